This is an optimization exercise on Yosys and OpenROAD, whose aim is small area, a short achievable clock period and few clock cycles per item, not a production implementation.
RTL that was checked went through simulation tests only; none was proved equivalent to the original.
The runs stand in the order in which they began. Some may have run side by side, so a run need not build on the results above it, and the first need not be the original design.
Some runs may be left out. An edit can pass the tests and still lose a function that they never use.
Only the layout flow was run in run 1; the RTL was not checked for function there.
Power is estimated from default activity; no workload was simulated.

<file path="config.mk">
export PLATFORM = sky130hd
export DESIGN_NAME = kh_addr_decode
export DESIGN_NICKNAME = kh_addr_decode
export VERILOG_FILES = /design/flow/design.v
export SDC_FILE = /design/flow/constraint.sdc
export NUM_CORES = 4
export LEC_CHECK = 0
export CAP_MARGIN = 20
export CORE_MARGIN = 2
export CORE_UTILIZATION = 40
export SLEW_MARGIN = 20
</file>
<file path="constraint.sdc">
create_clock -name core_clock -period 105.0 [get_ports {clk}]
set_input_delay 21.0000 -clock core_clock [delete_from_list [all_inputs] [get_ports {clk}]]
set_output_delay 21.0000 -clock core_clock [all_outputs]
set_load 0.01 [all_outputs]
</file>
<file path="design.v">
module kh_addr_decode (
    input  wire        clk,
    input  wire        rst,           
    input  wire        cfg_we,
    input  wire [3:0]  cfg_idx,
    input  wire [63:0] cfg_wdata,
    input  wire        in_valid,
    output reg         in_ready,
    input  wire [51:0] in_addr,
    output reg         out_valid,
    input  wire        out_ready,
    output reg  [6:0]  out_slice,
    output reg  [12:0] out_sf_set,
    output reg  [7:0]  out_hlc_set,
    output reg  [9:0]  out_pred,
    output reg         out_hit,
    output reg  [3:0]  out_region,
    output reg  [3:0]  out_port
);
    function [3:0] mod9_6;
        input [5:0] i;
        begin
            case (i)
                6'd0: mod9_6 = 4'd0;
                6'd1: mod9_6 = 4'd1;
                6'd2: mod9_6 = 4'd2;
                6'd3: mod9_6 = 4'd3;
                6'd4: mod9_6 = 4'd4;
                6'd5: mod9_6 = 4'd5;
                6'd6: mod9_6 = 4'd6;
                6'd7: mod9_6 = 4'd7;
                6'd8: mod9_6 = 4'd8;
                6'd9: mod9_6 = 4'd0;
                6'd10: mod9_6 = 4'd1;
                6'd11: mod9_6 = 4'd2;
                6'd12: mod9_6 = 4'd3;
                6'd13: mod9_6 = 4'd4;
                6'd14: mod9_6 = 4'd5;
                6'd15: mod9_6 = 4'd6;
                6'd16: mod9_6 = 4'd7;
                6'd17: mod9_6 = 4'd8;
                6'd18: mod9_6 = 4'd0;
                6'd19: mod9_6 = 4'd1;
                6'd20: mod9_6 = 4'd2;
                6'd21: mod9_6 = 4'd3;
                6'd22: mod9_6 = 4'd4;
                6'd23: mod9_6 = 4'd5;
                6'd24: mod9_6 = 4'd6;
                6'd25: mod9_6 = 4'd7;
                6'd26: mod9_6 = 4'd8;
                6'd27: mod9_6 = 4'd0;
                6'd28: mod9_6 = 4'd1;
                6'd29: mod9_6 = 4'd2;
                6'd30: mod9_6 = 4'd3;
                6'd31: mod9_6 = 4'd4;
                6'd32: mod9_6 = 4'd5;
                6'd33: mod9_6 = 4'd6;
                6'd34: mod9_6 = 4'd7;
                6'd35: mod9_6 = 4'd8;
                6'd36: mod9_6 = 4'd0;
                6'd37: mod9_6 = 4'd1;
                6'd38: mod9_6 = 4'd2;
                6'd39: mod9_6 = 4'd3;
                6'd40: mod9_6 = 4'd4;
                6'd41: mod9_6 = 4'd5;
                6'd42: mod9_6 = 4'd6;
                6'd43: mod9_6 = 4'd7;
                6'd44: mod9_6 = 4'd8;
                6'd45: mod9_6 = 4'd0;
                6'd46: mod9_6 = 4'd1;
                6'd47: mod9_6 = 4'd2;
                6'd48: mod9_6 = 4'd3;
                6'd49: mod9_6 = 4'd4;
                6'd50: mod9_6 = 4'd5;
                6'd51: mod9_6 = 4'd6;
                6'd52: mod9_6 = 4'd7;
                6'd53: mod9_6 = 4'd8;
                6'd54: mod9_6 = 4'd0;
                6'd55: mod9_6 = 4'd1;
                6'd56: mod9_6 = 4'd2;
                6'd57: mod9_6 = 4'd3;
                6'd58: mod9_6 = 4'd4;
                6'd59: mod9_6 = 4'd5;
                6'd60: mod9_6 = 4'd6;
                6'd61: mod9_6 = 4'd7;
                6'd62: mod9_6 = 4'd8;
                6'd63: mod9_6 = 4'd0;
                default: mod9_6 = 4'd0;
            endcase
        end
    endfunction
    function [2:0] mod7_6;
        input [5:0] i;
        begin
            case (i)
                6'd0: mod7_6 = 3'd0;
                6'd1: mod7_6 = 3'd1;
                6'd2: mod7_6 = 3'd2;
                6'd3: mod7_6 = 3'd3;
                6'd4: mod7_6 = 3'd4;
                6'd5: mod7_6 = 3'd5;
                6'd6: mod7_6 = 3'd6;
                6'd7: mod7_6 = 3'd0;
                6'd8: mod7_6 = 3'd1;
                6'd9: mod7_6 = 3'd2;
                6'd10: mod7_6 = 3'd3;
                6'd11: mod7_6 = 3'd4;
                6'd12: mod7_6 = 3'd5;
                6'd13: mod7_6 = 3'd6;
                6'd14: mod7_6 = 3'd0;
                6'd15: mod7_6 = 3'd1;
                6'd16: mod7_6 = 3'd2;
                6'd17: mod7_6 = 3'd3;
                6'd18: mod7_6 = 3'd4;
                6'd19: mod7_6 = 3'd5;
                6'd20: mod7_6 = 3'd6;
                6'd21: mod7_6 = 3'd0;
                6'd22: mod7_6 = 3'd1;
                6'd23: mod7_6 = 3'd2;
                6'd24: mod7_6 = 3'd3;
                6'd25: mod7_6 = 3'd4;
                6'd26: mod7_6 = 3'd5;
                6'd27: mod7_6 = 3'd6;
                6'd28: mod7_6 = 3'd0;
                6'd29: mod7_6 = 3'd1;
                6'd30: mod7_6 = 3'd2;
                6'd31: mod7_6 = 3'd3;
                6'd32: mod7_6 = 3'd4;
                6'd33: mod7_6 = 3'd5;
                6'd34: mod7_6 = 3'd6;
                6'd35: mod7_6 = 3'd0;
                6'd36: mod7_6 = 3'd1;
                6'd37: mod7_6 = 3'd2;
                6'd38: mod7_6 = 3'd3;
                6'd39: mod7_6 = 3'd4;
                6'd40: mod7_6 = 3'd5;
                6'd41: mod7_6 = 3'd6;
                6'd42: mod7_6 = 3'd0;
                6'd43: mod7_6 = 3'd1;
                6'd44: mod7_6 = 3'd2;
                6'd45: mod7_6 = 3'd3;
                6'd46: mod7_6 = 3'd4;
                6'd47: mod7_6 = 3'd5;
                6'd48: mod7_6 = 3'd6;
                6'd49: mod7_6 = 3'd0;
                6'd50: mod7_6 = 3'd1;
                6'd51: mod7_6 = 3'd2;
                6'd52: mod7_6 = 3'd3;
                6'd53: mod7_6 = 3'd4;
                6'd54: mod7_6 = 3'd5;
                6'd55: mod7_6 = 3'd6;
                6'd56: mod7_6 = 3'd0;
                6'd57: mod7_6 = 3'd1;
                6'd58: mod7_6 = 3'd2;
                6'd59: mod7_6 = 3'd3;
                6'd60: mod7_6 = 3'd4;
                6'd61: mod7_6 = 3'd5;
                6'd62: mod7_6 = 3'd6;
                6'd63: mod7_6 = 3'd0;
                default: mod7_6 = 3'd0;
            endcase
        end
    endfunction
    function [2:0] mod5_4;
        input [3:0] i;
        begin
            case (i)
                4'd0: mod5_4 = 3'd0;
                4'd1: mod5_4 = 3'd1;
                4'd2: mod5_4 = 3'd2;
                4'd3: mod5_4 = 3'd3;
                4'd4: mod5_4 = 3'd4;
                4'd5: mod5_4 = 3'd0;
                4'd6: mod5_4 = 3'd1;
                4'd7: mod5_4 = 3'd2;
                4'd8: mod5_4 = 3'd3;
                4'd9: mod5_4 = 3'd4;
                4'd10: mod5_4 = 3'd0;
                4'd11: mod5_4 = 3'd1;
                4'd12: mod5_4 = 3'd2;
                4'd13: mod5_4 = 3'd3;
                4'd14: mod5_4 = 3'd4;
                4'd15: mod5_4 = 3'd0;
                default: mod5_4 = 3'd0;
            endcase
        end
    endfunction
    function [3:0] mod11_6;
        input [5:0] i;
        begin
            case (i)
                6'd0: mod11_6 = 4'd2;
                6'd1: mod11_6 = 4'd3;
                6'd2: mod11_6 = 4'd4;
                6'd3: mod11_6 = 4'd5;
                6'd4: mod11_6 = 4'd6;
                6'd5: mod11_6 = 4'd7;
                6'd6: mod11_6 = 4'd8;
                6'd7: mod11_6 = 4'd9;
                6'd8: mod11_6 = 4'd10;
                6'd9: mod11_6 = 4'd0;
                6'd10: mod11_6 = 4'd1;
                6'd11: mod11_6 = 4'd2;
                6'd12: mod11_6 = 4'd3;
                6'd13: mod11_6 = 4'd4;
                6'd14: mod11_6 = 4'd5;
                6'd15: mod11_6 = 4'd6;
                6'd16: mod11_6 = 4'd7;
                6'd17: mod11_6 = 4'd8;
                6'd18: mod11_6 = 4'd9;
                6'd19: mod11_6 = 4'd10;
                6'd20: mod11_6 = 4'd0;
                6'd21: mod11_6 = 4'd1;
                6'd22: mod11_6 = 4'd2;
                6'd23: mod11_6 = 4'd3;
                6'd24: mod11_6 = 4'd4;
                6'd25: mod11_6 = 4'd5;
                6'd26: mod11_6 = 4'd6;
                6'd27: mod11_6 = 4'd7;
                6'd28: mod11_6 = 4'd8;
                6'd29: mod11_6 = 4'd9;
                6'd30: mod11_6 = 4'd10;
                6'd31: mod11_6 = 4'd0;
                6'd32: mod11_6 = 4'd1;
                6'd33: mod11_6 = 4'd2;
                6'd34: mod11_6 = 4'd3;
                6'd35: mod11_6 = 4'd4;
                6'd36: mod11_6 = 4'd5;
                6'd37: mod11_6 = 4'd6;
                6'd38: mod11_6 = 4'd7;
                6'd39: mod11_6 = 4'd8;
                6'd40: mod11_6 = 4'd9;
                6'd41: mod11_6 = 4'd10;
                6'd42: mod11_6 = 4'd0;
                6'd43: mod11_6 = 4'd1;
                6'd44: mod11_6 = 4'd2;
                6'd45: mod11_6 = 4'd3;
                6'd46: mod11_6 = 4'd4;
                6'd47: mod11_6 = 4'd5;
                6'd48: mod11_6 = 4'd6;
                6'd49: mod11_6 = 4'd7;
                6'd50: mod11_6 = 4'd8;
                6'd51: mod11_6 = 4'd9;
                6'd52: mod11_6 = 4'd10;
                6'd53: mod11_6 = 4'd0;
                6'd54: mod11_6 = 4'd1;
                6'd55: mod11_6 = 4'd2;
                6'd56: mod11_6 = 4'd3;
                6'd57: mod11_6 = 4'd4;
                6'd58: mod11_6 = 4'd5;
                6'd59: mod11_6 = 4'd6;
                6'd60: mod11_6 = 4'd7;
                6'd61: mod11_6 = 4'd8;
                6'd62: mod11_6 = 4'd9;
                6'd63: mod11_6 = 4'd10;
                default: mod11_6 = 4'd0;
            endcase
        end
    endfunction
    reg [21:0] rgn_nbase [0:15];
    reg [21:0] rgn_limit [0:15];
    reg [11:0] rgn_mask  [0:15];
    reg [1:0]  rgn_gran  [0:15];
    wire        w_live  = cfg_wdata[63] & (|cfg_wdata[55:44]) & ~rst;
    wire [21:0] w_nbase = w_live ? ~cfg_wdata[21:0] : 22'd0;
    wire [21:0] w_limit = w_live ? cfg_wdata[43:22] : 22'd0;
    wire [11:0] w_mask  = rst ? 12'd0 : cfg_wdata[55:44];
    wire [1:0]  w_gran  = rst ? 2'd0  : cfg_wdata[57:56];
    genvar g;
    generate
        for (g = 0; g < 16; g = g + 1) begin : g_rgn
            always @(posedge clk) begin
                if (rst || (cfg_we && cfg_idx == g)) begin
                    rgn_nbase[g] <= w_nbase;
                    rgn_limit[g] <= w_limit;
                    rgn_mask[g]  <= w_mask;
                    rgn_gran[g]  <= w_gran;
                end
            end
        end
    endgenerate
    reg [51:6] a_r;
    reg        a_v;
    reg        s_v;
    wire in_fire  = in_valid && in_ready;
    wire out_take = !out_valid || out_ready;
    wire a_used   = a_v && (out_take || !s_v);
    always @(posedge clk)
        if (in_fire) a_r <= in_addr[51:6];
    wire [51:6] a = a_r;
    wire [6:0] slice_c = a[12:6] ^ a[19:13] ^ a[26:20] ^ a[33:27]
                       ^ a[40:34] ^ a[47:41] ^ {3'b000, a[51:48]};
    wire [12:0] sf_set_c = a[25:13] ^ a[38:26] ^ a[51:39];
    wire [7:0] hlc_set_c = a[20:13] ^ a[28:21] ^ a[36:29] ^ a[44:37]
                         ^ {1'b0, a[51:45]};
    wire [9:0] pred_c = a[15:6] ^ a[25:16] ^ a[35:26] ^ a[45:36]
                      ^ {4'b0000, a[51:46]};
    wire [21:0] gib  = a[51:30];
    wire [21:0] ngib = ~gib;
    wire [15:0] hit_v;
    generate
        for (g = 0; g < 16; g = g + 1) begin : g_cmp
            wire [22:0] cb;    
            wire [22:0] cl;    
            assign cb[0] = 1'b1;
            assign cl[0] = 1'b1;
            genvar i;
            for (i = 0; i < 22; i = i + 1) begin : g_bit
                assign cb[i+1] = (gib[i] & rgn_nbase[g][i]) | (cb[i] & (gib[i] | rgn_nbase[g][i]));
                assign cl[i+1] = (rgn_limit[g][i] & ngib[i]) | (cl[i] & (rgn_limit[g][i] | ngib[i]));
            end
            assign hit_v[g] = cb[22] & cl[22];
        end
    endgenerate
    wire [15:0] first;
    assign first = hit_v & ~(hit_v - 16'd1) ;
    reg [11:0] mask_s;
    reg [1:0]  gran_s;
    reg [3:0]  region_s;
    integer r;
    always @(*) begin
        mask_s   = 12'd0;
        gran_s   = 2'd0;
        region_s = 4'd0;
        for (r = 0; r < 16; r = r + 1) begin
            mask_s   = mask_s   | (rgn_mask[r] & {12{first[r]}});
            gran_s   = gran_s   | (rgn_gran[r] & {2{first[r]}});
            region_s = region_s | (r[3:0] & {4{first[r]}});
        end
    end
    wire hit_s = |hit_v;
    wire [20:8] ym;
    assign ym[11:8]  = a[11:8]  & {4{gran_s == 2'd0}};
    assign ym[15:12] = a[15:12] & {4{gran_s[1] == 1'b0}};
    assign ym[20:16] = a[20:16] & {5{gran_s != 2'd3}};
    wire f12_s1;
    wire f12_c2;
    wire f12_s3;
    wire f12_c4;
    wire f12_s5;
    wire f12_c6;
    wire f12_s7;
    wire f12_c8;
    wire f12_s9;
    wire f12_c10;
    wire f12_s11;
    wire f12_c12;
    wire f12_s13;
    wire f12_c14;
    wire f12_s15;
    wire f12_c16;
    wire f12_s17;
    wire f12_c18;
    wire f12_s19;
    wire f12_c20;
    wire f12_s21;
    wire f12_c22;
    wire f12_s23;
    wire f12_c24;
    wire f12_s25;
    wire f12_c26;
    wire f12_s27;
    wire f12_c28;
    wire f12_s29;
    wire f12_c30;
    wire f12_s31;
    wire f12_c32;
    wire f12_s33;
    wire f12_c34;
    wire f12_s35;
    wire f12_c36;
    wire f12_s37;
    wire f12_c38;
    wire f12_s39;
    wire f12_c40;
    wire f12_s41;
    wire f12_c42;
    wire f12_s43;
    wire f12_c44;
    wire f12_s45;
    wire f12_c46;
    wire f12_s47;
    wire f12_c48;
    wire f6_s49;
    wire f6_c50;
    wire f6_s51;
    wire f6_c52;
    wire f6_s53;
    wire f6_c54;
    wire f6_s55;
    wire f6_c56;
    wire f6_s57;
    wire f6_c58;
    wire f6_s59;
    wire f6_c60;
    wire f6_s61;
    wire f6_c62;
    wire f6_s63;
    wire f6_c64;
    wire f6_s65;
    wire f6_c66;
    wire f6_s67;
    wire f6_c68;
    wire f6_s69;
    wire f6_c70;
    wire f6_s71;
    wire f6_c72;
    wire [6:0] r6_v73;
    wire r6_hs74;
    wire r6_hc75;
    wire r6_s76;
    wire r6_c77;
    wire r6_hs78;
    wire r6_hc79;
    wire r6_hs80;
    wire r6_hc81;
    wire f4_s82;
    wire f4_c83;
    wire f4_s84;
    wire f4_c85;
    wire f4_s86;
    wire f4_c87;
    wire f4_s88;
    wire f4_c89;
    wire f4_s90;
    wire f4_c91;
    wire f4_s92;
    wire f4_c93;
    wire f4_s94;
    wire f4_c95;
    wire f4_s96;
    wire f4_c97;
    wire f4_s98;
    wire f4_c99;
    wire f4_s100;
    wire f4_c101;
    wire f4_s102;
    wire f4_c103;
    wire f4_s104;
    wire f4_c105;
    wire [4:0] r4_v106;
    wire r4_hs107;
    wire r4_hc108;
    wire r4_s109;
    wire r4_c110;
    wire r4_s111;
    wire r4_c112;
    wire r4_s113;
    wire r4_c114;
    wire f10_s115;
    wire f10_c116;
    wire f10_s117;
    wire f10_c118;
    wire f10_s119;
    wire f10_c120;
    wire f10_s121;
    wire f10_c122;
    wire f10_s123;
    wire f10_c124;
    wire f10_s125;
    wire f10_c126;
    wire f10_s127;
    wire f10_c128;
    wire f10_s129;
    wire f10_c130;
    wire f10_s131;
    wire f10_c132;
    wire f10_s133;
    wire f10_c134;
    wire f10_s135;
    wire f10_c136;
    wire f10_s137;
    wire f10_c138;
    wire f10_s139;
    wire f10_c140;
    wire f10_s141;
    wire f10_c142;
    wire f10_s143;
    wire f10_c144;
    wire f10_s145;
    wire f10_c146;
    wire f10_s147;
    wire f10_c148;
    wire f10_s149;
    wire f10_c150;
    wire f10_s151;
    wire f10_c152;
    wire f10_s153;
    wire f10_c154;
    wire f10_s155;
    wire f10_c156;
    wire f10_s157;
    wire f10_c158;
    wire f10_s159;
    wire f10_c160;
    wire f10_s161;
    wire f10_c162;
    wire f10_s163;
    wire f10_c164;
    wire f10_s165;
    wire f10_c166;
    wire f10_s167;
    wire f10_c168;
    wire f10_s169;
    wire f10_c170;
    wire f10_s171;
    wire f10_c172;
    wire f10_s173;
    wire f10_c174;
    wire [10:0] r10_v175;
    wire r10_hs176;
    wire r10_hc177;
    wire r10_s178;
    wire r10_c179;
    wire r10_hs180;
    wire r10_hc181;
    wire r10_hs182;
    wire r10_hc183;
    wire r10_hs184;
    wire r10_hc185;
    wire r10_hs186;
    wire r10_hc187;
    wire r10_hs188;
    wire r10_hc189;
    wire r10_hs190;
    wire r10_hc191;
    wire r10_s192;
    wire r10_c193;
    wire r10_s194;
    wire r10_c195;
    assign f12_s1 = a[24] ^ a[36] ^ a[48];
    assign f12_c2 = (a[24] & a[36]) | (a[24] & a[48]) | (a[36] & a[48]);
    assign f12_s3 = a[25] ^ a[37] ^ a[49];
    assign f12_c4 = (a[25] & a[37]) | (a[25] & a[49]) | (a[37] & a[49]);
    assign f12_s5 = a[26] ^ a[38] ^ a[50];
    assign f12_c6 = (a[26] & a[38]) | (a[26] & a[50]) | (a[38] & a[50]);
    assign f12_s7 = a[27] ^ a[39] ^ a[51];
    assign f12_c8 = (a[27] & a[39]) | (a[27] & a[51]) | (a[39] & a[51]);
    assign f12_s9 = a[21] ^ a[33] ^ a[45];
    assign f12_c10 = (a[21] & a[33]) | (a[21] & a[45]) | (a[33] & a[45]);
    assign f12_s11 = a[22] ^ a[34] ^ a[46];
    assign f12_c12 = (a[22] & a[34]) | (a[22] & a[46]) | (a[34] & a[46]);
    assign f12_s13 = a[23] ^ a[35] ^ a[47];
    assign f12_c14 = (a[23] & a[35]) | (a[23] & a[47]) | (a[35] & a[47]);
    assign f12_s15 = a[28] ^ a[40] ^ f12_c8;
    assign f12_c16 = (a[28] & a[40]) | (a[28] & f12_c8) | (a[40] & f12_c8);
    assign f12_s17 = a[29] ^ a[41] ^ f12_c16;
    assign f12_c18 = (a[29] & a[41]) | (a[29] & f12_c16) | (a[41] & f12_c16);
    assign f12_s19 = a[30] ^ a[42] ^ f12_c18;
    assign f12_c20 = (a[30] & a[42]) | (a[30] & f12_c18) | (a[42] & f12_c18);
    assign f12_s21 = a[31] ^ a[43] ^ f12_c20;
    assign f12_c22 = (a[31] & a[43]) | (a[31] & f12_c20) | (a[43] & f12_c20);
    assign f12_s23 = a[32] ^ a[44] ^ f12_c22;
    assign f12_c24 = (a[32] & a[44]) | (a[32] & f12_c22) | (a[44] & f12_c22);
    assign f12_s25 = f12_s1 ^ f12_c14 ^ ym[12];
    assign f12_c26 = (f12_s1 & f12_c14) | (f12_s1 & ym[12]) | (f12_c14 & ym[12]);
    assign f12_s27 = f12_c2 ^ f12_s3 ^ ym[13];
    assign f12_c28 = (f12_c2 & f12_s3) | (f12_c2 & ym[13]) | (f12_s3 & ym[13]);
    assign f12_s29 = f12_c4 ^ f12_s5 ^ ym[14];
    assign f12_c30 = (f12_c4 & f12_s5) | (f12_c4 & ym[14]) | (f12_s5 & ym[14]);
    assign f12_s31 = f12_c6 ^ f12_s7 ^ ym[15];
    assign f12_c32 = (f12_c6 & f12_s7) | (f12_c6 & ym[15]) | (f12_s7 & ym[15]);
    assign f12_s33 = f12_s23 ^ ym[8] ^ ym[20];
    assign f12_c34 = (f12_s23 & ym[8]) | (f12_s23 & ym[20]) | (ym[8] & ym[20]);
    assign f12_s35 = f12_s9 ^ f12_c24 ^ ym[9];
    assign f12_c36 = (f12_s9 & f12_c24) | (f12_s9 & ym[9]) | (f12_c24 & ym[9]);
    assign f12_s37 = f12_c10 ^ f12_s11 ^ ym[10];
    assign f12_c38 = (f12_c10 & f12_s11) | (f12_c10 & ym[10]) | (f12_s11 & ym[10]);
    assign f12_s39 = f12_c12 ^ f12_s13 ^ ym[11];
    assign f12_c40 = (f12_c12 & f12_s13) | (f12_c12 & ym[11]) | (f12_s13 & ym[11]);
    assign f12_s41 = f12_s15 ^ ym[16] ^ f12_c32;
    assign f12_c42 = (f12_s15 & ym[16]) | (f12_s15 & f12_c32) | (ym[16] & f12_c32);
    assign f12_s43 = f12_s17 ^ ym[17] ^ f12_c42;
    assign f12_c44 = (f12_s17 & ym[17]) | (f12_s17 & f12_c42) | (ym[17] & f12_c42);
    assign f12_s45 = f12_s19 ^ ym[18] ^ f12_c44;
    assign f12_c46 = (f12_s19 & ym[18]) | (f12_s19 & f12_c44) | (ym[18] & f12_c44);
    assign f12_s47 = f12_s21 ^ ym[19] ^ f12_c46;
    assign f12_c48 = (f12_s21 & ym[19]) | (f12_s21 & f12_c46) | (ym[19] & f12_c46);
    assign f6_s49 = f12_c28 ^ f12_s29 ^ f12_s33;
    assign f6_c50 = (f12_c28 & f12_s29) | (f12_c28 & f12_s33) | (f12_s29 & f12_s33);
    assign f6_s51 = f12_c30 ^ f12_s31 ^ f12_c34;
    assign f6_c52 = (f12_c30 & f12_s31) | (f12_c30 & f12_c34) | (f12_s31 & f12_c34);
    assign f6_s53 = f12_s35 ^ f6_c50 ^ f6_s51;
    assign f6_c54 = (f12_s35 & f6_c50) | (f12_s35 & f6_s51) | (f6_c50 & f6_s51);
    assign f6_s55 = f12_c36 ^ f12_s37 ^ f12_s41;
    assign f6_c56 = (f12_c36 & f12_s37) | (f12_c36 & f12_s41) | (f12_s37 & f12_s41);
    assign f6_s57 = f6_c52 ^ f6_c54 ^ f6_s55;
    assign f6_c58 = (f6_c52 & f6_c54) | (f6_c52 & f6_s55) | (f6_c54 & f6_s55);
    assign f6_s59 = f12_c38 ^ f12_s39 ^ f12_s43;
    assign f6_c60 = (f12_c38 & f12_s39) | (f12_c38 & f12_s43) | (f12_s39 & f12_s43);
    assign f6_s61 = f12_s25 ^ f12_c40 ^ f12_s45;
    assign f6_c62 = (f12_s25 & f12_c40) | (f12_s25 & f12_s45) | (f12_c40 & f12_s45);
    assign f6_s63 = f6_c56 ^ f6_c58 ^ f6_s59;
    assign f6_c64 = (f6_c56 & f6_c58) | (f6_c56 & f6_s59) | (f6_c58 & f6_s59);
    assign f6_s65 = f6_c60 ^ f6_s61 ^ f6_c64;
    assign f6_c66 = (f6_c60 & f6_s61) | (f6_c60 & f6_c64) | (f6_s61 & f6_c64);
    assign f6_s67 = f12_c26 ^ f12_s27 ^ f12_s47;
    assign f6_c68 = (f12_c26 & f12_s27) | (f12_c26 & f12_s47) | (f12_s27 & f12_s47);
    assign f6_s69 = f6_c62 ^ f6_c66 ^ f6_s67;
    assign f6_c70 = (f6_c62 & f6_c66) | (f6_c62 & f6_s67) | (f6_c66 & f6_s67);
    assign f6_s71 = f6_s49 ^ f12_c48 ^ f6_c68;
    assign f6_c72 = (f6_s49 & f12_c48) | (f6_s49 & f6_c68) | (f12_c48 & f6_c68);
    assign r6_v73[0] = f6_s65;
    assign r6_v73[1] = f6_s69;
    assign r6_hs74 = f6_c70 ^ f6_s71;
    assign r6_hc75 = f6_c70 & f6_s71;
    assign r6_v73[2] = r6_hs74;
    assign r6_s76 = f6_s53 ^ f6_c72 ^ r6_hc75;
    assign r6_c77 = (f6_s53 & f6_c72) | (f6_s53 & r6_hc75) | (f6_c72 & r6_hc75);
    assign r6_v73[3] = r6_s76;
    assign r6_hs78 = f6_s57 ^ r6_c77;
    assign r6_hc79 = f6_s57 & r6_c77;
    assign r6_v73[4] = r6_hs78;
    assign r6_hs80 = f6_s63 ^ r6_hc79;
    assign r6_hc81 = f6_s63 & r6_hc79;
    assign r6_v73[5] = r6_hs80;
    assign r6_v73[6] = r6_hc81;
    assign f4_s82 = f12_s25 ^ f12_c40 ^ f12_s33;
    assign f4_c83 = (f12_s25 & f12_c40) | (f12_s25 & f12_s33) | (f12_c40 & f12_s33);
    assign f4_s84 = f12_c26 ^ f12_s27 ^ f12_c34;
    assign f4_c85 = (f12_c26 & f12_s27) | (f12_c26 & f12_c34) | (f12_s27 & f12_c34);
    assign f4_s86 = f12_c28 ^ f12_s29 ^ f12_c36;
    assign f4_c87 = (f12_c28 & f12_s29) | (f12_c28 & f12_c36) | (f12_s29 & f12_c36);
    assign f4_s88 = f12_c30 ^ f12_s31 ^ f12_c38;
    assign f4_c89 = (f12_c30 & f12_s31) | (f12_c30 & f12_c38) | (f12_s31 & f12_c38);
    assign f4_s90 = f12_s41 ^ f4_s82 ^ f4_c89;
    assign f4_c91 = (f12_s41 & f4_s82) | (f12_s41 & f4_c89) | (f4_s82 & f4_c89);
    assign f4_s92 = f12_s35 ^ f4_c83 ^ f4_s84;
    assign f4_c93 = (f12_s35 & f4_c83) | (f12_s35 & f4_s84) | (f4_c83 & f4_s84);
    assign f4_s94 = f12_s37 ^ f4_c85 ^ f4_s86;
    assign f4_c95 = (f12_s37 & f4_c85) | (f12_s37 & f4_s86) | (f4_c85 & f4_s86);
    assign f4_s96 = f12_s39 ^ f4_c87 ^ f4_s88;
    assign f4_c97 = (f12_s39 & f4_c87) | (f12_s39 & f4_s88) | (f4_c87 & f4_s88);
    assign f4_s98 = f12_s43 ^ f4_c91 ^ f4_s92;
    assign f4_c99 = (f12_s43 & f4_c91) | (f12_s43 & f4_s92) | (f4_c91 & f4_s92);
    assign f4_s100 = f4_c93 ^ f4_s94 ^ f12_s45;
    assign f4_c101 = (f4_c93 & f4_s94) | (f4_c93 & f12_s45) | (f4_s94 & f12_s45);
    assign f4_s102 = f4_s90 ^ f4_c97 ^ f12_c48;
    assign f4_c103 = (f4_s90 & f4_c97) | (f4_s90 & f12_c48) | (f4_c97 & f12_c48);
    assign f4_s104 = f4_c95 ^ f4_s96 ^ f12_s47;
    assign f4_c105 = (f4_c95 & f4_s96) | (f4_c95 & f12_s47) | (f4_s96 & f12_s47);
    assign r4_hs107 = f4_s102 ^ f4_c105;
    assign r4_hc108 = f4_s102 & f4_c105;
    assign r4_v106[0] = r4_hs107;
    assign r4_s109 = f4_s98 ^ f4_c103 ^ r4_hc108;
    assign r4_c110 = (f4_s98 & f4_c103) | (f4_s98 & r4_hc108) | (f4_c103 & r4_hc108);
    assign r4_v106[1] = r4_s109;
    assign r4_s111 = f4_c99 ^ f4_s100 ^ r4_c110;
    assign r4_c112 = (f4_c99 & f4_s100) | (f4_c99 & r4_c110) | (f4_s100 & r4_c110);
    assign r4_v106[2] = r4_s111;
    assign r4_s113 = f4_c101 ^ f4_s104 ^ r4_c112;
    assign r4_c114 = (f4_c101 & f4_s104) | (f4_c101 & r4_c112) | (f4_s104 & r4_c112);
    assign r4_v106[3] = r4_s113;
    assign r4_v106[4] = r4_c114;
    assign f10_s115 = a[30] ^ a[40] ^ a[50];
    assign f10_c116 = (a[30] & a[40]) | (a[30] & a[50]) | (a[40] & a[50]);
    assign f10_s117 = a[21] ^ a[31] ^ a[41];
    assign f10_c118 = (a[21] & a[31]) | (a[21] & a[41]) | (a[31] & a[41]);
    assign f10_s119 = a[22] ^ a[32] ^ a[42];
    assign f10_c120 = (a[22] & a[32]) | (a[22] & a[42]) | (a[32] & a[42]);
    assign f10_s121 = a[23] ^ a[33] ^ a[43];
    assign f10_c122 = (a[23] & a[33]) | (a[23] & a[43]) | (a[33] & a[43]);
    assign f10_s123 = a[24] ^ a[34] ^ a[44];
    assign f10_c124 = (a[24] & a[34]) | (a[24] & a[44]) | (a[34] & a[44]);
    assign f10_s125 = a[25] ^ a[35] ^ a[45];
    assign f10_c126 = (a[25] & a[35]) | (a[25] & a[45]) | (a[35] & a[45]);
    assign f10_s127 = a[26] ^ a[36] ^ a[46];
    assign f10_c128 = (a[26] & a[36]) | (a[26] & a[46]) | (a[36] & a[46]);
    assign f10_s129 = a[27] ^ a[37] ^ a[47];
    assign f10_c130 = (a[27] & a[37]) | (a[27] & a[47]) | (a[37] & a[47]);
    assign f10_s131 = a[28] ^ a[38] ^ a[48];
    assign f10_c132 = (a[28] & a[38]) | (a[28] & a[48]) | (a[38] & a[48]);
    assign f10_s133 = a[29] ^ a[39] ^ a[49];
    assign f10_c134 = (a[29] & a[39]) | (a[29] & a[49]) | (a[39] & a[49]);
    assign f10_s135 = a[51] ^ f10_c116 ^ f10_s117;
    assign f10_c136 = (a[51] & f10_c116) | (a[51] & f10_s117) | (f10_c116 & f10_s117);
    assign f10_s137 = f10_c118 ^ f10_s119 ^ f10_c136;
    assign f10_c138 = (f10_c118 & f10_s119) | (f10_c118 & f10_c136) | (f10_s119 & f10_c136);
    assign f10_s139 = f10_c120 ^ f10_s121 ^ f10_c138;
    assign f10_c140 = (f10_c120 & f10_s121) | (f10_c120 & f10_c138) | (f10_s121 & f10_c138);
    assign f10_s141 = f10_c122 ^ f10_s123 ^ f10_c140;
    assign f10_c142 = (f10_c122 & f10_s123) | (f10_c122 & f10_c140) | (f10_s123 & f10_c140);
    assign f10_s143 = f10_c124 ^ f10_s125 ^ f10_c142;
    assign f10_c144 = (f10_c124 & f10_s125) | (f10_c124 & f10_c142) | (f10_s125 & f10_c142);
    assign f10_s145 = f10_c126 ^ f10_s127 ^ f10_c144;
    assign f10_c146 = (f10_c126 & f10_s127) | (f10_c126 & f10_c144) | (f10_s127 & f10_c144);
    assign f10_s147 = f10_c128 ^ f10_s129 ^ f10_c146;
    assign f10_c148 = (f10_c128 & f10_s129) | (f10_c128 & f10_c146) | (f10_s129 & f10_c146);
    assign f10_s149 = f10_c130 ^ f10_s131 ^ f10_c148;
    assign f10_c150 = (f10_c130 & f10_s131) | (f10_c130 & f10_c148) | (f10_s131 & f10_c148);
    assign f10_s151 = f10_c132 ^ f10_s133 ^ f10_c150;
    assign f10_c152 = (f10_c132 & f10_s133) | (f10_c132 & f10_c150) | (f10_s133 & f10_c150);
    assign f10_s153 = f10_s115 ^ f10_c134 ^ ym[10];
    assign f10_c154 = (f10_s115 & f10_c134) | (f10_s115 & ym[10]) | (f10_c134 & ym[10]);
    assign f10_s155 = f10_s149 ^ ym[8] ^ ym[18];
    assign f10_c156 = (f10_s149 & ym[8]) | (f10_s149 & ym[18]) | (ym[8] & ym[18]);
    assign f10_s157 = ym[9] ^ ym[19] ^ f10_s151;
    assign f10_c158 = (ym[9] & ym[19]) | (ym[9] & f10_s151) | (ym[19] & f10_s151);
    assign f10_s159 = ym[20] ^ f10_c152 ^ f10_s153;
    assign f10_c160 = (ym[20] & f10_c152) | (ym[20] & f10_s153) | (f10_c152 & f10_s153);
    assign f10_s161 = f10_s135 ^ ym[11] ^ f10_c154;
    assign f10_c162 = (f10_s135 & ym[11]) | (f10_s135 & f10_c154) | (ym[11] & f10_c154);
    assign f10_s163 = f10_s137 ^ ym[12] ^ f10_c162;
    assign f10_c164 = (f10_s137 & ym[12]) | (f10_s137 & f10_c162) | (ym[12] & f10_c162);
    assign f10_s165 = f10_s139 ^ ym[13] ^ f10_c164;
    assign f10_c166 = (f10_s139 & ym[13]) | (f10_s139 & f10_c164) | (ym[13] & f10_c164);
    assign f10_s167 = f10_s141 ^ ym[14] ^ f10_c166;
    assign f10_c168 = (f10_s141 & ym[14]) | (f10_s141 & f10_c166) | (ym[14] & f10_c166);
    assign f10_s169 = f10_s143 ^ ym[15] ^ f10_c168;
    assign f10_c170 = (f10_s143 & ym[15]) | (f10_s143 & f10_c168) | (ym[15] & f10_c168);
    assign f10_s171 = f10_s145 ^ ym[16] ^ f10_c170;
    assign f10_c172 = (f10_s145 & ym[16]) | (f10_s145 & f10_c170) | (ym[16] & f10_c170);
    assign f10_s173 = f10_s147 ^ ym[17] ^ f10_c172;
    assign f10_c174 = (f10_s147 & ym[17]) | (f10_s147 & f10_c172) | (ym[17] & f10_c172);
    assign r10_hs176 = f10_c158 ^ f10_s159;
    assign r10_hc177 = f10_c158 & f10_s159;
    assign r10_v175[0] = r10_hs176;
    assign r10_s178 = f10_c160 ^ f10_s161 ^ r10_hc177;
    assign r10_c179 = (f10_c160 & f10_s161) | (f10_c160 & r10_hc177) | (f10_s161 & r10_hc177);
    assign r10_v175[1] = r10_s178;
    assign r10_hs180 = f10_s163 ^ r10_c179;
    assign r10_hc181 = f10_s163 & r10_c179;
    assign r10_v175[2] = r10_hs180;
    assign r10_hs182 = f10_s165 ^ r10_hc181;
    assign r10_hc183 = f10_s165 & r10_hc181;
    assign r10_v175[3] = r10_hs182;
    assign r10_hs184 = f10_s167 ^ r10_hc183;
    assign r10_hc185 = f10_s167 & r10_hc183;
    assign r10_v175[4] = r10_hs184;
    assign r10_hs186 = f10_s169 ^ r10_hc185;
    assign r10_hc187 = f10_s169 & r10_hc185;
    assign r10_v175[5] = r10_hs186;
    assign r10_hs188 = f10_s171 ^ r10_hc187;
    assign r10_hc189 = f10_s171 & r10_hc187;
    assign r10_v175[6] = r10_hs188;
    assign r10_hs190 = f10_s173 ^ r10_hc189;
    assign r10_hc191 = f10_s173 & r10_hc189;
    assign r10_v175[7] = r10_hs190;
    assign r10_s192 = f10_s155 ^ f10_c174 ^ r10_hc191;
    assign r10_c193 = (f10_s155 & f10_c174) | (f10_s155 & r10_hc191) | (f10_c174 & r10_hc191);
    assign r10_v175[8] = r10_s192;
    assign r10_s194 = f10_c156 ^ f10_s157 ^ r10_c193;
    assign r10_c195 = (f10_c156 & f10_s157) | (f10_c156 & r10_c193) | (f10_s157 & r10_c193);
    assign r10_v175[9] = r10_s194;
    assign r10_v175[10] = r10_c195;
    wire [5:0] t63   = r6_v73[5:0] + {5'd0, r6_v73[6]};
    wire [3:0] t15   = r4_v106[3:0] + {3'd0, r4_v106[4]};
    wire [9:0] t1023 = r10_v175[9:0] + {9'd0, r10_v175[10]};
    reg  [5:0] u63;
    reg  [3:0] u15;
    reg  [9:0] u1023;
    always @(*) begin
        case (gran_s)    
            2'd0: begin u63 = {t63[1:0], t63[5:2]}; u15 = t15;             u1023 = {t1023[7:0], t1023[9:8]}; end
            2'd1: begin u63 = t63;                  u15 = t15;             u1023 = {t1023[1:0], t1023[9:2]}; end
            2'd2: begin u63 = {t63[3:0], t63[5:4]}; u15 = t15;             u1023 = {t1023[5:0], t1023[9:6]}; end
            default: begin u63 = {t63[2:0], t63[5:3]}; u15 = {t15[0], t15[3:1]}; u1023 = {t1023[0], t1023[9:1]}; end
        endcase
    end
    wire [5:0] d11 = {1'b0, u1023[4:0]} + {1'b0, ~u1023[9:5]};
    wire [3:0] r9  = mod9_6(u63);
    wire [2:0] r7  = mod7_6(u63);
    wire [2:0] r5  = mod5_4(u15);
    wire [3:0] r11 = mod11_6(d11);
    reg  [2:0] r8;
    always @(*) begin
        case (gran_s)
            2'd0:    r8 = a[10:8];
            2'd1:    r8 = a[14:12];
            2'd2:    r8 = a[18:16];
            default: r8 = a[23:21];
        endcase
    end
    wire [1:0] r3 = (r9 >= 4'd6) ? r9 - 4'd6 : (r9 >= 4'd3) ? r9 - 4'd3 : r9;
    reg [3:0] nports;
    integer m;
    always @(*) begin
        nports = 4'd0;
        for (m = 0; m < 12; m = m + 1)
            nports = nports + {3'b000, mask_s[m]};
    end
    reg [3:0] k_c;
    always @(*) begin
        case (nports)
            4'd2:    k_c = {3'd0, r8[0]};
            4'd3:    k_c = {2'd0, r3};
            4'd4:    k_c = {2'd0, r8[1:0]};
            4'd5:    k_c = {1'b0, r5};
            4'd6:    k_c = (r8[0] == r3[0]) ? {2'd0, r3} : {2'd0, r3} + 4'd3;
            4'd7:    k_c = {1'b0, r7};
            4'd8:    k_c = {1'b0, r8};
            4'd9:    k_c = r9;
            4'd10:   k_c = (r8[0] == r5[0]) ? {1'b0, r5} : {1'b0, r5} + 4'd5;
            4'd11:   k_c = r11;
            4'd12:   k_c = (r3 == 2'd0) ? ((r8[1:0] == 2'd0) ? 4'd0 : (r8[1:0] == 2'd1) ? 4'd9 :
                                           (r8[1:0] == 2'd2) ? 4'd6 : 4'd3) :
                       (r3 == 2'd1) ? ((r8[1:0] == 2'd0) ? 4'd4 : (r8[1:0] == 2'd1) ? 4'd1 :
                                           (r8[1:0] == 2'd2) ? 4'd10 : 4'd7) :
                                      ((r8[1:0] == 2'd0) ? 4'd8 : (r8[1:0] == 2'd1) ? 4'd5 :
                                           (r8[1:0] == 2'd2) ? 4'd2 : 4'd11);
            default: k_c = 4'd0;
        endcase
    end
    reg [3:0] port_c;
    reg [3:0] seen;
    always @(*) begin
        port_c = 4'd0;
        seen   = 4'd0;
        for (m = 0; m < 12; m = m + 1) begin
            if (mask_s[m]) begin
                if (seen == k_c)
                    port_c = m[3:0];
                seen = seen + 4'd1;
            end
        end
    end
    wire [46:0] res_c = {slice_c, sf_set_c, hlc_set_c, pred_c, hit_s, region_s, port_c};
    reg [46:0] skid;
    wire       s_next = out_take ? (s_v && a_v) : (s_v || a_v);
    wire       a_next = in_fire || (a_v && !a_used);
    always @(posedge clk) begin
        if (rst) begin
            a_v       <= 1'b0;
            s_v       <= 1'b0;
            out_valid <= 1'b0;
            in_ready  <= 1'b1;
        end else begin
            a_v       <= a_next;
            s_v       <= s_next;
            if (out_take)
                out_valid <= s_v || a_v;
            in_ready  <= !(a_next && s_next);
        end
    end
    always @(posedge clk) begin
        if (a_v && (out_take ? s_v : !s_v))
            skid <= res_c;
    end
    always @(posedge clk) begin
        if (out_take && (s_v || a_v))
            {out_slice, out_sf_set, out_hlc_set, out_pred, out_hit, out_region, out_port}
                <= s_v ? skid : res_c;
    end
endmodule
</file>
<file path="run.sh">
#!/bin/bash
# synth_recipe.tcl (not shown) runs the flow's synth.tcl, then flattens the netlist and writes it again
# the make line also repeats each setting of config.mk as NAME=value (left out here)
make -C /OpenROAD-flow-scripts/flow DESIGN_CONFIG=/design/flow/config.mk WORK_HOME=/design/flow/orfs CLKGATE_MAP_FILE= SYNTH_SCRIPT=/design/flow/synth_recipe.tcl finish
</file>
==> results of run 1 <==
==> registers in the layout, indices dropped and copies added, names as in the netlist, 7 cells and up <==
name / cells
rgn_limit: 352
rgn_nbase: 352
rgn_mask: 192
skid: 47
a_r: 46
rgn_gran: 32
out_sf_set: 13
out_pred: 10
out_hlc_set: 8
out_slice: 7
==> worst paths after layout <==
check | startpoint | endpoint | cells past startpoint
worst max-delay path | rst | rgn_nbase[7][15]$_DFFE_PP_ | 4
worst max register to register | a_r[43]$_DFFE_PP_ | out_port[2]$_DFFE_PP_ | 61
worst min register to register | skid[21]$_DFFE_PP_ | out_hlc_set[2]$_DFFE_PP_ | 1
worst min-delay path | skid[21]$_DFFE_PP_ | out_hlc_set[2]$_DFFE_PP_ | 1
==> cell type report <==
cell class | count | area (µm²)
repair buffers | 268 | 2450
flip-flops and latches | 1072 | 32200
clock inverters | 65 | 674
multi-input cells | 2821 | 21100
clock buffers | 138 | 2900
inverters | 253 | 955
fillers | 12200 | 74900
well taps | 1794 | 2240
==> worst register-to-register path, delay by kind of cell, from the launching register on <==
kind	cells	cell delay [ns]
AOI/OAI and AO/OA	14	4.68
xor gates and xnor gates	6	1.60
adders and majority gates	16	5.27
buffers and inverters	6	1.66
DFF	1	0.93
muxes	2	0.56
and+or+nand+nor	17	3.93
==> per-layer routing <==
layer,up-vias,GRT usage
met2,1677,0.382
met4,4,0.0830
met3,289,0.0310
met5,-,0
met1,19600,0.311
li1,17200,-
==> cell usage after synthesis, types with 18 or more instances <==
master,number,share of area
edfxtp_1,1068,0.58
inv_1,236,0.016
nor2_1,221,0.015
nand2_1,220,0.015
xnor2_1,169,0.027
a21oi_1,149,0.014
o21ai_0,141,0.013
o22ai_1,126,0.014
nor2b_1,123,0.014
nand2b_1,116,0.013
nand3_1,112,0.010
buf_2,108,0.0098
a22oi_1,94,0.013
fa_1,91,0.033
nor3_1,87,0.0079
maj3_1,76,0.014
clkbuf_1,72,0.0049
ha_1,70,0.016
o211ai_1,62,0.0084
mux2_2,59,0.012
a211oi_1,57,0.0077
a222oi_1,50,0.0091
o221ai_1,49,0.0078
and2_1,43,0.0049
buf_4,39,0.0053
xor2_1,38,0.0060
a31oi_1,37,0.0042
nand4_1,37,0.0042
a221oi_1,36,0.0057
o31ai_1,33,0.0045
mux2i_1,31,0.0056
nor4_1,31,0.0035
o2111ai_1,27,0.0043
a22o_1,24,0.0038
buf_1,23,0.0016
a211o_1,22,0.0035
a2111oi_0,21,0.0033
and3_1,20,0.0023
or3_1,18,0.0020
==> cell families after synthesis <==
logic type / count (synthesis) / share of synthesized area
fa+ha+maj: 243 / 0.0638
simple gates: 1118 / 0.106
xor+xnor: 212 / 0.0346
flops: 1072 / 0.582
compound gates: 1149 / 0.152
mux: 99 / 0.0207
buf+inv: 504 / 0.0404
==> layout by cell type (no fill, tap or decap), types with 91 or more instances in the layout <==
| cell | count |
|---|---|
| nand2b_1 | 116 |
| o21ai_0 | 132 |
| edfxtp_1 | 1068 |
| nand2_1 | 217 |
| clkdlybuf4s50_1 | 162 |
| o22ai_1 | 126 |
| inv_1 | 235 |
| a22oi_1 | 94 |
| nor2_1 | 202 |
| clkbuf_16 | 112 |
| nand3_1 | 111 |
| nor2b_1 | 117 |
| a21oi_1 | 149 |
| xnor2_1 | 169 |
| fa_1 | 91 |
| buf_4 | 104 |
==> metrics by stage <==
stage          area [µm²]  cells   util  setup slack (ns)
2_1_floorplan       55200   4397      -             78.91
3_3_place_gp        58800   6205  0.428             79.55
3_5_place_dp        58800   6206  0.428             79.43
4_1_cts             62400   6409  0.454             80.23
5_1_grt             62500   6411  0.455             80.85
6_report            62500   6411  0.455             81.05
==> flow_summary.toml, run 1 <==
[setup_path]
critPathRequiredTime_ns = 105.37
path_buf_inv = 2
cp_data_arrival_time_ns = 24.31
crit_slowest_cell = "nor2_2"
critical_path.max_fanout = 22
start_kind = "input pin"
r2r_setup_slack_ns = 86.12
cp-end-kind = "flip-flop"
crit_chain = "clkdlybuf4s50_1, clkinv_1, nand3_2, nor2_2"
cpPeakStageDelay_ns = 1.21
criticalPathCategory = "input pin to flip-flop"
critPathTopFamily = "simple AND/OR/NAND/NOR gates"

[route]
dr.max_layer_used = "met5"
via_per_inst = 6.05
vias = 38800
drc = 0
dr.pass1.iters = 8
routed_wl_um = 166000
wl_per_cell_um = 26.0
drt-met1-wl_um = 69000
wl_met3_um = 13000
drtAntennaViolNets = 0
met2_length_um = 78600
detail_route.iter0.violations = 4360

[clock_tree]
post-cts-setup-buffer-count = 0
ctsResizeCount = 0
cts_tree = "done"
cts_buffers = 111
root_buffer = "clkbuf_16"
h-tree-depth = 3
clk_transition_reported_paths_ns = 0.06
clock_latency_ns = 0.74
clock_sinks = 1072
clk_path_buf_depth = 3
cts_hold_buf = 0

[yosys]
async_reset_ff_frac = 0
yosys_register_bits = 1072
synth-edff-count = 1068
syn_area_per_cell_um2 = 12.6
synth-main-ff-cell = "edfxtp_1"
yosysUniqueCellTypes = 126
ys_seq_area_frac = 0.582
synth_nets = 4683
yosysWarnings = 5
synthCells = 4397
syn-cell-area_mm2 = 0.0552

[cells_and_area]
num_antenna_cells = 0
syn2layout_area_growth_pct = 13.1
drive_gt1_frac = 0.0975
nNetsFinal = 4813

[run_status]
outcome = "complete, no violations"

[timing]
setup_violations = 0
worst_pin_slew_ns = 1.18
fmax_ghz = 0.0418
maxSlewViolCount = 0
max-slew-margin-rel = 0.216
period_minus_slack_ns = 23.95
clock_skew_ns = 0.0536
rsz0062_at_grt = "false"
timing.hold.ws_ns = 0.547
setup_tns_ns = 0
fin_crit_sh = 0.228
hold_viol_final = 0

[grt]
grt_start_max_net_pins = 59
grtUsageTotal = 0.231
grt_pass1_vias = 37300
grt_pass1_wl_um = 242000
antenna_found_initial = 3
grt_overflow_total = 0

[min_path]
hp-class = "flip-flop to flip-flop"

[job]
max_cap_viol_count = 0

[place]
port_buffers = 162
dp.final_hpwl_um = 108000
gp_congestion = 0.904

[floorplan]
fp.dieW_um = 376
die_h_um = 376
initial_core_util = 0.402
core_area_mm2 = 0.137
num_rows = 136
die_area_mm2 = 0.141
io_pins = 174
Power of run 1 is left out: the tool's default activity adds up to more than one toggle a clock period on the data nets, which glitch-free logic cannot reach.
==> inputs of run 2 (changes only) <==
--- a/design.v
+++ b/design.v
@@ -261,22 +261,26 @@
     reg [21:0] rgn_limit [0:15];
     reg [11:0] rgn_mask  [0:15];
     reg [1:0]  rgn_gran  [0:15];
-    wire        w_live  = cfg_wdata[63] & (|cfg_wdata[55:44]) & ~rst;
-    wire [21:0] w_nbase = w_live ? ~cfg_wdata[21:0] : 22'd0;
-    wire [21:0] w_limit = w_live ? cfg_wdata[43:22] : 22'd0;
-    wire [11:0] w_mask  = rst ? 12'd0 : cfg_wdata[55:44];
-    wire [1:0]  w_gran  = rst ? 2'd0  : cfg_wdata[57:56];
+    reg [15:0] rgn_ok;
+    wire w_ok = cfg_wdata[63] & (|cfg_wdata[55:44]);
     genvar g;
     generate
         for (g = 0; g < 16; g = g + 1) begin : g_rgn
+            wire sel = cfg_we && cfg_idx == g;
             always @(posedge clk) begin
-                if (rst || (cfg_we && cfg_idx == g)) begin
-                    rgn_nbase[g] <= w_nbase;
-                    rgn_limit[g] <= w_limit;
-                    rgn_mask[g]  <= w_mask;
-                    rgn_gran[g]  <= w_gran;
+                if (sel) begin
+                    rgn_nbase[g] <= ~cfg_wdata[21:0];
+                    rgn_limit[g] <= cfg_wdata[43:22];
+                    rgn_mask[g]  <= cfg_wdata[55:44];
+                    rgn_gran[g]  <= cfg_wdata[57:56];
                 end
             end
+            always @(posedge clk) begin
+                if (rst)
+                    rgn_ok[g] <= 1'b0;
+                else if (sel)
+                    rgn_ok[g] <= w_ok;
+            end
         end
     endgenerate
     reg [51:6] a_r;
@@ -309,11 +313,14 @@
                 assign cb[i+1] = (gib[i] & rgn_nbase[g][i]) | (cb[i] & (gib[i] | rgn_nbase[g][i]));
                 assign cl[i+1] = (rgn_limit[g][i] & ngib[i]) | (cl[i] & (rgn_limit[g][i] | ngib[i]));
             end
-            assign hit_v[g] = cb[22] & cl[22];
+            assign hit_v[g] = rgn_ok[g] & cb[22] & cl[22];
         end
     endgenerate
-    wire [15:0] first;
-    assign first = hit_v & ~(hit_v - 16'd1) ;
+    wire [15:0] pf1 = hit_v | {hit_v[14:0], 1'b0};
+    wire [15:0] pf2 = pf1 | {pf1[13:0], 2'b0};
+    wire [15:0] pf4 = pf2 | {pf2[11:0], 4'b0};
+    wire [15:0] pf8 = pf4 | {pf4[7:0], 8'b0};
+    wire [15:0] first = hit_v & ~{pf8[14:0], 1'b0};
     reg [11:0] mask_s;
     reg [1:0]  gran_s;
     reg [3:0]  region_s;
@@ -328,7 +335,7 @@
             region_s = region_s | (r[3:0] & {4{first[r]}});
         end
     end
-    wire hit_s = |hit_v;
+    wire hit_s = pf8[15];
     wire [20:8] ym;
     assign ym[11:8]  = a[11:8]  & {4{gran_s == 2'd0}};
     assign ym[15:12] = a[15:12] & {4{gran_s[1] == 1'b0}};
@@ -772,13 +779,13 @@
         endcase
     end
     wire [1:0] r3 = (r9 >= 4'd6) ? r9 - 4'd6 : (r9 >= 4'd3) ? r9 - 4'd3 : r9;
-    reg [3:0] nports;
-    integer m;
-    always @(*) begin
-        nports = 4'd0;
-        for (m = 0; m < 12; m = m + 1)
-            nports = nports + {3'b000, mask_s[m]};
-    end
+    wire [1:0] q0 = mask_s[0] + mask_s[1] + mask_s[2];
+    wire [1:0] q1 = mask_s[3] + mask_s[4] + mask_s[5];
+    wire [1:0] q2 = mask_s[6] + mask_s[7] + mask_s[8];
+    wire [1:0] q3 = mask_s[9] + mask_s[10] + mask_s[11];
+    wire [2:0] h0 = q0 + q1;
+    wire [2:0] h1 = q2 + q3;
+    wire [3:0] nports = h0 + h1;
     reg [3:0] k_c;
     always @(*) begin
         case (nports)
@@ -801,18 +808,19 @@
             default: k_c = 4'd0;
         endcase
     end
+    reg [3:0] below_n [0:11];
+    integer j;
+    always @(*) begin
+        below_n[0] = 4'd0;
+        for (j = 1; j < 12; j = j + 1)
+            below_n[j] = below_n[j-1] + {3'd0, mask_s[j-1]};
+    end
     reg [3:0] port_c;
-    reg [3:0] seen;
     always @(*) begin
         port_c = 4'd0;
-        seen   = 4'd0;
-        for (m = 0; m < 12; m = m + 1) begin
-            if (mask_s[m]) begin
-                if (seen == k_c)
-                    port_c = m[3:0];
-                seen = seen + 4'd1;
-            end
-        end
+        for (j = 0; j < 12; j = j + 1)
+            if (mask_s[j] && below_n[j] == k_c)
+                port_c = port_c | j[3:0];
     end
     wire [46:0] res_c = {slice_c, sf_set_c, hlc_set_c, pred_c, hit_s, region_s, port_c};
     reg [46:0] skid;
==> flow/run.sh (new file) <==
#!/bin/bash
set -euo pipefail
rm -rf scripts_mod
cp -r "$FLOW_HOME/scripts" scripts_mod
cp flow/abc_area.script scripts_mod/abc_area.script
export SCRIPTS_DIR="$PWD/scripts_mod"
export BUFFER_PORTS_ARGS="-buffer_cell sky130_fd_sc_hd__buf_1"
bash standard.sh > standard.log 2>&1
==> flow/abc_area.script (new file) <==
strash
dch -f
map -a
topo
==> standard.sh (new file) <==
#!/bin/bash
# synth_recipe.tcl (not shown) runs the flow's synth.tcl, then flattens the netlist and writes it again
# the make line also repeats each setting of config.mk as NAME=value (left out here)
make -C /OpenROAD-flow-scripts/flow DESIGN_CONFIG=/design/flow/config.mk WORK_HOME=/design/flow/orfs CLKGATE_MAP_FILE= SYNTH_SCRIPT=/design/flow/synth_recipe.tcl "${@:-finish}"
--- a/config.mk
+++ b/config.mk
@@ -5,7 +5,9 @@
 export SDC_FILE = /design/flow/constraint.sdc
 export NUM_CORES = 4
 export LEC_CHECK = 0
+export ABC_AREA = 1
 export CAP_MARGIN = 20
 export CORE_MARGIN = 2
 export CORE_UTILIZATION = 40
+export CTS_BUF_LIST = sky130_fd_sc_hd__clkbuf_8
 export SLEW_MARGIN = 20
removed: run.sh
==> run 2 against run 1 <==
Routed wire length down 21%. First-iteration DRC count down 32%. Fmax up 6.1%. Final cell count down 6.2%. Die area down 10%. Sequential share of layout area up 6.3 points. Area after synthesis down 10%. Core utilization up 0.49 points. Still clean on timing, DRC and antenna. Worst setup slack better by 1.4 ns. Clock-buffer cell count up 44. Worst hold slack worse by 0.052 ns.
==> flow_summary.toml, run 2 <==
[run_status]
outcome = "complete, no violations"

[clock_tree]
root_buffer = "clkbuf_8"
cts_hold_buf = 0
h-tree-depth = 4
clk_transition_reported_paths_ns = 0.08
ctsResizeCount = 0
cts_tree = "done"
clock_latency_ns = 0.92
post-cts-setup-buffer-count = 0
clk_path_buf_depth = 3
clock_sinks = 1088
cts_buffers = 178

[yosys]
yosysWarnings = 6
syn-cell-area_mm2 = 0.0494
yosysMostFrequentCell = "edfxtp_1"
yosysUniqueCellTypes = 49
yosys_register_bits = 1088
synth-edff-count = 1068
synth_nets = 4110
synthCells = 3817
synth_top_cells_by_count = "1068 x edfxtp_1, 526 x nand2_1, 331 x clkinv_1, 240 x nor2_1, 233 x o21ai_0"
synthTopCellsByArea = "edfxtp_1 65%, nand2_1 4.0%, fa_1 3.7%, o22ai_1 2.7%, a22oi_1 2.6%"
post-synth-top-area-cell = "edfxtp_1"
ys_seq_area_frac = 0.657
synth_top_area_share = 0.649
async_reset_ff_frac = 0
synth-main-ff-cell = "edfxtp_1"
syn_area_per_cell_um2 = 13.0

[cells_and_area]
layout_common_cells = "1068 x edfxtp_1, 526 x nand2_1, 361 x clkinv_1, 231 x o21ai_0, 222 x nor2_1"
final_common_cell = "edfxtp_1"
syn2layout_area_growth_pct = 13.6
nNetsFinal = 4538
reg_top3 = "rgn_limit (352), rgn_nbase (352), rgn_mask (192)"
drive_gt1_frac = 0.0821
nFillCells = 11000

[place]
port_buffers = 162
gp_congestion = 0.863
post-place-ws_ns = 81.54
dp.final_hpwl_um = 83200

[floorplan]
core_area_mm2 = 0.122
num_rows = 128
io_pins = 174
fp.dieW_um = 356
die_h_um = 356
initial_core_util = 0.405
die_area_mm2 = 0.126

[setup_path]
cpPeakStageDelay_ns = 0.50
cp_data_arrival_time_ns = 1.58
criticalPathCategory = "flip-flop to primary output"
cp-end-kind = "primary output"
start_kind = "flip-flop"
reg2regPathDepth = 94
crit_chain = "buf_1"
crit_slowest_cell = "edfxtp_1"
critPathRequiredTime_ns = 84.00
path_buf_inv = 1
critPathTopFamily = "flip-flops"
critical_path.max_fanout = 1
path_depth = 1

[route]
drc = 0
routed_wl_um = 131000
drtAntennaViolNets = 0
vias = 33900
dr.pass1.iters = 6
via_per_inst = 5.64
wl_per_cell_um = 21.8
detail_route.iter0.violations = 2959

[grt]
grt_pass1_wl_um = 198000
antenna_found_initial = 2
grt_start_max_net_pins = 70
grtUsageTotal = 0.206
grt_pass1_vias = 33400
grt_overflow_total = 0

[timing]
worst_pin_slew_ns = 1.07
hold_viol_final = 0
fmax_ghz = 0.0443
timing.hold.ws_ns = 0.495
fin_crit_sh = 0.215
period_minus_slack_ns = 22.58
max-slew-margin-rel = 0.280
maxSlewViolCount = 0
setup_violations = 0
setup_tns_ns = 0
rsz0062_at_grt = "false"
clock_skew_ns = 0.0485
setup_ws_ns = 82.42

[min_path]
hp-class = "flip-flop to flip-flop"
worstHoldPathCells = 2

[job]
max_cap_viol_count = 0
-- run 2: worst paths after layout --
check | from | to | slack (ns)
worst max-delay path | out_sf_set[8]$_DFFE_PP_ | out_sf_set[8] | 82.42
worst min-delay path | skid[33]$_DFFE_PP_ | out_sf_set[6]$_DFFE_PP_ | 0.49
worst max register to register | a_r[32]$_DFFE_PP_ | out_port[3]$_DFFE_PP_ | 85.47
worst min register to register | skid[33]$_DFFE_PP_ | out_sf_set[6]$_DFFE_PP_ | 0.49
-- run 2: layer usage --
metal | track usage | vias to the layer above | wire, µm
met5 | 0 | - | 0
met4 | 0.0614 | 0 | 3200
met3 | 0.0396 | 179 | 8290
met2 | 0.335 | 1020 | 61700
met1 | 0.280 | 17100 | 57600
li1 | - | 15600 | -
-- run 2: logic make-up after synthesis --
family,share of synthesized area
flip-flops,0.657
adder cells (fa/ha/maj),0.0632
AND/OR/NAND/NOR,0.0733
AO/OA/AOI/OAI,0.152
buffers and inverters,0.0251
XOR/XNOR,0.0298
-- run 2: tightest hold or removal path, cell delays in order, from the launching register on --
cell and delay [ns]:
edfxtp_1 0.32, nand2_1 0.05, nand2_1 0.05
-- run 2: cell type report --
class / count / area, µm² / area share
multi-input cells: 2398 / 15900 / 0.283
diodes: 4 / 10.0 / 0.000178
flip-flops and latches: 1088 / 32500 / 0.578
repair buffers: 248 / 1250 / 0.0223
well taps: 1625 / 2030 / 0.0362
clock inverters: 136 / 791 / 0.0141
clock buffers: 182 / 2500 / 0.0446
inverters: 331 / 1240 / 0.0221
-- run 2: stage by stage --
stage / instance area (µm²) / util / instances
after global placement: 52900 / 0.433 / 5689
after floorplan: 49400 / - / 3817
final: 56200 / 0.460 / 6012
after global routing: 56200 / 0.460 / 6010
after detailed placement: 52900 / 0.433 / 5690
after CTS: 56200 / 0.460 / 6008
Testbench counts for the RTL of run 2, summed over its fixed seeds: cycles 16,016, items 16,000.
Power of run 2 is not shown: the default activity estimate is doubtful for this run.
==> inputs of run 3 (changes only) <==
==> run.sh (new file) <==
#!/bin/bash
# synth_recipe.tcl (not shown) runs the flow's synth.tcl, then flattens the netlist and writes it again
# the make line also repeats each setting of config.mk as NAME=value (left out here)
make -C /OpenROAD-flow-scripts/flow DESIGN_CONFIG=/design/flow/config.mk WORK_HOME=/design/flow/orfs CLKGATE_MAP_FILE= SYNTH_SCRIPT=/design/flow/synth_recipe.tcl finish
--- a/config.mk
+++ b/config.mk
@@ -5,7 +5,6 @@
 export SDC_FILE = /design/flow/constraint.sdc
 export NUM_CORES = 4
 export LEC_CHECK = 0
-export ABC_AREA = 1
 export CAP_MARGIN = 20
 export CORE_MARGIN = 2
 export CORE_UTILIZATION = 40
removed: flow/run.sh
removed: flow/abc_area.script
removed: standard.sh
==> run 3 against run 2 <==
Critical endpoint is now rgn_limit[4][5]$_DFFE_PP_. Critical path depth increased by 3. Via count increased by 12%. Largest cell class unchanged. Routed wire length increased by 23%. Non-clock buffer count down 1. Core utilization shrank 0.83 points.
==> flow_summary.toml, run 3 <==
[run_status]
outcome = "complete, no violations"

[setup_path]
reg2reg_to = "out_port[0]$_DFFE_PP_"
critical_path.max_fanout = 32
crit_slowest_cell = "nor2_4"
r2r_start = "a_r[50]$_DFFE_PP_"
reg2regPathDepth = 60
start_kind = "input pin"
crit_chain = "clkdlybuf4s50_1, or3b_2, nor2_4, buf_4"
cp_data_arrival_time_ns = 23.54
r2r_setup_slack_ns = 86.85
criticalPathCategory = "input pin to flip-flop"
cp-end-kind = "flip-flop"
cpPeakStageDelay_ns = 0.78
critPathRequiredTime_ns = 105.54

[yosys]
synth-main-ff-cell = "edfxtp_1"
synth_top_area_share = 0.583
synth_top_cells_by_count = "1068 x edfxtp_1, 383 x nand2_1, 255 x inv_1, 239 x nor2_1, 164 x xnor2_1"
yosysWarnings = 6
syn_area_per_cell_um2 = 12.6
ys_seq_area_frac = 0.590
post-synth-top-area-cell = "edfxtp_1"
yosys_register_bits = 1088
synth_nets = 4674
synthTopCellsByArea = "edfxtp_1 58%, fa_1 3.3%, nand2_1 2.6%, xnor2_1 2.6%, inv_1 1.7%"
async_reset_ff_frac = 0
yosysMostFrequentCell = "edfxtp_1"
yosysUniqueCellTypes = 137
syn-cell-area_mm2 = 0.0550
synthCells = 4381
synth-edff-count = 1068

[cells_and_area]
multi_input_area_mm2 = 0.0203
nNetsFinal = 4870
layout_common_cells = "1068 x edfxtp_1, 383 x nand2_1, 325 x inv_1, 225 x nor2_1, 189 x clkbuf_8"
nFillCells = 12400
drive_gt1_frac = 0.0985
reg_top3 = "rgn_limit (352), rgn_nbase (352), rgn_mask (192)"
register_area_mm2 = 0.0325
final_common_cell = "edfxtp_1"
syn2layout_area_growth_pct = 12.4
design_area_mm2 = 0.0618

[route]
dr.pass1.iters = 6
drtAntennaViolNets = 0
vias = 38100
routed_wl_um = 161000
wl_per_cell_um = 24.6
drc = 0
detail_route.iter0.violations = 3709
via_per_inst = 5.84

[timing]
clock_skew_ns = 0.0461
rsz0062_at_grt = "false"
setup_tns_ns = 0
maxSlewViolCount = 0
fin_crit_sh = 0.219
setup_violations = 0
period_minus_slack_ns = 23.00
max-slew-margin-rel = 0.169
fmax_ghz = 0.0435
hold_viol_final = 0
worst_pin_slew_ns = 1.24

[job]
max_cap_viol_count = 0

[place]
dpl-instance-area_mm2 = 0.0583
dp.final_hpwl_um = 106000
gp_congestion = 0.878
port_buffers = 162

[grt]
antenna_found_initial = 11
grt_pass1_vias = 37300
grt_start_max_net_pins = 60
grt_pass1_wl_um = 236000
grt_overflow_total = 0
grtUsageTotal = 0.225

[floorplan]
core_area_mm2 = 0.137
die_h_um = 375
io_pins = 174
fp.dieW_um = 375
die_area_mm2 = 0.140
initial_core_util = 0.402
num_rows = 136

[min_path]
min_to = "rgn_ok[8]$_SDFFE_PP0P_"
hp-start = "rgn_ok[8]$_SDFFE_PP0P_"
hp-class = "flip-flop to flip-flop"
worstHoldPathCells = 2

[clock_tree]
ctsResizeCount = 0
clk_path_buf_depth = 3
clock_sinks = 1088
post-cts-setup-buffer-count = 0
cts_hold_buf = 0
h-tree-depth = 4
cts_tree = "done"
cts_buffers = 185
root_buffer = "clkbuf_8"
clk_transition_reported_paths_ns = 0.06
clock_latency_ns = 0.92
run 3: cell types whose count changed after synthesis, sizes merged, moves of 66 or more:
cell	change
nand2	-142
buf	+168
a21oi	-66
nor2b	+106
clkinv	-328
o21ai	-94
a221oi	-66
clkbuf	+70
o22ai	-75
nand2b	+110
inv	+272
xnor2	+92
a22oi	-77
run 3: metrics by stage:
stage | hold slack, ns | utilization | setup WS [ns] | cells
final | 0.496 | 0.451 | 82.00 | 6527
after global routing | 0.512 | 0.451 | 81.89 | 6526
after CTS | 0.500 | 0.451 | 82.01 | 6524
after detailed placement | 0.493 | 0.426 | 81.02 | 6184
after global placement | 0.478 | 0.426 | 81.07 | 6184
after floorplan | 0.449 | - | 78.74 | 4381
run 3: area by class of cell:
type                       count  share of cell area
sequential                  1088               0.525
multi-input combinational   2780               0.328
clock buffer                 189              0.0421
timing repair buffer         247              0.0365
tap                         1794              0.0363
inverter                     275              0.0167
clock inverter               151              0.0148
antenna                        3            0.000121
run 3: kinds of logic (layout without fill, tap and decap cells):
family	count (synthesis)	in the layout	share of synthesized area
buffers and inverters	513	862	0.0434
adders and majority gates	235	235	0.0631
muxes	57	57	0.0113
and+or+nand+nor	1152	1152	0.103
xor gates and xnor gates	204	204	0.0331
other	0	3	0
AOI/OAI and AO/OA	1132	1132	0.156
DFF	1088	1088	0.590
run 3: worst max path at each step:
stage | start | endpoint | slack (ns)
after global routing | cfg_idx[3] | rgn_limit[4][6]$_DFFE_PP_ | 81.89
after CTS | cfg_we | rgn_limit[4][1]$_DFFE_PP_ | 82.01
after global placement | cfg_we | rgn_limit[4][0]$_DFFE_PP_ | 81.07
after floorplan | cfg_idx[0] | rgn_ok[0]$_SDFFE_PP0P_ | 78.74
final | cfg_we | rgn_limit[4][5]$_DFFE_PP_ | 82.00
after detailed placement | cfg_we | rgn_limit[4][0]$_DFFE_PP_ | 81.02
run 3: layer usage:
metal / track usage / part of all wire
met1: 0.294 / 0.41
met4: 0.0734 / 0.027
met3: 0.0417 / 0.074
met2: 0.378 / 0.49
met5: 0 / 0.00061
run 3: worst max-delay path: cells and delay by family:
family / cells / cell delay (ns)
simple gates: 2 / 1.39
buf+inv: 2 / 1.12
Power of run 3 is not shown: the default activity estimate is doubtful for this run.
==> inputs of run 4 (changes only) <==
==> flow/run.sh (new file) <==
#!/bin/bash
set -euo pipefail
rm -rf scripts_mod
cp -r "$FLOW_HOME/scripts" scripts_mod
cp flow/abc_area.script scripts_mod/abc_area.script
export SCRIPTS_DIR="$PWD/scripts_mod"
export BUFFER_PORTS_ARGS="-buffer_cell sky130_fd_sc_hd__buf_1"
bash standard.sh > standard.log 2>&1
==> flow/abc_area.script (new file) <==
strash
dch -f
map -a
topo
==> standard.sh (new file) <==
#!/bin/bash
# synth_recipe.tcl (not shown) runs the flow's synth.tcl, then flattens the netlist and writes it again
# the make line also repeats each setting of config.mk as NAME=value (left out here)
make -C /OpenROAD-flow-scripts/flow DESIGN_CONFIG=/design/flow/config.mk WORK_HOME=/design/flow/orfs CLKGATE_MAP_FILE= SYNTH_SCRIPT=/design/flow/synth_recipe.tcl "${@:-finish}"
--- a/config.mk
+++ b/config.mk
@@ -5,8 +5,11 @@
 export SDC_FILE = /design/flow/constraint.sdc
 export NUM_CORES = 4
 export LEC_CHECK = 0
+export ABC_AREA = 1
 export CAP_MARGIN = 20
 export CORE_MARGIN = 2
 export CORE_UTILIZATION = 40
 export CTS_BUF_LIST = sky130_fd_sc_hd__clkbuf_8
+export CTS_CLUSTER_DIAMETER = 80
+export CTS_CLUSTER_SIZE = 16
 export SLEW_MARGIN = 20
removed: run.sh
==> run 4 against run 3 <==
Die area is 10% lower. Non-clock buffer count rose by 1. Global-route usage down 2.4 points. Register-to-register slack got worse by 1.3 ns. Still clean. Area after synthesis down 10%. Worst setup slack gained 0.33 ns. Core utilization decreased by 0.70 points. Critical path depth unchanged. Final cell count shrank 11%. Fmax up 1.4%. Sequential share of layout area up 7.3 points.
==> flow_summary.toml, run 4 <==
[run_status]
outcome = "complete, no violations"

[clock_tree]
cts_buffers = 82
root_buffer = "clkbuf_8"
cts_hold_buf = 0
clk_transition_reported_paths_ns = 0.09
clk_path_buf_depth = 3
h-tree-depth = 3
cts_tree = "done"
post-cts-setup-buffer-count = 0
ctsResizeCount = 0
clock_sinks = 1088
clock_latency_ns = 0.78

[grt]
grt_start_max_net_pins = 70
use_met2 = 0.332
grtUsageTotal = 0.201
grt_use_met3 = 0.0268
busiest_layer = "met2"
grt_pass1_vias = 32400
grt_overflow_total = 0
grt_pass1_wl_um = 194000
antenna_found_initial = 1
use_met1 = 0.280

[setup_path]
cpPeakStageDelay_ns = 0.82
critPathRequiredTime_ns = 105.37
critPathTopFamily = "simple AND/OR/NAND/NOR gates"
cp_data_arrival_time_ns = 23.05
start_kind = "input pin"
crit_chain = "buf_1, nand3_1, nor2_4, buf_4"
criticalPathCategory = "input pin to flip-flop"
cp-end-kind = "flip-flop"
critical_path.max_fanout = 39
path_buf_inv = 2
crit_slowest_cell = "nor2_4"

[cells_and_area]
reg_top3 = "rgn_limit (352), rgn_nbase (352), rgn_mask (192)"
nNetsFinal = 4442
design_area_mm2 = 0.0543
syn2layout_area_growth_pct = 9.83
final_common_cell = "edfxtp_1"
drive_gt1_frac = 0.0593
layout_common_cells = "1068 x edfxtp_1, 526 x nand2_1, 332 x clkinv_1, 231 x o21ai_0, 222 x nor2_1"

[timing]
setup_tns_ns = 0
rsz0062_at_grt = "false"
period_minus_slack_ns = 22.68
maxSlewViolCount = 0
worst_pin_slew_ns = 1.08
clock_skew_ns = 0.0575
setup_violations = 0
max-slew-margin-rel = 0.279
hold_viol_final = 0
fin_crit_sh = 0.216
fmax_ghz = 0.0441

[route]
dr.pass1.iters = 5
detail_route.iter0.violations = 3237
wl_per_cell_um = 22.2
vias = 33200
drtAntennaViolNets = 0
drc = 0
routed_wl_um = 129000
via_per_inst = 5.72

[yosys]
syn-cell-area_mm2 = 0.0494
yosysMostFrequentCell = "edfxtp_1"
yosys_register_bits = 1088
async_reset_ff_frac = 0
ys_seq_area_frac = 0.657
synth_nets = 4110
synthTopCellsByArea = "edfxtp_1 65%, nand2_1 4.0%, fa_1 3.7%, o22ai_1 2.7%, a22oi_1 2.6%"
yosysUniqueCellTypes = 49
synth-main-ff-cell = "edfxtp_1"
yosysWarnings = 6
syn_area_per_cell_um2 = 13.0
synthCells = 3817
synth_top_area_share = 0.649
synth-edff-count = 1068
synth_top_cells_by_count = "1068 x edfxtp_1, 526 x nand2_1, 331 x clkinv_1, 240 x nor2_1, 233 x o21ai_0"
post-synth-top-area-cell = "edfxtp_1"

[floorplan]
initial_core_util = 0.405
fp.dieW_um = 356
io_pins = 174
die_h_um = 356
num_rows = 128
core_area_mm2 = 0.122
die_area_mm2 = 0.126

[place]
dp.final_hpwl_um = 83200
port_buffers = 162
gp_congestion = 0.863
dpl-instance-area_mm2 = 0.0529

[job]
max_cap_viol_count = 0

[min_path]
hp-class = "flip-flop to flip-flop"
## run 4: cells by family (layout without fill, tap and decap cells)
kind of cell    count (synthesis)  after routing  share of synthesized area
simple gates                  898            898                     0.0733
other cells                     0              1                          0
compound gates               1131           1131                      0.152
flops                        1088           1088                      0.657
buf+inv                       331            697                     0.0251
xor+xnor                      168            168                     0.0298
fa+ha+maj                     201            201                     0.0632
## run 4: final timing paths
check | from | slack [ns] | depth (start not counted) | end
worst min register to register | skid[39]$_DFFE_PP_ | 0.53 | 2 | out_sf_set[12]$_DFFE_PP_
worst max-delay path | cfg_we | 82.32 | 4 | rgn_mask[13][0]$_DFFE_PP_
worst max register to register | a_r[32]$_DFFE_PP_ | 85.51 | 94 | out_port[3]$_DFFE_PP_
worst min-delay path | skid[39]$_DFFE_PP_ | 0.53 | 2 | out_sf_set[12]$_DFFE_PP_
## run 4: stage by stage
stage	hold slack (ns)	setup slack, ns	std cells	utilization
3_3_place_gp	0.501	81.53	5689	0.433
4_1_cts	0.528	82.36	5808	0.444
3_5_place_dp	0.505	81.54	5690	0.433
6_report	0.526	82.32	5809	0.444
5_1_grt	0.548	82.24	5809	0.444
2_1_floorplan	0.494	80.85	3817	-
## run 4: area by class of cell
class                      instances  area, µm²
fill                           11000      67900
sequential                      1088      32500
multi-input combinational       2398      15900
tap                             1625       2030
timing repair buffer             248       1250
inverter                         331       1240
clock buffer                      85       1170
clock inverter                    33        256
antenna                            1       2.50
## run 4: worst min-delay path: cells and delay by family (launching register included)
kind,cells,cell delay [ns]
flip-flops,1,0.33
AND/OR/NAND/NOR,2,0.10
## run 4: metal layers
metal	vias to the layer above	routed length [µm]
met4	0	2820
li1	15300	-
met5	-	0
met1	16800	57500
met3	140	7690
met2	930	60700
Power of run 4 is not shown: the default activity estimate is doubtful for this run.
==> inputs of run 5 (changes only) <==
--- a/config.mk
+++ b/config.mk
@@ -8,7 +8,7 @@
 export ABC_AREA = 1
 export CAP_MARGIN = 20
 export CORE_MARGIN = 2
-export CORE_UTILIZATION = 40
+export CORE_UTILIZATION = 60
 export CTS_BUF_LIST = sky130_fd_sc_hd__clkbuf_8
 export CTS_CLUSTER_DIAMETER = 80
 export CTS_CLUSTER_SIZE = 16
==> run 5 against run 4 <==
Critical endpoint is now rgn_nbase[2][21]$_DFFE_PP_. Non-clock buffer count decreased by 6. Worst hold slack got worse by 0.0068 ns. Synthesized cell count unchanged. Area after synthesis unchanged. Global-route usage increased by 10 points. Largest cell class unchanged. Still clean on timing, DRC and antenna.
==> flow_summary.toml, run 5 <==
[timing]
setup_tns_ns = 0
fmax_ghz = 0.0441
rsz0062_at_grt = "false"
fin_crit_sh = 0.216
maxSlewViolCount = 0
setup_ws_ns = 82.35
worst_pin_slew_ns = 1.11
max-slew-margin-rel = 0.258
clock_skew_ns = 0.0473
hold_viol_final = 0
setup_violations = 0
period_minus_slack_ns = 22.65

[setup_path]
critPathRequiredTime_ns = 105.37
cpPeakStageDelay_ns = 0.90
criticalPathCategory = "input pin to flip-flop"
cp_data_arrival_time_ns = 23.02
crit_chain = "buf_1, nand3_1, nor2_4, buf_4"
cp-end-kind = "flip-flop"
start_kind = "input pin"
crit_slowest_cell = "nor2_4"
critical_path.max_fanout = 33

[place]
dp.final_hpwl_um = 84400
gp_congestion = 0.904
post-place-ws_ns = 81.57
port_buffers = 162

[clock_tree]
clk_path_buf_depth = 3
cts_buffers = 80
ctsResizeCount = 0
cts_hold_buf = 0
clk_transition_reported_paths_ns = 0.10
post-cts-setup-buffer-count = 0
root_buffer = "clkbuf_8"
clock_sinks = 1088
clock_latency_ns = 0.75
h-tree-depth = 3
cts_tree = "done"

[cells_and_area]
layout_common_cells = "1068 x edfxtp_1, 526 x nand2_1, 331 x clkinv_1, 231 x o21ai_0, 222 x nor2_1"
nNetsFinal = 4434
drive_gt1_frac = 0.0562
final_common_cell = "edfxtp_1"
reg_top3 = "rgn_limit (352), rgn_nbase (352), rgn_mask (192)"
finalCoreUtilization = 0.654
syn2layout_area_growth_pct = 8.20

[floorplan]
io_pins = 174
fp.dieW_um = 291
core_area_mm2 = 0.0818
die_h_um = 291
num_rows = 105
initial_core_util = 0.604
die_area_mm2 = 0.0847

[yosys]
synth-adder-area-share = 0.0632
synthMuxAreaShare = 0
synth_compound_area_frac = 0.152
yosys.area_share.simple = 0.0733
async_reset_ff_frac = 0
syn-cell-area_mm2 = 0.0494
synthTopCellsByArea = "edfxtp_1 65%, nand2_1 4.0%, fa_1 3.7%, o22ai_1 2.7%, a22oi_1 2.6%"
yosysWarnings = 6
synth_comb_area_leader = "compound AO/OA/AOI/OAI gates"
post-synth-top-area-cell = "edfxtp_1"
synth-main-ff-cell = "edfxtp_1"
yosysUniqueCellTypes = 49
synth_nets = 4110
syn_area_per_cell_um2 = 13.0
synth_top_cells_by_count = "1068 x edfxtp_1, 526 x nand2_1, 331 x clkinv_1, 240 x nor2_1, 233 x o21ai_0"
yosysMostFrequentCell = "edfxtp_1"
ys_seq_area_frac = 0.657
synthCells = 3817
synth-edff-count = 1068
yosys_register_bits = 1088
synth-xor-area-share = 0.0298
synth_top_area_share = 0.649

[job]
max_cap_viol_count = 0

[run_status]
outcome = "complete, no violations"

[route]
dr.pass1.iters = 6
drc = 0
routed_wl_um = 130000
wl_per_cell_um = 24.8
drtAntennaViolNets = 0
vias = 34000
detail_route.iter0.violations = 3470
via_per_inst = 6.48

[grt]
grt_use_met3 = 0.0361
grt_overflow_total = 0
grt_pass1_wl_um = 196000
antenna_found_initial = 2
use_met2 = 0.518
use_met1 = 0.417
grt_start_max_net_pins = 71
busiest_layer = "met2"
grtUsageTotal = 0.305
grt_pass1_vias = 33600

[min_path]
hp-class = "flip-flop to flip-flop"
[run 5: through the flow]
step	hold WS, ns	instances	instance area (µm²)
3_3_place_gp	0.503	5127	52100
5_1_grt	0.548	5249	53500
4_1_cts	0.528	5246	53500
6_report	0.519	5249	53500
2_1_floorplan	0.494	3817	49400
3_5_place_dp	0.508	5127	52100
[run 5: kinds of logic (layout without fill, tap and decap cells)]
kind of cell               count (synthesis)  after routing
AOI/OAI and AO/OA                       1131           1131
xor gates and xnor gates                 168            168
adders and majority gates                201            201
buffers and inverters                    331            692
DFF                                     1088           1088
other                                      0              1
and+or+nand+nor                          898            898
[run 5: critical path: cells and delay by family]
| kind | cells | cell delay, ns |
|---|---|---|
| buf+inv | 2 | 0.71 |
| simple gates | 2 | 1.26 |
[run 5: layout make-up]
cell class                      instances  area [µm²]
Antenna cell                            1        2.50
Clock buffer                           80        1100
Clock inverter                         39         251
Fill cell                            6012       28300
Inverter                              331        1240
Multi-Input combinational cell       2398       15900
Sequential cell                      1088       32500
Tap cell                             1070        1340
Timing Repair Buffer                  242        1210
[run 5: final timing paths]
check,start,endpoint,slack [ns],cells past startpoint
max,cfg_we,rgn_nbase[2][21]$_DFFE_PP_,82.35,4
min,skid[41]$_DFFE_PP_,out_slice[1]$_DFFE_PP_,0.52,2
max reg2reg,a_r[31]$_DFFE_PP_,out_port[1]$_DFFE_PP_,84.43,94
min reg2reg,skid[41]$_DFFE_PP_,out_slice[1]$_DFFE_PP_,0.52,2
[run 5: per-layer routing]
layer,vias to the layer above,share of wire
li1,15300,-
met1,17100,0.41
met2,1418,0.49
met3,209,0.070
met4,0,0.027
met5,-,0
Power of run 5 is not shown: the default activity estimate is doubtful for this run.
==> inputs of run 6 (changes only) <==
--- a/config.mk
+++ b/config.mk
@@ -8,7 +8,7 @@
 export ABC_AREA = 1
 export CAP_MARGIN = 20
 export CORE_MARGIN = 2
-export CORE_UTILIZATION = 60
+export CORE_UTILIZATION = 75
 export CTS_BUF_LIST = sky130_fd_sc_hd__clkbuf_8
 export CTS_CLUSTER_DIAMETER = 80
 export CTS_CLUSTER_SIZE = 16
==> run 6 against run 5 <==
Still clean on timing, DRC and antenna. Core utilization rose by 16 points. Clock skew rose by 0.0091 ns. Final cell count fell by 4.1%. Clock-buffer cell count rose by 1. First-iteration DRC count rose by 72%. Critical path type unchanged.
==> flow_summary.toml, run 6 <==
[route]
detail_route.iter0.violations = 5965
dr.pass1.iters = 8
vias = 36400
drc = 0
via_per_inst = 7.22
routed_wl_um = 135000
drtAntennaViolNets = 0
wl_per_cell_um = 26.9

[clock_tree]
ctsResizeCount = 0
clk_transition_reported_paths_ns = 0.12
cts_tree = "done"
post-cts-setup-buffer-count = 0
cts_buffers = 80
clk_path_buf_depth = 3
clock_sinks = 1088
clock_latency_ns = 0.76
h-tree-depth = 3
root_buffer = "clkbuf_8"
cts_hold_buf = 0

[grt]
grt_start_max_net_pins = 71
antenna_found_initial = 7
grtUsageTotal = 0.402
grt_pass1_wl_um = 205000
grt_overflow_total = 0
grt_pass1_vias = 36000

[run_status]
outcome = "complete, no violations"

[timing]
rsz0062_at_grt = "false"
setup_ws_ns = 82.33
fmax_ghz = 0.0441
fin_crit_sh = 0.216
hold_viol_final = 0
clock_skew_ns = 0.0564
timing.hold.ws_ns = 0.525
max-slew-margin-rel = 0.316
setup_tns_ns = 0
maxSlewViolCount = 0
worst_pin_slew_ns = 1.03
setup_violations = 0
period_minus_slack_ns = 22.67

[cells_and_area]
layout_common_cells = "1068 x edfxtp_1, 526 x nand2_1, 331 x clkinv_1, 231 x o21ai_0, 222 x nor2_1"
drive_gt1_frac = 0.0554
nNetsFinal = 4431
finalCoreUtilization = 0.812
final_common_cell = "edfxtp_1"
syn2layout_area_growth_pct = 7.57
reg_top3 = "rgn_limit (352), rgn_nbase (352), rgn_mask (192)"

[yosys]
synth-edff-count = 1068
yosysWarnings = 6
synth_top_area_share = 0.649
syn-cell-area_mm2 = 0.0494
post-synth-top-area-cell = "edfxtp_1"
yosysUniqueCellTypes = 49
synthTopCellsByArea = "edfxtp_1 65%, nand2_1 4.0%, fa_1 3.7%, o22ai_1 2.7%, a22oi_1 2.6%"
synth_nets = 4110
async_reset_ff_frac = 0
yosysMostFrequentCell = "edfxtp_1"
yosys_register_bits = 1088
synthCells = 3817
synth-main-ff-cell = "edfxtp_1"
synth_top_cells_by_count = "1068 x edfxtp_1, 526 x nand2_1, 331 x clkinv_1, 240 x nor2_1, 233 x o21ai_0"
ys_seq_area_frac = 0.657
syn_area_per_cell_um2 = 13.0

[setup_path]
critical_path.max_fanout = 39
cpPeakStageDelay_ns = 0.78
crit_chain = "buf_1, nand3_1, nor2_4, buf_4, o21ai_0, a21oi_1"
cp_data_arrival_time_ns = 23.37
cp-end-kind = "flip-flop"
critPathTopFamily = "simple AND/OR/NAND/NOR gates"
path_buf_inv = 2
criticalPathCategory = "input pin to flip-flop"
start_kind = "input pin"
critPathRequiredTime_ns = 105.69
crit_slowest_cell = "nor2_4"

[place]
port_buffers = 162
dp.final_hpwl_um = 86400
gp_congestion = 0.925
post-place-ws_ns = 81.44

[floorplan]
initial_core_util = 0.755
core_area_mm2 = 0.0655
fp.dieW_um = 261
die_area_mm2 = 0.0680
num_rows = 94
io_pins = 174
die_h_um = 261

[job]
max_cap_viol_count = 0

[min_path]
hp-class = "flip-flop to flip-flop"
## run 6: cell counts after synthesis
Identical to the previous run, type by type.
## run 6: tightest hold or removal path: cells and delay by family, from the launching register on
kind | cells | cell delay, ns
and+or+nand+nor | 2 | 0.10
DFF | 1 | 0.33
## run 6: cell type report
cell class                      instances  area [µm²]
Sequential cell                      1088       32500
Multi-Input combinational cell       2398       15900
Fill cell                            3417       12300
Inverter                              331        1240
Timing Repair Buffer                  239        1200
Clock buffer                           81        1110
Tap cell                              864        1080
Clock inverter                         29         195
Antenna cell                            4        10.0
## run 6: per-stage QoR
stage	instances	area (µm²)
2_1_floorplan	3817	49400
3_3_place_gp	4919	51800
3_5_place_dp	4919	51800
4_1_cts	5029	53200
5_1_grt	5034	53200
6_report	5034	53200
## run 6: logic make-up after synthesis
logic type / Yosys count / share of synthesized area
flops: 1088 / 0.657
simple gates: 898 / 0.0733
xor+xnor: 168 / 0.0298
fa+ha+maj: 201 / 0.0632
compound gates: 1131 / 0.152
buf+inv: 331 / 0.0251
## run 6: metal layers
| layer | track usage | routed length [µm] | vias up |
|---|---|---|---|
| li1 | - | - | 15300 |
| met1 | 0.532 | 46400 | 17400 |
| met2 | 0.651 | 64700 | 3149 |
| met3 | 0.0798 | 18000 | 525 |
| met4 | 0.189 | 6410 | 6 |
| met5 | 0 | 44 | - |
## run 6: worst paths after layout
check                                       start                      to  slack (ns)  cells after the start
worst max-delay path                       cfg_we  rgn_ok[8]$_SDFFE_PP0P_       82.33                      6
worst min-delay path            skid[1]$_DFFE_PP_   out_port[1]$_DFFE_PP_        0.53                      2
worst max register to register  a_r[31]$_DFFE_PP_   out_port[3]$_DFFE_PP_       85.17                     92
worst min register to register  skid[1]$_DFFE_PP_   out_port[1]$_DFFE_PP_        0.53                      2
Power of run 6 is not shown: the default activity estimate is doubtful for this run.
==> inputs of run 7 (changes only) <==
--- a/config.mk
+++ b/config.mk
@@ -6,10 +6,10 @@
 export NUM_CORES = 4
 export LEC_CHECK = 0
 export ABC_AREA = 1
-export CAP_MARGIN = 20
+export CAP_MARGIN = 50
 export CORE_MARGIN = 2
-export CORE_UTILIZATION = 75
+export CORE_UTILIZATION = 60
 export CTS_BUF_LIST = sky130_fd_sc_hd__clkbuf_8
 export CTS_CLUSTER_DIAMETER = 80
 export CTS_CLUSTER_SIZE = 16
-export SLEW_MARGIN = 20
+export SLEW_MARGIN = 50
==> run 7 against run 6 <==
Synthesized cell count is the same. Routed wire length fell by 4.0%. Clock-buffer cell count is the same. Final cell count grew 4.6%. Sequential share of layout area shrank 0.82 points. Register-to-register slack got worse by 0.72 ns. First-iteration DRC count is 46% lower. Via count fell by 6.4%. Worst hold slack got worse by 0.018 ns.
==> flow_summary.toml, run 7 <==
[run_status]
outcome = "complete, no violations"

[floorplan]
io_pins = 174
die_area_mm2 = 0.0847
die_h_um = 291
initial_core_util = 0.604
num_rows = 105
fp.dieW_um = 291
core_area_mm2 = 0.0818

[setup_path]
crit_slowest_cell = "nor2_4"
reg2reg_to = "out_port[1]$_DFFE_PP_"
r2r_setup_slack_ns = 84.45
crit_start = "cfg_we"
critPathRequiredTime_ns = 105.67
cpPeakStageDelay_ns = 0.63
crit_chain = "buf_1, nand3_1, nor2_4, buf_6, o21ai_0, a21oi_1"
critical_path.max_fanout = 44
r2r_start = "a_r[31]$_DFFE_PP_"
criticalPathCategory = "input pin to flip-flop"
start_kind = "input pin"
critPathTopFamily = "simple AND/OR/NAND/NOR gates"
path_buf_inv = 2
cp_data_arrival_time_ns = 23.06
cp-end-kind = "flip-flop"
reg2regPathDepth = 94

[timing]
maxSlewViolCount = 0
max-slew-margin-rel = 0.495
setup_violations = 0
period_minus_slack_ns = 22.39
fmax_ghz = 0.0447
hold_viol_final = 0
clock_skew_ns = 0.0474
worst_pin_slew_ns = 0.750
setup_tns_ns = 0
rsz0062_at_grt = "false"
fin_crit_sh = 0.213

[place]
port_buffers = 162
gp_congestion = 0.904
dp.final_hpwl_um = 85200

[grt]
grt_start_max_net_pins = 61
grt_overflow_total = 0
grtUsageTotal = 0.305
grt_pass1_wl_um = 197000
grt_pass1_vias = 33700
antenna_found_initial = 1

[cells_and_area]
nFillCells = 6016
nNetsFinal = 4445
drive_gt1_frac = 0.0691
syn2layout_area_growth_pct = 9.03
reg_top3 = "rgn_limit (352), rgn_nbase (352), rgn_mask (192)"
multi_input_area_mm2 = 0.0160
final_common_cell = "edfxtp_1"
register_area_mm2 = 0.0325
layout_common_cells = "1068 x edfxtp_1, 526 x nand2_1, 331 x clkinv_1, 229 x o21ai_0, 220 x nor2_1"

[min_path]
worstHoldPathCells = 2
hp-start = "skid[41]$_DFFE_PP_"
min_to = "out_slice[1]$_DFFE_PP_"
hp-class = "flip-flop to flip-flop"

[yosys]
yosysMostFrequentCell = "edfxtp_1"
synthTopCellsByArea = "edfxtp_1 65%, nand2_1 4.0%, fa_1 3.7%, o22ai_1 2.7%, a22oi_1 2.6%"
synth_top_area_share = 0.649
yosys_register_bits = 1088
synthCells = 3817
synth_nets = 4110
async_reset_ff_frac = 0
ys_seq_area_frac = 0.657
synth_top_cells_by_count = "1068 x edfxtp_1, 526 x nand2_1, 331 x clkinv_1, 240 x nor2_1, 233 x o21ai_0"
syn_area_per_cell_um2 = 13.0
synth-main-ff-cell = "edfxtp_1"
yosysWarnings = 6
yosysUniqueCellTypes = 49
post-synth-top-area-cell = "edfxtp_1"
synth-edff-count = 1068
syn-cell-area_mm2 = 0.0494

[clock_tree]
cts_tree = "done"
clk_transition_reported_paths_ns = 0.10
cts_hold_buf = 0
ctsResizeCount = 0
root_buffer = "clkbuf_8"
clock_latency_ns = 0.76
post-cts-setup-buffer-count = 0
h-tree-depth = 3
clk_path_buf_depth = 3
clock_sinks = 1088
cts_buffers = 80

[route]
drc = 0
wl_per_cell_um = 24.7
via_per_inst = 6.46
routed_wl_um = 130000
vias = 34000
dr.pass1.iters = 5
drtAntennaViolNets = 0
detail_route.iter0.violations = 3210

[job]
max_cap_viol_count = 0
[run 7: cell counts after synthesis]
Identical to the previous run, type by type.
[run 7: how the worst max path moves through the flow]
stage / end / slack, ns / depth (start not counted)
finish: rgn_ok[8]$_SDFFE_PP0P_ / 82.61 / 6
global route: rgn_ok[8]$_SDFFE_PP0P_ / 82.49 / 6
CTS: rgn_nbase[9][20]$_DFFE_PP_ / 82.51 / 4
detailed placement: rgn_mask[9][0]$_DFFE_PP_ / 81.72 / 4
global placement: rgn_mask[0][2]$_DFFE_PP_ / 81.69 / 4
floorplan: rgn_ok[0]$_SDFFE_PP0P_ / 80.85 / 5
[run 7: area by class of cell]
type,instances,area share
Timing Repair Buffer,253,0.0283
Clock buffer,81,0.0207
Antenna cell,1,0.0000464
Inverter,331,0.0231
Multi-Input combinational cell,2398,0.296
Tap cell,1070,0.0248
Sequential cell,1088,0.602
Clock inverter,43,0.00490
[run 7: metrics by stage]
stage                     instance area [µm²]  setup slack, ns  hold slack [ns]  instances   util
after floorplan                         49400            80.85            0.494       3817      -
after global placement                  52100            81.69            0.503       5127  0.637
after detailed placement                52400            81.72            0.506       5135  0.640
after CTS                               53800            82.51            0.512       5259  0.657
after global routing                    53900            82.49            0.547       5265  0.659
final                                   53900            82.61            0.507       5265  0.659
[run 7: cell families after synthesis]
kind of cell	share of synthesized area
fa+ha+maj	0.0632
compound gates	0.152
xor+xnor	0.0298
flops	0.657
buf+inv	0.0251
simple gates	0.0733
[run 7: tightest hold or removal path, delay by kind of cell (launching register included)]
kind | cells | cell delay (ns)
AO/OA/AOI/OAI | 1 | 0.06
flip-flops | 1 | 0.33
AND/OR/NAND/NOR | 1 | 0.05
[run 7: metal layers]
metal,global-route usage,wire length [µm]
met5,0,0
met4,0.0943,3550
met3,0.0397,9530
met2,0.521,64100
met1,0.412,52900
Power of run 7 is not shown: the default activity estimate is doubtful for this run.
==> inputs of run 8 (changes only) <==
--- a/config.mk
+++ b/config.mk
@@ -9,7 +9,7 @@
 export CAP_MARGIN = 50
 export CORE_MARGIN = 2
 export CORE_UTILIZATION = 60
-export CTS_BUF_LIST = sky130_fd_sc_hd__clkbuf_8
-export CTS_CLUSTER_DIAMETER = 80
-export CTS_CLUSTER_SIZE = 16
+export CTS_BUF_LIST = sky130_fd_sc_hd__clkbuf_16
+export CTS_CLUSTER_DIAMETER = 150
+export CTS_CLUSTER_SIZE = 30
 export SLEW_MARGIN = 50
==> run 8 against run 7 <==
Sequential share of layout area rose by 0.13 points. Die area did not move. Global-route usage fell by 0.24 points. Synthesized cell count did not move. Worst hold slack improved by 0.025 ns. Critical path type unchanged. Critical endpoint unchanged.
==> flow_summary.toml, run 8 <==
[timing]
setup_ws_ns = 82.50
setup_tns_ns = 0
hold_viol_final = 0
maxSlewViolCount = 0
rsz0062_at_grt = "false"
setup_violations = 0
fmax_ghz = 0.0444
max-slew-margin-rel = 0.499
clock_skew_ns = 0.0448
timing.hold.ws_ns = 0.532
period_minus_slack_ns = 22.50
worst_pin_slew_ns = 0.752
fin_crit_sh = 0.214

[clock_tree]
cts_buffers = 42
cts_hold_buf = 0
clk_transition_reported_paths_ns = 0.11
post-cts-setup-buffer-count = 0
root_buffer = "clkbuf_16"
clk_path_buf_depth = 3
ctsResizeCount = 0
clock_latency_ns = 0.66
h-tree-depth = 2
cts_tree = "done"
clock_sinks = 1088

[yosys]
yosys_register_bits = 1088
synth-edff-count = 1068
yosysMostFrequentCell = "edfxtp_1"
ys_seq_area_frac = 0.657
synth_nets = 4110
synthTopCellsByArea = "edfxtp_1 65%, nand2_1 4.0%, fa_1 3.7%, o22ai_1 2.7%, a22oi_1 2.6%"
synthCells = 3817
yosysUniqueCellTypes = 49
synth_top_area_share = 0.649
synth-main-ff-cell = "edfxtp_1"
syn-cell-area_mm2 = 0.0494
syn_area_per_cell_um2 = 13.0
async_reset_ff_frac = 0
post-synth-top-area-cell = "edfxtp_1"
yosysWarnings = 6
synth_top_cells_by_count = "1068 x edfxtp_1, 526 x nand2_1, 331 x clkinv_1, 240 x nor2_1, 233 x o21ai_0"

[route]
routed_wl_um = 129000
dr.pass1.iters = 6
detail_route.iter0.violations = 3452
drtAntennaViolNets = 0
vias = 33700
wl_per_cell_um = 24.8
dr.max_layer_used = "met4"
wl_met3_um = 8630
drc = 0
drt-met1-wl_um = 53500
met2_length_um = 64400
via_per_inst = 6.45

[grt]
grt_pass1_vias = 33400
grt_pass1_wl_um = 196000
antenna_found_initial = 0
grt_overflow_total = 0
grtUsageTotal = 0.303
grt_start_max_net_pins = 61

[cells_and_area]
nFillCells = 5969
syn2layout_area_growth_pct = 8.80
nNetsFinal = 4407
num_antenna_cells = 0
drive_gt1_frac = 0.0591
final_common_cell = "edfxtp_1"
layout_common_cells = "1068 x edfxtp_1, 526 x nand2_1, 331 x clkinv_1, 228 x o21ai_0, 220 x nor2_1"
reg_top3 = "rgn_limit (352), rgn_nbase (352), rgn_mask (192)"
finalCoreUtilization = 0.657

[setup_path]
criticalPathCategory = "input pin to flip-flop"
cp-end-kind = "flip-flop"
critPathRequiredTime_ns = 105.57
start_kind = "input pin"
r2r_start = "a_r[31]$_DFFE_PP_"
reg2reg_to = "out_port[1]$_DFFE_PP_"
critical_path.max_fanout = 44
critPathCapture = "rgn_ok[8]$_SDFFE_PP0P_"
reg2regPathDepth = 94
crit_start = "cfg_we"
cp_data_arrival_time_ns = 23.07
r2r_setup_slack_ns = 84.34

[place]
gp_congestion = 0.904
dp.final_hpwl_um = 85200
post-place-ws_ns = 81.72
port_buffers = 162

[floorplan]
initial_core_util = 0.604
die_area_mm2 = 0.0847
num_rows = 105
io_pins = 174
die_h_um = 291
fp.dieW_um = 291
core_area_mm2 = 0.0818

[min_path]
hp-class = "flip-flop to flip-flop"

[run_status]
outcome = "complete, no violations"

[job]
max_cap_viol_count = 0
==> run 8: cell counts after synthesis <==
No cell type changed its count.
==> run 8: worst min-delay path by stage <==
stage | depth (start not counted) | endpoint | from
after floorplan | 2 | out_port[0]$_DFFE_PP_ | skid[0]$_DFFE_PP_
after global placement | 2 | out_port[3]$_DFFE_PP_ | skid[3]$_DFFE_PP_
after detailed placement | 2 | out_sf_set[1]$_DFFE_PP_ | skid[28]$_DFFE_PP_
after CTS | 2 | out_slice[1]$_DFFE_PP_ | skid[41]$_DFFE_PP_
after global routing | 2 | out_slice[3]$_DFFE_PP_ | skid[43]$_DFFE_PP_
final | 2 | out_sf_set[8]$_DFFE_PP_ | skid[35]$_DFFE_PP_
==> run 8: logic make-up (layout without fill, tap and decap cells) <==
group / Yosys count / count (layout) / synth area share
AOI/OAI and AO/OA: 1131 / 1131 / 0.152
xor gates and xnor gates: 168 / 168 / 0.0298
adders and majority gates: 201 / 201 / 0.0632
buffers and inverters: 331 / 662 / 0.0251
DFF: 1088 / 1088 / 0.657
and+or+nand+nor: 898 / 898 / 0.0733
==> run 8: layout make-up <==
cell class                 instances  area (µm²)  share of cell area
inverter                         331        1240              0.0231
tap                             1070        1340              0.0249
clock inverter                    35         189             0.00351
sequential                      1088       32500               0.604
clock buffer                      43        1080              0.0200
multi-input combinational       2398       16000               0.297
timing repair buffer             253        1520              0.0283
==> run 8: per-layer routing <==
layer | global-route usage | vias to the layer above
met2 | 0.524 | 1317
met4 | 0.0752 | 0
met3 | 0.0341 | 170
met1 | 0.414 | 16900
met5 | 0 | -
li1 | - | 15200
==> run 8: critical path: stages <==
cell	delay, ns
buf_1	0.16
nand3_1	0.37
nor2_4	0.63
buf_6	0.54
o21ai_0	0.15
a21oi_1	0.15
==> run 8: through the flow <==
| step | instance area, µm² | cells |
|---|---|---|
| 2_1_floorplan | 49400 | 3817 |
| 3_3_place_gp | 52100 | 5127 |
| 3_5_place_dp | 52400 | 5135 |
| 4_1_cts | 53700 | 5213 |
| 5_1_grt | 53800 | 5218 |
| 6_report | 53800 | 5218 |
Power of run 8 is not shown: the default activity estimate is doubtful for this run.
==> inputs of run 9 (changes only) <==
==> flow/run.sh (replaced) <==
#!/bin/bash
set -euo pipefail
rm -rf scripts_mod
cp -r "$FLOW_HOME/scripts" scripts_mod
cp flow/abc_area.script scripts_mod/abc_area.script
export SCRIPTS_DIR="$PWD/scripts_mod"
export SYNTH_ARGS="-noabc"
export BUFFER_PORTS_ARGS="-buffer_cell sky130_fd_sc_hd__buf_1"
bash standard.sh > standard.log 2>&1
--- a/config.mk
+++ b/config.mk
@@ -9,7 +9,7 @@
 export CAP_MARGIN = 50
 export CORE_MARGIN = 2
 export CORE_UTILIZATION = 60
-export CTS_BUF_LIST = sky130_fd_sc_hd__clkbuf_16
-export CTS_CLUSTER_DIAMETER = 150
-export CTS_CLUSTER_SIZE = 30
+export CTS_BUF_LIST = sky130_fd_sc_hd__clkbuf_8
+export CTS_CLUSTER_DIAMETER = 80
+export CTS_CLUSTER_SIZE = 16
 export SLEW_MARGIN = 50
==> run 9 against run 8 <==
Core utilization hardly changed. Non-clock buffer count is 8 higher. Routed wire length is 3.1% lower. Still clean on timing, DRC and antenna. Sequential share of layout area grew 1.2 points. Register-to-register slack improved by 0.66 ns. Clock skew fell by 0.0098 ns. Global-route usage shrank 0.18 points. Die area down 1.9%. Via count down 2.4%. Largest cell class unchanged. Worst hold slack got worse by 0.0057 ns. Final cell count shrank 4.0%.
==> flow_summary.toml, run 9 <==
[place]
dp.cells = 4898
port_buffers = 162
dp.final_hpwl_um = 80600
gp_congestion = 0.926
post-place-ws_ns = 81.67

[yosys]
post-synth-top-area-cell = "edfxtp_1"
synth_compound_area_frac = 0.155
synthMuxAreaShare = 0
yosys.area_share.simple = 0.0684
yosysMostFrequentCell = "edfxtp_1"
yosys_register_bits = 1088
synth_top_area_share = 0.662
synth-xor-area-share = 0.0318
yosysUniqueCellTypes = 42
synthCells = 3580
synth-adder-area-share = 0.0590
syn-cell-area_mm2 = 0.0485
synth_top_cells_by_count = "1068 x edfxtp_1, 445 x nand2_1, 243 x o22ai_1, 240 x nor2_1, 200 x clkinv_1"
ys_seq_area_frac = 0.670
async_reset_ff_frac = 0
yosysWarnings = 6
synth-edff-count = 1068
syn_area_per_cell_um2 = 13.5
synthTopCellsByArea = "edfxtp_1 66%, fa_1 3.9%, nand2_1 3.4%, o22ai_1 3.1%, a221oi_1 3.0%"
synth-main-ff-cell = "edfxtp_1"
synth_comb_area_leader = "compound AO/OA/AOI/OAI gates"
synth_nets = 3858

[grt]
grtUsageTotal = 0.301
grt_use_met3 = 0.0316
antenna_found_initial = 2
grt_pass1_vias = 32600
grt_overflow_total = 0
grt_pass1_wl_um = 189000
use_met1 = 0.400
grt_start_max_net_pins = 61
use_met2 = 0.523
busiest_layer = "met2"

[floorplan]
core_area_mm2 = 0.0803
die_area_mm2 = 0.0831
num_rows = 104
die_h_um = 288
io_pins = 174
fp.dieW_um = 288
initial_core_util = 0.604

[clock_tree]
cts_buffers = 79
clock_sinks = 1088
post-cts-setup-buffer-count = 0
cts_hold_buf = 0
ctsResizeCount = 0
clk_path_buf_depth = 3
clk_transition_reported_paths_ns = 0.10
cts_tree = "done"
clock_latency_ns = 0.73
root_buffer = "clkbuf_8"
h-tree-depth = 3

[route]
drc = 0
vias = 32800
routed_wl_um = 125000
wl_per_cell_um = 25.0
dr.pass1.iters = 5
via_per_inst = 6.55
detail_route.iter0.violations = 3276
drtAntennaViolNets = 0

[setup_path]
criticalPathCategory = "input pin to flip-flop"
reg2reg_to = "out_port[0]$_DFFE_PP_"
reg2regPathDepth = 85
start_kind = "input pin"
critical_path.max_fanout = 32
cp-end-kind = "flip-flop"
critPathCapture = "skid[40]$_DFFE_PP_"
r2r_start = "a_r[30]$_DFFE_PP_"
cp_data_arrival_time_ns = 22.96
critPathRequiredTime_ns = 105.35
r2r_setup_slack_ns = 85.00
crit_start = "out_ready"

[timing]
clock_skew_ns = 0.0350
fmax_ghz = 0.0442
setup_violations = 0
setup_ws_ns = 82.39
timing.hold.ws_ns = 0.526
hold_viol_final = 0
period_minus_slack_ns = 22.61
max-slew-margin-rel = 0.491
maxSlewViolCount = 0
setup_tns_ns = 0
worst_pin_slew_ns = 0.755
fin_crit_sh = 0.215
rsz0062_at_grt = "false"

[run_status]
outcome = "complete, no violations"

[cells_and_area]
nNetsFinal = 4200
reg_top3 = "rgn_limit (352), rgn_nbase (352), rgn_mask (192)"
syn2layout_area_growth_pct = 8.89
finalNonFillerCells = 5011
layout_common_cells = "1068 x edfxtp_1, 444 x nand2_1, 243 x o22ai_1, 221 x nor2_1, 197 x a21oi_1"
drive_gt1_frac = 0.0701
final_common_cell = "edfxtp_1"

[pwr]
power.density_mw_per_mm2 = 29.8
power_mw = 1.57
peakVddDrop_mv = 0.0644
p_leak_nw = 17.2

[min_path]
hp-class = "flip-flop to flip-flop"

[job]
max_cap_viol_count = 0
## run 9: cell types whose count changed in the layout (fill, tap and decap cells not counted), sizes merged, moves of 10 or more
cell / previous run / this run
clkinv: 333 / 198
nand2: 526 / 445
o21ai: 233 / 188
clkbuf: 50 / 90
a221oi: 127 / 164
o22ai: 216 / 243
ha: 76 / 58
nand3: 55 / 71
o211ai: 32 / 16
xor2: 95 / 106
maj3: 33 / 23
## run 9: cell type report
cell class | instances | area (µm²)
Sequential cell | 1088 | 32500
Fill cell | 5895 | 27500
Multi-Input combinational cell | 2292 | 15400
Timing Repair Buffer | 261 | 1510
Tap cell | 1060 | 1330
Clock buffer | 81 | 1110
Inverter | 200 | 753
Clock inverter | 27 | 179
Antenna cell | 2 | 5.00
## run 9: layer usage
layer / up-vias / share of wire
met2: 1282 / 0.50
met4: 0 / 0.030
met1: 16500 / 0.41
met3: 226 / 0.061
met5: - / 0
li1: 14800 / -
## run 9: power breakdown
group	internal, mW	switching, mW
combinational	0.292	0.579
sequential	0.490	0.00563
clock	0.0744	0.132
total	0.856	0.716
## run 9: critical path, stage by stage
cell	delay (ns)
buf_1	0.07
nor2_1	0.49
nand2_1	0.20
a21boi_4	0.60
buf_4	0.56
## run 9: worst min path at each step
| stage | startpoint | end | slack, ns | depth (start not counted) |
|---|---|---|---|---|
| final | skid[15]$_DFFE_PP_ | out_pred[6]$_DFFE_PP_ | 0.53 | 2 |
| after global routing | skid[5]$_DFFE_PP_ | out_region[1]$_DFFE_PP_ | 0.55 | 2 |
| after CTS | skid[17]$_DFFE_PP_ | out_pred[8]$_DFFE_PP_ | 0.52 | 2 |
| after detailed placement | skid[15]$_DFFE_PP_ | out_pred[6]$_DFFE_PP_ | 0.50 | 2 |
| after global placement | skid[18]$_DFFE_PP_ | out_pred[9]$_DFFE_PP_ | 0.50 | 2 |
| after floorplan | skid[2]$_DFFE_PP_ | out_port[2]$_DFFE_PP_ | 0.49 | 2 |
## run 9: kinds of logic after synthesis
family | Yosys count
XOR/XNOR | 176
adder cells (fa/ha/maj) | 176
AO/OA/AOI/OAI | 1118
flip-flops | 1088
AND/OR/NAND/NOR | 822
buffers and inverters | 200
## run 9: per-stage QoR
stage | utilization | cell area (µm²)
2_1_floorplan | - | 48500
3_3_place_gp | 0.638 | 51200
3_5_place_dp | 0.640 | 51400
4_1_cts | 0.656 | 52700
5_1_grt | 0.657 | 52800
6_report | 0.657 | 52800
==> inputs of run 10 (changes only) <==
--- a/config.mk
+++ b/config.mk
@@ -6,10 +6,10 @@
 export NUM_CORES = 4
 export LEC_CHECK = 0
 export ABC_AREA = 1
-export CAP_MARGIN = 50
+export CAP_MARGIN = 70
 export CORE_MARGIN = 2
 export CORE_UTILIZATION = 60
 export CTS_BUF_LIST = sky130_fd_sc_hd__clkbuf_8
 export CTS_CLUSTER_DIAMETER = 80
 export CTS_CLUSTER_SIZE = 16
-export SLEW_MARGIN = 50
+export SLEW_MARGIN = 70
==> run 10 against run 9 <==
Critical path depth shrank 4. Core utilization grew 1.2 points. Final cell count grew 1.1%. Clock-buffer cell count shrank 1. Area after synthesis is the same. Global-route usage grew 0.30 points. First-iteration DRC count grew 7.2%. Routed wire length grew 0.94%. Via count grew 0.80%. Highest routed layer is now met5.
==> flow_summary.toml, run 10 <==
[cells_and_area]
reg_top3 = "rgn_limit (352), rgn_nbase (352), rgn_mask (192)"
nFillCells = 5770
syn2layout_area_growth_pct = 10.9
multi_input_area_mm2 = 0.0156
layout_common_cells = "1068 x edfxtp_1, 443 x nand2_1, 243 x o22ai_1, 219 x nor2_1, 192 x a21oi_1"
register_area_mm2 = 0.0325
nNetsFinal = 4256
final_common_cell = "edfxtp_1"
drive_gt1_frac = 0.0969

[clock_tree]
cts_tree = "done"
clk_path_buf_depth = 3
clock_sinks = 1088
clock_latency_ns = 0.75
post-cts-setup-buffer-count = 0
clk_transition_reported_paths_ns = 0.10
cts_buffers = 79
h-tree-depth = 3
root_buffer = "clkbuf_8"
cts_hold_buf = 0
ctsResizeCount = 0

[place]
port_buffers = 162
gp_congestion = 0.926
dp.final_hpwl_um = 82700

[timing]
timing.hold.ws_ns = 0.526
rsz0062_at_grt = "false"
clock_skew_ns = 0.0415
maxSlewViolCount = 0
setup_tns_ns = 0
fin_crit_sh = 0.213
worst_pin_slew_ns = 0.453
hold_viol_final = 0
fmax_ghz = 0.0447
period_minus_slack_ns = 22.38
max-slew-margin-rel = 0.698
setup_violations = 0

[route]
wl_per_cell_um = 25.0
via_per_inst = 6.53
vias = 33100
routed_wl_um = 126000
drtAntennaViolNets = 0
dr.pass1.iters = 6
detail_route.iter0.violations = 3511
drc = 0

[yosys]
synthTopCellsByArea = "edfxtp_1 66%, fa_1 3.9%, nand2_1 3.4%, o22ai_1 3.1%, a221oi_1 3.0%"
yosysWarnings = 6
ys_seq_area_frac = 0.670
synth_top_area_share = 0.662
yosysMostFrequentCell = "edfxtp_1"
synth-edff-count = 1068
syn_area_per_cell_um2 = 13.5
synthCells = 3580
synth_top_cells_by_count = "1068 x edfxtp_1, 445 x nand2_1, 243 x o22ai_1, 240 x nor2_1, 200 x clkinv_1"
syn-cell-area_mm2 = 0.0485
synth_nets = 3858
yosys_register_bits = 1088
async_reset_ff_frac = 0
post-synth-top-area-cell = "edfxtp_1"
synth-main-ff-cell = "edfxtp_1"
yosysUniqueCellTypes = 42

[floorplan]
num_rows = 104
core_area_mm2 = 0.0803
die_h_um = 288
io_pins = 174
fp.dieW_um = 288
initial_core_util = 0.604
die_area_mm2 = 0.0831

[min_path]
hp-class = "flip-flop to flip-flop"
hp-start = "skid[15]$_DFFE_PP_"
worstHoldPathCells = 2
min_to = "out_pred[6]$_DFFE_PP_"

[grt]
antenna_found_initial = 2
grt_start_max_net_pins = 55
grtUsageTotal = 0.304
grt_pass1_wl_um = 190000
grt_pass1_vias = 33100
grt_overflow_total = 0

[setup_path]
critPathRequiredTime_ns = 84.00
criticalPathCategory = "flip-flop to primary output"
cp-end-kind = "primary output"
critical_path.max_fanout = 1
crit_slowest_cell = "edfxtp_1"
path_buf_inv = 1
critPathTopFamily = "flip-flops"
crit_chain = "buf_1"
reg2reg_to = "out_port[1]$_DFFE_PP_"
start_kind = "flip-flop"
r2r_setup_slack_ns = 86.19
r2r_start = "a_r[30]$_DFFE_PP_"
reg2regPathDepth = 89
cpPeakStageDelay_ns = 0.48
cp_data_arrival_time_ns = 1.38

[job]
max_cap_viol_count = 0

[run_status]
outcome = "complete, no violations"
## run 10: how the worst max path moves through the flow
| stage | start | end | slack (ns) | cells past startpoint |
|---|---|---|---|---|
| 2_1_floorplan | out_ready | skid[0]$_DFFE_PP_ | 79.72 | 3 |
| 3_3_place_gp | cfg_idx[1] | rgn_mask[2][11]$_DFFE_PP_ | 81.72 | 4 |
| 3_5_place_dp | cfg_we | rgn_nbase[10][0]$_DFFE_PP_ | 82.20 | 4 |
| 4_1_cts | out_sf_set[7]$_DFFE_PP_ | out_sf_set[7] | 82.60 | 1 |
| 5_1_grt | out_sf_set[7]$_DFFE_PP_ | out_sf_set[7] | 82.61 | 1 |
| 6_report | out_sf_set[7]$_DFFE_PP_ | out_sf_set[7] | 82.62 | 1 |
## run 10: layout make-up
cell class | count | share of cell area
flip-flops and latches | 1088 | 0.604
multi-input cells | 2292 | 0.290
repair buffers | 317 | 0.0425
well taps | 1060 | 0.0247
clock buffers | 80 | 0.0205
inverters | 200 | 0.0149
clock inverters | 28 | 0.00328
diodes | 1 | 0.0000466
## run 10: cells by family (layout without fill, tap and decap cells)
kind of cell,after synthesis,in the layout,synth area share
AO/OA/AOI/OAI,1118,1118,0.155
flip-flops,1088,1088,0.670
AND/OR/NAND/NOR,822,822,0.0684
buffers and inverters,200,625,0.0155
adder cells (fa/ha/maj),176,176,0.0590
XOR/XNOR,176,176,0.0318
other,0,1,0
## run 10: layer usage
metal	share of wire	global-route usage	vias to the layer above	wire (µm)
met1	0.40	0.400	16600	50300
met2	0.51	0.531	1301	64100
met4	0.032	0.105	2	4020
met3	0.063	0.0325	248	7980
li1	-	-	14900	-
met5	0.000079	0	-	10
## run 10: worst reg2reg max path, delay by kind of cell, from the launching register on
kind                       cells  cell delay (ns)
adders and majority gates     17             5.67
AOI/OAI and AO/OA             29             5.63
and+or+nand+nor               30             4.13
buffers and inverters         13             2.79
DFF                            1             0.35
## run 10: metrics by stage
step,worst slack (ns),util,instance area (µm²),instances
6_report,82.62,0.669,53800,5066
5_1_grt,82.61,0.669,53800,5066
4_1_cts,82.60,0.666,53500,5053
3_5_place_dp,82.20,0.650,52200,4945
3_3_place_gp,81.72,0.638,51200,4889
2_1_floorplan,79.72,-,48500,3580
Power of run 10 is not shown: the default activity estimate is doubtful for this run.
==> inputs of run 11 (changes only) <==
--- a/design.v
+++ b/design.v
@@ -288,7 +288,7 @@
     reg        s_v;
     wire in_fire  = in_valid && in_ready;
     wire out_take = !out_valid || out_ready;
-    wire a_used   = a_v && (out_take || !s_v);
+    wire a_used   = a_v && !s_v;
     always @(posedge clk)
         if (in_fire) a_r <= in_addr[51:6];
     wire [51:6] a = a_r;
@@ -824,8 +824,8 @@
     end
     wire [46:0] res_c = {slice_c, sf_set_c, hlc_set_c, pred_c, hit_s, region_s, port_c};
     reg [46:0] skid;
-    wire       s_next = out_take ? (s_v && a_v) : (s_v || a_v);
-    wire       a_next = in_fire || (a_v && !a_used);
+    wire       s_next = !out_take && (s_v || a_v);
+    wire       a_next = in_fire || (a_v && s_v);
     always @(posedge clk) begin
         if (rst) begin
             a_v       <= 1'b0;
@@ -841,11 +841,11 @@
         end
     end
     always @(posedge clk) begin
-        if (a_v && (out_take ? s_v : !s_v))
+        if (!s_v)
             skid <= res_c;
     end
     always @(posedge clk) begin
-        if (out_take && (s_v || a_v))
+        if (out_take)
             {out_slice, out_sf_set, out_hlc_set, out_pred, out_hit, out_region, out_port}
                 <= s_v ? skid : res_c;
     end
--- a/flow/run.sh
+++ b/flow/run.sh
@@ -1,4 +1,9 @@
 #!/bin/bash
+# Layout flow: the standard ORFS flow, with these changes:
+#  - Yosys's synth skips its generic ABC pass (SYNTH_ARGS=-noabc), so that
+#    the adder extraction sees the carry-save trees as written;
+#  - the port buffers are sky130_fd_sc_hd__buf_1 cells instead of the
+#    delay cells buffer_ports picks on its own.
 set -euo pipefail
 rm -rf scripts_mod
 cp -r "$FLOW_HOME/scripts" scripts_mod
--- a/config.mk
+++ b/config.mk
@@ -6,10 +6,10 @@
 export NUM_CORES = 4
 export LEC_CHECK = 0
 export ABC_AREA = 1
-export CAP_MARGIN = 70
+export CAP_MARGIN = 50
 export CORE_MARGIN = 2
 export CORE_UTILIZATION = 60
 export CTS_BUF_LIST = sky130_fd_sc_hd__clkbuf_8
 export CTS_CLUSTER_DIAMETER = 80
 export CTS_CLUSTER_SIZE = 16
-export SLEW_MARGIN = 70
+export SLEW_MARGIN = 50
==> run 11 against run 10 <==
Register-to-register slack worse by 1.2 ns. Critical path depth unchanged. Clock skew up 0.0087 ns. Fmax up 0.38%. Via count down 2.2%. Largest cell class unchanged. Critical path type unchanged. Still clean. Worst setup slack better by 0.085 ns. Clock-buffer cell count down 1. Non-clock buffer count down 66.
==> flow_summary.toml, run 11 <==
[setup_path]
start_kind = "flip-flop"
reg2regPathDepth = 86
criticalPathCategory = "flip-flop to primary output"
cp-end-kind = "primary output"
critical_path.max_fanout = 1
reg2reg_to = "out_port[0]$_DFFE_PP_"
crit_slowest_cell = "edfxtp_1"
r2r_setup_slack_ns = 84.96
crit_chain = "buf_1"
path_buf_inv = 1
critPathRequiredTime_ns = 84.00
cpPeakStageDelay_ns = 0.44
r2r_start = "a_r[32]$_DFFE_PP_"
cp_data_arrival_time_ns = 1.29
critPathTopFamily = "flip-flops"

[min_path]
hp-class = "flip-flop to flip-flop"
min_to = "skid[11]$_DFF_P_"
hp-start = "skid[11]$_DFF_P_"
worstHoldPathCells = 2

[floorplan]
die_h_um = 286
num_rows = 103
fp.dieW_um = 286
io_pins = 174
core_area_mm2 = 0.0789
initial_core_util = 0.606
die_area_mm2 = 0.0819

[cells_and_area]
final_common_cell = "edfxtp_1"
layout_common_cells = "1021 x edfxtp_1, 373 x nand2_1, 266 x nor2_1, 255 x o22ai_1, 195 x o21ai_0"
syn2layout_area_growth_pct = 8.86
reg_top3 = "rgn_limit (352), rgn_nbase (352), rgn_mask (192)"
nNetsFinal = 4129
drive_gt1_frac = 0.0666
finalCoreUtilization = 0.659

[yosys]
synth-edff-count = 1021
yosys_register_bits = 1088
synth-main-ff-cell = "edfxtp_1"
yosysUniqueCellTypes = 43
syn_area_per_cell_um2 = 13.6
synth_nets = 3798
yosysWarnings = 6
syn-cell-area_mm2 = 0.0478
synthCells = 3520
synthTopCellsByArea = "edfxtp_1 64%, fa_1 4.0%, a221oi_1 3.6%, o22ai_1 3.3%, nand2_1 2.9%"
post-synth-top-area-cell = "edfxtp_1"
async_reset_ff_frac = 0
synth_top_area_share = 0.642
yosysMostFrequentCell = "edfxtp_1"
ys_seq_area_frac = 0.670
synth_top_cells_by_count = "1021 x edfxtp_1, 373 x nand2_1, 283 x nor2_1, 255 x o22ai_1, 202 x o21ai_0"

[timing]
timing.hold.ws_ns = 0.475
setup_tns_ns = 0
rsz0062_at_grt = "false"
fmax_ghz = 0.0449
clock_skew_ns = 0.0502
setup_violations = 0
worst_pin_slew_ns = 0.718
max-slew-margin-rel = 0.521
hold_viol_final = 0
maxSlewViolCount = 0
fin_crit_sh = 0.212
setup_ws_ns = 82.71
period_minus_slack_ns = 22.29

[job]
max_cap_viol_count = 0

[route]
detail_route.iter0.violations = 3143
dr.pass1.iters = 5
vias = 32400
wl_per_cell_um = 24.2
via_per_inst = 6.55
drc = 0
drtAntennaViolNets = 0
routed_wl_um = 120000

[grt]
grt_pass1_vias = 32100
antenna_found_initial = 4
grtUsageTotal = 0.291
grt_start_max_net_pins = 79
grt_pass1_wl_um = 182000
grt_overflow_total = 0

[clock_tree]
clock_sinks = 1088
clk_transition_reported_paths_ns = 0.10
post-cts-setup-buffer-count = 0
cts_buffers = 78
cts_hold_buf = 0
clock_latency_ns = 0.73
ctsResizeCount = 0
root_buffer = "clkbuf_8"
cts_tree = "done"
h-tree-depth = 3
clk_path_buf_depth = 3

[run_status]
outcome = "complete, no violations"

[place]
gp_congestion = 0.890
dp.final_hpwl_um = 78100
post-place-ws_ns = 81.74
port_buffers = 162
-- run 11: changes by cell type after synthesis, moves of 9 or more --
cell and delta:
a221oi_1 +30, a22oi_1 -10, o22ai_1 +12, a21oi_1 -10
edfxtp_1 -47, clkinv_1 -40, xnor2_1 +19, nand2_1 -72
nand3_1 -9, dfxtp_1 +47, o21ai_0 +14, nor2_1 +43
xor2_1 -24
-- run 11: cell type report --
class / count / area, µm²
well taps: 1050 / 1310
multi-input cells: 2272 / 15400
repair buffers: 251 / 1400
clock buffers: 79 / 1090
clock inverters: 41 / 238
flip-flops and latches: 1088 / 32000
fillers: 5751 / 26900
inverters: 160 / 603
diodes: 4 / 10.0
-- run 11: worst max-delay path by stage --
stage                                  start                        to  slack (ns)  cells after the start
floorplan                         cfg_idx[1]   rgn_ok[10]$_SDFFE_PP0P_       80.80                      6
global placement                  cfg_idx[0]  rgn_mask[3][7]$_DFFE_PP_       81.80                      4
detailed placement                cfg_idx[0]  rgn_mask[5][5]$_DFFE_PP_       81.74                      4
CTS                               cfg_idx[0]    rgn_ok[5]$_SDFFE_PP0P_       82.51                      6
global route        out_hlc_set[6]$_DFFE_PP_            out_hlc_set[6]       82.66                      1
finish              out_hlc_set[6]$_DFFE_PP_            out_hlc_set[6]       82.71                      1
-- run 11: worst min-delay path: stages, from the launching register on --
cell and delay [ns]:
dfxtp_1 0.32, nand2_1 0.05, o21ai_0 0.08
-- run 11: cells by family after synthesis --
family                   after synthesis  share of synthesized area
buffers and inverters                160                     0.0126
adder cells (fa/ha/maj)              168                     0.0581
flip-flops                          1088                      0.670
AND/OR/NAND/NOR                      786                     0.0666
AO/OA/AOI/OAI                       1147                      0.162
XOR/XNOR                             171                     0.0313
-- run 11: metrics by stage --
| step | instance area [µm²] | std cells |
|---|---|---|
| floorplan | 47800 | 3520 |
| global placement | 50400 | 4811 |
| detailed placement | 50600 | 4816 |
| CTS | 51900 | 4936 |
| global route | 52000 | 4943 |
| finish | 52000 | 4945 |
-- run 11: layer usage --
metal / vias up / wire [µm] / GRT usage
met2: 1291 / 60900 / 0.506
met4: 0 / 2810 / 0.0780
met5: - / 0 / 0
met3: 167 / 8150 / 0.0377
li1: 14600 / - / -
met1: 16300 / 47900 / 0.390
Testbench counts for the RTL of run 11, summed over its fixed seeds: cycles 16,016, items 16,000.
Power of run 11 is not shown: the default activity estimate is doubtful for this run.
==> inputs of run 12 (changes only) <==
--- a/config.mk
+++ b/config.mk
@@ -8,7 +8,7 @@
 export ABC_AREA = 1
 export CAP_MARGIN = 50
 export CORE_MARGIN = 2
-export CORE_UTILIZATION = 60
+export CORE_UTILIZATION = 50
 export CTS_BUF_LIST = sky130_fd_sc_hd__clkbuf_8
 export CTS_CLUSTER_DIAMETER = 80
 export CTS_CLUSTER_SIZE = 16
==> run 12 against run 11 <==
Still clean on timing, DRC and antenna. Routed wire length rose by 1.1%. Area after synthesis unchanged. Sequential cell count unchanged. Fmax fell by 0.37%. Global-route usage is 4.6 points lower. Final area rose by 0.56%. Via count shrank 1.4%. Worst hold slack about the same. Final cell count up 4.2%. Die area rose by 20%. Non-clock buffer count shrank 4. Sequential share of layout area shrank 0.34 points. Critical endpoint is now out_slice[1].
==> flow_summary.toml, run 12 <==
[clock_tree]
clk_path_buf_depth = 3
post-cts-setup-buffer-count = 0
cts_buffers = 80
root_buffer = "clkbuf_8"
h-tree-depth = 3
cts_hold_buf = 0
clock_latency_ns = 0.75
clock_sinks = 1088
ctsResizeCount = 0
cts_tree = "done"
clk_transition_reported_paths_ns = 0.12

[yosys]
synth-main-ff-cell = "edfxtp_1"
synthTopCellsByArea = "edfxtp_1 64%, fa_1 4.0%, a221oi_1 3.6%, o22ai_1 3.3%, nand2_1 2.9%"
yosys_register_bits = 1088
post-synth-top-area-cell = "edfxtp_1"
synth_top_cells_by_count = "1021 x edfxtp_1, 373 x nand2_1, 283 x nor2_1, 255 x o22ai_1, 202 x o21ai_0"
async_reset_ff_frac = 0
synth_nets = 3798
synth-edff-count = 1021
ys_seq_area_frac = 0.670
yosysMostFrequentCell = "edfxtp_1"
syn-cell-area_mm2 = 0.0478
synthCells = 3520
yosysUniqueCellTypes = 43
synth_top_area_share = 0.642
syn_area_per_cell_um2 = 13.6
yosysWarnings = 6

[setup_path]
path_buf_inv = 1
crit_chain = "buf_1"
start_kind = "flip-flop"
crit_slowest_cell = "edfxtp_1"
r2r_setup_slack_ns = 85.66
cpPeakStageDelay_ns = 0.44
reg2reg_to = "out_port[0]$_DFFE_PP_"
cp_data_arrival_time_ns = 1.38
cp-end-kind = "primary output"
criticalPathCategory = "flip-flop to primary output"
reg2regPathDepth = 90
critPathTopFamily = "flip-flops"
critPathRequiredTime_ns = 84.00
critical_path.max_fanout = 1
r2r_start = "a_r[30]$_DFFE_PP_"

[grt]
grt_pass1_wl_um = 183000
grt_pass1_vias = 31100
grt_start_max_net_pins = 83
grtUsageTotal = 0.245
grt_overflow_total = 0
antenna_found_initial = 2

[cells_and_area]
drive_gt1_frac = 0.0698
register_area_mm2 = 0.0320
multi_input_area_mm2 = 0.0154
reg_top3 = "rgn_limit (352), rgn_nbase (352), rgn_mask (192)"
layout_common_cells = "1021 x edfxtp_1, 372 x nand2_1, 265 x nor2_1, 255 x o22ai_1, 196 x o21ai_0"
design_area_mm2 = 0.0523
finalNonFillerCells = 5151
finalCoreUtilization = 0.551
nFillCells = 7951
nNetsFinal = 4127
syn2layout_area_growth_pct = 9.47
final_common_cell = "edfxtp_1"

[timing]
setup_tns_ns = 0
hold_viol_final = 0
worst_pin_slew_ns = 0.717
clock_skew_ns = 0.0437
maxSlewViolCount = 0
setup_violations = 0
setup_ws_ns = 82.62
fmax_ghz = 0.0447
fin_crit_sh = 0.213
period_minus_slack_ns = 22.38
timing.hold.ws_ns = 0.475
max-slew-margin-rel = 0.522
rsz0062_at_grt = "false"

[job]
max_cap_viol_count = 0

[floorplan]
io_pins = 174
initial_core_util = 0.504
die_h_um = 313
die_area_mm2 = 0.0980
fp.dieW_um = 313
num_rows = 113
core_area_mm2 = 0.0949

[route]
drc = 0
detail_route.iter0.violations = 2739
wl_per_cell_um = 23.5
via_per_inst = 6.19
dr.pass1.iters = 6
routed_wl_um = 121000
drtAntennaViolNets = 0
vias = 31900

[place]
dp.cells = 5031
dp.final_hpwl_um = 76200
post-place-ws_ns = 82.05
gp_congestion = 0.875
dpl-instance-area_mm2 = 0.0509
port_buffers = 162

[min_path]
hp-class = "flip-flop to flip-flop"
hp-start = "skid[25]$_DFF_P_"
min_to = "skid[25]$_DFF_P_"
worstHoldPathCells = 2

[pwr]
power.density_mw_per_mm2 = 29.5
p_leak_nw = 16.9
power_mw = 1.54
peakVddDrop_mv = 0.0580

[run_status]
outcome = "complete, no violations"
==> run 12: cell families (layout without fill, tap and decap cells) <==
logic type,after synthesis,in the layout,synth area share
XOR/XNOR,171,171,0.0313
flip-flops,1088,1088,0.670
AO/OA/AOI/OAI,1147,1147,0.162
other,0,1,0
AND/OR/NAND/NOR,786,786,0.0666
buffers and inverters,160,525,0.0126
adder cells (fa/ha/maj),168,168,0.0581
==> run 12: cell type report <==
type,count,area share
Antenna cell,1,0.0000478
Clock buffer,81,0.0213
Clock inverter,37,0.00443
Inverter,160,0.0116
Multi-Input combinational cell,2272,0.294
Sequential cell,1088,0.612
Tap cell,1265,0.0303
Timing Repair Buffer,247,0.0267
==> run 12: how the worst max path moves through the flow <==
stage / slack, ns / end / cells past startpoint / from
detailed placement: 82.05 / rgn_mask[12][7]$_DFFE_PP_ / 5 / cfg_idx[0]
global placement: 81.73 / rgn_mask[12][7]$_DFFE_PP_ / 5 / cfg_idx[1]
floorplan: 80.80 / rgn_ok[10]$_SDFFE_PP0P_ / 6 / cfg_idx[1]
global route: 82.54 / out_hlc_set[4] / 1 / out_hlc_set[4]$_DFFE_PP_
finish: 82.62 / out_slice[1] / 1 / out_slice[1]$_DFFE_PP_
CTS: 82.54 / out_slice[1] / 1 / out_slice[1]$_DFFE_PP_
==> run 12: per-layer routing <==
| layer | track usage | part of all wire | vias up |
|---|---|---|---|
| met1 | 0.340 | 0.43 | 16100 |
| met3 | 0.0343 | 0.059 | 159 |
| met5 | 0 | 0 | - |
| li1 | - | - | 14600 |
| met4 | 0.0607 | 0.023 | 0 |
| met2 | 0.412 | 0.48 | 964 |
==> run 12: report_power, final <==
part | switching [mW] | leakage [nW] | internal, mW
Sequential | 0.00708 | 9.89 | 0.493
Clock | 0.136 | 0.784 | 0.0752
Combinational | 0.548 | 6.26 | 0.285
==> inputs of run 13 (changes only) <==
--- a/config.mk
+++ b/config.mk
@@ -6,10 +6,10 @@
 export NUM_CORES = 4
 export LEC_CHECK = 0
 export ABC_AREA = 1
-export CAP_MARGIN = 50
+export CAP_MARGIN = 35
 export CORE_MARGIN = 2
-export CORE_UTILIZATION = 50
+export CORE_UTILIZATION = 60
 export CTS_BUF_LIST = sky130_fd_sc_hd__clkbuf_8
 export CTS_CLUSTER_DIAMETER = 80
 export CTS_CLUSTER_SIZE = 16
-export SLEW_MARGIN = 50
+export SLEW_MARGIN = 35
==> run 13 against run 12 <==
Via count grew 1.8%. Critical path type is now input pin to flip-flop. Sequential share of layout area grew 0.48 points. Fmax shrank 0.78%. Largest cell class unchanged. Area after synthesis is the same. Still clean on timing, DRC and antenna.
==> flow_summary.toml, run 13 <==
[timing]
rsz0062_at_grt = "false"
hold_viol_final = 0
setup_violations = 0
fmax_ghz = 0.0443
setup_tns_ns = 0
maxSlewViolCount = 0
fin_crit_sh = 0.215
worst_pin_slew_ns = 0.936
clock_skew_ns = 0.0570
period_minus_slack_ns = 22.55
max-slew-margin-rel = 0.376

[setup_path]
path_buf_inv = 2
critPathTopFamily = "simple AND/OR/NAND/NOR gates"
start_kind = "input pin"
r2r_setup_slack_ns = 84.61
crit_chain = "buf_1, nand3_1, nor2_4, buf_4, o21ai_0, a21oi_1"
crit_slowest_cell = "nor2_4"
criticalPathCategory = "input pin to flip-flop"
cpPeakStageDelay_ns = 0.72
cp-end-kind = "flip-flop"
critical_path.max_fanout = 38
critPathRequiredTime_ns = 105.66
cp_data_arrival_time_ns = 23.21

[run_status]
outcome = "complete, no violations"

[cells_and_area]
final_common_cell = "edfxtp_1"
layout_common_cells = "1021 x edfxtp_1, 373 x nand2_1, 266 x nor2_1, 255 x o22ai_1, 199 x o21ai_0"
syn2layout_area_growth_pct = 8.61
finalCoreUtilization = 0.658
drive_gt1_frac = 0.0607
reg_top3 = "rgn_limit (352), rgn_nbase (352), rgn_mask (192)"
nNetsFinal = 4124
design_area_mm2 = 0.0519

[clock_tree]
clock_sinks = 1088
cts_buffers = 78
root_buffer = "clkbuf_8"
cts_tree = "done"
clk_path_buf_depth = 3
cts_hold_buf = 0
h-tree-depth = 3
post-cts-setup-buffer-count = 0
clk_transition_reported_paths_ns = 0.10
ctsResizeCount = 0
clock_latency_ns = 0.74

[grt]
grt_pass1_wl_um = 183000
grtUsageTotal = 0.291
grt_start_max_net_pins = 79
antenna_found_initial = 5
grt_pass1_vias = 32000
grt_overflow_total = 0

[route]
drc = 0
routed_wl_um = 120000
via_per_inst = 6.57
wl_per_cell_um = 24.3
drtAntennaViolNets = 0
vias = 32500
detail_route.iter0.violations = 3099
dr.pass1.iters = 6

[yosys]
synthCells = 3520
syn-cell-area_mm2 = 0.0478
synthTopCellsByArea = "edfxtp_1 64%, fa_1 4.0%, a221oi_1 3.6%, o22ai_1 3.3%, nand2_1 2.9%"
post-synth-top-area-cell = "edfxtp_1"
synth_top_area_share = 0.642
yosysMostFrequentCell = "edfxtp_1"
yosysWarnings = 6
syn_area_per_cell_um2 = 13.6
yosys_register_bits = 1088
ys_seq_area_frac = 0.670
synth-main-ff-cell = "edfxtp_1"
async_reset_ff_frac = 0
synth-edff-count = 1021
synth_nets = 3798
yosysUniqueCellTypes = 43
synth_top_cells_by_count = "1021 x edfxtp_1, 373 x nand2_1, 283 x nor2_1, 255 x o22ai_1, 202 x o21ai_0"

[floorplan]
core_area_mm2 = 0.0789
io_pins = 174
fp.dieW_um = 286
die_area_mm2 = 0.0819
num_rows = 103
initial_core_util = 0.606
die_h_um = 286

[place]
port_buffers = 162
dp.final_hpwl_um = 77900
dpl-instance-area_mm2 = 0.0505
gp_congestion = 0.890

[job]
max_cap_viol_count = 0

[min_path]
hp-class = "flip-flop to flip-flop"
## run 13: cell families (layout without fill, tap and decap cells)
| family | count (synthesis) | count (layout) | synth area share |
|---|---|---|---|
| compound gates | 1147 | 1147 | 0.162 |
| xor+xnor | 171 | 171 | 0.0313 |
| fa+ha+maj | 168 | 168 | 0.0581 |
| buf+inv | 160 | 526 | 0.0126 |
| flops | 1088 | 1088 | 0.670 |
| other cells | 0 | 4 | 0 |
| simple gates | 786 | 786 | 0.0666 |
## run 13: metal layers
layer	global-route usage	part of all wire	routed length [µm]	vias up
met2	0.509	0.51	61300	1302
met3	0.0374	0.068	8140	178
met1	0.391	0.40	47800	16400
met5	0	0.00013	15	-
li1	-	-	-	14600
met4	0.0724	0.022	2590	2
## run 13: final cells by class
cell class | instances | area (µm²)
flip-flops and latches | 1088 | 32000
fillers | 5810 | 27000
multi-input cells | 2272 | 15300
repair buffers | 246 | 1320
well taps | 1050 | 1310
clock buffers | 79 | 1090
inverters | 160 | 601
clock inverters | 41 | 215
diodes | 4 | 10.0
## run 13: final timing paths
kind,startpoint,to,depth (start not counted)
max,cfg_we,rgn_ok[3]$_SDFFE_PP0P_,6
min,skid[11]$_DFF_P_,skid[11]$_DFF_P_,2
max reg2reg,a_r[30]$_DFFE_PP_,out_port[0]$_DFFE_PP_,84
min reg2reg,skid[11]$_DFF_P_,skid[11]$_DFF_P_,2
## run 13: per-stage QoR
stage / setup slack [ns] / hold WS (ns) / instances
3_3_place_gp: 81.80 / 0.441 / 4811
6_report: 82.45 / 0.481 / 4940
3_5_place_dp: 81.73 / 0.457 / 4811
4_1_cts: 82.51 / 0.483 / 4931
5_1_grt: 82.26 / 0.503 / 4939
2_1_floorplan: 80.80 / 0.431 / 3520
## run 13: tightest hold or removal path: stages, from the launching register on
cell and delay [ns]:
dfxtp_1 0.32, nand2_1 0.05, o21ai_0 0.08
Power of run 13 is not shown: the default activity estimate is doubtful for this run.
==> inputs of run 14 (changes only) <==
--- a/config.mk
+++ b/config.mk
@@ -6,10 +6,10 @@
 export NUM_CORES = 4
 export LEC_CHECK = 0
 export ABC_AREA = 1
-export CAP_MARGIN = 35
+export CAP_MARGIN = 50
 export CORE_MARGIN = 2
 export CORE_UTILIZATION = 60
-export CTS_BUF_LIST = sky130_fd_sc_hd__clkbuf_8
+export CTS_BUF_LIST = sky130_fd_sc_hd__clkbuf_4 sky130_fd_sc_hd__clkbuf_8
 export CTS_CLUSTER_DIAMETER = 80
 export CTS_CLUSTER_SIZE = 16
-export SLEW_MARGIN = 35
+export SLEW_MARGIN = 50
==> run 14 against run 13 <==
Via count is 0.44% lower. Non-clock buffer count rose by 5. Critical path depth is 5 lower. Global-route usage hardly changed. Clock-buffer cell count is 32 higher. Register-to-register slack better by 0.34 ns. Clock skew decreased by 0.0064 ns. Worst setup slack improved by 0.26 ns. Core utilization up 0.31 points. Die area unchanged. Largest cell class unchanged.
==> flow_summary.toml, run 14 <==
[setup_path]
start_kind = "flip-flop"
crit_slowest_cell = "edfxtp_1"
critPathRequiredTime_ns = 84.00
r2r_setup_slack_ns = 84.95
criticalPathCategory = "flip-flop to primary output"
critPathTopFamily = "flip-flops"
path_buf_inv = 1
cpPeakStageDelay_ns = 0.43
critical_path.max_fanout = 1
cp-end-kind = "primary output"
cp_data_arrival_time_ns = 1.30
crit_chain = "buf_1"

[grt]
grt_pass1_vias = 32100
antenna_found_initial = 4
grtUsageTotal = 0.291
grt_pass1_wl_um = 183000
grt_start_max_net_pins = 79
grt_overflow_total = 0

[floorplan]
die_h_um = 286
die_area_mm2 = 0.0819
initial_core_util = 0.606
fp.dieW_um = 286
io_pins = 174
core_area_mm2 = 0.0789
num_rows = 103

[cells_and_area]
nNetsFinal = 4129
layout_common_cells = "1021 x edfxtp_1, 373 x nand2_1, 266 x nor2_1, 255 x o22ai_1, 195 x o21ai_0"
finalCoreUtilization = 0.661
drive_gt1_frac = 0.0748
syn2layout_area_growth_pct = 9.11
final_common_cell = "edfxtp_1"
reg_top3 = "rgn_limit (352), rgn_nbase (352), rgn_mask (192)"

[yosys]
yosysUniqueCellTypes = 43
synth_top_area_share = 0.642
yosys_register_bits = 1088
synthCells = 3520
synth_nets = 3798
synthTopCellsByArea = "edfxtp_1 64%, fa_1 4.0%, a221oi_1 3.6%, o22ai_1 3.3%, nand2_1 2.9%"
syn_area_per_cell_um2 = 13.6
async_reset_ff_frac = 0
synth-edff-count = 1021
synth_top_cells_by_count = "1021 x edfxtp_1, 373 x nand2_1, 283 x nor2_1, 255 x o22ai_1, 202 x o21ai_0"
syn-cell-area_mm2 = 0.0478
yosysWarnings = 6
synth-main-ff-cell = "edfxtp_1"
ys_seq_area_frac = 0.670
yosysMostFrequentCell = "edfxtp_1"
post-synth-top-area-cell = "edfxtp_1"

[route]
detail_route.iter0.violations = 3184
met2_length_um = 60900
dr.pass1.iters = 6
routed_wl_um = 120000
dr.max_layer_used = "met4"
drtAntennaViolNets = 0
wl_per_cell_um = 24.3
via_per_inst = 6.54
drc = 0
vias = 32300
drt-met1-wl_um = 48500
wl_met3_um = 7750

[timing]
rsz0062_at_grt = "false"
fmax_ghz = 0.0448
setup_violations = 0
max-slew-margin-rel = 0.518
period_minus_slack_ns = 22.30
timing.hold.ws_ns = 0.476
worst_pin_slew_ns = 0.715
maxSlewViolCount = 0
setup_tns_ns = 0
hold_viol_final = 0
clock_skew_ns = 0.0506
fin_crit_sh = 0.212

[clock_tree]
h-tree-depth = 3
clock_latency_ns = 0.73
clk_path_buf_depth = 3
cts_buffers = 78
ctsResizeCount = 0
cts_tree = "done"
post-cts-setup-buffer-count = 0
clock_sinks = 1088
cts_hold_buf = 0
clk_transition_reported_paths_ns = 0.10
root_buffer = "clkbuf_8"

[place]
dp.final_hpwl_um = 78100
port_buffers = 162
gp_congestion = 0.890

[job]
max_cap_viol_count = 0

[min_path]
hp-class = "flip-flop to flip-flop"

[run_status]
outcome = "complete, no violations"
## run 14: kinds of logic (layout without fill, tap and decap cells)
family,Yosys count,after routing,synth area share
compound gates,1147,1147,0.162
xor+xnor,171,171,0.0313
fa+ha+maj,168,168,0.0581
buf+inv,160,531,0.0126
flops,1088,1088,0.670
other cells,0,4,0
simple gates,786,786,0.0666
## run 14: final cells by class
| cell class | count | area, µm² |
|---|---|---|
| Fill cell | 5722 | 26700 |
| Multi-Input combinational cell | 2272 | 15400 |
| Inverter | 160 | 603 |
| Clock inverter | 9 | 118 |
| Sequential cell | 1088 | 32000 |
| Antenna cell | 4 | 10.0 |
| Timing Repair Buffer | 251 | 1400 |
| Tap cell | 1050 | 1310 |
| Clock buffer | 111 | 1330 |
## run 14: final timing paths
path,startpoint,to,cells past startpoint
min reg2reg,skid[11]$_DFF_P_,skid[11]$_DFF_P_,2
min,skid[11]$_DFF_P_,skid[11]$_DFF_P_,2
max,out_hlc_set[6]$_DFFE_PP_,out_hlc_set[6],1
max reg2reg,a_r[30]$_DFFE_PP_,out_port[0]$_DFFE_PP_,89
## run 14: metrics by stage
step | worst slack [ns] | cell area, µm² | cells
floorplan | 80.80 | 47800 | 3520
global placement | 81.80 | 50400 | 4811
detailed placement | 81.74 | 50600 | 4816
CTS | 82.50 | 52000 | 4936
global route | 82.66 | 52100 | 4943
finish | 82.70 | 52100 | 4945
## run 14: metal layers
layer / vias up / track usage
met3: 169 / 0.0382
li1: 14600 / -
met2: 1273 / 0.507
met1: 16300 / 0.390
met4: 0 / 0.0764
met5: - / 0
Power of run 14 is not shown: the default activity estimate is doubtful for this run.
==> inputs of run 15 (changes only) <==
--- a/config.mk
+++ b/config.mk
@@ -9,7 +9,7 @@
 export CAP_MARGIN = 50
 export CORE_MARGIN = 2
 export CORE_UTILIZATION = 60
-export CTS_BUF_LIST = sky130_fd_sc_hd__clkbuf_4 sky130_fd_sc_hd__clkbuf_8
-export CTS_CLUSTER_DIAMETER = 80
-export CTS_CLUSTER_SIZE = 16
+export CTS_BUF_LIST = sky130_fd_sc_hd__clkbuf_4
+export CTS_CLUSTER_DIAMETER = 60
+export CTS_CLUSTER_SIZE = 10
 export SLEW_MARGIN = 50
==> run 15 against run 14 <==
Worst hold slack better by 0.0040 ns. Sequential share of layout area is essentially flat. Final area about the same. Die area unchanged. Clock skew grew 0.046 ns. Critical path depth did not move. Fmax down 1.0%. Worst setup slack worse by 0.24 ns. Largest cell class unchanged.
==> flow_summary.toml, run 15 <==
[clock_tree]
clock_sinks = 1088
clock_latency_ns = 1.05
post-cts-setup-buffer-count = 0
cts_hold_buf = 0
ctsResizeCount = 0
clk_transition_reported_paths_ns = 0.11
clk_path_buf_depth = 3
root_buffer = "clkbuf_4"
h-tree-depth = 3
cts_buffers = 120
cts_tree = "done"

[cells_and_area]
design_area_mm2 = 0.0521
nNetsFinal = 4171
syn2layout_area_growth_pct = 9.04
final_common_cell = "edfxtp_1"
reg_top3 = "rgn_limit (352), rgn_nbase (352), rgn_mask (192)"
nFillCells = 5807
drive_gt1_frac = 0.0895
finalCoreUtilization = 0.661
layout_common_cells = "1021 x edfxtp_1, 373 x nand2_1, 266 x nor2_1, 255 x o22ai_1, 195 x o21ai_0"

[setup_path]
reg2reg_to = "out_port[0]$_DFFE_PP_"
crit_slowest_cell = "edfxtp_1"
critPathTopFamily = "flip-flops"
r2r_start = "a_r[32]$_DFFE_PP_"
path_buf_inv = 1
crit_chain = "buf_1"
criticalPathCategory = "flip-flop to primary output"
reg2regPathDepth = 86
critical_path.max_fanout = 1
critPathRequiredTime_ns = 84.00
cp-end-kind = "primary output"
cp_data_arrival_time_ns = 1.53
start_kind = "flip-flop"
cpPeakStageDelay_ns = 0.44
r2r_setup_slack_ns = 85.09

[job]
max_cap_viol_count = 0

[timing]
fmax_ghz = 0.0444
setup_violations = 0
period_minus_slack_ns = 22.53
max-slew-margin-rel = 0.531
clock_skew_ns = 0.0965
maxSlewViolCount = 0
rsz0062_at_grt = "false"
fin_crit_sh = 0.215
hold_viol_final = 0
setup_tns_ns = 0
worst_pin_slew_ns = 0.696

[floorplan]
num_rows = 103
die_h_um = 286
die_area_mm2 = 0.0819
initial_core_util = 0.606
io_pins = 174
core_area_mm2 = 0.0789
fp.dieW_um = 286

[grt]
grt_start_max_net_pins = 79
grt_overflow_total = 0
antenna_found_initial = 6
grt_pass1_vias = 32600
grtUsageTotal = 0.294
grt_pass1_wl_um = 184000

[route]
wl_per_cell_um = 24.1
detail_route.iter0.violations = 3005
dr.pass1.iters = 8
drtAntennaViolNets = 0
routed_wl_um = 121000
drc = 0
via_per_inst = 6.53
vias = 32700

[yosys]
synth-main-ff-cell = "edfxtp_1"
yosysMostFrequentCell = "edfxtp_1"
synth_nets = 3798
yosysWarnings = 6
synthTopCellsByArea = "edfxtp_1 64%, fa_1 4.0%, a221oi_1 3.6%, o22ai_1 3.3%, nand2_1 2.9%"
ys_seq_area_frac = 0.670
async_reset_ff_frac = 0
post-synth-top-area-cell = "edfxtp_1"
syn_area_per_cell_um2 = 13.6
syn-cell-area_mm2 = 0.0478
synth_top_area_share = 0.642
yosys_register_bits = 1088
synth-edff-count = 1021
synth_top_cells_by_count = "1021 x edfxtp_1, 373 x nand2_1, 283 x nor2_1, 255 x o22ai_1, 202 x o21ai_0"
synthCells = 3520
yosysUniqueCellTypes = 43

[place]
dp.final_hpwl_um = 78100
dpl-instance-area_mm2 = 0.0506
gp_congestion = 0.890
port_buffers = 162

[min_path]
min_to = "skid[11]$_DFF_P_"
worstHoldPathCells = 2
hp-start = "skid[11]$_DFF_P_"
hp-class = "flip-flop to flip-flop"

[run_status]
outcome = "complete, no violations"
## run 15: routing by layer
layer / GRT usage / part of all wire
met1: 0.391 / 0.40
met2: 0.509 / 0.51
met3: 0.0381 / 0.067
met4: 0.0932 / 0.026
met5: 0 / 0.00017
## run 15: worst max-delay path by stage
stage	from	end	slack, ns	cells after the start
after floorplan	cfg_idx[1]	rgn_ok[10]$_SDFFE_PP0P_	80.80	6
after global placement	cfg_idx[0]	rgn_mask[3][7]$_DFFE_PP_	81.80	4
after detailed placement	cfg_idx[0]	rgn_mask[5][5]$_DFFE_PP_	81.74	4
after CTS	out_hlc_set[6]$_DFFE_PP_	out_hlc_set[6]	82.36	1
after global routing	out_sf_set[10]$_DFFE_PP_	out_sf_set[10]	82.38	1
final	out_hlc_set[6]$_DFFE_PP_	out_hlc_set[6]	82.47	1
## run 15: cell families (layout without fill, tap and decap cells)
logic type / after synthesis / in the layout / share of synthesized area
other: 0 / 4 / 0
and+or+nand+nor: 786 / 786 / 0.0666
DFF: 1088 / 1088 / 0.670
xor gates and xnor gates: 171 / 171 / 0.0313
AOI/OAI and AO/OA: 1147 / 1147 / 0.162
buffers and inverters: 160 / 596 / 0.0126
adders and majority gates: 168 / 168 / 0.0581
## run 15: final cells by class
class                      instances  area, µm²  share of cell area
antenna                            4       10.0            0.000192
clock buffer                     174       1310              0.0251
clock inverter                    11        103             0.00197
inverter                         160        603              0.0116
multi-input combinational       2272      15400               0.295
sequential                      1088      32000               0.614
tap                             1050       1310              0.0252
timing repair buffer             251       1400              0.0269
## run 15: per-stage QoR
stage / setup WS, ns / std cells / hold slack [ns]
2_1_floorplan: 80.80 / 3520 / 0.431
3_3_place_gp: 81.80 / 4811 / 0.441
3_5_place_dp: 81.74 / 4816 / 0.457
4_1_cts: 82.36 / 5001 / 0.485
5_1_grt: 82.38 / 5008 / 0.501
6_report: 82.47 / 5010 / 0.480
Power of run 15 is not shown: the default activity estimate is doubtful for this run.
==> inputs of run 16 (changes only) <==
--- a/config.mk
+++ b/config.mk
@@ -9,7 +9,8 @@
 export CAP_MARGIN = 50
 export CORE_MARGIN = 2
 export CORE_UTILIZATION = 60
-export CTS_BUF_LIST = sky130_fd_sc_hd__clkbuf_4
-export CTS_CLUSTER_DIAMETER = 60
-export CTS_CLUSTER_SIZE = 10
+export CTS_BUF_LIST = sky130_fd_sc_hd__clkbuf_8
+export CTS_CLUSTER_DIAMETER = 80
+export CTS_CLUSTER_SIZE = 16
+export GPL_TIMING_DRIVEN = 0
 export SLEW_MARGIN = 50
==> run 16 against run 15 <==
Still clean. First-iteration DRC count is 2.7% lower. Global-route usage grew 0.061 points. Fmax grew 0.96%. Worst setup slack gained 0.21 ns. Critical path type unchanged.
==> flow_summary.toml, run 16 <==
[run_status]
outcome = "complete, no violations"

[clock_tree]
post-cts-setup-buffer-count = 0
ctsResizeCount = 0
root_buffer = "clkbuf_8"
clk_path_buf_depth = 3
clock_latency_ns = 0.75
cts_tree = "done"
cts_hold_buf = 0
clk_transition_reported_paths_ns = 0.11
h-tree-depth = 3
cts_buffers = 79
clock_sinks = 1088

[timing]
period_minus_slack_ns = 22.32
fmax_ghz = 0.0448
setup_violations = 0
setup_tns_ns = 0
fin_crit_sh = 0.213
hold_viol_final = 0
rsz0062_at_grt = "false"
worst_pin_slew_ns = 0.799
clock_skew_ns = 0.0575
maxSlewViolCount = 0
max-slew-margin-rel = 0.461
timing.hold.ws_ns = 0.474

[setup_path]
criticalPathCategory = "flip-flop to primary output"
cpPeakStageDelay_ns = 0.44
critPathCapture = "out_hlc_set[6]"
cp_data_arrival_time_ns = 1.32
reg2reg_to = "out_port[0]$_DFFE_PP_"
cp-end-kind = "primary output"
reg2regPathDepth = 82
start_kind = "flip-flop"
crit_slowest_cell = "edfxtp_1"
r2r_start = "a_r[31]$_DFFE_PP_"
crit_chain = "buf_1"
r2r_setup_slack_ns = 84.88
critPathRequiredTime_ns = 84.00
path_depth = 1
crit_start = "out_hlc_set[6]$_DFFE_PP_"
critPathTopFamily = "flip-flops"
path_buf_inv = 1
critical_path.max_fanout = 1

[cells_and_area]
final_common_cell = "edfxtp_1"
nNetsFinal = 4194
layout_common_cells = "1021 x edfxtp_1, 372 x nand2_1, 264 x nor2_1, 255 x o22ai_1, 194 x a221oi_1"
reg_top3 = "rgn_limit (352), rgn_nbase (352), rgn_mask (192)"
drive_gt1_frac = 0.0914
nFillCells = 5604
syn2layout_area_growth_pct = 11.2

[route]
detail_route.iter0.violations = 2924
routed_wl_um = 122000
drtAntennaViolNets = 0
drc = 0
dr.pass1.iters = 7
wl_per_cell_um = 24.3
vias = 32800
via_per_inst = 6.55

[yosys]
synth_top_cells_by_count = "1021 x edfxtp_1, 373 x nand2_1, 283 x nor2_1, 255 x o22ai_1, 202 x o21ai_0"
async_reset_ff_frac = 0
synth_nets = 3798
yosysUniqueCellTypes = 43
yosysWarnings = 6
synth_top_area_share = 0.642
synthTopCellsByArea = "edfxtp_1 64%, fa_1 4.0%, a221oi_1 3.6%, o22ai_1 3.3%, nand2_1 2.9%"
post-synth-top-area-cell = "edfxtp_1"
syn-cell-area_mm2 = 0.0478
syn_area_per_cell_um2 = 13.6
synthCells = 3520
ys_seq_area_frac = 0.670
synth-main-ff-cell = "edfxtp_1"
yosysMostFrequentCell = "edfxtp_1"
synth-edff-count = 1021
yosys_register_bits = 1088

[grt]
grt_overflow_total = 0
grt_pass1_vias = 32400
antenna_found_initial = 1
grt_start_max_net_pins = 55
grt_pass1_wl_um = 185000
grtUsageTotal = 0.295

[place]
gp_congestion = 0.882
dp.final_hpwl_um = 86100
port_buffers = 162

[floorplan]
fp.dieW_um = 286
num_rows = 103
die_h_um = 286
die_area_mm2 = 0.0819
initial_core_util = 0.606
io_pins = 174
core_area_mm2 = 0.0789

[min_path]
hp-class = "flip-flop to flip-flop"

[job]
max_cap_viol_count = 0
-- run 16: changes by cell type in the layout (fill, tap and decap cells not counted), moves of 4 or more --
cell      change
clkbuf_4    -174
clkbuf_8     +79
buf_8        +53
inv_1        +38
clkinv_1     -22
buf_4        -20
buf_6        +17
buf_2        +15
clkinv_2     +13
buf_1        -10
clkinv_4      +8
o21ai_0       -4
-- run 16: layout make-up --
class	count	area (µm²)	share of cell area
well taps	1050	1310	0.0247
multi-input cells	2272	15400	0.290
clock inverters	48	262	0.00492
inverters	160	659	0.0124
diodes	1	2.50	0.0000471
repair buffers	315	2390	0.0450
flip-flops and latches	1088	32000	0.603
clock buffers	79	1090	0.0205
-- run 16: through the flow --
stage	cells	instance area (µm²)	util	setup WS, ns
after global routing	5013	53100	0.673	82.65
after detailed placement	4885	51700	0.656	82.02
after floorplan	3520	47800	-	80.80
after CTS	5012	53100	0.673	82.63
after global placement	4732	49700	0.630	78.67
final	5013	53100	0.673	82.68
-- run 16: routing by layer --
layer	global-route usage	share of wire	vias to the layer above
met5	0	0	-
met4	0.0880	0.027	0
met3	0.0350	0.062	205
met2	0.512	0.51	1244
met1	0.393	0.40	16600
li1	-	-	14800
-- run 16: kinds of logic after synthesis --
family	count (synthesis)	share of synthesized area
XOR/XNOR	171	0.0313
AO/OA/AOI/OAI	1147	0.162
flip-flops	1088	0.670
adder cells (fa/ha/maj)	168	0.0581
buffers and inverters	160	0.0126
AND/OR/NAND/NOR	786	0.0666
-- run 16: worst min-delay path by stage --
| stage | startpoint | to | slack [ns] | depth (start not counted) |
|---|---|---|---|---|
| 2_1_floorplan | skid[10]$_DFF_P_ | skid[10]$_DFF_P_ | 0.43 | 2 |
| 3_3_place_gp | skid[43]$_DFF_P_ | skid[43]$_DFF_P_ | 0.44 | 2 |
| 3_5_place_dp | skid[19]$_DFF_P_ | skid[19]$_DFF_P_ | 0.45 | 2 |
| 4_1_cts | skid[19]$_DFF_P_ | skid[19]$_DFF_P_ | 0.48 | 2 |
| 5_1_grt | skid[9]$_DFF_P_ | skid[9]$_DFF_P_ | 0.50 | 2 |
| 6_report | skid[35]$_DFF_P_ | skid[35]$_DFF_P_ | 0.47 | 2 |
-- run 16: worst reg2reg max path, delay by kind of cell (launching register included) --
family          cells  cell delay [ns]
fa+ha+maj          16             5.43
buf+inv             8             2.75
compound gates     28             6.11
flops               1             0.67
xor+xnor            1             0.31
simple gates       29             4.61
Power of run 16 is not shown: the default activity estimate is doubtful for this run.
==> inputs of run 17 (changes only) <==
--- a/config.mk
+++ b/config.mk
@@ -12,5 +12,5 @@
 export CTS_BUF_LIST = sky130_fd_sc_hd__clkbuf_8
 export CTS_CLUSTER_DIAMETER = 80
 export CTS_CLUSTER_SIZE = 16
-export GPL_TIMING_DRIVEN = 0
+export PLACE_DENSITY = 0.75
 export SLEW_MARGIN = 50
==> run 17 against run 16 <==
Fmax is 0.11% lower. Synthesized cell count unchanged. Core utilization shrank 1.5 points. Worst setup slack lost 0.025 ns. Highest routed layer unchanged.
==> flow_summary.toml, run 17 <==
[yosys]
ys_seq_area_frac = 0.670
post-synth-top-area-cell = "edfxtp_1"
syn_area_per_cell_um2 = 13.6
syn-cell-area_mm2 = 0.0478
yosysWarnings = 6
async_reset_ff_frac = 0
synthTopCellsByArea = "edfxtp_1 64%, fa_1 4.0%, a221oi_1 3.6%, o22ai_1 3.3%, nand2_1 2.9%"
synth_top_cells_by_count = "1021 x edfxtp_1, 373 x nand2_1, 283 x nor2_1, 255 x o22ai_1, 202 x o21ai_0"
yosysUniqueCellTypes = 43
synth_nets = 3798
synth-main-ff-cell = "edfxtp_1"
synthCells = 3520
yosysMostFrequentCell = "edfxtp_1"
synth-edff-count = 1021
yosys_register_bits = 1088
synth_top_area_share = 0.642

[place]
dp.cells = 4811
dp.final_hpwl_um = 72800
dpl-instance-area_mm2 = 0.0506
port_buffers = 162
gp_congestion = 0.897

[grt]
grt_pass1_vias = 30800
antenna_found_initial = 2
grt_overflow_total = 0
use_met1 = 0.386
grt_pass1_wl_um = 174000
use_met2 = 0.462
busiest_layer = "met2"
grtUsageTotal = 0.277
grt_use_met3 = 0.0371
grt_start_max_net_pins = 83

[setup_path]
cpPeakStageDelay_ns = 0.44
crit_slowest_cell = "edfxtp_1"
critical_path.max_fanout = 1
r2r_setup_slack_ns = 86.10
path_buf_inv = 1
criticalPathCategory = "flip-flop to primary output"
r2r_start = "a_r[32]$_DFFE_PP_"
cp_data_arrival_time_ns = 1.34
path_depth = 1
critPathTopFamily = "flip-flops"
reg2regPathDepth = 82
cp-end-kind = "primary output"
critPathRequiredTime_ns = 84.00
reg2reg_to = "out_port[3]$_DFFE_PP_"
crit_chain = "buf_1"
start_kind = "flip-flop"

[timing]
hold_viol_final = 0
fin_crit_sh = 0.213
setup_tns_ns = 0
clock_skew_ns = 0.0471
rsz0062_at_grt = "false"
maxSlewViolCount = 0
fmax_ghz = 0.0448
worst_pin_slew_ns = 0.846
setup_violations = 0
max-slew-margin-rel = 0.430
period_minus_slack_ns = 22.34

[cells_and_area]
finalNonFillerCells = 4938
finalCoreUtilization = 0.659
nNetsFinal = 4123
design_area_mm2 = 0.0520
reg_top3 = "rgn_limit (352), rgn_nbase (352), rgn_mask (192)"
syn2layout_area_growth_pct = 8.74
layout_common_cells = "1021 x edfxtp_1, 372 x nand2_1, 267 x nor2_1, 255 x o22ai_1, 199 x o21ai_0"
final_common_cell = "edfxtp_1"
drive_gt1_frac = 0.0679

[route]
via_per_inst = 6.54
detail_route.iter0.violations = 3529
dr.pass1.iters = 6
routed_wl_um = 114000
drc = 0
vias = 32300
drtAntennaViolNets = 0
wl_per_cell_um = 23.2

[clock_tree]
clk_path_buf_depth = 3
cts_tree = "done"
post-cts-setup-buffer-count = 0
clock_sinks = 1088
ctsResizeCount = 0
root_buffer = "clkbuf_8"
clock_latency_ns = 0.75
cts_buffers = 78
clk_transition_reported_paths_ns = 0.11
h-tree-depth = 3
cts_hold_buf = 0

[pwr]
power.density_mw_per_mm2 = 29.5
p_leak_nw = 16.9
power_mw = 1.53
peakVddDrop_mv = 0.0775

[floorplan]
num_rows = 103
die_area_mm2 = 0.0819
die_h_um = 286
fp.dieW_um = 286
io_pins = 174
core_area_mm2 = 0.0789
initial_core_util = 0.606

[run_status]
outcome = "complete, no violations"

[job]
max_cap_viol_count = 0

[min_path]
worstHoldPathCells = 2
min_to = "skid[9]$_DFF_P_"
hp-start = "skid[9]$_DFF_P_"
hp-class = "flip-flop to flip-flop"
## run 17: worst max-delay path by stage
stage / endpoint / slack, ns / startpoint
after floorplan: rgn_ok[10]$_SDFFE_PP0P_ / 80.80 / cfg_idx[1]
after global routing: out_slice[4] / 82.60 / out_slice[4]$_DFFE_PP_
after detailed placement: rgn_mask[6][7]$_DFFE_PP_ / 81.73 / cfg_idx[1]
after global placement: rgn_mask[9][10]$_DFFE_PP_ / 81.79 / cfg_idx[0]
after CTS: rgn_nbase[6][18]$_DFFE_PP_ / 82.52 / cfg_idx[1]
final: out_slice[4] / 82.66 / out_slice[4]$_DFFE_PP_
## run 17: per-layer routing
| layer | wire length, µm | vias to the layer above |
|---|---|---|
| met4 | 2620 | 0 |
| met1 | 46500 | 16000 |
| li1 | - | 14600 |
| met2 | 56100 | 1483 |
| met3 | 9220 | 177 |
| met5 | 0 | - |
## run 17: kinds of logic (layout without fill, tap and decap cells)
kind of cell,after synthesis,count (layout),synth area share
flip-flops,1088,1088,0.670
XOR/XNOR,171,171,0.0313
other,0,2,0
buffers and inverters,160,526,0.0126
AND/OR/NAND/NOR,786,786,0.0666
adder cells (fa/ha/maj),168,168,0.0581
AO/OA/AOI/OAI,1147,1147,0.162
## run 17: metrics by stage
stage               setup slack [ns]  hold WS [ns]
finish                         82.66         0.474
floorplan                      80.80         0.431
global placement               81.79         0.443
CTS                            82.52         0.479
global route                   82.60         0.504
detailed placement             81.73         0.454
## run 17: power by group
group / leakage, nW / internal (mW) / switching (mW)
combinational: 6.26 / 0.289 / 0.542
clock: 0.789 / 0.0712 / 0.131
sequential: 9.89 / 0.493 / 0.00716
## run 17: worst min-delay path, stage by stage (launching register included)
cell	delay, ns
dfxtp_1	0.32
nand2_1	0.04
o21ai_0	0.07
## run 17: final cells by class
cell class | instances | area [µm²]
inverters | 160 | 608
diodes | 2 | 5.00
fillers | 5725 | 26900
clock buffers | 79 | 1090
flip-flops and latches | 1088 | 32000
clock inverters | 42 | 221
multi-input cells | 2272 | 15300
well taps | 1050 | 1310
repair buffers | 245 | 1380

==> re-timing with driven ports <==
No port has a modelled driver above. Below, the same layouts with a new extraction and two added sets of constraints. Step 1 assumes that a clkbuf_16 drives the clock port and a buf_2 every other input. Step 2 adds t to the input delays and takes it off the output delays; t is the mean of the earliest and latest rising clock arrival at the registers after step 1. Input paths then give back, and output paths get back, about the clock's delay inside the block. Three values: no drivers, after step 1, after step 2; two values: the first two.
run | t, ns | setup WS [ns] | clock arrival spread, ns | slew at the worst register clock pin (ns)
run 1 | 0.794 | 81.055 / 81.107 / 80.312 | 0.057 / 0.057 | 0.07 / 0.07
run 2 | 0.953 | 82.421 / 82.354 / 81.520 | 0.068 / 0.068 | 0.08 / 0.08
run 3 | 0.988 | 81.995 / 82.011 / 81.022 | 0.067 / 0.067 | 0.08 / 0.08
run 4 | 0.825 | 82.322 / 82.342 / 81.517 | 0.069 / 0.068 | 0.11 / 0.11
run 5 | 0.798 | 82.347 / 82.388 / 81.590 | 0.054 / 0.054 | 0.11 / 0.11
run 6 | 0.803 | 82.326 / 82.363 / 81.559 | 0.056 / 0.057 | 0.12 / 0.12
run 7 | 0.797 | 82.612 / 82.558 / 81.857 | 0.060 / 0.060 | 0.11 / 0.11
run 8 | 0.705 | 82.501 / 82.546 / 81.841 | 0.053 / 0.053 | 0.12 / 0.12
run 9 | 0.772 | 82.389 / 82.426 / 81.654 | 0.044 / 0.044 | 0.11 / 0.11
run 10 | 0.792 | 82.622 / 82.557 / 82.228 | 0.041 / 0.041 | 0.11 / 0.11
run 11 | 0.766 | 82.707 / 82.643 / 82.025 | 0.050 / 0.050 | 0.11 / 0.11
run 12 | 0.808 | 82.624 / 82.558 / 82.029 | 0.062 / 0.063 | 0.12 / 0.12
run 13 | 0.772 | 82.448 / 82.486 / 81.714 | 0.058 / 0.057 | 0.11 / 0.11
run 14 | 0.766 | 82.703 / 82.639 / 82.042 | 0.051 / 0.051 | 0.11 / 0.11
run 15 | 1.052 | 82.468 / 82.404 / 82.057 | 0.116 / 0.117 | 0.12 / 0.12
run 16 | 0.788 | 82.681 / 82.610 / 82.027 | 0.058 / 0.058 | 0.11 / 0.11
run 17 | 0.786 | 82.656 / 82.595 / 81.937 | 0.055 / 0.055 | 0.11 / 0.11
After both steps every run listed still meets setup and hold. The setup slack of run 3, which loses most, moves by +0.016 ns with the drivers and by -0.973 ns with both steps.
